Context: an optimization exercise on an open-source flow, tuned for small area, a short achievable clock period and few clock cycles per item. The choices shown serve that exercise and are no tape-out recipe. In this exercise RTL edits were held to simulation tests only and were not proved equivalent to the original. Order is by start time. A run may have started before the one above it ended, and the first run may already hold edits. Some runs may be left out. An edit can pass the tests and still lose a function that they never use.

===== flow/config.mk =====
export PLATFORM = sky130hd
export DESIGN_NAME = aes128_core
export DESIGN_NICKNAME = aes128_core
export VERILOG_FILES = /design/flow/design.v
export SDC_FILE = /design/flow/constraint.sdc
export NUM_CORES = 4
export LEC_CHECK = 0
export CAP_MARGIN = 20
export CORE_MARGIN = 2
export CORE_UTILIZATION = 20
export PLACE_DENSITY = 0.35
export SLEW_MARGIN = 20

===== flow/run.sh =====
#!/bin/bash
# synth_recipe.tcl (not shown) runs the flow's synth.tcl, then flattens the netlist and writes it again
# the make line also repeats each setting of config.mk as NAME=value (left out here)
make -C /OpenROAD-flow-scripts/flow DESIGN_CONFIG=/design/flow/config.mk WORK_HOME=/design/flow/orfs CLKGATE_MAP_FILE= SYNTH_SCRIPT=/design/flow/synth_recipe.tcl finish

===== flow/design.v =====
module aes128_core (
    input  wire         clk,
    input  wire         rst,         
    input  wire         in_valid,
    output wire         in_ready,
    input  wire [127:0] key,
    input  wire [127:0] block_in,
    output reg          out_valid,
    output wire [127:0] block_out
);
    function automatic [7:0] sbox(input [7:0] x);
        reg U0,U1,U2,U3,U4,U5,U6,U7;
        reg T1,T2,T3,T4,T5,T6,T7,T8,T9,T10,T11,T12,T13,T14,T15,T16,T17,T18,T19,T20,T21,T22,T23,T24,T25,T26,T27,M1,M2,M3,M4,M5,M6,M7,M8,M9,M10,M11,M12,M13,M14,M15,M16,M17,M18,M19,M20,M21,M22,M23,M24,M25,M26,M27,M28,M29,M30,M31,M32,M33,M34,M35,M36,M37,M38,M39,M40,M41,M42,M43,M44,M45,M46,M47,M48,M49,M50,M51,M52,M53,M54,M55,M56,M57,M58,M59,M60,M61,M62,M63,L0,L1,L2,L3,L4,L5,L6,L7,L8,L9,L10,L11,L12,L13,L14,L15,L16,L17,L18,L19,L20,L21,L22,L23,L24,L25,L26,L27,L28,L29;
        begin
            {U0,U1,U2,U3,U4,U5,U6,U7} = x;
            T1 = U0 ^ U3;
            T2 = U0 ^ U5;
            T3 = U0 ^ U6;
            T4 = U3 ^ U5;
            T5 = U4 ^ U6;
            T6 = T1 ^ T5;
            T7 = U1 ^ U2;
            T8 = U7 ^ T6;
            T9 = U7 ^ T7;
            T10 = T6 ^ T7;
            T11 = U1 ^ U5;
            T12 = U2 ^ U5;
            T13 = T3 ^ T4;
            T14 = T6 ^ T11;
            T15 = T5 ^ T11;
            T16 = T5 ^ T12;
            T17 = T9 ^ T16;
            T18 = U3 ^ U7;
            T19 = T7 ^ T18;
            T20 = T1 ^ T19;
            T21 = U6 ^ U7;
            T22 = T7 ^ T21;
            T23 = T2 ^ T22;
            T24 = T2 ^ T10;
            T25 = T20 ^ T17;
            T26 = T3 ^ T16;
            T27 = T1 ^ T12;
            M1 = T13 & T6;
            M2 = T23 & T8;
            M3 = T14 ^ M1;
            M4 = T19 & U7;
            M5 = M4 ^ M1;
            M6 = T3 & T16;
            M7 = T22 & T9;
            M8 = T26 ^ M6;
            M9 = T20 & T17;
            M10 = M9 ^ M6;
            M11 = T1 & T15;
            M12 = T4 & T27;
            M13 = M12 ^ M11;
            M14 = T2 & T10;
            M15 = M14 ^ M11;
            M16 = M3 ^ M2;
            M17 = M5 ^ T24;
            M18 = M8 ^ M7;
            M19 = M10 ^ M15;
            M20 = M16 ^ M13;
            M21 = M17 ^ M15;
            M22 = M18 ^ M13;
            M23 = M19 ^ T25;
            M24 = M22 ^ M23;
            M25 = M22 & M20;
            M26 = M21 ^ M25;
            M27 = M20 ^ M21;
            M28 = M23 ^ M25;
            M29 = M28 & M27;
            M30 = M26 & M24;
            M31 = M20 & M23;
            M32 = M27 & M31;
            M33 = M27 ^ M25;
            M34 = M21 & M22;
            M35 = M24 & M34;
            M36 = M24 ^ M25;
            M37 = M21 ^ M29;
            M38 = M32 ^ M33;
            M39 = M23 ^ M30;
            M40 = M35 ^ M36;
            M41 = M38 ^ M40;
            M42 = M37 ^ M39;
            M43 = M37 ^ M38;
            M44 = M39 ^ M40;
            M45 = M42 ^ M41;
            M46 = M44 & T6;
            M47 = M40 & T8;
            M48 = M39 & U7;
            M49 = M43 & T16;
            M50 = M38 & T9;
            M51 = M37 & T17;
            M52 = M42 & T15;
            M53 = M45 & T27;
            M54 = M41 & T10;
            M55 = M44 & T13;
            M56 = M40 & T23;
            M57 = M39 & T19;
            M58 = M43 & T3;
            M59 = M38 & T22;
            M60 = M37 & T20;
            M61 = M42 & T1;
            M62 = M45 & T4;
            M63 = M41 & T2;
            L0 = M61 ^ M62;
            L1 = M50 ^ M56;
            L2 = M46 ^ M48;
            L3 = M47 ^ M55;
            L4 = M54 ^ M58;
            L5 = M49 ^ M61;
            L6 = M62 ^ L5;
            L7 = M46 ^ L3;
            L8 = M51 ^ M59;
            L9 = M52 ^ M53;
            L10 = M53 ^ L4;
            L11 = M60 ^ L2;
            L12 = M48 ^ M51;
            L13 = M50 ^ L0;
            L14 = M52 ^ M61;
            L15 = M55 ^ L1;
            L16 = M56 ^ L0;
            L17 = M57 ^ L1;
            L18 = M58 ^ L8;
            L19 = M63 ^ L4;
            L20 = L0 ^ L1;
            L21 = L1 ^ L7;
            L22 = L3 ^ L12;
            L23 = L18 ^ L2;
            L24 = L15 ^ L9;
            L25 = L6 ^ L10;
            L26 = L7 ^ L9;
            L27 = L8 ^ L10;
            L28 = L11 ^ L14;
            L29 = L11 ^ L17;
            sbox = {L6 ^ L24, ~(L16 ^ L26), ~(L19 ^ L28), L6 ^ L21, L20 ^ L22, L25 ^ L29, ~(L13 ^ L27), ~(L6 ^ L23)};
        end
    endfunction
    function automatic [7:0] xtime(input [7:0] b);
        xtime = {b[6:0], 1'b0} ^ (b[7] ? 8'h1b : 8'h00);
    endfunction
    function automatic [31:0] sub_word(input [31:0] w);
        sub_word = {sbox(w[31:24]), sbox(w[23:16]), sbox(w[15:8]), sbox(w[7:0])};
    endfunction
    function automatic [127:0] sub_bytes(input [127:0] s);
        sub_bytes = {sub_word(s[127:96]), sub_word(s[95:64]),
                     sub_word(s[63:32]),  sub_word(s[31:0])};
    endfunction
    function automatic [127:0] shift_rows(input [127:0] s);
        integer r, c;
        for (c = 0; c < 4; c = c + 1)
            for (r = 0; r < 4; r = r + 1)
                shift_rows[127 - 8*(4*c + r) -: 8] = s[127 - 8*(4*((c + r) % 4) + r) -: 8];
    endfunction
    function automatic [31:0] mix_column(input [31:0] col);
        reg [7:0] a0, a1, a2, a3;
        begin
            a0 = col[31:24]; a1 = col[23:16]; a2 = col[15:8]; a3 = col[7:0];
            mix_column = {xtime(a0) ^ xtime(a1) ^ a1 ^ a2 ^ a3,
                          a0 ^ xtime(a1) ^ xtime(a2) ^ a2 ^ a3,
                          a0 ^ a1 ^ xtime(a2) ^ xtime(a3) ^ a3,
                          xtime(a0) ^ a0 ^ a1 ^ a2 ^ xtime(a3)};
        end
    endfunction
    function automatic [127:0] mix_columns(input [127:0] s);
        mix_columns = {mix_column(s[127:96]), mix_column(s[95:64]),
                       mix_column(s[63:32]),  mix_column(s[31:0])};
    endfunction
    function automatic [7:0] rcon(input [3:0] round);
        case (round)
            4'd1:    rcon = 8'h01;
            4'd2:    rcon = 8'h02;
            4'd3:    rcon = 8'h04;
            4'd4:    rcon = 8'h08;
            4'd5:    rcon = 8'h10;
            4'd6:    rcon = 8'h20;
            4'd7:    rcon = 8'h40;
            4'd8:    rcon = 8'h80;
            4'd9:    rcon = 8'h1b;
            4'd10:   rcon = 8'h36;
            default: rcon = 8'h00;
        endcase
    endfunction
    function automatic [127:0] next_key(input [127:0] k, input [3:0] round);
        reg [31:0] w0, w1, w2, w3, t;
        begin
            t  = sub_word({k[23:0], k[31:24]}) ^ {rcon(round), 24'h000000};
            w0 = k[127:96] ^ t;
            w1 = k[95:64]  ^ w0;
            w2 = k[63:32]  ^ w1;
            w3 = k[31:0]   ^ w2;
            next_key = {w0, w1, w2, w3};
        end
    endfunction
    reg  [127:0] state;
    reg  [127:0] round_key;
    reg  [3:0]   round;       
    reg          busy;
    wire [127:0] rk_next   = next_key(round_key, round);
    wire [127:0] sr        = shift_rows(sub_bytes(state));
    wire [127:0] state_nxt = ((round == 4'd10) ? sr : mix_columns(sr)) ^ rk_next;
    assign in_ready  = !busy;
    assign block_out = state;
    always @(posedge clk) begin
        if (rst) begin
            busy      <= 1'b0;
            out_valid <= 1'b0;
            round     <= 4'd0;
        end else begin
            out_valid <= 1'b0;
            if (busy) begin
                state     <= state_nxt;
                round_key <= rk_next;
                round     <= round + 4'd1;
                if (round == 4'd10) begin
                    busy      <= 1'b0;
                    out_valid <= 1'b1;
                end
            end else if (in_valid) begin
                state     <= block_in ^ key;
                round_key <= key;
                round     <= 4'd1;
                busy      <= 1'b1;
            end
        end
    end
endmodule

===== flow/constraint.sdc =====
create_clock -name core_clock -period 10.0 [get_ports {clk}]
set_input_delay 2.0000 -clock core_clock [delete_from_list [all_inputs] [get_ports {clk}]]
set_output_delay 2.0000 -clock core_clock [all_outputs]
set_load 0.01 [all_outputs]

==> results of run 1 <==
[stage by stage]
stage               hold slack (ns)  instance area (um2)  std cells   util  setup slack [ns]
floorplan                     0.519                59900       7289      -             0.650
global placement              0.554                68000      11300  0.229              1.30
detailed placement            0.559                68100      11300  0.229              1.59
CTS                           0.573                69700      11400  0.234              1.59
global route                  0.617                69700      11400  0.234              1.04
finish                        0.590                69700      11400  0.234              1.58
[synthesized netlist by cell type (42+ instances only)]
| master | n | area share |
|---|---|---|
| a211oi_1 | 103 | 0.013 |
| a21oi_1 | 523 | 0.044 |
| a221oi_1 | 42 | 0.0061 |
| a22oi_1 | 50 | 0.0063 |
| a31oi_1 | 74 | 0.0077 |
| and2_1 | 57 | 0.0060 |
| and3_1 | 43 | 0.0045 |
| buf_2 | 183 | 0.015 |
| clkbuf_1 | 279 | 0.017 |
| edfxtp_1 | 256 | 0.13 |
| ha_1 | 46 | 0.0096 |
| inv_1 | 93 | 0.0058 |
| mux2_2 | 66 | 0.012 |
| mux2i_1 | 103 | 0.017 |
| nand2_1 | 553 | 0.035 |
| nand3_1 | 214 | 0.018 |
| nand4_1 | 48 | 0.0050 |
| nor2_1 | 583 | 0.037 |
| nor2b_1 | 49 | 0.0051 |
| nor3_1 | 185 | 0.015 |
| nor4_1 | 50 | 0.0052 |
| o211ai_1 | 110 | 0.014 |
| o21ai_0 | 397 | 0.033 |
| o21ai_1 | 53 | 0.0044 |
| o221ai_1 | 59 | 0.0086 |
| o22ai_1 | 118 | 0.012 |
| or3_1 | 49 | 0.0051 |
| xnor2_1 | 1205 | 0.18 |
| xnor2_2 | 60 | 0.016 |
| xnor3_1 | 242 | 0.091 |
| xor2_1 | 616 | 0.090 |
| xor3_1 | 58 | 0.023 |
[state kept, by name, indices dropped and copies added, names as in the netlist, named ones only]
register and cells:
busy 1, out_valid 1, round 4, round_key 128, state 128
[how the worst max path moves through the flow]
stage | slack, ns | startpoint | depth (start not counted) | to
floorplan | 0.65 | rst | 2 | round_key[0]
global placement | 1.30 | round_key[31] | 17 | state[33]
detailed placement | 1.59 | state[71] | 19 | state[33]
CTS | 1.59 | state[79] | 22 | state[9]
global route | 1.04 | state[95] | 19 | state[73]
finish | 1.58 | round_key[7] | 19 | state[9]
[routing by layer]
layer  GRT usage  routed length (um)  vias to the layer above
met5           0                   0                        -
met4      0.0852               15300                        0
met3      0.0185               14300                      304
met2       0.317              141000                     1907
met1       0.243              128000                    28000
li1            -                   -                    26600
[kinds of logic (layout without fill, tap and decap cells)]
family,count (synthesis),count (layout),synth area share
xor+xnor,2216,2216,0.408
buf+inv,606,743,0.0429
simple gates,1962,1962,0.153
fa+ha+maj,63,63,0.0124
compound gates,2002,2002,0.221
mux,170,170,0.0300
flops,270,270,0.133
other cells,0,6,0
[cell type report]
type / count / area, um2
Multi-Input combinational cell: 6413 / 49600
Sequential cell: 270 / 7970
Tap cell: 3939 / 4930
Antenna cell: 6 / 15.0
Clock inverter: 25 / 335
Fill cell: 32500 / 228000
Timing Repair Buffer: 567 / 5290
Clock buffer: 56 / 1240
Inverter: 95 / 364
==> run summary, run 1 <==
Syn Inst Count = 7289
Vias in the first global route = 54900
Clk root buf = clkbuf_16
Startpoint types = register
CP Buf/Inv Count = 2
Tmin final = 8.42 ns
Fmax = 119 MHz
Final setup fails = 0
Post-CTS setup buffers = 0
Kind of critical path = reg2reg
Area Growth Syn to Fin = 16.4%
Share of post-route cells with drive strength above 1 = 0.0731
Drt drc = 0
Min-Delay Startpoint = round[0]
Synth Flop Type = edfxtp_1
Final net count = 7698
GPL Wtd Cong = 0.932
Final Max Tran Viols = 0
Worst reg2reg path startpoint = round_key[7]
Routed len/inst = 26.3 um
FF-to-FF End = state[9]
Hold Path Cell Cnt = 1
Reg2reg path depth = 19
Status = timing/DRC/antenna clean
Routed Antenna Nets = 0
Clk slew on worst S/H paths = 0.06 ns
Largest net degree at the start of global routing = 153
DP HPWL = 239 mm
Max Cap Violations = 0
Crit path max-delay family = XOR/XNOR gates
Async S/R FF share, synth = 0
Max FO, Critical Path = 11
Total CTS buffers = 46
CTS tree = done
Antenna violations before repair = 9
Number of flops mapped to enable cells by yosys = 256
Setup TNS = 0 ns
Fin crit share = 0.842
Initial Util = 0.201
Ordered list of cells on the worst path = xnor2_2 -> xnor2_1 -> xnor2_1 -> inv_1 -> ha_1 -> xor2_1 -> xnor3_1 -> xnor2_1 -> nor2_1 -> a211oi_1 -> xnor3_1 -> xor3_1 -> xnor2_1 -> buf_4 -> xnor2_1 -> xor2_1 -> xnor2_1 -> xor2_1 -> o21ai_0
Crit path DAT = 8.73 ns
Yosys cell types = 115
Commonest non-fill, non-tap cell in the layout = xnor2_1
Vias per inst = 5.00
Min-Delay Path Class = reg2reg
CTS Hold Buffers Added = 0
Slowest stage cell, crit path = o21ai_0
Syn avg cell area = 8.22 um2
Via Count = 56800
Die Area = 304000 um2
Mapped Area = 59900 um2
CP required = 10.31 ns
CTS sink cnt = 270
Mapped Nets = 7594
Global-route wire length before repair = 420 mm
Gr ovfl total = 0
Routed wire length = 299 mm
CTS Buffer Depth = 3
Clk Latency, worst-skew pair = 0.69 ns
Worst slew pin tran = 1.23 ns
Die Y = 551 um
Nature of the critical path endpoint = register
Ys Warns = 1
RSZ-0062 raised after global routing = false
DR pass1 iterations = 6
Core footprint = 298000 um2
Rel. slew slack = 0.170
Clock H-tree levels = 2
Register area share after synthesis = 0.133
CTS resizes = 0
Die width = 551 um
Core Rows = 200
Clk_skew = 0.0337 ns
R2R Setup Slk = 1.58 ns
Num ports = 389
Final Hold Fails = 0
DRT iter0 DRCs = 5206
#FFs+latches synth = 270
Max incr delay on CP = 0.95 ns
Hold Path End = round[0]
Most frequent cells in the layout = xnor2_1, xor2_1, nor2_1, nand2_1, a21oi_1
Total GRT Usage = 0.188
Top cell by count, worst path = xnor2_1
Port buffer count = 388
Testbench counts, summed over its fixed seeds: cycles 35,208, blocks 3,200.
Power of run 1 is not shown: default switching activity piles up to over one toggle a cycle in this logic, so the estimate is an artifact.
==> inputs of run 2 (changes only) <==
--- a/flow/design.v
+++ b/flow/design.v
@@ -168,58 +168,47 @@
     endfunction
-    function automatic [7:0] rcon(input [3:0] round);
-        case (round)
-            4'd1:    rcon = 8'h01;
-            4'd2:    rcon = 8'h02;
-            4'd3:    rcon = 8'h04;
-            4'd4:    rcon = 8'h08;
-            4'd5:    rcon = 8'h10;
-            4'd6:    rcon = 8'h20;
-            4'd7:    rcon = 8'h40;
-            4'd8:    rcon = 8'h80;
-            4'd9:    rcon = 8'h1b;
-            4'd10:   rcon = 8'h36;
-            default: rcon = 8'h00;
-        endcase
-    endfunction
-    function automatic [127:0] next_key(input [127:0] k, input [3:0] round);
-        reg [31:0] w0, w1, w2, w3, t;
-        begin
-            t  = sub_word({k[23:0], k[31:24]}) ^ {rcon(round), 24'h000000};
-            w0 = k[127:96] ^ t;
-            w1 = k[95:64]  ^ w0;
-            w2 = k[63:32]  ^ w1;
-            w3 = k[31:0]   ^ w2;
-            next_key = {w0, w1, w2, w3};
-        end
-    endfunction
-    reg  [127:0] state;
-    reg  [127:0] round_key;
-    reg  [3:0]   round;       
-    reg          busy;
-    wire [127:0] rk_next   = next_key(round_key, round);
-    wire [127:0] sr        = shift_rows(sub_bytes(state));
-    wire [127:0] state_nxt = ((round == 4'd10) ? sr : mix_columns(sr)) ^ rk_next;
-    assign in_ready  = !busy;
-    assign block_out = state;
+    reg  [127:0] s1;
+    reg  [127:0] k1;
+    reg  [7:0]   rc1;
+    reg          v1;          
+    reg  [127:0] s2;
+    reg  [127:0] k2;
+    reg  [31:0]  t2;
+    reg  [7:0]   rc2;
+    reg          v2;
+    reg  [127:0] res;
+    reg          rdy;
+    wire [31:0]  w0 = k2[127:96] ^ t2 ^ {rc2, 24'h000000};
+    wire [31:0]  w1 = k2[95:64]  ^ w0;
+    wire [31:0]  w2 = k2[63:32]  ^ w1;
+    wire [31:0]  w3 = k2[31:0]   ^ w2;
+    wire [127:0] rk = {w0, w1, w2, w3};
+    wire         last = (rc2 == 8'h36);
+    wire         free = !v2 || last;
+    assign in_ready  = rdy;
+    assign block_out = res;
     always @(posedge clk) begin
+        s2  <= shift_rows(sub_bytes(s1));
+        k2  <= k1;
+        t2  <= sub_word({k1[23:0], k1[31:24]});
+        rc2 <= rc1;
+        if (free) begin
+            s1  <= block_in ^ key;
+            k1  <= key;
+            rc1 <= 8'h01;
+        end else begin
+            s1  <= mix_columns(s2) ^ rk;
+            k1  <= rk;
+            rc1 <= xtime(rc2);
+        end
+        res <= s2 ^ rk;
         if (rst) begin
-            busy      <= 1'b0;
+            v1        <= 1'b0;
+            v2        <= 1'b0;
             out_valid <= 1'b0;
-            round     <= 4'd0;
+            rdy       <= 1'b1;
         end else begin
-            out_valid <= 1'b0;
-            if (busy) begin
-                state     <= state_nxt;
-                round_key <= rk_next;
-                round     <= round + 4'd1;
-                if (round == 4'd10) begin
-                    busy      <= 1'b0;
-                    out_valid <= 1'b1;
-                end
-            end else if (in_valid) begin
-                state     <= block_in ^ key;
-                round_key <= key;
-                round     <= 4'd1;
-                busy      <= 1'b1;
-            end
+            v2        <= v1;
+            v1        <= free ? in_valid : 1'b1;
+            out_valid <= v2 && last;
+            rdy       <= !v1 || (rc1 == 8'h36);
         end
--- a/flow/config.mk
+++ b/flow/config.mk
@@ -7,6 +7,7 @@
 export LEC_CHECK = 0
+export ABC_AREA = 1
 export CAP_MARGIN = 20
 export CORE_MARGIN = 2
-export CORE_UTILIZATION = 20
-export PLACE_DENSITY = 0.35
+export CORE_UTILIZATION = 45
+export PLACE_DENSITY = 0.6
 export SLEW_MARGIN = 20
==> run summary, run 2 <==
Status = timing/DRC/antenna clean
Ys Warns = 1
Core footprint = 136000 um2
GPL Wtd Cong = 0.972
Max Cap Violations = 0
Initial Util = 0.455
R2R Setup Slk = 5.84 ns
Port buffer count = 388
Startpoint types = register
Clk Latency, worst-skew pair = 0.73 ns
Worst slew pin tran = 1.11 ns
Routed wire length = 233 mm
Largest area contributor in the netlist = nand2_1
Clk root buf = clkbuf_16
DP HPWL = 196 mm
Largest net degree at the start of global routing = 115
Most frequent cells in the layout = nand2_1, nand3_1, xor2_1, inv_1, dfxtp_1
Final setup fails = 0
Share of post-route cells with drive strength above 1 = 0.0791
Total CTS buffers = 82
CTS tree = done
Number of flops mapped to enable cells by yosys = 0
Clk_skew = 0.0485 ns
Syn Inst Count = 10400
Top cell type's share of synthesized area = 0.307
Vias per inst = 5.13
Vias in the first global route = 58900
Cell with the most instances after synthesis = nand2_1
Fmax = 240 MHz
Syn avg cell area = 5.92 um2
Hold Path End = k2[53]
Async S/R FF share, synth = 0
Synth Flop Type = dfxtp_1
Min-Delay Path Class = reg2reg
Yosys cell types = 54
CTS sink cnt = 692
Synth cell count leaders = nand2_1, nand3_1, xor2_1
Drt drc = 0
Worst reg2reg path startpoint = s1[72]
Min-Delay Startpoint = k1[53]
Commonest non-fill, non-tap cell in the layout = nand2_1
Clock H-tree levels = 3
Routed len/inst = 18.5 um
Num ports = 389
CTS Buffer Depth = 3
Rel. slew slack = 0.256
Routed Antenna Nets = 0
Post-CTS setup buffers = 0
CTS Hold Buffers Added = 0
Global-route wire length before repair = 348 mm
RSZ-0062 raised after global routing = false
Nature of the critical path endpoint = register
Gr ovfl total = 0
Hold Path Cell Cnt = 0
Final Hold Fails = 0
Clk slew on worst S/H paths = 0.07 ns
DRT iter0 DRCs = 5087
Via Count = 64600
Worst hold slack = 0.303 ns
Mapped Nets = 10700
Register area share after synthesis = 0.224
CTS resizes = 0
Setup TNS = 0 ns
Fin crit share = 0.416
Mapped Area = 61800 um2
Area Growth Syn to Fin = 13.3%
#FFs+latches synth = 692
Tmin final = 4.16 ns
DP Worst Slack = 5.98 ns
DR pass1 iterations = 8
Core Rows = 135
Final Max Tran Viols = 0
Synth area leaders = nand2_1, dfxtp_1, xor2_1, nand3_1, xnor2_1
Die Area = 140000 um2
Reg2reg path depth = 25
Max FO, Critical Path = 10
CP required = 10.60 ns
Die Y = 375 um
Die width = 375 um
Kind of critical path = reg2reg
FF-to-FF End = s2[9]
Crit path DAT = 4.76 ns
Layout filler cell count = 14000
Final net count = 11000
Final WS setup = 5.84 ns
Antenna violations before repair = 13
Total GRT Usage = 0.322
[run 2: cell types whose count changed after synthesis, sizes merged, moves of 173 or more]
cell	change
nand2	+4821
nand3	+807
inv	+765
xnor2	-738
dfxtp	+678
a21oi	-505
edfxtp	-256
xnor3	-245
clkbuf	-181
nor3	-181
o21ai	-173
[run 2: cell families (layout without fill, tap and decap cells)]
kind of cell	after synthesis	in the layout	synth area share
other	0	6	0
adder cells (fa/ha/maj)	40	40	0.00810
AO/OA/AOI/OAI	340	340	0.0292
flip-flops	692	692	0.224
AND/OR/NAND/NOR	7023	7023	0.479
multiplexers	3	3	0.000547
buffers and inverters	1048	1419	0.0676
XOR/XNOR	1298	1298	0.191
[run 2: worst max-delay path: stages, from the launching register on]
cell	delay, ns
dfxtp_1	0.59
inv_1	0.26
nand2_1	0.14
nand2_1	0.16
xor2_1	0.26
inv_1	0.07
ha_1	0.31
xnor2_1	0.19
xor2_1	0.22
inv_1	0.06
nand2_1	0.05
nand2_1	0.12
inv_1	0.20
nand2_1	0.09
nand2_1	0.11
nand3_2	0.12
nand2_1	0.09
nand2_1	0.12
nand2_1	0.11
nand3_1	0.16
nand2_1	0.17
nand2_2	0.11
nand2_1	0.08
nand2_1	0.08
nand3_1	0.09
nand2_1	0.06
[run 2: through the flow]
stage / std cells / utilization / area [um2]
2_1_floorplan: 10400 / - / 61800
6_report: 12600 / 0.516 / 70000
4_1_cts: 12600 / 0.516 / 70000
5_1_grt: 12600 / 0.516 / 70000
3_5_place_dp: 12400 / 0.494 / 67100
3_3_place_gp: 12400 / 0.494 / 67100
[run 2: worst max-delay path by stage]
stage | start | end | cells after the start
6_report | s1[72] | s2[9] | 25
5_1_grt | s1[109] | s2[43] | 25
4_1_cts | s1[72] | s2[15] | 25
3_5_place_dp | s1[72] | s2[15] | 25
3_3_place_gp | s1[72] | s2[15] | 25
2_1_floorplan | s1[62] | s2[57] | 27
[run 2: per-layer routing]
layer  up-vias  GRT usage  part of all wire
met2      1848      0.523              0.45
li1      32800          -                 -
met5         -          0           0.00018
met4         8      0.119             0.040
met3       342     0.0414             0.056
met1     29600      0.435              0.46
[run 2: final cells by class]
cell class	instances	area (um2)	share of cell area
clock inverters	50	656	0.00936
multi-input cells	8704	43800	0.625
inverters	863	3260	0.0466
clock buffers	103	2260	0.0323
repair buffers	403	4000	0.0571
diodes	6	15.0	0.000214
well taps	1781	2230	0.0318
flip-flops and latches	692	13900	0.198
Testbench counts for the RTL of run 2, summed over its fixed seeds: cycles 32,024, blocks 3,200.
Power of run 2 is left out for the same reason.
==> inputs of run 3 (changes only) <==
--- a/flow/design.v
+++ b/flow/design.v
@@ -10,5 +10,5 @@
 );
-    function automatic [7:0] sbox(input [7:0] x);
+    function automatic [17:0] sbox_nl(input [7:0] x);
         reg U0,U1,U2,U3,U4,U5,U6,U7;
-        reg T1,T2,T3,T4,T5,T6,T7,T8,T9,T10,T11,T12,T13,T14,T15,T16,T17,T18,T19,T20,T21,T22,T23,T24,T25,T26,T27,M1,M2,M3,M4,M5,M6,M7,M8,M9,M10,M11,M12,M13,M14,M15,M16,M17,M18,M19,M20,M21,M22,M23,M24,M25,M26,M27,M28,M29,M30,M31,M32,M33,M34,M35,M36,M37,M38,M39,M40,M41,M42,M43,M44,M45,M46,M47,M48,M49,M50,M51,M52,M53,M54,M55,M56,M57,M58,M59,M60,M61,M62,M63,L0,L1,L2,L3,L4,L5,L6,L7,L8,L9,L10,L11,L12,L13,L14,L15,L16,L17,L18,L19,L20,L21,L22,L23,L24,L25,L26,L27,L28,L29;
+        reg T1,T2,T3,T4,T5,T6,T7,T8,T9,T10,T11,T12,T13,T14,T15,T16,T17,T18,T19,T20,T21,T22,T23,T24,T25,T26,T27,M1,M2,M3,M4,M5,M6,M7,M8,M9,M10,M11,M12,M13,M14,M15,M16,M17,M18,M19,M20,M21,M22,M23,M24,M25,M26,M27,M28,M29,M30,M31,M32,M33,M34,M35,M36,M37,M38,M39,M40,M41,M42,M43,M44,M45,M46,M47,M48,M49,M50,M51,M52,M53,M54,M55,M56,M57,M58,M59,M60,M61,M62,M63;
         begin
@@ -105,2 +105,10 @@
             M63 = M41 & T2;
+            sbox_nl = {M46, M47, M48, M49, M50, M51, M52, M53, M54, M55, M56, M57, M58, M59, M60, M61, M62, M63};
+        end
+    endfunction
+    function automatic [7:0] sbox_lin(input [17:0] m);
+        reg M46,M47,M48,M49,M50,M51,M52,M53,M54,M55,M56,M57,M58,M59,M60,M61,M62,M63;
+        reg L0,L1,L2,L3,L4,L5,L6,L7,L8,L9,L10,L11,L12,L13,L14,L15,L16,L17,L18,L19,L20,L21,L22,L23,L24,L25,L26,L27,L28,L29;
+        begin
+            {M46, M47, M48, M49, M50, M51, M52, M53, M54, M55, M56, M57, M58, M59, M60, M61, M62, M63} = m;
             L0 = M61 ^ M62;
@@ -135,3 +143,3 @@
             L29 = L11 ^ L17;
-            sbox = {L6 ^ L24, ~(L16 ^ L26), ~(L19 ^ L28), L6 ^ L21, L20 ^ L22, L25 ^ L29, ~(L13 ^ L27), ~(L6 ^ L23)};
+            sbox_lin = {L6 ^ L24, ~(L16 ^ L26), ~(L19 ^ L28), L6 ^ L21, L20 ^ L22, L25 ^ L29, ~(L13 ^ L27), ~(L6 ^ L23)};
         end
@@ -140,15 +148,2 @@
         xtime = {b[6:0], 1'b0} ^ (b[7] ? 8'h1b : 8'h00);
-    endfunction
-    function automatic [31:0] sub_word(input [31:0] w);
-        sub_word = {sbox(w[31:24]), sbox(w[23:16]), sbox(w[15:8]), sbox(w[7:0])};
-    endfunction
-    function automatic [127:0] sub_bytes(input [127:0] s);
-        sub_bytes = {sub_word(s[127:96]), sub_word(s[95:64]),
-                     sub_word(s[63:32]),  sub_word(s[31:0])};
-    endfunction
-    function automatic [127:0] shift_rows(input [127:0] s);
-        integer r, c;
-        for (c = 0; c < 4; c = c + 1)
-            for (r = 0; r < 4; r = r + 1)
-                shift_rows[127 - 8*(4*c + r) -: 8] = s[127 - 8*(4*((c + r) % 4) + r) -: 8];
     endfunction
@@ -168,2 +163,28 @@
     endfunction
+    function automatic [127:0] shift_rows(input [127:0] s);
+        integer r, c;
+        for (c = 0; c < 4; c = c + 1)
+            for (r = 0; r < 4; r = r + 1)
+                shift_rows[127 - 8*(4*c + r) -: 8] = s[127 - 8*(4*((c + r) % 4) + r) -: 8];
+    endfunction
+    function automatic [287:0] nl_state(input [127:0] s);
+        integer i;
+        for (i = 0; i < 16; i = i + 1)
+            nl_state[287 - 18*i -: 18] = sbox_nl(s[127 - 8*i -: 8]);
+    endfunction
+    function automatic [71:0] nl_word(input [31:0] w);
+        integer i;
+        for (i = 0; i < 4; i = i + 1)
+            nl_word[71 - 18*i -: 18] = sbox_nl(w[31 - 8*i -: 8]);
+    endfunction
+    function automatic [127:0] lin_state(input [287:0] m);
+        integer i;
+        for (i = 0; i < 16; i = i + 1)
+            lin_state[127 - 8*i -: 8] = sbox_lin(m[287 - 18*i -: 18]);
+    endfunction
+    function automatic [31:0] lin_word(input [71:0] m);
+        integer i;
+        for (i = 0; i < 4; i = i + 1)
+            lin_word[31 - 8*i -: 8] = sbox_lin(m[71 - 18*i -: 18]);
+    endfunction
     reg  [127:0] s1;
@@ -172,5 +193,5 @@
     reg          v1;          
-    reg  [127:0] s2;
+    reg  [287:0] m2;
+    reg  [71:0]  t2;
     reg  [127:0] k2;
-    reg  [31:0]  t2;
     reg  [7:0]   rc2;
@@ -179,3 +200,4 @@
     reg          rdy;
-    wire [31:0]  w0 = k2[127:96] ^ t2 ^ {rc2, 24'h000000};
+    wire [127:0] sb = lin_state(m2);
+    wire [31:0]  w0 = k2[127:96] ^ lin_word(t2) ^ {rc2, 24'h000000};
     wire [31:0]  w1 = k2[95:64]  ^ w0;
@@ -189,5 +211,5 @@
     always @(posedge clk) begin
-        s2  <= shift_rows(sub_bytes(s1));
+        m2  <= nl_state(shift_rows(s1));
+        t2  <= nl_word({k1[23:0], k1[31:24]});
         k2  <= k1;
-        t2  <= sub_word({k1[23:0], k1[31:24]});
         rc2 <= rc1;
@@ -198,3 +220,3 @@
         end else begin
-            s1  <= mix_columns(s2) ^ rk;
+            s1  <= mix_columns(sb) ^ rk;
             k1  <= rk;
@@ -202,3 +224,3 @@
         end
-        res <= s2 ^ rk;
+        res <= sb ^ rk;
         if (rst) begin
==> run summary, run 3 <==
Kind of critical path = reg2reg
DRT iter0 DRCs = 4990
Syn avg cell area = 6.54 um2
Number of cells on the critical path = 17
Share of post-route cells with drive strength above 1 = 0.0280
Vias in the first global route = 52500
Min-Delay Path Class = reg2reg
Max FO, Critical Path = 5
DP Worst Slack = 6.15 ns
Core footprint = 132000 um2
Cell with the most instances after synthesis = nand2_1
Synth cell count leaders = nand2_1, xor2_1, inv_1
Final WS setup = 6.06 ns
Crit path DAT = 4.50 ns
GPL Wtd Cong = 1.02
Top cell by count, worst path = nand2_1
Antenna violations before repair = 8
Routed len/inst = 19.8 um
Rel. slew slack = 0.179
Final setup fails = 0
Post-CTS setup buffers = 0
Most frequent cells in the layout = nand2_1, xor2_1, inv_1, dfxtp_1, nand3_1
Total GRT Usage = 0.324
Vias per inst = 4.97
Fmax = 254 MHz
Area occupied by multi-input gates = 37600 um2
Routed Antenna Nets = 0
Clk Latency, worst-skew pair = 0.77 ns
R2R Setup Slk = 6.06 ns
Setup TNS = 0 ns
Routed wire length = 225 mm
Synth area leaders = dfxtp_1, nand2_1, xor2_1, xnor2_1, inv_1
Final Max Tran Viols = 0
Total CTS buffers = 103
Status = timing/DRC/antenna clean
CTS Hold Buffers Added = 0
Largest area contributor in the netlist = dfxtp_1
Ordered list of cells on the worst path = inv_1 -> nand2_1 -> nand2_1 -> xor2_1 -> xnor2_1 -> nand2_1 -> nand2_1 -> nand2_1 -> nand2_1 -> nand2_1 -> nand2_1 -> nand2_1 -> nand2_1 -> inv_1 -> nand2_1 -> nand3_1 -> a21oi_1
Yosys cell types = 40
Core Rows = 133
Final Cell Area = 69100 um2
Register area share after synthesis = 0.299
Max Cap Violations = 0
Startpoint types = register
Final net count = 9811
Num ports = 389
Port buffer count = 388
Layout filler cell count = 13200
#FFs+latches synth = 892
Max FFs per register = 288
CTS sink cnt = 892
RSZ-0062 raised after global routing = false
Reg area = 17900 um2
Clk root buf = clkbuf_16
DR pass1 iterations = 7
Slowest stage cell, crit path = a21oi_1
Initial Util = 0.454
Mapped Area = 59800 um2
Global-route wire length before repair = 330 mm
Clk_skew = 0.0583 ns
Syn Inst Count = 9144
Number of flops mapped to enable cells by yosys = 0
Area Growth Syn to Fin = 15.6%
Async S/R FF share, synth = 0
DP HPWL = 189 mm
CTS tree = done
Hold Path Cell Cnt = 0
Clk slew on worst S/H paths = 0.06 ns
Mapped Nets = 9443
CP Buf/Inv Count = 2
Largest net degree at the start of global routing = 165
Clock H-tree levels = 3
Synth Flop Type = dfxtp_1
Tmin final = 3.94 ns
Ys Warns = 1
Worst hold slack = 0.323 ns
CP required = 10.56 ns
Max incr delay on CP = 0.62 ns
Fin crit share = 0.394
Die width = 368 um
CTS resizes = 0
Gr ovfl total = 0
Post-DP Area = 65400 um2
Top cell type's share of synthesized area = 0.299
Die Y = 368 um
Crit path max-delay family = simple AND/OR/NAND/NOR gates
Commonest non-fill, non-tap cell in the layout = nand2_1
Largest register by flop count = m2
Die Area = 136000 um2
Drt drc = 0
Via Count = 56500
Nature of the critical path endpoint = register
Reg2reg path depth = 17
Worst slew pin tran = 1.23 ns
Final Hold Fails = 0
CTS Buffer Depth = 3
## run 3: cell types whose count changed after synthesis, moves of 33 or more
| cell | change |
|---|---|
| buf_2 | +33 |
| dfxtp_1 | +200 |
| inv_1 | +254 |
| inv_2 | -122 |
| nand2_1 | -1389 |
| nand2_2 | -300 |
| nand3_1 | -283 |
| nand3_2 | -48 |
| nor2_1 | +226 |
| nor2_2 | -62 |
| o21ai_0 | -53 |
| or2_2 | -37 |
| xnor2_1 | +125 |
| xor2_1 | +311 |
## run 3: path summary, 6_finish.rpt
check / start / to
setup reg to reg: t2[56] / s1[26]
hold / removal: k1[65] / k2[65]
setup / recovery: t2[56] / s1[26]
hold reg to reg: k1[65] / k2[65]
## run 3: layer usage
metal / global-route usage / share of wire
met1: 0.436 / 0.45
met2: 0.515 / 0.44
met3: 0.0485 / 0.070
met4: 0.142 / 0.047
met5: 0 / 0.00018
## run 3: through the flow
stage | cells | util
floorplan | 9144 | -
global placement | 11200 | 0.497
detailed placement | 11200 | 0.497
CTS | 11400 | 0.525
global route | 11400 | 0.525
finish | 11400 | 0.525
## run 3: worst register-to-register path, delay by kind of cell, from the launching register on
family                 cells  cell delay [ns]
AO/OA/AOI/OAI              1             0.62
XOR/XNOR                   2             0.53
buffers and inverters      2             0.31
flip-flops                 1             0.38
AND/OR/NAND/NOR           12             1.91
## run 3: cell type report
| type | instances | area share |
|---|---|---|
| flip-flops and latches | 892 | 0.258 |
| repair buffers | 412 | 0.0590 |
| diodes | 4 | 0.000145 |
| clock inverters | 60 | 0.0119 |
| multi-input cells | 7118 | 0.544 |
| clock buffers | 128 | 0.0413 |
| well taps | 1755 | 0.0318 |
| inverters | 985 | 0.0536 |
## run 3: cell families (layout without fill, tap and decap cells)
family | Yosys count | in the layout | share of synthesized area
flops | 892 | 892 | 0.299
xor+xnor | 1713 | 1713 | 0.255
other cells | 0 | 4 | 0
buf+inv | 1134 | 1585 | 0.0730
fa+ha+maj | 40 | 40 | 0.00837
compound gates | 294 | 294 | 0.0256
simple gates | 5071 | 5071 | 0.340
Testbench counts for the RTL of run 3, summed over its fixed seeds: cycles 32,024, blocks 3,200.
Power of run 3 is left out for the same reason.
==> inputs of run 4 (changes only) <==
--- a/flow/config.mk
+++ b/flow/config.mk
@@ -8,6 +8,6 @@
 export ABC_AREA = 1
-export CAP_MARGIN = 20
+export CAP_MARGIN = 50
 export CORE_MARGIN = 2
-export CORE_UTILIZATION = 45
-export PLACE_DENSITY = 0.6
-export SLEW_MARGIN = 20
+export CORE_UTILIZATION = 55
+export PLACE_DENSITY = 0.7
+export SLEW_MARGIN = 70
==> run summary, run 4 <==
Status = timing/DRC/antenna clean
Via Count = 58500
Clk slew on worst S/H paths = 0.07 ns
Syn Inst Count = 9144
Min-Delay Startpoint = k1[125]
CP Buf/Inv Count = 1
CTS resizes = 0
Port buffer count = 388
Kind of critical path = reg2out
Worst slew pin tran = 0.520 ns
Register area share after synthesis = 0.299
Post-CTS setup buffers = 0
Worst setup path start = res[14]
Final Max Tran Viols = 0
Commonest non-fill, non-tap cell in the layout = nand2_1
Fin crit share = 0.375
Ys Warns = 1
Cell with the most instances after synthesis = nand2_1
RSZ-0062 raised after global routing = false
Routed Antenna Nets = 0
Total GRT Usage = 0.391
Synth area leaders = dfxtp_1, nand2_1, xor2_1, xnor2_1, inv_1
Share of post-route cells with drive strength above 1 = 0.0698
Clk_skew = 0.0292 ns
Ordered list of cells on the worst path = clkdlybuf4s50_1
Tmin final = 3.75 ns
Gr ovfl total = 0
Routed wire length = 225 mm
Antenna violations before repair = 16
#FFs+latches synth = 892
Number of flops mapped to enable cells by yosys = 0
CTS Buffer Depth = 3
Clk root buf = clkbuf_16
CTS tree = done
CP required = 8.00 ns
CTS sink cnt = 892
Clock H-tree levels = 3
Synth Flop Type = dfxtp_1
Total CTS buffers = 95
Global-route wire length before repair = 327 mm
Most frequent cells in the layout = nand2_1, inv_1, xor2_1, dfxtp_1, nand3_1
Fmax = 267 MHz
Yosys cell types = 40
Num ports = 389
Min-Delay Path Class = reg2reg
Clk Latency, worst-skew pair = 0.70 ns
Crit path max-delay family = buffers and inverters
Initial Util = 0.557
Syn avg cell area = 6.54 um2
Worst reg2reg path startpoint = t2[64]
Crit path DAT = 1.75 ns
Max incr delay on CP = 0.60 ns
Mapped Nets = 9443
Max FO, Critical Path = 1
DRT iter0 DRCs = 5747
Final net count = 9845
Max FFs per register = 288
Post-DP Area = 67700 um2
Final setup fails = 0
Area Growth Syn to Fin = 20.6%
Core Rows = 120
Nature of the critical path endpoint = output pin
Routed len/inst = 20.4 um
Die width = 334 um
Vias in the first global route = 54100
Die Y = 334 um
Mapped Area = 59800 um2
Final Cell Area = 72100 um2
Vias per inst = 5.30
Synth cell count leaders = nand2_1, xor2_1, inv_1
Setup TNS = 0 ns
GPL Wtd Cong = 1.07
Rel. slew slack = 0.650
Slowest stage cell, crit path = clkdlybuf4s50_1
DP HPWL = 187 mm
Max Cap Violations = 0
Final Hold Fails = 0
Core footprint = 107000 um2
CTS Hold Buffers Added = 0
Top cell type's share of synthesized area = 0.299
DR pass1 iterations = 8
Drt drc = 0
Async S/R FF share, synth = 0
Die Area = 111000 um2
Worst hold slack = 0.318 ns
Startpoint types = register
Largest net degree at the start of global routing = 72
Largest register by flop count = m2
Largest area contributor in the netlist = dfxtp_1
[run 4: kinds of logic (layout without fill, tap and decap cells)]
logic type | after synthesis | count (layout) | share of synthesized area
fa+ha+maj | 40 | 40 | 0.00837
compound gates | 294 | 294 | 0.0256
simple gates | 5071 | 5071 | 0.340
flops | 892 | 892 | 0.299
xor+xnor | 1713 | 1713 | 0.255
buf+inv | 1134 | 1614 | 0.0730
other cells | 0 | 6 | 0
[run 4: path summary, 6_finish.rpt]
| path | end | slack [ns] | depth (start not counted) |
|---|---|---|---|
| setup / recovery | block_out[14] | 6.25 | 1 |
| hold / removal | k2[125] | 0.32 | 0 |
| setup reg to reg | res[31] | 6.35 | 12 |
| hold reg to reg | k2[125] | 0.32 | 0 |
[run 4: per-stage QoR]
stage               worst slack [ns]   util  instances
finish                          6.25  0.672      11000
global route                    5.99  0.672      11000
CTS                             6.27  0.662      11000
detailed placement              6.46  0.630      10800
global placement                5.90  0.605      10800
floorplan                       6.88      -       9144
[run 4: layout make-up]
cell class | instances | area (um2)
Multi-Input combinational cell | 7118 | 40800
Fill cell | 9347 | 35200
Sequential cell | 892 | 17900
Timing Repair Buffer | 454 | 4490
Inverter | 985 | 3700
Clock buffer | 134 | 2810
Tap cell | 1403 | 1760
Clock inverter | 41 | 598
Antenna cell | 6 | 15.0
[run 4: metal layers]
layer,up-vias,GRT usage,wire length [um]
li1,28400,-,-
met1,26800,0.499,90200
met2,2692,0.613,97600
met3,588,0.0731,21200
met4,14,0.239,16000
met5,-,0,86
Power of run 4 is left out for the same reason.
==> inputs of run 5 (changes only) <==
==> flow/flow/run.sh (new file) <==
#!/bin/bash
# Layout flow: the standard flow (standard.sh), with the input and output
# port buffers made of sky130_fd_sc_hd__buf_4 cells rather than the
# smallest buffer that buffer_ports picks by default. Every port still gets
# its buffer; everything else is as in the standard flow.
set -euo pipefail
export BUFFER_PORTS_ARGS="-buffer_cell sky130_fd_sc_hd__buf_4"
bash standard.sh > standard_flow.log 2>&1
==> flow/standard.sh (new file) <==
#!/bin/bash
# synth_recipe.tcl (not shown) runs the flow's synth.tcl, then flattens the netlist and writes it again
# the make line also repeats each setting of config.mk as NAME=value (left out here)
make -C /OpenROAD-flow-scripts/flow DESIGN_CONFIG=/design/flow/config.mk WORK_HOME=/design/flow/orfs CLKGATE_MAP_FILE= SYNTH_SCRIPT=/design/flow/synth_recipe.tcl "${@:-finish}"
--- a/flow/config.mk
+++ b/flow/config.mk
@@ -8,6 +8,6 @@
 export ABC_AREA = 1
-export CAP_MARGIN = 50
+export CAP_MARGIN = 20
 export CORE_MARGIN = 2
-export CORE_UTILIZATION = 55
-export PLACE_DENSITY = 0.7
-export SLEW_MARGIN = 70
+export CORE_UTILIZATION = 45
+export PLACE_DENSITY = 0.6
+export SLEW_MARGIN = 20
removed: flow/run.sh
==> run summary, run 5 <==
Status = timing/DRC/antenna clean
Post-DP Area = 64400 um2
Clock H-tree levels = 3
Top cell type's share of synthesized area = 0.299
Worst slew pin tran = 1.15 ns
CTS sink cnt = 892
Share of post-route cells with drive strength above 1 = 0.0664
Max FO, Critical Path = 4
CP required = 10.53 ns
Compound-cell area share of the yosys netlist = 0.0256
CTS Buffer Depth = 3
Largest register by flop count = m2
Yosys cell types = 40
Post-synthesis xor/xnor area fraction = 0.255
Post-CTS setup buffers = 0
Antenna violations before repair = 13
Largest family of logic cells by synthesized area = simple AND/OR/NAND/NOR gates
R2R Setup Slk = 5.83 ns
Clk Latency, worst-skew pair = 0.74 ns
Core footprint = 132000 um2
Largest net degree at the start of global routing = 165
CTS resizes = 0
Area Growth Syn to Fin = 13.5%
Min-Delay Path Class = reg2reg
Vias in the first global route = 52200
Drt drc = 0
Mapped Area = 59800 um2
Commonest non-fill, non-tap cell in the layout = nand2_1
Die Area = 136000 um2
Core Util, Final = 0.516
Worst hold slack = 0.319 ns
Final net count = 9805
Rel. slew slack = 0.226
Tmin final = 4.17 ns
Worst reg2reg path startpoint = t2[56]
Register area share after synthesis = 0.299
Mux cell area share after synthesis = 0
Kind of critical path = reg2reg
Max Cap Violations = 0
Post-synthesis adder-cell area fraction = 0.00837
Final Max Tran Viols = 0
Clk_skew = 0.0482 ns
CTS tree = done
CTS Hold Buffers Added = 0
Clk slew on worst S/H paths = 0.07 ns
Fmax = 240 MHz
Num ports = 389
Final Cell Area = 67900 um2
Total GRT Usage = 0.325
Cell with the most instances after synthesis = nand2_1
Final setup fails = 0
Reg2reg path depth = 17
Global-route wire length before repair = 329 mm
Most frequent cells in the layout = nand2_1, xor2_1, inv_1, dfxtp_1, nand3_1
Startpoint types = register
Routed Antenna Nets = 0
Die width = 368 um
DRT iter0 DRCs = 5255
Synth cell count leaders = nand2_1, xor2_1, inv_1
FF-to-FF End = s1[26]
Core Rows = 133
Largest area contributor in the netlist = dfxtp_1
Clk root buf = clkbuf_16
Worst setup path start = t2[56]
#FFs+latches synth = 892
Routed len/inst = 19.9 um
Ys Warns = 1
Setup TNS = 0 ns
Crit path DAT = 4.70 ns
Final Hold Fails = 0
Vias per inst = 4.99
Port buffer count = 388
Number of flops mapped to enable cells by yosys = 0
Nature of the critical path endpoint = register
Synth Flop Type = dfxtp_1
GPL Wtd Cong = 1.01
DP HPWL = 191 mm
Gr ovfl total = 0
Fin crit share = 0.417
Simple-gate share of the synthesized area = 0.340
DR pass1 iterations = 8
Routed wire length = 226 mm
Die Y = 368 um
Syn avg cell area = 6.54 um2
Syn Inst Count = 9144
Initial Util = 0.454
Mapped Nets = 9443
Total CTS buffers = 101
Async S/R FF share, synth = 0
Max FFs per register = 288
RSZ-0062 raised after global routing = false
Synth area leaders = dfxtp_1, nand2_1, xor2_1, xnor2_1, inv_1
Via Count = 56600
End point of the critical path = s1[26]
run 5: worst min-delay path by stage:
stage | startpoint | to | depth (start not counted)
detailed placement | k1[107] | k2[107] | 0
global route | k1[80] | k2[80] | 0
global placement | k1[124] | k2[124] | 0
floorplan | k1[100] | k2[100] | 0
CTS | k1[80] | k2[80] | 0
finish | k1[80] | k2[80] | 0
run 5: layout make-up:
class                   count  area [um2]
clock buffers             145        2950
diodes                      9        22.5
clock inverters            39         482
flip-flops and latches    892       17900
multi-input cells        7118       37600
fillers                 13300       63800
well taps                1755        2200
repair buffers            408        3080
inverters                 985        3700
run 5: layer usage:
layer  up-vias  part of all wire  track usage
li1      28500                 -            -
met1     25800              0.44        0.437
met2      2011              0.44        0.513
met3       374             0.077       0.0541
met4        10             0.047        0.134
met5         -           0.00027            0
run 5: kinds of logic (layout without fill, tap and decap cells):
logic type	count (synthesis)	in the layout
and+or+nand+nor	5071	5071
xor gates and xnor gates	1713	1713
buffers and inverters	1134	1577
DFF	892	892
AOI/OAI and AO/OA	294	294
adders and majority gates	40	40
other	0	9
run 5: through the flow:
step,worst slack [ns],cells
final,5.83,11400
after CTS,5.91,11300
after detailed placement,5.95,11200
after global routing,5.67,11300
after global placement,5.91,11200
after floorplan,6.88,9144
run 5: worst max-delay path, cell delays in order, from the launching register on:
cell	delay [ns]
dfxtp_1	0.39
inv_1	0.07
nand2_1	0.06
nand2_1	0.14
xor2_1	0.39
xnor2_1	0.17
nand2_1	0.09
nand2_1	0.07
nand2_1	0.06
nand2_1	0.45
nand2_1	0.20
nand2_1	0.18
nand2_1	0.07
nand2_1	0.36
inv_1	0.27
nand2_1	0.14
nand3_1	0.10
a21oi_1	0.75
Power of run 5 is left out for the same reason.
==> inputs of run 6 (changes only) <==
==> flow/flow/run.sh (replaced) <==
#!/bin/bash
# Layout flow: the standard flow (standard.sh) with two changes.
# - The input and output port buffers are sky130_fd_sc_hd__buf_2 cells rather
#   than the delay buffer that buffer_ports picks by default. Every port still
#   gets its own buffer.
# - Timing repair aims for a setup slack of at least 6.4 ns at the design's
#   10 ns clock, so that the resizer speeds up the critical paths; the clock
#   and the constraints are the design's, unchanged.
set -euo pipefail
export BUFFER_PORTS_ARGS="-buffer_cell sky130_fd_sc_hd__buf_2"
export SETUP_SLACK_MARGIN=6.4
bash standard.sh > standard_flow.log 2>&1
==> run summary, run 6 <==
Worst reg2reg path startpoint = m2[20]
Crit path DAT = 4.09 ns
Final Cell Area = 67800 um2
Ordered list of cells on the worst path = nor2_1 -> nor2_1 -> nand2_1 -> nand2_1 -> xor2_1 -> xor2_1 -> inv_1 -> nand2_1 -> nand2_1 -> inv_1 -> nand2_1 -> nand2_1 -> a21oi_1 -> a21oi_2
R2R Setup Slk = 6.47 ns
Tmin final = 3.53 ns
Top cell by count, worst path = nand2_1
Syn Inst Count = 9144
Via Count = 56900
Largest net degree at the start of global routing = 162
Status = timing/DRC/antenna clean
Num ports = 389
Global-route wire length before repair = 323 mm
Max incr delay on CP = 0.67 ns
Vias per inst = 5.01
Ys Warns = 1
Cell with the most instances after synthesis = nand2_1
Setup TNS = 0 ns
Share of post-route cells with drive strength above 1 = 0.0874
Worst slew pin tran = 1.11 ns
Die Area = 136000 um2
Vias in the first global route = 52100
Synth area leaders = dfxtp_1, nand2_1, xor2_1, xnor2_1, inv_1
Core footprint = 132000 um2
DR pass1 iterations = 8
GPL Wtd Cong = 1.01
Fin crit share = 0.353
Antenna violations before repair = 11
Synth Flop Type = dfxtp_1
Max FO, Critical Path = 5
Mapped Area = 59800 um2
Routed len/inst = 19.6 um
Rel. slew slack = 0.255
Clk_skew = 0.0334 ns
RSZ-0062 raised after global routing = true
Port buffer count = 388
CP required = 10.56 ns
Gr ovfl total = 0
Total CTS buffers = 101
Reg2reg path depth = 14
Synth cell count leaders = nand2_1, xor2_1, inv_1
Top cell type's share of synthesized area = 0.299
Min-Delay Path Class = reg2reg
Final net count = 9818
#FFs+latches synth = 892
CTS Buffer Depth = 3
Max Cap Violations = 0
Clk root buf = clkbuf_16
Mapped Nets = 9443
Post-Layout Cell Count = 11400
Area Growth Syn to Fin = 13.4%
Die width = 368 um
Async S/R FF share, synth = 0
Nature of the critical path endpoint = register
Max FFs per register = 288
CTS sink cnt = 892
Placed cells = 11200
FF-to-FF End = s1[26]
Routed Antenna Nets = 0
DRT iter0 DRCs = 5132
Routed wire length = 223 mm
Total GRT Usage = 0.318
CTS Hold Buffers Added = 0
Slowest stage cell, crit path = xor2_1
Final setup fails = 0
Number of flops mapped to enable cells by yosys = 0
Drt drc = 0
Register area share after synthesis = 0.299
Largest register by flop count = m2
Kind of critical path = reg2reg
Yosys cell types = 40
Final Max Tran Viols = 0
Worst setup path start = m2[20]
CTS tree = done
Post-DP Area = 63400 um2
Commonest non-fill, non-tap cell in the layout = nand2_1
DP HPWL = 187 mm
End point of the critical path = s1[26]
Clock H-tree levels = 3
Syn avg cell area = 6.54 um2
Largest area contributor in the netlist = dfxtp_1
Final Hold Fails = 0
Die Y = 368 um
Most frequent cells in the layout = nand2_1, xor2_1, inv_1, dfxtp_1, nand3_1
Fmax = 284 MHz
Clk slew on worst S/H paths = 0.07 ns
Core Rows = 133
Worst hold slack = 0.325 ns
Startpoint types = register
Clk Latency, worst-skew pair = 0.73 ns
Initial Util = 0.454
run 6: repair_timing:
action	in CTS	in global routing
pin swaps	2	9
endpoints found under the setup margin	21	207
setup buffers	1	11
resized for setup	20	182
run 6: stage by stage:
stage	setup slack (ns)	util
after floorplan	6.88	-
after global placement	5.92	0.482
after detailed placement	5.96	0.482
after CTS	6.32	0.510
after global routing	6.37	0.515
final	6.47	0.515
run 6: logic make-up after synthesis:
family                     share of synthesized area
AOI/OAI and AO/OA                             0.0256
xor gates and xnor gates                       0.255
adders and majority gates                    0.00837
buffers and inverters                         0.0730
DFF                                            0.299
and+or+nand+nor                                0.340
run 6: area by class of cell:
type                       count  area (um2)
timing repair buffer         421        2210
antenna                        5        12.5
inverter                     985        3710
clock inverter                73         870
tap                         1755        2200
clock buffer                 115        2650
fill                       13300       63800
multi-input combinational   7118       38200
sequential                   892       18000
run 6: how the worst min path moves through the flow:
stage | slack [ns] | to | cells past startpoint | startpoint
2_1_floorplan | 0.31 | k2[100] | 0 | k1[100]
3_3_place_gp | 0.31 | k2[81] | 0 | k1[81]
3_5_place_dp | 0.31 | k2[52] | 0 | k1[52]
4_1_cts | 0.32 | k2[113] | 0 | k1[113]
5_1_grt | 0.33 | k2[79] | 0 | k1[79]
6_report | 0.33 | k2[96] | 0 | k1[96]
run 6: critical path, delay by kind of cell (launching register included):
family	cells	cell delay, ns
DFF	1	0.38
xor gates and xnor gates	2	0.89
and+or+nand+nor	8	1.35
buffers and inverters	2	0.21
AOI/OAI and AO/OA	2	0.55
run 6: per-layer routing:
layer	vias to the layer above	GRT usage	routed length [um]
li1	28500	-	-
met1	26000	0.433	98200
met2	2126	0.505	97000
met3	369	0.0397	17100
met4	10	0.133	10400
met5	-	0	66
Power of run 6 is left out for the same reason.
==> inputs of run 7 (changes only) <==
--- a/flow/flow/run.sh
+++ b/flow/flow/run.sh
@@ -5,3 +5,3 @@
 #   gets its own buffer.
-# - Timing repair aims for a setup slack of at least 6.4 ns at the design's
+# - Timing repair aims for a setup slack of at least 6.7 ns at the design's
 #   10 ns clock, so that the resizer speeds up the critical paths; the clock
@@ -10,3 +10,3 @@
 export BUFFER_PORTS_ARGS="-buffer_cell sky130_fd_sc_hd__buf_2"
-export SETUP_SLACK_MARGIN=6.4
+export SETUP_SLACK_MARGIN=6.7
 bash standard.sh > standard_flow.log 2>&1
--- a/flow/config.mk
+++ b/flow/config.mk
@@ -10,4 +10,4 @@
 export CORE_MARGIN = 2
-export CORE_UTILIZATION = 45
-export PLACE_DENSITY = 0.6
+export CORE_UTILIZATION = 55
+export PLACE_DENSITY = 0.7
 export SLEW_MARGIN = 20
==> run summary, run 7 <==
Status = timing/DRC/antenna clean
Yosys cell types = 40
Num ports = 389
End point of the critical path = s1[14]
Syn Inst Count = 9144
DP HPWL = 182 mm
Mapped Nets = 9443
Reg2reg path depth = 14
Post-Layout Cell Count = 11000
Die Y = 334 um
Max FFs per register = 288
Clk Latency, worst-skew pair = 0.71 ns
Vias in the first global route = 52700
Startpoint types = register
Mapped Area = 59800 um2
Fin crit share = 0.335
Antenna violations before repair = 9
CTS tree = done
Nature of the critical path endpoint = register
Number of flops mapped to enable cells by yosys = 0
Clk root buf = clkbuf_16
Worst setup path start = t2[26]
Core Rows = 120
Clk_skew = 0.0314 ns
Clk slew on worst S/H paths = 0.07 ns
Area Growth Syn to Fin = 16.0%
Final Hold Fails = 0
Setup TNS = 0 ns
Core Util, Final = 0.646
Routed Antenna Nets = 0
CTS sink cnt = 892
Routed wire length = 221 mm
Global-route wire length before repair = 317 mm
Vias per inst = 5.26
Total GRT Usage = 0.379
R2R Setup Slk = 6.65 ns
Gr ovfl total = 0
Commonest non-fill, non-tap cell in the layout = nand2_1
Routed len/inst = 20.0 um
Largest net degree at the start of global routing = 79
DRT iter0 DRCs = 5299
Final setup fails = 0
Rel. slew slack = 0.239
Worst reg2reg path startpoint = t2[26]
Final Max Tran Viols = 0
Final net count = 9846
DP Worst Slack = 6.15 ns
Cell with the most instances after synthesis = nand2_1
Layout filler cell count = 9928
Kind of critical path = reg2reg
Max FO, Critical Path = 5
Port buffer count = 388
Min-Delay Path Class = reg2reg
Share of post-route cells with drive strength above 1 = 0.124
Fmax = 299 MHz
Largest register by flop count = m2
FF-to-FF End = s1[14]
Synth Flop Type = dfxtp_1
DR pass1 iterations = 7
#FFs+latches synth = 892
CTS Hold Buffers Added = 0
Crit path DAT = 3.92 ns
Via Count = 58000
Worst slew pin tran = 1.14 ns
Register area share after synthesis = 0.299
Total CTS buffers = 99
Top cell type's share of synthesized area = 0.299
Ys Warns = 1
Final WS setup = 6.65 ns
Core footprint = 107000 um2
Drt drc = 0
Die Area = 111000 um2
RSZ-0062 raised after global routing = true
Initial Util = 0.557
Placed cells = 10800
Tmin final = 3.35 ns
Most frequent cells in the layout = nand2_1, inv_1, xor2_1, dfxtp_1, nand3_1
CTS Buffer Depth = 3
Synth cell count leaders = nand2_1, xor2_1, inv_1
Max Cap Violations = 0
Die width = 334 um
Syn avg cell area = 6.54 um2
Largest area contributor in the netlist = dfxtp_1
GPL Wtd Cong = 1.02
Clock H-tree levels = 3
Synth area leaders = dfxtp_1, nand2_1, xor2_1, xnor2_1, inv_1
CP required = 10.58 ns
Async S/R FF share, synth = 0
run 7: cell counts after synthesis:
Identical to the previous run, type by type.
run 7: kinds of logic (layout without fill, tap and decap cells):
logic type | Yosys count | after routing | synth area share
AOI/OAI and AO/OA | 294 | 294 | 0.0256
xor gates and xnor gates | 1713 | 1713 | 0.255
adders and majority gates | 40 | 40 | 0.00837
buffers and inverters | 1134 | 1615 | 0.0730
DFF | 892 | 892 | 0.299
other | 0 | 7 | 0
and+or+nand+nor | 5071 | 5073 | 0.340
run 7: layout make-up:
| class | instances | area (um2) | area share |
|---|---|---|---|
| antenna | 7 | 17.5 | 0.000253 |
| clock buffer | 133 | 2760 | 0.0397 |
| clock inverter | 48 | 547 | 0.00788 |
| inverter | 985 | 3720 | 0.0536 |
| multi-input combinational | 7120 | 39900 | 0.576 |
| sequential | 892 | 18200 | 0.262 |
| tap | 1403 | 1760 | 0.0253 |
| timing repair buffer | 449 | 2420 | 0.0349 |
run 7: stage by stage:
stage	cell area, um2	hold slack [ns]
after CTS	66900	0.318
after detailed placement	62900	0.312
after floorplan	59800	0.310
after global placement	62900	0.310
final	69400	0.318
after global routing	69300	0.325
run 7: timing repair:
action | CTS | global route
endpoints found under the setup margin | 274 | 365
pin swaps | 6 | 42
gates cloned | 0 | 2
setup buffers | 6 | 41
resized for setup | 161 | 508
run 7: worst min path at each step:
stage,depth (start not counted),to,startpoint
2_1_floorplan,0,k2[100],k1[100]
3_3_place_gp,0,k2[61],k1[61]
3_5_place_dp,0,k2[35],k1[35]
4_1_cts,0,k2[40],k1[40]
5_1_grt,0,k2[40],k1[40]
6_report,0,k2[40],k1[40]
run 7: critical path: stages (launching register included):
cell and delay (ns):
dfxtp_1 0.32, inv_1 0.13, nand2_1 0.08, nand2_1 0.11
xor2_1 0.32, xnor2_1 0.27, xor2_2 0.57, nand2_1 0.10
nand2_1 0.36, nand2_1 0.09, nand2_1 0.21, nand2_1 0.11
nand2_1 0.19, nor2_1 0.06, o21ai_0 0.29
run 7: layer usage:
| layer | part of all wire | global-route usage | vias to the layer above |
|---|---|---|---|
| li1 | - | - | 28500 |
| met1 | 0.41 | 0.493 | 26600 |
| met2 | 0.44 | 0.606 | 2429 |
| met3 | 0.083 | 0.0549 | 486 |
| met4 | 0.064 | 0.210 | 8 |
| met5 | 0.00027 | 0 | - |
Power of run 7 is left out for the same reason.
==> inputs of run 8 (changes only) <==
==> flow/flow/run.sh (replaced) <==
#!/bin/bash
# Layout flow: the standard flow (standard.sh) with three changes.
# - Synthesis is the standard synthesis script (synth_recipe.tcl, ORFS's
#   synth.tcl) except that ABC maps the logic with flow/abc_map_area.script,
#   an area-oriented mapping. Registers are mapped before ABC runs, so they
#   are the standard synthesis's, with the same names and cells.
# - The input and output port buffers are sky130_fd_sc_hd__buf_2 cells rather
#   than the delay buffer that buffer_ports picks by default. Every port still
#   gets its own buffer.
# - Timing repair aims for a setup slack of at least 6.4 ns at the design's
#   10 ns clock, so that the resizer speeds up the critical paths; the clock
#   and the constraints are the design's, unchanged.
set -euo pipefail
here=$(pwd)
# synth.tcl with the ABC script replaced right after the preamble sets it
sed "s#^source \$::env(SCRIPTS_DIR)/synth_preamble.tcl\$#&\nset abc_args [lreplace \$abc_args 1 1 $here/flow/abc_map_area.script]#" \
  "$FLOW_HOME/scripts/synth.tcl" > my_synth_body.tcl
grep -q "abc_map_area.script" my_synth_body.tcl
sed "s#^source \$::env(SCRIPTS_DIR)/synth.tcl\$#source $here/my_synth_body.tcl#" synth_recipe.tcl > my_synth.tcl
grep -q "my_synth_body.tcl" my_synth.tcl
sed "s#SYNTH_SCRIPT=[^ ]*#SYNTH_SCRIPT=$here/my_synth.tcl#" standard.sh > my_standard.sh
grep -q "my_synth.tcl" my_standard.sh
export BUFFER_PORTS_ARGS="-buffer_cell sky130_fd_sc_hd__buf_2"
export SETUP_SLACK_MARGIN=6.4
bash my_standard.sh > standard_flow.log 2>&1
==> flow/flow/abc_map_area.script (new file) <==
strash
dch
map -a
topo
stime -c
buffer -c
upsize -c
dnsize -c
--- a/flow/config.mk
+++ b/flow/config.mk
@@ -10,4 +10,4 @@
 export CORE_MARGIN = 2
-export CORE_UTILIZATION = 55
-export PLACE_DENSITY = 0.7
+export CORE_UTILIZATION = 45
+export PLACE_DENSITY = 0.6
 export SLEW_MARGIN = 20
==> run summary, run 8 <==
Final setup fails = 0
FF-to-FF End = s1[13]
Rel. slew slack = 0.254
Synth cell count leaders = xor2_1, nand2_1, dfxtp_1
Max Cap Violations = 0
Status = timing/DRC/antenna clean
Cell with the most instances after synthesis = xor2_1
Mapped Area = 51500 um2
Top cell type's share of synthesized area = 0.346
Core Rows = 124
Clock H-tree levels = 3
Die width = 342 um
Final Hold Fails = 0
Final Max Tran Viols = 0
Number of flops mapped to enable cells by yosys = 0
Async S/R FF share, synth = 0
Yosys cell types = 56
CTS Hold Buffers Added = 0
Antenna violations before repair = 10
Port buffer count = 388
Setup TNS = 0 ns
Min-Delay Path Class = reg2reg
Core footprint = 114000 um2
Synth area leaders = dfxtp_1, xor2_1, xnor2_1, nand2_1, inv_1
Nature of the critical path endpoint = register
Clk slew on worst S/H paths = 0.07 ns
Worst reg2reg path startpoint = t2[35]
Syn avg cell area = 8.37 um2
Routed len/inst = 20.1 um
Worst slew pin tran = 1.11 ns
Drt drc = 0
Total GRT Usage = 0.274
Clk root buf = clkbuf_16
Register area share after synthesis = 0.346
Worst setup path start = t2[35]
Reg2reg path depth = 9
Vias per inst = 4.78
CTS sink cnt = 892
#FFs+latches synth = 892
GPL Wtd Cong = 0.964
End point of the critical path = s1[13]
Fmax = 286 MHz
Syn Inst Count = 6155
Fin crit share = 0.349
Die Y = 342 um
Total CTS buffers = 96
Tmin final = 3.49 ns
Max FFs per register = 288
Synth Flop Type = dfxtp_1
DP HPWL = 136 mm
Via Count = 39400
CTS tree = done
DR pass1 iterations = 6
Max FO, Critical Path = 4
Final net count = 6938
Ys Warns = 1
Worst hold slack = 0.320 ns
CP required = 10.54 ns
DRT iter0 DRCs = 2562
Largest area contributor in the netlist = dfxtp_1
Vias in the first global route = 38000
Clk Latency, worst-skew pair = 0.69 ns
Gr ovfl total = 0
Area Growth Syn to Fin = 17.1%
Global-route wire length before repair = 238 mm
Clk_skew = 0.0308 ns
Largest register by flop count = m2
Kind of critical path = reg2reg
Share of post-route cells with drive strength above 1 = 0.178
Crit path DAT = 4.03 ns
Most frequent cells in the layout = xor2_1, nand2_1, dfxtp_1, xnor2_1, inv_1
Num ports = 389
Die Area = 117000 um2
RSZ-0062 raised after global routing = true
Mapped Nets = 6454
Routed Antenna Nets = 0
Largest net degree at the start of global routing = 169
R2R Setup Slk = 6.51 ns
Initial Util = 0.452
Commonest non-fill, non-tap cell in the layout = xor2_1
Startpoint types = register
Routed wire length = 165 mm
CTS Buffer Depth = 3
## run 8: cell types whose count changed after synthesis, sizes merged, moves of 23 or more
cell / change
a21oi: +26
buf: -61
inv: -350
nand2: -2614
nand3: -647
nand3b: -29
nand4: -46
nor2: +26
o22ai: +23
or2: +153
xnor2: +171
xor2: +296
## run 8: stage by stage
stage	std cells	worst slack (ns)	utilization	cell area (um2)
6_report	8232	6.51	0.529	60300
5_1_grt	8230	6.31	0.529	60300
4_1_cts	8192	6.36	0.517	59000
3_5_place_dp	8012	5.98	0.486	55400
3_3_place_gp	8011	5.89	0.485	55400
2_1_floorplan	6155	6.80	-	51500
## run 8: timing repair
item                       CTS  global route
cloned                       0             0
resized for setup           30           196
pin swaps                    3            37
setup endpoints to repair   36           176
setup buffers                3            38
## run 8: cells by family (layout without fill, tap and decap cells)
family | count (synthesis) | in the layout | synth area share
adder cells (fa/ha/maj) | 40 | 40 | 0.00971
AND/OR/NAND/NOR | 1917 | 1917 | 0.158
multiplexers | 6 | 6 | 0.00119
AO/OA/AOI/OAI | 408 | 408 | 0.0476
flip-flops | 892 | 892 | 0.346
other | 0 | 2 | 0
buffers and inverters | 712 | 1275 | 0.0522
XOR/XNOR | 2180 | 2180 | 0.385
## run 8: final cells by class
cell class                 instances  area (um2)
sequential                       892       17900
timing repair buffer             461        2510
fill                           10800       53700
clock buffer                     119        2630
multi-input combinational       4551       32300
inverter                         637        2390
antenna                            2        5.00
clock inverter                    58         718
tap                             1512        1890
## run 8: worst min path at each step
stage | start | cells after the start | slack (ns) | endpoint
floorplan | k1[100] | 0 | 0.31 | k2[100]
global placement | k1[86] | 0 | 0.31 | k2[86]
detailed placement | k1[102] | 0 | 0.31 | k2[102]
CTS | k1[105] | 0 | 0.32 | k2[105]
global route | k1[105] | 0 | 0.33 | k2[105]
finish | k1[105] | 0 | 0.32 | k2[105]
## run 8: critical path: stages, from the launching register on
cell and delay, ns:
dfxtp_1 0.37, xor2_1 0.27, xor2_1 0.28, xnor2_1 0.19, xor2_1 0.59, xnor2_2 0.36, xor2_2 0.44, xnor2_1 0.25
xor2_1 0.44, o21ai_0 0.16
## run 8: metal layers
layer,global-route usage,vias to the layer above,routed length [um],part of all wire
met2,0.441,1258,74600,0.45
met4,0.0997,12,6240,0.038
met5,0,-,69,0.00042
met1,0.371,18400,73800,0.45
met3,0.0398,259,10400,0.063
li1,-,19500,-,-
Power of run 8 is left out for the same reason.
==> inputs of run 9 (changes only) <==
--- a/flow/design.v
+++ b/flow/design.v
@@ -201,9 +201,7 @@
     wire [127:0] sb = lin_state(m2);
-    wire [31:0]  w0 = k2[127:96] ^ lin_word(t2) ^ {rc2, 24'h000000};
-    wire [31:0]  w1 = k2[95:64]  ^ w0;
-    wire [31:0]  w2 = k2[63:32]  ^ w1;
-    wire [31:0]  w3 = k2[31:0]   ^ w2;
-    wire [127:0] rk = {w0, w1, w2, w3};
+    wire [31:0]  tk = lin_word(t2);
+    wire [127:0] rk = k2 ^ {tk, tk, tk, tk};
     wire         last = (rc2 == 8'h36);
     wire         free = !v2 || last;
+    wire [31:0]  rcw = {rc1, 24'h000000};
     assign in_ready  = rdy;
@@ -211,8 +209,11 @@
     always @(posedge clk) begin
-        m2  <= nl_state(shift_rows(s1));
+        m2  <= nl_state(shift_rows(s1 ^ k1));
         t2  <= nl_word({k1[23:0], k1[31:24]});
-        k2  <= k1;
+        k2  <= {k1[127:96] ^ rcw,
+                k1[127:96] ^ k1[95:64] ^ rcw,
+                k1[127:96] ^ k1[95:64] ^ k1[63:32] ^ rcw,
+                k1[127:96] ^ k1[95:64] ^ k1[63:32] ^ k1[31:0] ^ rcw};
         rc2 <= rc1;
         if (free) begin
-            s1  <= block_in ^ key;
+            s1  <= block_in;
             k1  <= key;
@@ -220,3 +221,3 @@
         end else begin
-            s1  <= mix_columns(sb) ^ rk;
+            s1  <= mix_columns(sb);
             k1  <= rk;
==> flow/flow/run.sh (replaced) <==
#!/bin/bash
# Layout flow: the standard flow (standard.sh) with two changes.
# - The input and output port buffers are sky130_fd_sc_hd__buf_2 cells rather
#   than the delay buffer that buffer_ports picks by default. Every port still
#   gets its own buffer.
# - Timing repair aims for a setup slack of at least 6.7 ns at the design's
#   10 ns clock, so that the resizer speeds up the critical paths; the clock
#   and the constraints are the design's, unchanged.
set -euo pipefail
export BUFFER_PORTS_ARGS="-buffer_cell sky130_fd_sc_hd__buf_2"
export SETUP_SLACK_MARGIN=6.7
bash standard.sh > standard_flow.log 2>&1
--- a/flow/config.mk
+++ b/flow/config.mk
@@ -10,4 +10,4 @@
 export CORE_MARGIN = 2
-export CORE_UTILIZATION = 45
-export PLACE_DENSITY = 0.6
+export CORE_UTILIZATION = 55
+export PLACE_DENSITY = 0.7
 export SLEW_MARGIN = 20
removed: flow/flow/abc_map_area.script
==> run summary, run 9 <==
Ordered list of cells on the worst path = xnor2_4 -> xor2_1 -> xor2_1 -> xor2_1 -> xnor2_1 -> xor2_1 -> xnor2_1 -> o21ai_1
Top cell type's share of synthesized area = 0.306
Area Growth Syn to Fin = 20.6%
Core footprint = 105000 um2
Reg2reg path depth = 8
Final Max Tran Viols = 0
Vias in the first global route = 49800
Share of post-route cells with drive strength above 1 = 0.182
CTS Hold Buffers Added = 0
Vias per inst = 5.19
Setup TNS = 0 ns
Max incr delay on CP = 0.90 ns
R2R Setup Slk = 6.63 ns
Post-DP Area = 62200 um2
CP required = 10.50 ns
Syn Inst Count = 8519
Status = timing/DRC/antenna clean
Worst hold slack = 0.384 ns
Min-Delay Path Class = reg2reg
Kind of critical path = reg2reg
Syn avg cell area = 6.86 um2
RSZ-0062 raised after global routing = true
Final Cell Area = 70500 um2
Cell with the most instances after synthesis = nand2_1
Worst reg2reg path startpoint = m2[218]
Core Rows = 119
CTS sink cnt = 892
Largest register by flop count = m2
CTS Buffer Depth = 3
Initial Util = 0.555
Nature of the critical path endpoint = register
#FFs+latches synth = 892
Core Util, Final = 0.669
Crit path max-delay family = XOR/XNOR gates
Fmax = 296 MHz
Commonest non-fill, non-tap cell in the layout = nand2_1
Drt drc = 0
CP Buf/Inv Count = 0
Max FO, Critical Path = 4
DP HPWL = 160 mm
DR pass1 iterations = 8
Total GRT Usage = 0.348
Yosys cell types = 43
Clk_skew = 0.0235 ns
Number of flops mapped to enable cells by yosys = 0
Fin crit share = 0.337
Via Count = 54900
Clk Latency, worst-skew pair = 0.69 ns
Total CTS buffers = 97
CTS tree = done
Mapped Nets = 8818
Max Cap Violations = 0
End point of the critical path = s1[121]
Worst setup path start = m2[218]
Synth cell count leaders = nand2_1, xor2_1, dfxtp_1
Num ports = 389
GPL Wtd Cong = 1.00
Routed wire length = 199 mm
Routed len/inst = 18.8 um
Final net count = 9412
Mapped Area = 58400 um2
Clk root buf = clkbuf_16
Max FFs per register = 288
Async S/R FF share, synth = 0
Crit path DAT = 3.87 ns
Global-route wire length before repair = 287 mm
FF-to-FF End = s1[121]
Layout filler cell count = 9169
Antenna violations before repair = 17
Die width = 330 um
Slowest stage cell, crit path = xor2_1
Final Hold Fails = 0
Ys Warns = 1
Tmin final = 3.37 ns
Largest net degree at the start of global routing = 138
Largest area contributor in the netlist = dfxtp_1
Rel. slew slack = 0.212
Number of cells on the critical path = 8
Worst slew pin tran = 1.17 ns
Gr ovfl total = 0
Synth Flop Type = dfxtp_1
Most frequent cells in the layout = nand2_1, xor2_1, dfxtp_1, inv_1, xnor2_1
Startpoint types = register
Top cell by count, worst path = xor2_1
Routed Antenna Nets = 0
Register area share after synthesis = 0.306
Clk slew on worst S/H paths = 0.06 ns
Synth area leaders = dfxtp_1, nand2_1, xor2_1, xnor2_1, inv_1
Die Area = 109000 um2
Port buffer count = 388
Final setup fails = 0
DRT iter0 DRCs = 4622
Die Y = 330 um
Clock H-tree levels = 3
==> run 9: cell count changes after synthesis, moves of 35 or more <==
cell / previous run / this run
or2_2: 100 / 18
inv_1: 589 / 724
or2_1: 60 / 6
xnor2_1: 786 / 658
inv_2: 46 / 11
nand2_1: 1007 / 3553
xor2_1: 1301 / 1043
nand3_1: 42 / 462
nor2_1: 561 / 484
==> run 9: layer usage <==
layer,vias up,track usage,share of wire
li1,27100,-,-
met1,25400,0.461,0.41
met2,2036,0.562,0.45
met3,467,0.0438,0.079
met4,6,0.170,0.055
met5,-,0,0.00016
==> run 9: stage by stage <==
stage          worst slack (ns)  instances
3_3_place_gp               6.27      10300
5_1_grt                    6.60      10600
4_1_cts                    6.70      10500
2_1_floorplan              6.96       8519
3_5_place_dp               6.19      10300
6_report                   6.63      10600
==> run 9: repair_timing <==
action                                  4_1_cts  5_1_grt
setup buffers                                 9      126
endpoints found under the setup margin      211      333
gates resized for setup                     238      727
gates cloned                                  0        0
pin swaps                                    17      142
==> run 9: cell families after synthesis <==
family	Yosys count	share of synthesized area
AOI/OAI and AO/OA	306	0.0267
DFF	892	0.306
adders and majority gates	40	0.00857
xor gates and xnor gates	1795	0.286
buffers and inverters	815	0.0537
and+or+nand+nor	4671	0.319
==> run 9: worst min-delay path by stage <==
stage                start      to  slack [ns]  cells after the start
finish              rc1[7]  rc2[7]        0.38                      0
global placement    rc1[7]  rc2[7]        0.37                      0
floorplan           rc1[7]  rc2[7]        0.36                      0
detailed placement  rc1[7]  rc2[7]        0.37                      0
global route        rc1[7]  rc2[7]        0.40                      0
CTS                 rc1[6]  rc2[6]        0.39                      0
==> run 9: cell type report <==
type / count / area [um2] / area share
clock buffers: 127 / 2760 / 0.0392
repair buffers: 574 / 3370 / 0.0478
well taps: 1391 / 1740 / 0.0247
inverters: 736 / 2790 / 0.0397
multi-input cells: 6812 / 40800 / 0.579
clock inverters: 54 / 753 / 0.0107
flip-flops and latches: 892 / 18200 / 0.259
diodes: 9 / 22.5 / 0.000320
==> run 9: worst register-to-register path, delay by kind of cell (launching register included) <==
family	cells	cell delay (ns)
AO/OA/AOI/OAI	1	0.53
XOR/XNOR	7	2.30
flip-flops	1	0.37
Testbench counts for the RTL of run 9, summed over its fixed seeds: cycles 32,024, blocks 3,200.
Power of run 9 is left out for the same reason.
==> inputs of run 10 (changes only) <==
--- a/flow/flow/run.sh
+++ b/flow/flow/run.sh
@@ -1,3 +1,7 @@
 #!/bin/bash
-# Layout flow: the standard flow (standard.sh) with two changes.
+# Layout flow: the standard flow (standard.sh) with three changes.
+# - Synthesis is the standard synthesis script (synth_recipe.tcl, ORFS's
+#   synth.tcl) except that ABC maps the logic with flow/abc_map_area.script,
+#   an area-oriented mapping. Registers are mapped before ABC runs, so they
+#   are the standard synthesis's, with the same names and cells.
 # - The input and output port buffers are sky130_fd_sc_hd__buf_2 cells rather
@@ -9,4 +13,13 @@
 set -euo pipefail
+here=$(pwd)
+# synth.tcl with the ABC script replaced right after the preamble sets it
+sed "s#^source \$::env(SCRIPTS_DIR)/synth_preamble.tcl\$#&\nset abc_args [lreplace \$abc_args 1 1 $here/flow/abc_map_area.script]#" \
+  "$FLOW_HOME/scripts/synth.tcl" > my_synth_body.tcl
+grep -q "abc_map_area.script" my_synth_body.tcl
+sed "s#^source \$::env(SCRIPTS_DIR)/synth.tcl\$#source $here/my_synth_body.tcl#" synth_recipe.tcl > my_synth.tcl
+grep -q "my_synth_body.tcl" my_synth.tcl
+sed "s#SYNTH_SCRIPT=[^ ]*#SYNTH_SCRIPT=$here/my_synth.tcl#" standard.sh > my_standard.sh
+grep -q "my_synth.tcl" my_standard.sh
 export BUFFER_PORTS_ARGS="-buffer_cell sky130_fd_sc_hd__buf_2"
 export SETUP_SLACK_MARGIN=6.7
-bash standard.sh > standard_flow.log 2>&1
+bash my_standard.sh > standard_flow.log 2>&1
==> flow/flow/abc_map_area.script (new file) <==
strash
dch
map -a
topo
stime -c
buffer -c
upsize -c
dnsize -c
==> run summary, run 10 <==
Largest area contributor in the netlist = dfxtp_1
Layout filler cell count = 6596
Ys Warns = 1
Min-Delay Path Class = reg2reg
Total GRT Usage = 0.350
Via Count = 42600
Gr ovfl total = 0
Worst reg2reg path startpoint = k1[19]
Max FO, Critical Path = 4
CTS Hold Buffers Added = 0
Die width = 306 um
Clk_skew = 0.0187 ns
Syn Inst Count = 6002
Commonest non-fill, non-tap cell in the layout = xor2_1
Mapped Nets = 6301
Global-route wire length before repair = 246 mm
Routed wire length = 176 mm
Reg area = 18100 um2
Max FFs per register = 288
Vias in the first global route = 41000
Clk root buf = clkbuf_16
Share of post-route cells with drive strength above 1 = 0.331
Worst slew pin tran = 1.15 ns
FF-to-FF End = m2[109]
Final setup fails = 0
Final net count = 7231
Clk slew on worst S/H paths = 0.06 ns
Final Hold Fails = 0
Synth Flop Type = dfxtp_1
Clock H-tree levels = 3
Reg2reg path depth = 17
Fmax = 276 MHz
Status = timing/DRC/antenna clean
CTS tree = done
Hold Path End = k2[119]
Synth area leaders = dfxtp_1, xor2_1, xnor2_1, nand2_1, nor2_1
Die Area = 93800 um2
Num ports = 389
Clk Latency, worst-skew pair = 0.68 ns
Setup TNS = 0 ns
Top cell type's share of synthesized area = 0.355
Antenna violations before repair = 10
CTS Buffer Depth = 3
RSZ-0062 raised after global routing = true
DR pass1 iterations = 6
Largest net degree at the start of global routing = 215
Core footprint = 90300 um2
Routed Antenna Nets = 0
Top cell by count, worst path = xor2_2
Cell with the most instances after synthesis = xor2_1
Port buffer count = 388
Number of flops mapped to enable cells by yosys = 0
Die Y = 306 um
DP HPWL = 132 mm
Tmin final = 3.63 ns
Area occupied by multi-input gates = 35800 um2
Slowest stage cell, crit path = dfxtp_1
Drt drc = 0
Core Rows = 110
Ordered list of cells on the worst path = xnor2_1 -> or2_1 -> nand2_2 -> or2_1 -> nand2_2 -> xor2_2 -> ha_1 -> xor2_1 -> xor2_1 -> xor2_2 -> buf_4 -> inv_4 -> nor2_4 -> a32o_2 -> xor2_2 -> xnor2_1 -> nor2_1
Min-Delay Startpoint = k1[119]
DRT iter0 DRCs = 3404
Final Max Tran Viols = 0
R2R Setup Slk = 6.37 ns
Nature of the critical path endpoint = register
Vias per inst = 5.20
Initial Util = 0.557
Async S/R FF share, synth = 0
GPL Wtd Cong = 1.01
Register area share after synthesis = 0.355
Routed len/inst = 21.5 um
Hold Path Cell Cnt = 0
Max incr delay on CP = 0.37 ns
Synth cell count leaders = xor2_1, nand2_1, dfxtp_1
Startpoint types = register
CTS sink cnt = 892
Largest register by flop count = m2
Fin crit share = 0.363
Max Cap Violations = 0
Kind of critical path = reg2reg
Worst hold slack = 0.385 ns
CP required = 10.55 ns
Syn avg cell area = 8.37 um2
Rel. slew slack = 0.233
Most frequent cells in the layout = xor2_1, nand2_1, dfxtp_1, xnor2_1, buf_4
Total CTS buffers = 95
Crit path DAT = 4.18 ns
Yosys cell types = 58
Mapped Area = 50300 um2
#FFs+latches synth = 892
Area Growth Syn to Fin = 32.4%
==> run 10: changes by cell type after synthesis, sizes merged, moves of 29 or more <==
cell	change
nand2	-2517
nand3	-390
inv	-233
xnor2	+201
or2	+180
xor2	+148
nor2	+38
a21oi	+32
nand3b	-32
o21ai	+31
nand4	-29
==> run 10: timing repair <==
action | 4_1_cts | 5_1_grt
gates resized for setup | 617 | 758
setup buffers | 272 | 203
setup endpoints to repair | 326 | 336
pin swaps | 278 | 425
==> run 10: cell type report <==
class / instances / area share
diodes: 5 / 0.000188
clock buffers: 133 / 0.0416
clock inverters: 43 / 0.00686
inverters: 503 / 0.0291
multi-input cells: 4539 / 0.537
flip-flops and latches: 892 / 0.272
well taps: 1176 / 0.0221
repair buffers: 901 / 0.0910
==> run 10: per-layer routing <==
metal	global-route usage	up-vias	wire [um]	share of wire
li1	-	20100	-	-
met5	0	-	23	0.00013
met1	0.463	20400	73000	0.41
met3	0.0469	470	12400	0.070
met4	0.175	4	10100	0.057
met2	0.563	1676	80800	0.46
==> run 10: per-stage QoR <==
step           area [um2]  utilization  setup WS (ns)  cells
4_1_cts             61800        0.685           6.49   7984
3_3_place_gp        53900        0.598           6.01   7536
5_1_grt             66500        0.737           6.19   8189
3_5_place_dp        54000        0.598           6.09   7536
6_report            66500        0.737           6.37   8192
2_1_floorplan       50400            -           6.69   6002
==> run 10: worst max path at each step <==
| stage | start | to | depth (start not counted) |
|---|---|---|---|
| 2_1_floorplan | k1[17] | m2[109] | 20 |
| 3_3_place_gp | k1[21] | t2[55] | 17 |
| 3_5_place_dp | k1[2] | m2[217] | 18 |
| 4_1_cts | k1[53] | m2[181] | 19 |
| 5_1_grt | k1[52] | m2[181] | 21 |
| 6_report | k1[19] | m2[109] | 17 |
==> run 10: worst max-delay path: cells and delay by family, from the launching register on <==
kind                       cells  cell delay (ns)
xor gates and xnor gates       7             1.64
and+or+nand+nor                6             0.80
DFF                            1             0.37
adders and majority gates      1             0.28
buffers and inverters          2             0.21
AOI/OAI and AO/OA              1             0.21
==> run 10: cells by family (layout without fill, tap and decap cells) <==
kind of cell	Yosys count	in the layout	share of synthesized area
DFF	892	892	0.355
and+or+nand+nor	1934	1934	0.164
adders and majority gates	40	40	0.00996
AOI/OAI and AO/OA	421	421	0.0474
buffers and inverters	571	1580	0.0431
xor gates and xnor gates	2144	2144	0.381
other	0	5	0
Power of run 10 is left out for the same reason.
==> inputs of run 11 (changes only) <==
--- a/flow/design.v
+++ b/flow/design.v
@@ -201,7 +201,9 @@
     wire [127:0] sb = lin_state(m2);
-    wire [31:0]  tk = lin_word(t2);
-    wire [127:0] rk = k2 ^ {tk, tk, tk, tk};
+    wire [31:0]  w0 = k2[127:96] ^ lin_word(t2) ^ {rc2, 24'h000000};
+    wire [31:0]  w1 = k2[95:64]  ^ w0;
+    wire [31:0]  w2 = k2[63:32]  ^ w1;
+    wire [31:0]  w3 = k2[31:0]   ^ w2;
+    wire [127:0] rk = {w0, w1, w2, w3};
     wire         last = (rc2 == 8'h36);
     wire         free = !v2 || last;
-    wire [31:0]  rcw = {rc1, 24'h000000};
     assign in_ready  = rdy;
@@ -209,11 +211,8 @@
     always @(posedge clk) begin
-        m2  <= nl_state(shift_rows(s1 ^ k1));
+        m2  <= nl_state(shift_rows(s1));
         t2  <= nl_word({k1[23:0], k1[31:24]});
-        k2  <= {k1[127:96] ^ rcw,
-                k1[127:96] ^ k1[95:64] ^ rcw,
-                k1[127:96] ^ k1[95:64] ^ k1[63:32] ^ rcw,
-                k1[127:96] ^ k1[95:64] ^ k1[63:32] ^ k1[31:0] ^ rcw};
+        k2  <= k1;
         rc2 <= rc1;
         if (free) begin
-            s1  <= block_in;
+            s1  <= block_in ^ key;
             k1  <= key;
@@ -221,3 +220,3 @@
         end else begin
-            s1  <= mix_columns(sb);
+            s1  <= mix_columns(sb) ^ rk;
             k1  <= rk;
==> flow/flow/abc_map_area.script (replaced) <==
strash
dch
amap
topo
stime -c
buffer -c
upsize -c
dnsize -c
==> run summary, run 11 <==
Worst slew pin tran = 1.35 ns
Die Area = 91500 um2
Initial Util = 0.555
Synth cell count leaders = nor2_1, inv_1, o22ai_1
Via Count = 60100
CTS tree = done
#FFs+latches synth = 892
Total GRT Usage = 0.389
Commonest non-fill, non-tap cell in the layout = nor2_1
Clock H-tree levels = 3
Mapped Area = 49000 um2
Vias per inst = 6.28
Final Hold Fails = 0
Nature of the critical path endpoint = register
Tmin final = 3.78 ns
CTS sink cnt = 892
Synth area leaders = dfxtp_1, o22ai_1, nor2_1, a21oi_1, inv_1
Syn avg cell area = 6.89 um2
Gr ovfl total = 0
Port buffer count = 388
Startpoint types = register
GPL Wtd Cong = 1.02
Kind of critical path = reg2reg
Clk root buf = clkbuf_16
Rel. slew slack = 0.0920
Largest area contributor in the netlist = dfxtp_1
Max Cap Violations = 0
Ys Warns = 1
Antenna violations before repair = 15
Routed len/inst = 23.1 um
Fmax = 265 MHz
Clk Latency, worst-skew pair = 0.70 ns
Clk_skew = 0.0204 ns
Most frequent cells in the layout = nor2_1, buf_4, dfxtp_1, inv_1, o22ai_1
Cell with the most instances after synthesis = nor2_1
Number of flops mapped to enable cells by yosys = 0
Vias in the first global route = 48400
Mapped Nets = 7410
Worst reg2reg path startpoint = k1[2]
Drt drc = 0
Largest register by flop count = m2
Max FO, Critical Path = 4
Syn Inst Count = 7111
Status = timing/DRC/antenna clean
Top cell type's share of synthesized area = 0.364
CP required = 10.57 ns
RSZ-0062 raised after global routing = true
R2R Setup Slk = 6.22 ns
Share of post-route cells with drive strength above 1 = 0.406
Final setup fails = 0
Layout filler cell count = 5556
Min-Delay Path Class = reg2reg
Crit path DAT = 4.35 ns
Clk slew on worst S/H paths = 0.07 ns
Die Y = 303 um
Routed Antenna Nets = 0
Die width = 303 um
Reg2reg path depth = 17
Final Max Tran Viols = 0
Global-route wire length before repair = 275 mm
Core footprint = 88400 um2
Register area share after synthesis = 0.364
Min-Delay Startpoint = k1[59]
Num ports = 389
Area Growth Syn to Fin = 47.1%
Yosys cell types = 51
Async S/R FF share, synth = 0
Fin crit share = 0.378
Final net count = 8629
Largest net degree at the start of global routing = 146
CTS Hold Buffers Added = 0
Total CTS buffers = 95
End point of the critical path = t2[28]
Worst setup path start = k1[2]
CTS Buffer Depth = 3
Core Rows = 109
DP HPWL = 140 mm
DR pass1 iterations = 10
Synth Flop Type = dfxtp_1
FF-to-FF End = t2[28]
Setup TNS = 0 ns
Max FFs per register = 288
Routed wire length = 221 mm
DRT iter0 DRCs = 7119
-- run 11: changes by cell type after synthesis, sizes merged, moves of 88 or more --
| cell | change |
|---|---|
| a21oi | +848 |
| inv | +624 |
| nand2 | -517 |
| nor2 | +899 |
| o21ai | +324 |
| o22a | +88 |
| o22ai | +1068 |
| or2 | -200 |
| xnor2 | -871 |
| xor2 | -1165 |
-- run 11: cell type report --
cell class                      count  area [um2]  share of cell area
Multi-Input combinational cell   5033       36300               0.503
Sequential cell                   892       18400               0.255
Timing Repair Buffer             1180        8240               0.114
Inverter                         1127        4470              0.0620
Clock buffer                      123        2600              0.0361
Tap cell                         1165        1460              0.0202
Clock inverter                     51         631             0.00875
Antenna cell                        6        15.0            0.000208
Timing Repair inverter              1        11.3            0.000156
-- run 11: per-layer routing --
layer	wire [um]	up-vias	GRT usage
li1	-	27200	-
met1	80800	27600	0.507
met2	98100	4086	0.607
met3	24200	1212	0.0752
met4	17700	12	0.212
met5	82	-	0
-- run 11: per-stage QoR --
stage	setup WS (ns)	cells	hold WS [ns]	area (um2)	utilization
CTS	6.54	9082	0.319	62200	0.704
global route	6.19	9574	0.320	72100	0.816
finish	6.22	9578	0.316	72100	0.816
floorplan	6.71	7111	0.310	49100	-
global placement	5.21	8654	0.310	52600	0.596
detailed placement	5.16	8654	0.312	52600	0.596
-- run 11: cell families after synthesis --
group / after synthesis / share of synthesized area
xor+xnor: 108 / 0.0199
flops: 892 / 0.364
simple gates: 2052 / 0.161
compound gates: 2833 / 0.353
buf+inv: 1186 / 0.0908
fa+ha+maj: 40 / 0.0102
-- run 11: critical path, cell delays in order, from the launching register on --
cell and delay, ns:
dfxtp_4 0.44, clkinvlp_4 0.17, buf_4 0.17, buf_4 0.12
o22ai_1 0.56, nor2_1 0.16, a21oi_1 0.24, nor2_1 0.10
o21ai_1 0.23, xor2_2 0.22, inv_2 0.11, nor2_1 0.37
nor2_4 0.10, a21oi_4 0.20, buf_4 0.16, o21ai_4 0.07
o21ai_2 0.16, nor2_1 0.07
-- run 11: worst min path at each step --
stage                   end  slack, ns  depth (start not counted)
floorplan           k2[100]       0.31                          0
global placement     k2[36]       0.31                          0
detailed placement  k2[117]       0.31                          0
CTS                  k2[59]       0.32                          0
global route         k2[99]       0.32                          0
finish               k2[59]       0.32                          0
-- run 11: what timing repair did --
item / 4_1_cts / 5_1_grt
pin swaps: 159 / 469
setup buffers: 254 / 489
setup endpoints to repair: 588 / 492
gates resized for setup: 1100 / 1583
cloned: 0 / 1
Testbench counts for the RTL of run 11, summed over its fixed seeds: cycles 32,024, blocks 3,200.
Power of run 11 is left out for the same reason.
==> inputs of run 12 (changes only) <==
--- a/flow/design.v
+++ b/flow/design.v
@@ -201,9 +201,7 @@
     wire [127:0] sb = lin_state(m2);
-    wire [31:0]  w0 = k2[127:96] ^ lin_word(t2) ^ {rc2, 24'h000000};
-    wire [31:0]  w1 = k2[95:64]  ^ w0;
-    wire [31:0]  w2 = k2[63:32]  ^ w1;
-    wire [31:0]  w3 = k2[31:0]   ^ w2;
-    wire [127:0] rk = {w0, w1, w2, w3};
+    wire [31:0]  tk = lin_word(t2);
+    wire [127:0] rk = k2 ^ {tk, tk, tk, tk};
     wire         last = (rc2 == 8'h36);
     wire         free = !v2 || last;
+    wire [31:0]  rcw = {rc1, 24'h000000};
     assign in_ready  = rdy;
@@ -211,8 +209,11 @@
     always @(posedge clk) begin
-        m2  <= nl_state(shift_rows(s1));
+        m2  <= nl_state(shift_rows(s1 ^ k1));
         t2  <= nl_word({k1[23:0], k1[31:24]});
-        k2  <= k1;
+        k2  <= {k1[127:96] ^ rcw,
+                k1[127:96] ^ k1[95:64] ^ rcw,
+                k1[127:96] ^ k1[95:64] ^ k1[63:32] ^ rcw,
+                k1[127:96] ^ k1[95:64] ^ k1[63:32] ^ k1[31:0] ^ rcw};
         rc2 <= rc1;
         if (free) begin
-            s1  <= block_in ^ key;
+            s1  <= block_in;
             k1  <= key;
@@ -220,3 +221,3 @@
         end else begin
-            s1  <= mix_columns(sb) ^ rk;
+            s1  <= mix_columns(sb);
             k1  <= rk;
--- a/flow/flow/run.sh
+++ b/flow/flow/run.sh
@@ -9,3 +9,3 @@
 #   gets its own buffer.
-# - Timing repair aims for a setup slack of at least 6.7 ns at the design's
+# - Timing repair aims for a setup slack of at least 6.4 ns at the design's
 #   10 ns clock, so that the resizer speeds up the critical paths; the clock
@@ -23,3 +23,3 @@
 export BUFFER_PORTS_ARGS="-buffer_cell sky130_fd_sc_hd__buf_2"
-export SETUP_SLACK_MARGIN=6.7
+export SETUP_SLACK_MARGIN=6.4
 bash my_standard.sh > standard_flow.log 2>&1
==> flow/flow/abc_map_area.script (replaced) <==
strash
dch
map -a
topo
stime -c
buffer -c
upsize -c
dnsize -c
--- a/flow/config.mk
+++ b/flow/config.mk
@@ -10,4 +10,4 @@
 export CORE_MARGIN = 2
-export CORE_UTILIZATION = 55
-export PLACE_DENSITY = 0.7
+export CORE_UTILIZATION = 45
+export PLACE_DENSITY = 0.6
 export SLEW_MARGIN = 20
==> run summary, run 12 <==
Status = timing/DRC/antenna clean
Total CTS buffers = 98
Drt drc = 0
Synth cell count leaders = xor2_1, nand2_1, dfxtp_1
Vias in the first global route = 37900
Die Area = 114000 um2
Final Max Tran Viols = 0
Async S/R FF share, synth = 0
Num ports = 389
Routed len/inst = 20.5 um
Routed wire length = 169 mm
Total GRT Usage = 0.280
Syn avg cell area = 8.37 um2
Hold Path Cell Cnt = 0
Final Hold Fails = 0
Largest net degree at the start of global routing = 96
Share of post-route cells with drive strength above 1 = 0.233
Cell with the most instances after synthesis = xor2_1
Port buffer count = 388
Routed Antenna Nets = 0
Fin crit share = 0.360
Hold Path End = k2[109]
Mapped Nets = 6301
Kind of critical path = reg2reg
Final net count = 6967
Core footprint = 111000 um2
DP HPWL = 136 mm
Max incr delay on CP = 0.39 ns
Ys Warns = 1
Commonest non-fill, non-tap cell in the layout = xor2_1
Clk root buf = clkbuf_16
Initial Util = 0.454
Max FO, Critical Path = 5
RSZ-0062 raised after global routing = true
Antenna violations before repair = 15
Worst hold slack = 0.374 ns
Die width = 338 um
Synth Flop Type = dfxtp_1
CTS Hold Buffers Added = 0
Min-Delay Startpoint = k1[109]
FF-to-FF End = m2[163]
Most frequent cells in the layout = xor2_1, nand2_1, dfxtp_1, xnor2_1, nor2_1
Gr ovfl total = 0
Fmax = 278 MHz
Worst reg2reg path startpoint = k1[8]
Core Rows = 122
DR pass1 iterations = 6
Max FFs per register = 288
Clk_skew = 0.0280 ns
Nature of the critical path endpoint = register
Via Count = 39900
Area Growth Syn to Fin = 23.2%
Vias per inst = 4.84
Mapped Area = 50300 um2
R2R Setup Slk = 6.40 ns
Crit path DAT = 4.17 ns
Max Cap Violations = 0
DRT iter0 DRCs = 3034
Yosys cell types = 58
Slowest stage cell, crit path = dfxtp_2
Reg2reg path depth = 19
Worst slew pin tran = 1.22 ns
Register area share after synthesis = 0.355
#FFs+latches synth = 892
Clock H-tree levels = 3
CTS tree = done
Syn Inst Count = 6002
CTS sink cnt = 892
Layout filler cell count = 10100
Number of flops mapped to enable cells by yosys = 0
Worst setup path start = k1[8]
Top cell type's share of synthesized area = 0.355
Startpoint types = register
Global-route wire length before repair = 239 mm
CP required = 10.57 ns
GPL Wtd Cong = 0.956
Ordered list of cells on the worst path = inv_1 -> or2_2 -> nand2_1 -> inv_1 -> nand2_1 -> nand2_2 -> xor2_1 -> ha_1 -> xor2_2 -> xor2_1 -> xnor2_2 -> inv_2 -> nor2_4 -> o21ai_2 -> inv_2 -> nor2_4 -> xor2_2 -> xnor2_1 -> nor2_1
Setup TNS = 0 ns
Clk slew on worst S/H paths = 0.06 ns
CTS Buffer Depth = 3
Largest area contributor in the netlist = dfxtp_1
Tmin final = 3.60 ns
Rel. slew slack = 0.181
Final setup fails = 0
Die Y = 338 um
Min-Delay Path Class = reg2reg
Synth area leaders = dfxtp_1, xor2_1, xnor2_1, nand2_1, nor2_1
Clk Latency, worst-skew pair = 0.70 ns
Largest register by flop count = m2
[run 12: changes by cell type after synthesis, moves of 87 or more]
cell     change
inv_1      -566
nand2_1    +466
a21oi_1    -773
o22ai_1    -990
nor2_1     -894
o21ai_1     -96
xor2_1    +1144
xnor2_1    +854
o22a_1      -87
or2_2       +88
or2_1       +99
o21ai_0    -194
[run 12: metrics by stage]
step | worst slack, ns | util | area (um2) | instances
global route | 6.23 | 0.559 | 61900 | 8232
CTS | 6.40 | 0.531 | 58700 | 8086
detailed placement | 6.02 | 0.490 | 54300 | 7867
finish | 6.40 | 0.559 | 61900 | 8235
floorplan | 6.58 | - | 50300 | 6002
global placement | 6.05 | 0.490 | 54300 | 7867
[run 12: logic make-up (layout without fill, tap and decap cells)]
| family | count (synthesis) | count (layout) | share of synthesized area |
|---|---|---|---|
| xor gates and xnor gates | 2144 | 2144 | 0.381 |
| and+or+nand+nor | 1934 | 1934 | 0.164 |
| DFF | 892 | 892 | 0.355 |
| buffers and inverters | 571 | 1313 | 0.0431 |
| AOI/OAI and AO/OA | 421 | 421 | 0.0474 |
| adders and majority gates | 40 | 40 | 0.00996 |
| other | 0 | 3 | 0 |
[run 12: how the worst max path moves through the flow]
stage | endpoint | slack (ns)
after floorplan | m2[217] | 6.58
after global placement | t2[55] | 6.05
after detailed placement | t2[55] | 6.02
after CTS | m2[1] | 6.40
after global routing | m2[235] | 6.23
final | m2[163] | 6.40
[run 12: cell type report]
cell class / instances / area, um2 / area share
Antenna cell: 3 / 7.51 / 0.000121
Clock buffer: 130 / 2780 / 0.0448
Clock inverter: 46 / 606 / 0.00978
Inverter: 503 / 1900 / 0.0307
Multi-Input combinational cell: 4539 / 33000 / 0.532
Sequential cell: 892 / 18000 / 0.290
Tap cell: 1488 / 1860 / 0.0301
Timing Repair Buffer: 634 / 3820 / 0.0617
[run 12: what timing repair did]
item | in CTS | in global routing
endpoints found under the hold margin | 0 | 0
setup buffers | 43 | 146
resized for setup | 143 | 488
pin swaps | 47 | 228
endpoints found under the setup margin | 121 | 225
[run 12: worst max-delay path: cells and delay by family, from the launching register on]
| family | cells | cell delay (ns) |
|---|---|---|
| AND/OR/NAND/NOR | 7 | 0.96 |
| adder cells (fa/ha/maj) | 1 | 0.33 |
| AO/OA/AOI/OAI | 1 | 0.09 |
| XOR/XNOR | 6 | 1.25 |
| flip-flops | 1 | 0.39 |
| buffers and inverters | 4 | 0.44 |
[run 12: per-layer routing]
layer / share of wire / global-route usage / vias to the layer above
met5: 0.00011 / 0 / -
met1: 0.45 / 0.384 / 18800
met2: 0.45 / 0.449 / 1347
li1: - / - / 19500
met4: 0.035 / 0.0926 / 4
met3: 0.069 / 0.0445 / 245
Testbench counts for the RTL of run 12, summed over its fixed seeds: cycles 32,024, blocks 3,200.
Power of run 12 is left out for the same reason.
==> inputs of run 13 (changes only) <==
--- a/flow/design.v
+++ b/flow/design.v
@@ -201,7 +201,9 @@
     wire [127:0] sb = lin_state(m2);
-    wire [31:0]  tk = lin_word(t2);
-    wire [127:0] rk = k2 ^ {tk, tk, tk, tk};
+    wire [31:0]  w0 = k2[127:96] ^ lin_word(t2) ^ {rc2, 24'h000000};
+    wire [31:0]  w1 = k2[95:64]  ^ w0;
+    wire [31:0]  w2 = k2[63:32]  ^ w1;
+    wire [31:0]  w3 = k2[31:0]   ^ w2;
+    wire [127:0] rk = {w0, w1, w2, w3};
     wire         last = (rc2 == 8'h36);
     wire         free = !v2 || last;
-    wire [31:0]  rcw = {rc1, 24'h000000};
     assign in_ready  = rdy;
@@ -209,11 +211,8 @@
     always @(posedge clk) begin
-        m2  <= nl_state(shift_rows(s1 ^ k1));
+        m2  <= nl_state(shift_rows(s1));
         t2  <= nl_word({k1[23:0], k1[31:24]});
-        k2  <= {k1[127:96] ^ rcw,
-                k1[127:96] ^ k1[95:64] ^ rcw,
-                k1[127:96] ^ k1[95:64] ^ k1[63:32] ^ rcw,
-                k1[127:96] ^ k1[95:64] ^ k1[63:32] ^ k1[31:0] ^ rcw};
+        k2  <= k1;
         rc2 <= rc1;
         if (free) begin
-            s1  <= block_in;
+            s1  <= block_in ^ key;
             k1  <= key;
@@ -221,3 +220,3 @@
         end else begin
-            s1  <= mix_columns(sb);
+            s1  <= mix_columns(sb) ^ rk;
             k1  <= rk;
--- a/flow/flow/run.sh
+++ b/flow/flow/run.sh
@@ -9,3 +9,3 @@
 #   gets its own buffer.
-# - Timing repair aims for a setup slack of at least 6.4 ns at the design's
+# - Timing repair aims for a setup slack of at least 6.55 ns at the design's
 #   10 ns clock, so that the resizer speeds up the critical paths; the clock
@@ -23,3 +23,3 @@
 export BUFFER_PORTS_ARGS="-buffer_cell sky130_fd_sc_hd__buf_2"
-export SETUP_SLACK_MARGIN=6.4
+export SETUP_SLACK_MARGIN=6.55
 bash my_standard.sh > standard_flow.log 2>&1
==> run summary, run 13 <==
Fmax = 289 MHz
Top cell type's share of synthesized area = 0.346
Clock H-tree levels = 3
Vias per inst = 4.79
CTS tree = done
Tmin final = 3.46 ns
Final setup fails = 0
Final Max Tran Viols = 0
Gr ovfl total = 0
Routed Antenna Nets = 0
Async S/R FF share, synth = 0
Layout filler cell count = 10600
Routed len/inst = 20.1 um
Initial Util = 0.452
Clk Latency, worst-skew pair = 0.69 ns
Hold Path Cell Cnt = 0
Max FO, Critical Path = 4
Synth Flop Type = dfxtp_1
Port buffer count = 388
Reg area = 18000 um2
Num ports = 389
Syn Inst Count = 6155
CTS sink cnt = 892
Mapped Area = 51500 um2
Mapped Nets = 6454
Drt drc = 0
Rel. slew slack = 0.300
Area occupied by multi-input gates = 33300 um2
Synth cell count leaders = xor2_1, nand2_1, dfxtp_1
Vias in the first global route = 38200
Final net count = 7006
Setup TNS = 0 ns
Register area share after synthesis = 0.346
CTS Buffer Depth = 3
Max FFs per register = 288
Clk_skew = 0.0273 ns
Final Hold Fails = 0
#FFs+latches synth = 892
Fin crit share = 0.346
Total CTS buffers = 96
DR pass1 iterations = 5
Largest area contributor in the netlist = dfxtp_1
Syn avg cell area = 8.37 um2
Area Growth Syn to Fin = 20.2%
DP HPWL = 136 mm
Nature of the critical path endpoint = register
Reg2reg path depth = 9
Min-Delay Path Class = reg2reg
Status = timing/DRC/antenna clean
Yosys cell types = 56
Share of post-route cells with drive strength above 1 = 0.207
Clk slew on worst S/H paths = 0.07 ns
Crit path DAT = 4.00 ns
Global-route wire length before repair = 239 mm
Die Y = 342 um
Cell with the most instances after synthesis = xor2_1
Die Area = 117000 um2
Antenna violations before repair = 9
Max Cap Violations = 0
Total GRT Usage = 0.274
Die width = 342 um
Largest register by flop count = m2
Core footprint = 114000 um2
Commonest non-fill, non-tap cell in the layout = xor2_1
CP required = 10.54 ns
Most frequent cells in the layout = xor2_1, nand2_1, dfxtp_1, xnor2_1, inv_1
Startpoint types = register
Clk root buf = clkbuf_16
RSZ-0062 raised after global routing = true
Ys Warns = 1
Largest net degree at the start of global routing = 169
DRT iter0 DRCs = 2578
Synth area leaders = dfxtp_1, xor2_1, xnor2_1, nand2_1, inv_1
Worst slew pin tran = 1.05 ns
CTS Hold Buffers Added = 0
Number of flops mapped to enable cells by yosys = 0
Routed wire length = 167 mm
Via Count = 39700
Core Rows = 124
Kind of critical path = reg2reg
GPL Wtd Cong = 0.964
run 13: cell types whose count changed in the layout (fill, tap and decap cells not counted), moves of 22 or more:
cell / previous run / this run
nor2_1: 497 / 551
o21ai_0: 259 / 197
xor2_1: 1153 / 1196
or2_1: 93 / 60
nand3_1: 63 / 41
nand2_2: 155 / 80
nand2_1: 878 / 966
xor2_2: 75 / 130
xnor2_1: 804 / 713
inv_1: 424 / 577
buf_4: 243 / 135
nand2_4: 53 / 14
run 13: cell families (layout without fill, tap and decap cells):
logic type | after synthesis | after routing | synth area share
AO/OA/AOI/OAI | 408 | 408 | 0.0476
AND/OR/NAND/NOR | 1917 | 1917 | 0.158
other | 0 | 5 | 0
XOR/XNOR | 2180 | 2180 | 0.385
flip-flops | 892 | 892 | 0.346
buffers and inverters | 712 | 1343 | 0.0522
adder cells (fa/ha/maj) | 40 | 40 | 0.00971
multiplexers | 6 | 6 | 0.00119
run 13: per-stage QoR:
stage / hold WS (ns) / util / instances / setup slack (ns) / cell area (um2)
after floorplan: 0.310 / - / 6155 / 6.80 / 51500
after global placement: 0.310 / 0.485 / 8011 / 5.89 / 55400
after detailed placement: 0.312 / 0.486 / 8012 / 5.98 / 55400
after CTS: 0.323 / 0.521 / 8201 / 6.44 / 59400
after global routing: 0.326 / 0.543 / 8298 / 6.47 / 61900
final: 0.321 / 0.543 / 8303 / 6.54 / 62000
run 13: per-layer routing:
metal	global-route usage	part of all wire	wire length (um)
met4	0.101	0.040	6720
met3	0.0395	0.063	10500
met1	0.372	0.44	74000
met2	0.443	0.45	75400
met5	0	0.00033	55
run 13: worst paths after layout:
| path | startpoint | end | slack, ns |
|---|---|---|---|
| min | k1[107] | k2[107] | 0.32 |
| max reg2reg | m2[37] | s1[12] | 6.54 |
| min reg2reg | k1[107] | k2[107] | 0.32 |
| max | m2[37] | s1[12] | 6.54 |
run 13: cell type report:
| cell class | count | share of cell area |
|---|---|---|
| antenna | 5 | 0.000202 |
| clock buffer | 119 | 0.0424 |
| clock inverter | 58 | 0.0116 |
| inverter | 637 | 0.0386 |
| multi-input combinational | 4551 | 0.537 |
| sequential | 892 | 0.290 |
| tap | 1512 | 0.0305 |
| timing repair buffer | 529 | 0.0492 |
run 13: critical path, cell delays in order, from the launching register on:
cell,delay [ns]
dfxtp_1,0.32
xnor2_2,0.36
xor2_2,0.29
xor2_1,0.27
xor2_1,0.73
xor2_1,0.44
xor2_1,0.22
xnor2_1,0.13
xnor2_1,0.41
o21ai_0,0.15
run 13: what timing repair did:
item                                    in CTS  in global routing
hold endpoints to repair                     0                  0
pin swaps                                    6                102
resized for setup                           94                336
setup buffers                               12                 97
endpoints found under the setup margin     110                232
Testbench counts for the RTL of run 13, summed over its fixed seeds: cycles 32,024, blocks 3,200.
Power of run 13 is left out for the same reason.
==> inputs of run 14 (changes only) <==
--- a/flow/flow/run.sh
+++ b/flow/flow/run.sh
@@ -9,3 +9,3 @@
 #   gets its own buffer.
-# - Timing repair aims for a setup slack of at least 6.55 ns at the design's
+# - Timing repair aims for a setup slack of at least 6.4 ns at the design's
 #   10 ns clock, so that the resizer speeds up the critical paths; the clock
@@ -23,3 +23,3 @@
 export BUFFER_PORTS_ARGS="-buffer_cell sky130_fd_sc_hd__buf_2"
-export SETUP_SLACK_MARGIN=6.55
+export SETUP_SLACK_MARGIN=6.4
 bash my_standard.sh > standard_flow.log 2>&1
--- a/flow/config.mk
+++ b/flow/config.mk
@@ -10,4 +10,4 @@
 export CORE_MARGIN = 2
-export CORE_UTILIZATION = 45
-export PLACE_DENSITY = 0.6
+export CORE_UTILIZATION = 55
+export PLACE_DENSITY = 0.65
 export SLEW_MARGIN = 20
==> run summary, run 14 <==
Vias per inst = 4.98
Tmin final = 3.52 ns
Max FO, Critical Path = 4
Hold Path Cell Cnt = 0
Die Area = 96200 um2
Clk Latency, worst-skew pair = 0.69 ns
Final WS setup = 6.48 ns
Mapped Nets = 6454
GPL Wtd Cong = 0.971
Clk root buf = clkbuf_16
Core footprint = 93000 um2
CTS tree = done
CTS sink cnt = 892
Final Hold Fails = 0
Total GRT Usage = 0.320
RSZ-0062 raised after global routing = false
Clk_skew = 0.0413 ns
Max Cap Violations = 0
Most frequent cells in the layout = xor2_1, nand2_1, dfxtp_1, xnor2_1, inv_1
Drt drc = 0
Nature of the critical path endpoint = register
Crit path DAT = 4.00 ns
Final Max Tran Viols = 0
Clock H-tree levels = 3
Core Rows = 112
Gr ovfl total = 0
Final net count = 6911
Initial Util = 0.554
CP required = 10.48 ns
#FFs+latches synth = 892
Final setup fails = 0
Die width = 310 um
Clk slew on worst S/H paths = 0.06 ns
Post-Layout Cell Count = 7950
Routed len/inst = 20.1 um
Max FFs per register = 288
Synth Flop Type = dfxtp_1
Gr busiest metal = met2
Setup TNS = 0 ns
Status = timing/DRC/antenna clean
Largest net degree at the start of global routing = 212
Largest area contributor in the netlist = dfxtp_1
Antenna violations before repair = 12
Via Count = 39600
Vias in the first global route = 37400
Placed cells = 7738
Die Y = 310 um
Fin crit share = 0.352
Total CTS buffers = 96
DR pass1 iterations = 6
DP HPWL = 129 mm
DP Worst Slack = 6.01 ns
Global-route wire length before repair = 227 mm
Synth area leaders = dfxtp_1, xor2_1, xnor2_1, nand2_1, inv_1
Routed wire length = 160 mm
Final Cell Area = 59800 um2
Layout filler cell count = 8208
Fmax = 284 MHz
Routed Antenna Nets = 0
Kind of critical path = reg2reg
Syn avg cell area = 8.37 um2
Met3 Track Usage GR = 0.0425
Async S/R FF share, synth = 0
CTS Buffer Depth = 3
Number of flops mapped to enable cells by yosys = 0
Post-DP Area = 54900 um2
Min-Delay Path Class = reg2reg
Synth cell count leaders = xor2_1, nand2_1, dfxtp_1
CTS Hold Buffers Added = 0
Syn Inst Count = 6155
Share of post-route cells with drive strength above 1 = 0.172
Worst slew pin tran = 1.06 ns
Ys Warns = 1
Port buffer count = 388
DRT iter0 DRCs = 3422
Mapped Area = 51500 um2
Yosys cell types = 56
Cell with the most instances after synthesis = xor2_1
Reg2reg path depth = 11
Commonest non-fill, non-tap cell in the layout = xor2_1
Largest register by flop count = m2
Num ports = 389
M2 GR Usage = 0.525
Register area share after synthesis = 0.346
Rel. slew slack = 0.290
Top cell type's share of synthesized area = 0.346
Startpoint types = register
GR Util met1 = 0.430
Area Growth Syn to Fin = 16.1%
run 14: cell counts after synthesis:
No cell type changed its count.
run 14: routing by layer:
layer  share of wire  up-vias
li1                -    19400
met3           0.071      267
met4           0.037       14
met2            0.46     1383
met5         0.00054        -
met1            0.44    18500
run 14: area by class of cell:
cell class	instances	area, um2	area share
Antenna cell	5	12.5	0.000209
Clock buffer	127	2730	0.0457
Clock inverter	50	583	0.00975
Inverter	637	2390	0.0400
Multi-Input combinational cell	4551	32300	0.540
Sequential cell	892	17900	0.299
Tap cell	1254	1570	0.0262
Timing Repair Buffer	434	2330	0.0390
run 14: timing repair:
action	in CTS	in global routing
setup buffers	0	29
setup endpoints to repair	38	230
pin swaps	0	28
resized for setup	24	199
gates cloned	0	1
run 14: per-stage QoR:
stage           util  hold WS [ns]
2_1_floorplan      -         0.310
3_3_place_gp   0.590         0.310
3_5_place_dp   0.590         0.312
4_1_cts        0.628         0.323
5_1_grt        0.643         0.326
6_report       0.643         0.313
run 14: worst paths after layout:
path                 from      end  slack, ns
setup reg to reg  m2[287]  s1[109]       6.48
setup / recovery  m2[287]  s1[109]       6.48
hold / removal     k1[67]   k2[67]       0.31
hold reg to reg    k1[67]   k2[67]       0.31
run 14: cells by family (layout without fill, tap and decap cells):
kind of cell,Yosys count,after routing,synth area share
AO/OA/AOI/OAI,408,408,0.0476
adder cells (fa/ha/maj),40,40,0.00971
AND/OR/NAND/NOR,1917,1917,0.158
XOR/XNOR,2180,2180,0.385
multiplexers,6,6,0.00119
flip-flops,892,892,0.346
other,0,5,0
buffers and inverters,712,1248,0.0522
run 14: critical path, stage by stage, from the launching register on:
cell and delay, ns:
dfxtp_1 0.32, inv_1 0.06, or2_2 0.26, nand2_1 0.11, xor2_1 0.30, xor2_1 0.20
or2_2 0.13, nand2_1 0.32, xnor2_1 0.57, xor2_1 0.24, xor2_1 0.15, o21ai_0 0.67
Power of run 14 is left out for the same reason.
==> inputs of run 15 (changes only) <==
==> flow/flow/abc_map_area.script (replaced) <==
strash
&get -n
&dch
&nf -R 1000
&put
topo
stime -c
buffer -c
upsize -c
dnsize -c
--- a/flow/config.mk
+++ b/flow/config.mk
@@ -10,4 +10,4 @@
 export CORE_MARGIN = 2
-export CORE_UTILIZATION = 55
-export PLACE_DENSITY = 0.65
+export CORE_UTILIZATION = 45
+export PLACE_DENSITY = 0.6
 export SLEW_MARGIN = 20
==> run summary, run 15 <==
RSZ-0062 raised after global routing = true
Max FO, Critical Path = 6
Largest area contributor in the netlist = dfxtp_1
Number of flops mapped to enable cells by yosys = 0
Mapped Nets = 5391
Routed wire length = 158 mm
Largest net degree at the start of global routing = 140
Most frequent cells in the layout = xnor2_1, dfxtp_1, xor2_1, nor2_1, buf_2
Hold Path Cell Cnt = 0
Synth Flop Type = dfxtp_1
Total CTS buffers = 96
R2R Setup Slk = 6.44 ns
Area occupied by multi-input gates = 31500 um2
Clock H-tree levels = 3
Rel. slew slack = 0.237
Post-DP Area = 52500 um2
Antenna violations before repair = 4
Routed len/inst = 22.4 um
DP Worst Slack = 5.94 ns
Synth cell count leaders = xnor2_1, dfxtp_1, xor2_1
Area Growth Syn to Fin = 18.5%
Num ports = 389
CTS Buffer Depth = 3
Worst slew pin tran = 1.14 ns
CTS sink cnt = 892
CP required = 10.55 ns
#FFs+latches synth = 892
Total GRT Usage = 0.278
Crit path DAT = 4.11 ns
Clk slew on worst S/H paths = 0.07 ns
CTS tree = done
Vias in the first global route = 34500
Final Hold Fails = 0
Clk_skew = 0.0383 ns
Yosys cell types = 50
Cell with the most instances after synthesis = xnor2_1
DR pass1 iterations = 5
Core Rows = 120
Die Area = 110000 um2
Vias per inst = 4.96
Final Max Tran Viols = 0
Setup TNS = 0 ns
Reg area = 17900 um2
Layout filler cell count = 9813
Clk Latency, worst-skew pair = 0.70 ns
Die Y = 332 um
Drt drc = 0
Syn avg cell area = 9.53 um2
DRT iter0 DRCs = 2863
Register area share after synthesis = 0.368
Max FFs per register = 288
Ys Warns = 1
Core footprint = 107000 um2
Port buffer count = 388
Hold Path End = k2[79]
Fmax = 281 MHz
Kind of critical path = reg2reg
DP HPWL = 128 mm
FF-to-FF End = s1[68]
Status = timing/DRC/antenna clean
Clk root buf = clkbuf_16
Final WS setup = 6.44 ns
Fin crit share = 0.356
Commonest non-fill, non-tap cell in the layout = xnor2_1
Top cell type's share of synthesized area = 0.368
Share of post-route cells with drive strength above 1 = 0.167
Min-Delay Startpoint = k1[79]
Gr ovfl total = 0
GPL Wtd Cong = 0.969
Synth area leaders = dfxtp_1, xnor2_1, xor2_1, nor2_1, xnor2_2
Final net count = 5879
Startpoint types = register
Final setup fails = 0
Core Util, Final = 0.537
Reg2reg path depth = 10
Mapped Area = 48500 um2
Global-route wire length before repair = 227 mm
Syn Inst Count = 5092
Die width = 332 um
Max Cap Violations = 0
Min-Delay Path Class = reg2reg
Worst reg2reg path startpoint = m2[200]
CTS Hold Buffers Added = 0
Largest register by flop count = m2
Async S/R FF share, synth = 0
Routed Antenna Nets = 0
Nature of the critical path endpoint = register
Final Cell Area = 57500 um2
Initial Util = 0.453
Via Count = 35000
Tmin final = 3.56 ns
## run 15: how the worst max path moves through the flow
stage | slack, ns | to | start | cells after the start
global route | 6.29 | m2[19] | s1[79] | 13
detailed placement | 5.94 | s1[2] | t2[2] | 10
finish | 6.44 | s1[68] | m2[200] | 10
global placement | 5.77 | s1[15] | t2[20] | 9
floorplan | 6.85 | m2[1] | s1[34] | 14
CTS | 6.27 | s1[2] | t2[2] | 10
## run 15: metrics by stage
| step | instances | hold WS, ns |
|---|---|---|
| final | 7062 | 0.316 |
| after global routing | 7058 | 0.325 |
| after CTS | 7044 | 0.325 |
| after detailed placement | 6871 | 0.312 |
| after global placement | 6871 | 0.310 |
| after floorplan | 5092 | 0.310 |
## run 15: cell families (layout without fill, tap and decap cells)
kind of cell    Yosys count  in the layout  share of synthesized area
fa+ha+maj                40             40                     0.0103
flops                   892            892                      0.368
buf+inv                 175            737                     0.0138
xor+xnor               2568           2568                      0.477
compound gates          371            371                     0.0430
other cells               0              4                          0
mux                      10             10                    0.00224
simple gates           1036           1037                     0.0856
## run 15: routing by layer
layer / routed length [um] / vias up / GRT usage
met1: 69900 / 16800 / 0.377
met3: 9520 / 245 / 0.0336
li1: - / 16800 / -
met4: 6820 / 0 / 0.114
met5: 0 / - / 0
met2: 72000 / 1228 / 0.447
## run 15: worst max-delay path: stages, from the launching register on
cell and delay (ns):
dfxtp_1 0.36, xor2_1 0.41, xnor2_1 0.28, xor2_1 0.21, xnor2_2 0.60, xnor2_1 0.20, xnor2_1 0.32, xor2_1 0.37
xnor2_1 0.16, nor2_1 0.43, a21oi_1 0.08
## run 15: what timing repair did
| item | in CTS | in global routing |
|---|---|---|
| gates cloned | 0 | 1 |
| gates resized for setup | 39 | 185 |
| setup endpoints to repair | 70 | 175 |
| setup buffers | 0 | 13 |
| pin swaps | 0 | 14 |
## run 15: cell type report
cell class                      instances  share of cell area
Antenna cell                            4            0.000174
Clock buffer                          130              0.0481
Clock inverter                         43             0.00971
Inverter                               88             0.00575
Multi-Input combinational cell       4026               0.549
Sequential cell                       892               0.311
Tap cell                             1403              0.0305
Timing Repair Buffer                  476              0.0458
Power of run 15 is left out for the same reason.
==> inputs of run 16 (changes only) <==
==> flow/flow/abc_map_area.script (replaced) <==
strash
dch
map -a
topo
stime -c
buffer -c
upsize -c
dnsize -c
--- a/flow/config.mk
+++ b/flow/config.mk
@@ -11,2 +11,3 @@
 export CORE_UTILIZATION = 45
+export GPL_TIMING_DRIVEN = 1
 export PLACE_DENSITY = 0.6
==> run summary, run 16 <==
Clk Latency, worst-skew pair = 0.69 ns
CTS sink cnt = 892
Mux cell area share after synthesis = 0.00119
Most frequent cells in the layout = xor2_1, nand2_1, dfxtp_1, xnor2_1, inv_1
Startpoint types = register
Routed Antenna Nets = 0
Tmin final = 3.49 ns
Rel. slew slack = 0.254
CP required = 10.54 ns
CTS Buffer Depth = 3
Max FO, Critical Path = 4
Routed wire length = 165 mm
Core footprint = 114000 um2
DR pass1 iterations = 6
Clock H-tree levels = 3
Antenna violations before repair = 10
Max FFs per register = 288
Clk root buf = clkbuf_16
Compound-cell area share of the yosys netlist = 0.0476
Yosys cell types = 56
Final net count = 6938
Die Area = 117000 um2
Setup TNS = 0 ns
GPL Wtd Cong = 0.964
Gr ovfl total = 0
Vias per inst = 4.78
Port buffer count = 388
Cell with the most instances after synthesis = xor2_1
Synth cell count leaders = xor2_1, nand2_1, dfxtp_1
Share of post-route cells with drive strength above 1 = 0.178
Largest area contributor in the netlist = dfxtp_1
Post-Layout Cell Count = 8232
DP HPWL = 136 mm
#FFs+latches synth = 892
Synth area leaders = dfxtp_1, xor2_1, xnor2_1, nand2_1, inv_1
Register area share after synthesis = 0.346
Mapped Nets = 6454
Kind of critical path = reg2reg
Crit path DAT = 4.03 ns
Ys Warns = 1
Area occupied by multi-input gates = 32300 um2
Simple-gate share of the synthesized area = 0.158
Syn avg cell area = 8.37 um2
Min-Delay Path Class = reg2reg
Synth Flop Type = dfxtp_1
Die width = 342 um
Commonest non-fill, non-tap cell in the layout = xor2_1
Global-route wire length before repair = 238 mm
Hold Path Cell Cnt = 0
DRT iter0 DRCs = 2562
Initial Util = 0.452
Fin crit share = 0.349
Largest register by flop count = m2
Layout filler cell count = 10800
Final Hold Fails = 0
Total CTS buffers = 96
Number of flops mapped to enable cells by yosys = 0
Drt drc = 0
Die Y = 342 um
Final setup fails = 0
Total GRT Usage = 0.274
Area Growth Syn to Fin = 17.1%
CTS tree = done
Core Rows = 124
Async S/R FF share, synth = 0
Vias in the first global route = 38000
Reg area = 17900 um2
Placed cells = 8012
Reg2reg path depth = 9
Final Max Tran Viols = 0
Nature of the critical path endpoint = register
Clk_skew = 0.0308 ns
Post-synthesis adder-cell area fraction = 0.00971
Largest net degree at the start of global routing = 169
Clk slew on worst S/H paths = 0.07 ns
Worst slew pin tran = 1.11 ns
Largest family of logic cells by synthesized area = XOR/XNOR gates
Status = timing/DRC/antenna clean
Fmax = 286 MHz
Top cell type's share of synthesized area = 0.346
Mapped Area = 51500 um2
RSZ-0062 raised after global routing = true
Max Cap Violations = 0
Routed len/inst = 20.1 um
Syn Inst Count = 6155
Via Count = 39400
Post-synthesis xor/xnor area fraction = 0.385
Num ports = 389
-- run 16: kinds of logic after synthesis --
logic type / after synthesis
and+or+nand+nor: 1917
adders and majority gates: 40
xor gates and xnor gates: 2180
DFF: 892
buffers and inverters: 712
muxes: 6
AOI/OAI and AO/OA: 408
-- run 16: cell type report --
class / instances / area share
diodes: 2 / 0.0000829
flip-flops and latches: 892 / 0.297
clock inverters: 58 / 0.0119
clock buffers: 119 / 0.0436
multi-input cells: 4551 / 0.535
inverters: 637 / 0.0397
well taps: 1512 / 0.0313
repair buffers: 461 / 0.0416
-- run 16: what timing repair did --
action                     4_1_cts  5_1_grt
pin swaps                        3       37
setup endpoints to repair       36      176
hold buffers                     0        0
gates resized for setup         30      196
setup buffers                    3       38
-- run 16: worst max-delay path, cell delays in order, from the launching register on --
cell and delay (ns):
dfxtp_1 0.37, xor2_1 0.27, xor2_1 0.28, xnor2_1 0.19, xor2_1 0.59, xnor2_2 0.36
xor2_2 0.44, xnor2_1 0.25, xor2_1 0.44, o21ai_0 0.16
-- run 16: routing by layer --
layer | up-vias | global-route usage | routed length (um)
met5 | - | 0 | 69
met4 | 12 | 0.0997 | 6240
met3 | 259 | 0.0398 | 10400
met2 | 1258 | 0.441 | 74600
met1 | 18400 | 0.371 | 73800
li1 | 19500 | - | -
-- run 16: path summary, 6_finish.rpt --
| check | start | endpoint | slack [ns] |
|---|---|---|---|
| worst max-delay path | t2[35] | s1[13] | 6.51 |
| worst min register to register | k1[105] | k2[105] | 0.32 |
| worst max register to register | t2[35] | s1[13] | 6.51 |
| worst min-delay path | k1[105] | k2[105] | 0.32 |
-- run 16: stage by stage --
stage / hold slack (ns) / area (um2) / setup WS, ns / util
2_1_floorplan: 0.310 / 51500 / 6.80 / -
3_3_place_gp: 0.310 / 55400 / 5.89 / 0.485
3_5_place_dp: 0.312 / 55400 / 5.98 / 0.486
4_1_cts: 0.323 / 59000 / 6.36 / 0.517
5_1_grt: 0.326 / 60300 / 6.31 / 0.529
6_report: 0.320 / 60300 / 6.51 / 0.529
Power of run 16 is left out for the same reason.
==> inputs of run 17 (changes only) <==
--- a/flow/flow/run.sh
+++ b/flow/flow/run.sh
@@ -9,3 +9,3 @@
 #   gets its own buffer.
-# - Timing repair aims for a setup slack of at least 6.4 ns at the design's
+# - Timing repair aims for a setup slack of at least 6.6 ns at the design's
 #   10 ns clock, so that the resizer speeds up the critical paths; the clock
@@ -23,3 +23,3 @@
 export BUFFER_PORTS_ARGS="-buffer_cell sky130_fd_sc_hd__buf_2"
-export SETUP_SLACK_MARGIN=6.4
+export SETUP_SLACK_MARGIN=6.6
 bash my_standard.sh > standard_flow.log 2>&1
==> flow/flow/abc_map_area.script (replaced) <==
strash
&get -n
&dch
&nf -R 1000
&put
topo
stime -c
buffer -c
upsize -c
dnsize -c
--- a/flow/config.mk
+++ b/flow/config.mk
@@ -11,3 +11,2 @@
 export CORE_UTILIZATION = 45
-export GPL_TIMING_DRIVEN = 1
 export PLACE_DENSITY = 0.6
==> run summary, run 17 <==
CP required = 10.55 ns
Core Rows = 120
Die width = 332 um
CTS tree = done
Min-Delay Path Class = reg2reg
#FFs+latches synth = 892
Antenna violations before repair = 11
DR pass1 iterations = 5
Max Cap Violations = 0
Clk root buf = clkbuf_16
Max FO, Critical Path = 6
Top cell type's share of synthesized area = 0.368
CTS sink cnt = 892
Worst setup path start = m2[200]
Worst reg2reg path startpoint = m2[200]
Fin crit share = 0.336
Clock H-tree levels = 3
Initial Util = 0.453
Register area share after synthesis = 0.368
Status = timing/DRC/antenna clean
Total GRT Usage = 0.281
Final net count = 5965
Most frequent cells in the layout = xnor2_1, dfxtp_1, xor2_1, nor2_1, buf_2
Share of post-route cells with drive strength above 1 = 0.217
Rel. slew slack = 0.284
FF-to-FF End = s1[68]
Die Area = 110000 um2
Final Hold Fails = 0
Routed wire length = 162 mm
Core footprint = 107000 um2
Routed Antenna Nets = 0
RSZ-0062 raised after global routing = true
GPL Wtd Cong = 0.969
Synth Flop Type = dfxtp_1
Syn Inst Count = 5092
Yosys cell types = 50
Clk_skew = 0.0406 ns
Reg2reg path depth = 10
CTS Hold Buffers Added = 0
R2R Setup Slk = 6.64 ns
Cell with the most instances after synthesis = xnor2_1
Drt drc = 0
Kind of critical path = reg2reg
Synth cell count leaders = xnor2_1, dfxtp_1, xor2_1
Via Count = 35700
Async S/R FF share, synth = 0
Total CTS buffers = 96
Vias per inst = 4.99
Crit path DAT = 3.92 ns
Mapped Nets = 5391
DP HPWL = 128 mm
Num ports = 389
Global-route wire length before repair = 229 mm
Gr ovfl total = 0
Largest register by flop count = m2
Ys Warns = 1
Startpoint types = register
Clk Latency, worst-skew pair = 0.69 ns
Commonest non-fill, non-tap cell in the layout = xnor2_1
End point of the critical path = s1[68]
Nature of the critical path endpoint = register
Vias in the first global route = 34900
Area Growth Syn to Fin = 23.9%
Synth area leaders = dfxtp_1, xnor2_1, xor2_1, nor2_1, xnor2_2
Routed len/inst = 22.7 um
Fmax = 297 MHz
Final Max Tran Viols = 0
Max FFs per register = 288
Clk slew on worst S/H paths = 0.07 ns
Setup TNS = 0 ns
Tmin final = 3.36 ns
Number of flops mapped to enable cells by yosys = 0
Syn avg cell area = 9.53 um2
Mapped Area = 48500 um2
Largest area contributor in the netlist = dfxtp_1
DRT iter0 DRCs = 2899
CTS Buffer Depth = 3
Die Y = 332 um
Port buffer count = 388
Worst slew pin tran = 1.07 ns
Final setup fails = 0
Min-Delay Startpoint = k1[79]
Largest net degree at the start of global routing = 140
[run 17: how the worst min path moves through the flow]
stage | endpoint | slack (ns) | cells past startpoint
after floorplan | k2[100] | 0.31 | 0
after global placement | k2[60] | 0.31 | 0
after detailed placement | k2[32] | 0.31 | 0
after CTS | k2[113] | 0.32 | 0
after global routing | k2[79] | 0.32 | 0
final | k2[79] | 0.32 | 0
[run 17: layout make-up]
cell class	count	area (um2)
diodes	2	5.00
clock buffers	130	2770
clock inverters	43	558
fillers	9499	47000
inverters	88	330
multi-input cells	4027	33300
flip-flops and latches	892	18000
well taps	1403	1760
repair buffers	561	3340
[run 17: cell families (layout without fill, tap and decap cells)]
logic type / count (synthesis) / count (layout) / share of synthesized area
xor+xnor: 2568 / 2569 / 0.477
simple gates: 1036 / 1037 / 0.0856
flops: 892 / 892 / 0.368
compound gates: 371 / 371 / 0.0430
buf+inv: 175 / 822 / 0.0138
fa+ha+maj: 40 / 40 / 0.0103
mux: 10 / 10 / 0.00224
other cells: 0 / 2 / 0
[run 17: stage by stage]
stage	setup WS [ns]	hold slack, ns	utilization	area [um2]	cells
finish	6.64	0.315	0.561	60100	7146
global route	6.48	0.324	0.561	60100	7144
CTS	6.38	0.325	0.533	57000	7056
detailed placement	5.94	0.312	0.490	52500	6871
global placement	5.77	0.310	0.490	52500	6871
floorplan	6.85	0.310	-	48500	5092
[run 17: critical path, stage by stage (launching register included)]
cell and delay, ns:
dfxtp_1 0.39, xor2_2 0.29, xnor2_1 0.30, xor2_2 0.23, xnor2_4 0.44, xnor2_1 0.15
xnor2_1 0.31, xor2_1 0.43, xnor2_1 0.18, nor2_1 0.44, a21oi_1 0.07
[run 17: layer usage]
| layer | vias up | global-route usage | routed length (um) |
|---|---|---|---|
| li1 | 16900 | - | - |
| met1 | 17200 | 0.377 | 69900 |
| met2 | 1312 | 0.445 | 73000 |
| met3 | 289 | 0.0408 | 10800 |
| met4 | 2 | 0.133 | 8310 |
| met5 | - | 0 | 13 |
[run 17: what timing repair did]
action	in CTS	in global routing
setup endpoints to repair	194	233
gates resized for setup	159	357
pin swaps	15	86
setup buffers	11	86
cloned	1	2
Power of run 17 is left out for the same reason.
==> inputs of run 18 (changes only) <==
--- a/flow/design.v
+++ b/flow/design.v
@@ -150,9 +150,10 @@
     function automatic [31:0] mix_column(input [31:0] col);
-        reg [7:0] a0, a1, a2, a3;
+        reg [7:0] a0, a1, a2, a3, t;
         begin
             a0 = col[31:24]; a1 = col[23:16]; a2 = col[15:8]; a3 = col[7:0];
-            mix_column = {xtime(a0) ^ xtime(a1) ^ a1 ^ a2 ^ a3,
-                          a0 ^ xtime(a1) ^ xtime(a2) ^ a2 ^ a3,
-                          a0 ^ a1 ^ xtime(a2) ^ xtime(a3) ^ a3,
-                          xtime(a0) ^ a0 ^ a1 ^ a2 ^ xtime(a3)};
+            t  = a0 ^ a1 ^ a2 ^ a3;
+            mix_column = {a0 ^ t ^ xtime(a0 ^ a1),
+                          a1 ^ t ^ xtime(a1 ^ a2),
+                          a2 ^ t ^ xtime(a2 ^ a3),
+                          a3 ^ t ^ xtime(a3 ^ a0)};
         end
--- a/flow/flow/run.sh
+++ b/flow/flow/run.sh
@@ -9,3 +9,3 @@
 #   gets its own buffer.
-# - Timing repair aims for a setup slack of at least 6.6 ns at the design's
+# - Timing repair aims for a setup slack of at least 6.4 ns at the design's
 #   10 ns clock, so that the resizer speeds up the critical paths; the clock
@@ -23,3 +23,3 @@
 export BUFFER_PORTS_ARGS="-buffer_cell sky130_fd_sc_hd__buf_2"
-export SETUP_SLACK_MARGIN=6.6
+export SETUP_SLACK_MARGIN=6.4
 bash my_standard.sh > standard_flow.log 2>&1
==> run summary, run 18 <==
Status = timing/DRC/antenna clean
Total GRT Usage = 0.269
Register area share after synthesis = 0.367
DR pass1 iterations = 5
Startpoint types = register
Synth area leaders = dfxtp_1, xnor2_1, xor2_1, nor2_1, xnor2_2
#FFs+latches synth = 892
Yosys cell types = 50
Syn avg cell area = 9.62 um2
Worst setup path start = t2[71]
Worst reg2reg path startpoint = t2[71]
GPL Wtd Cong = 0.977
Clk slew on worst S/H paths = 0.07 ns
Async S/R FF share, synth = 0
Most frequent cells in the layout = xnor2_1, dfxtp_1, xor2_1, nor2_1, buf_2
Syn Inst Count = 5062
Routed wire length = 153 mm
Initial Util = 0.454
DRT iter0 DRCs = 2475
Max FFs per register = 288
Clk_skew = 0.0469 ns
Core footprint = 107000 um2
Num ports = 389
Crit path DAT = 4.02 ns
Commonest non-fill, non-tap cell in the layout = xnor2_1
Share of post-route cells with drive strength above 1 = 0.171
Routed len/inst = 21.9 um
Fmax = 282 MHz
Via Count = 34300
Drt drc = 0
Min-Delay Path Class = reg2reg
Port buffer count = 388
CP required = 10.47 ns
Global-route wire length before repair = 220 mm
Die Y = 333 um
Area Growth Syn to Fin = 17.6%
Die width = 333 um
CTS Buffer Depth = 3
Vias per inst = 4.90
Top cell type's share of synthesized area = 0.367
FF-to-FF End = k1[29]
Max Cap Violations = 0
End point of the critical path = k1[29]
Synth Flop Type = dfxtp_1
Final Hold Fails = 0
Clock H-tree levels = 3
Final net count = 5823
Fin crit share = 0.355
RSZ-0062 raised after global routing = false
Cell with the most instances after synthesis = xnor2_1
Mapped Nets = 5361
Synth cell count leaders = xnor2_1, dfxtp_1, xor2_1
Final Max Tran Viols = 0
Clk Latency, worst-skew pair = 0.69 ns
R2R Setup Slk = 6.45 ns
Layout filler cell count = 9746
Vias in the first global route = 34000
CTS Hold Buffers Added = 0
Antenna violations before repair = 5
Final setup fails = 0
DP Worst Slack = 5.45 ns
Kind of critical path = reg2reg
Reg2reg path depth = 10
Max FO, Critical Path = 4
Routed Antenna Nets = 0
Worst hold slack = 0.318 ns
Mapped Area = 48700 um2
CTS sink cnt = 892
Largest register by flop count = m2
Largest net degree at the start of global routing = 154
CTS tree = done
Rel. slew slack = 0.244
Tmin final = 3.55 ns
Number of flops mapped to enable cells by yosys = 0
Largest area contributor in the netlist = dfxtp_1
Gr ovfl total = 0
Die Area = 111000 um2
Ys Warns = 1
Core Util, Final = 0.534
Reg area = 17900 um2
Total CTS buffers = 96
Clk root buf = clkbuf_16
Nature of the critical path endpoint = register
Setup TNS = 0 ns
DP HPWL = 125 mm
Worst slew pin tran = 1.13 ns
Core Rows = 120
Final WS setup = 6.45 ns
Area occupied by multi-input gates = 31500 um2
==> run 18: cell types whose count changed after synthesis, sizes merged, moves of 4 or more <==
cell | previous run | this run
a211oi | 1 | 5
a21oi | 155 | 146
and2 | 34 | 48
clkbuf | 76 | 71
mux2 | 4 | 8
nor2 | 646 | 653
o21ai | 151 | 157
o311a | 5 | 0
o31ai | 14 | 10
xnor2 | 1781 | 1736
xor2 | 787 | 792
==> run 18: stage by stage <==
stage	instances	instance area (um2)
after detailed placement	6818	52500
after global routing	7004	57300
after global placement	6818	52500
after floorplan	5062	48700
final	7007	57300
after CTS	6993	56200
==> run 18: logic make-up (layout without fill, tap and decap cells) <==
family | Yosys count | count (layout) | synth area share
compound gates | 355 | 355 | 0.0407
xor+xnor | 2528 | 2528 | 0.476
fa+ha+maj | 40 | 40 | 0.0103
buf+inv | 170 | 709 | 0.0136
flops | 892 | 892 | 0.367
mux | 15 | 15 | 0.00367
other cells | 0 | 3 | 0
simple gates | 1062 | 1062 | 0.0888
==> run 18: worst min-delay path by stage <==
stage	start	end	slack, ns	cells past startpoint
finish	k1[68]	k2[68]	0.32	0
floorplan	k1[100]	k2[100]	0.31	0
global route	k1[34]	k2[34]	0.32	0
CTS	k1[104]	k2[104]	0.32	0
global placement	k1[52]	k2[52]	0.31	0
detailed placement	k1[37]	k2[37]	0.31	0
==> run 18: worst max-delay path, cell delays in order (launching register included) <==
cell	delay, ns
dfxtp_1	0.37
xor2_1	0.29
xnor2_1	0.24
xnor2_1	0.14
xnor2_1	0.16
buf_4	0.20
xnor2_1	0.52
xor2_1	0.19
buf_4	0.24
xor2_1	0.59
a21oi_1	0.36
==> run 18: timing repair <==
item / in CTS / in global routing
setup buffers: 0 / 11
gates cloned: 0 / 0
pin swaps: 0 / 10
hold endpoints to repair: 0 / 0
gates resized for setup: 47 / 141
setup endpoints to repair: 72 / 135
==> run 18: area by class of cell <==
class | count | share of cell area
diodes | 3 | 0.000131
clock buffers | 130 | 0.0479
clock inverters | 45 | 0.0111
inverters | 85 | 0.00557
multi-input cells | 4000 | 0.550
flip-flops and latches | 892 | 0.312
well taps | 1403 | 0.0307
repair buffers | 449 | 0.0422
==> run 18: routing by layer <==
| layer | track usage | routed length [um] | vias up |
|---|---|---|---|
| met5 | 0 | 26 | - |
| met4 | 0.105 | 6280 | 4 |
| met3 | 0.0348 | 9140 | 256 |
| met2 | 0.427 | 69100 | 1200 |
| met1 | 0.370 | 68900 | 16300 |
| li1 | - | - | 16600 |
Testbench counts for the RTL of run 18, summed over its fixed seeds: cycles 32,024, blocks 3,200.
Power of run 18 is left out for the same reason.
==> inputs of run 19 (changes only) <==
--- a/flow/flow/run.sh
+++ b/flow/flow/run.sh
@@ -9,3 +9,3 @@
 #   gets its own buffer.
-# - Timing repair aims for a setup slack of at least 6.4 ns at the design's
+# - Timing repair aims for a setup slack of at least 6.6 ns at the design's
 #   10 ns clock, so that the resizer speeds up the critical paths; the clock
@@ -23,3 +23,3 @@
 export BUFFER_PORTS_ARGS="-buffer_cell sky130_fd_sc_hd__buf_2"
-export SETUP_SLACK_MARGIN=6.4
+export SETUP_SLACK_MARGIN=6.6
 bash my_standard.sh > standard_flow.log 2>&1
==> run summary, run 19 <==
Clk slew on worst S/H paths = 0.07 ns
Nature of the critical path endpoint = register
Fmax = 298 MHz
Kind of critical path = reg2reg
Syn avg cell area = 9.62 um2
Ordered list of cells on the worst path = xor2_1 -> xnor2_1 -> xnor2_1 -> xnor2_1 -> buf_4 -> xnor2_2 -> xor2_1 -> buf_4 -> xor2_1 -> a21oi_1
Area Growth Syn to Fin = 22.6%
Total GRT Usage = 0.270
Clk Latency, worst-skew pair = 0.69 ns
Largest area contributor in the netlist = dfxtp_1
Port buffer count = 388
CP required = 10.47 ns
Core footprint = 107000 um2
CTS Buffer Depth = 3
Die Area = 111000 um2
Clk_skew = 0.0449 ns
Drt drc = 0
DP HPWL = 125 mm
Setup TNS = 0 ns
Register area share after synthesis = 0.367
Routed len/inst = 22.0 um
RSZ-0062 raised after global routing = true
CTS sink cnt = 892
Status = timing/DRC/antenna clean
Mapped Nets = 5361
Largest net degree at the start of global routing = 154
Synth Flop Type = dfxtp_1
Gr ovfl total = 0
Routed Antenna Nets = 0
Number of flops mapped to enable cells by yosys = 0
Share of post-route cells with drive strength above 1 = 0.220
Final Hold Fails = 0
Max FO, Critical Path = 4
Vias in the first global route = 34200
Worst slew pin tran = 1.09 ns
Final net count = 5891
Max FFs per register = 288
Final Cell Area = 59700 um2
Fin crit share = 0.336
DR pass1 iterations = 5
CTS tree = done
Routed wire length = 156 mm
Slowest stage cell, crit path = xor2_1
Mapped Area = 48700 um2
Global-route wire length before repair = 221 mm
Startpoint types = register
Antenna violations before repair = 4
Rel. slew slack = 0.266
Commonest non-fill, non-tap cell in the layout = xnor2_1
Max incr delay on CP = 0.60 ns
Initial Util = 0.454
Clk root buf = clkbuf_16
Ys Warns = 1
Crit path DAT = 3.82 ns
Num ports = 389
GPL Wtd Cong = 0.977
DRT iter0 DRCs = 2530
Die width = 333 um
Top cell type's share of synthesized area = 0.367
Yosys cell types = 50
Core Util, Final = 0.557
Async S/R FF share, synth = 0
Min-Delay Path Class = reg2reg
Cell with the most instances after synthesis = xnor2_1
CTS Hold Buffers Added = 0
Clock H-tree levels = 3
Die Y = 333 um
Most frequent cells in the layout = xnor2_1, dfxtp_1, xor2_1, nor2_1, buf_2
Final Max Tran Viols = 0
Synth area leaders = dfxtp_1, xnor2_1, xor2_1, nor2_1, xnor2_2
Vias per inst = 4.91
Final setup fails = 0
Syn Inst Count = 5062
Core Rows = 120
Max Cap Violations = 0
Largest register by flop count = m2
Post-DP Area = 52500 um2
Tmin final = 3.36 ns
Total CTS buffers = 96
Synth cell count leaders = xnor2_1, dfxtp_1, xor2_1
Via Count = 34700
#FFs+latches synth = 892
-- run 19: logic make-up after synthesis --
logic type | Yosys count | share of synthesized area
AOI/OAI and AO/OA | 355 | 0.0407
xor gates and xnor gates | 2528 | 0.476
adders and majority gates | 40 | 0.0103
buffers and inverters | 170 | 0.0136
DFF | 892 | 0.367
muxes | 15 | 0.00367
and+or+nand+nor | 1062 | 0.0888
-- run 19: area by class of cell --
| type | count | area (um2) |
|---|---|---|
| fill | 9513 | 47500 |
| multi-input combinational | 4000 | 33300 |
| sequential | 892 | 18000 |
| timing repair buffer | 517 | 2980 |
| clock buffer | 130 | 2750 |
| tap | 1403 | 1760 |
| clock inverter | 45 | 638 |
| inverter | 85 | 319 |
| antenna | 2 | 5.00 |
-- run 19: worst max-delay path: cells and delay by family (launching register included) --
family,cells,cell delay [ns]
flops,1,0.37
buf+inv,2,0.45
xor+xnor,7,1.93
compound gates,1,0.35
-- run 19: timing repair --
action | 4_1_cts | 5_1_grt
cloned | 0 | 0
setup buffers | 3 | 76
resized for setup | 146 | 332
endpoints found under the setup margin | 186 | 199
pin swaps | 3 | 82
-- run 19: final timing paths --
kind / slack, ns / to / cells past startpoint / startpoint
max: 6.64 / k1[29] / 10 / t2[71]
min reg2reg: 0.32 / k2[68] / 0 / k1[68]
max reg2reg: 6.64 / k1[29] / 10 / t2[71]
min: 0.32 / k2[68] / 0 / k1[68]
-- run 19: per-stage QoR --
stage / worst slack [ns] / std cells / hold WS [ns]
detailed placement: 5.45 / 6818 / 0.312
CTS: 6.39 / 6996 / 0.321
global placement: 5.36 / 6818 / 0.310
global route: 6.52 / 7072 / 0.320
finish: 6.64 / 7074 / 0.316
floorplan: 6.85 / 5062 / 0.310
-- run 19: layer usage --
metal	wire length, um	global-route usage	up-vias
met5	12	0	-
li1	-	-	16700
met1	68200	0.369	16600
met4	6910	0.109	2
met2	70400	0.429	1218
met3	10100	0.0373	258
Power of run 19 is left out for the same reason.
==> inputs of run 20 (changes only) <==
--- a/flow/flow/run.sh
+++ b/flow/flow/run.sh
@@ -9,3 +9,3 @@
 #   gets its own buffer.
-# - Timing repair aims for a setup slack of at least 6.6 ns at the design's
+# - Timing repair aims for a setup slack of at least 6.5 ns at the design's
 #   10 ns clock, so that the resizer speeds up the critical paths; the clock
@@ -23,3 +23,3 @@
 export BUFFER_PORTS_ARGS="-buffer_cell sky130_fd_sc_hd__buf_2"
-export SETUP_SLACK_MARGIN=6.6
+export SETUP_SLACK_MARGIN=6.5
 bash my_standard.sh > standard_flow.log 2>&1
==> run summary, run 20 <==
Synth Flop Type = dfxtp_1
DP HPWL = 125 mm
Max incr delay on CP = 0.63 ns
Max Cap Violations = 0
Port buffer count = 388
Gr busiest metal = met2
Routed wire length = 154 mm
Met3 Track Usage GR = 0.0346
Vias in the first global route = 34000
CTS tree = done
Largest area contributor in the netlist = dfxtp_1
Final net count = 5839
Async S/R FF share, synth = 0
GPL Wtd Cong = 0.977
Post-Layout Cell Count = 7022
Via Count = 34400
Vias per inst = 4.91
Fmax = 290 MHz
Yosys cell types = 50
Routed Antenna Nets = 0
Status = timing/DRC/antenna clean
Share of post-route cells with drive strength above 1 = 0.191
CP required = 10.43 ns
Reg2reg path depth = 8
Most frequent cells in the layout = xnor2_1, dfxtp_1, xor2_1, nor2_1, buf_2
Cell with the most instances after synthesis = xnor2_1
CTS Buffer Depth = 3
Ys Warns = 1
Final setup fails = 0
Number of flops mapped to enable cells by yosys = 0
Total CTS buffers = 96
Clk slew on worst S/H paths = 0.07 ns
Drt drc = 0
Final WS setup = 6.55 ns
Max FO, Critical Path = 66
DR pass1 iterations = 5
Nature of the critical path endpoint = register
Top cell type's share of synthesized area = 0.367
Die Y = 333 um
Syn avg cell area = 9.62 um2
Routed len/inst = 22.0 um
Die Area = 111000 um2
Clk Latency, worst-skew pair = 0.69 ns
Startpoint types = register
Area Growth Syn to Fin = 19.6%
Total GRT Usage = 0.269
Register area share after synthesis = 0.367
Core footprint = 107000 um2
Global-route wire length before repair = 220 mm
Min-Delay Path Class = reg2reg
Largest net degree at the start of global routing = 154
Fin crit share = 0.345
Final Cell Area = 58200 um2
Post-DP Area = 52500 um2
DRT iter0 DRCs = 2567
Core Rows = 120
Slowest stage cell, crit path = buf_4
Worst slew pin tran = 1.07 ns
Syn Inst Count = 5062
Mapped Area = 48700 um2
Antenna violations before repair = 4
Initial Util = 0.454
Num ports = 389
Placed cells = 6818
Top cell by count, worst path = a21oi_1
Clock H-tree levels = 3
GR Util met1 = 0.370
Hold Path Cell Cnt = 0
Largest register by flop count = m2
Crit path DAT = 3.87 ns
DP Worst Slack = 5.45 ns
Clk root buf = clkbuf_16
Die width = 333 um
Final Hold Fails = 0
Max FFs per register = 288
Setup TNS = 0 ns
#FFs+latches synth = 892
M2 GR Usage = 0.428
Rel. slew slack = 0.277
Commonest non-fill, non-tap cell in the layout = xnor2_1
Mapped Nets = 5361
RSZ-0062 raised after global routing = true
Final Max Tran Viols = 0
Synth cell count leaders = xnor2_1, dfxtp_1, xor2_1
Tmin final = 3.45 ns
CTS sink cnt = 892
Ordered list of cells on the worst path = nor2b_1 -> nand4_1 -> and2_4 -> buf_6 -> buf_4 -> o21ai_0 -> a21oi_1 -> a21oi_1
Gr ovfl total = 0
Kind of critical path = reg2reg
Synth area leaders = dfxtp_1, xnor2_1, xor2_1, nor2_1, xnor2_2
Clk_skew = 0.0463 ns
-- run 20: what timing repair did --
item,CTS,global route
gates resized for setup,87,224
hold endpoints to repair,0,0
hold buffers,0,0
pin swaps,1,34
setup buffers,1,26
endpoints found under the setup margin,131,167
-- run 20: critical path: cells and delay by family, from the launching register on --
kind,cells,cell delay (ns)
flip-flops,1,0.48
AO/OA/AOI/OAI,3,0.53
buffers and inverters,2,1.13
AND/OR/NAND/NOR,3,0.95
-- run 20: metrics by stage --
stage          hold slack (ns)  utilization
3_5_place_dp             0.312        0.489
2_1_floorplan            0.310            -
3_3_place_gp             0.310        0.489
5_1_grt                  0.320        0.543
4_1_cts                  0.321        0.527
6_report                 0.318        0.543
-- run 20: layout make-up --
cell class              instances  area [um2]
fillers                      9670       49000
multi-input cells            4000       32300
flip-flops and latches        892       17900
clock buffers                 130        2750
repair buffers                465        2560
well taps                    1403        1760
clock inverters                45         638
inverters                      85         319
diodes                          2        5.00
-- run 20: metal layers --
layer,part of all wire,vias to the layer above,wire [um]
met4,0.041,2,6300
met1,0.44,16400,68300
met3,0.064,251,9870
met2,0.45,1231,69700
li1,-,16600,-
met5,0.000078,-,12
-- run 20: cell families after synthesis --
group                      count (synthesis)  synth area share
xor gates and xnor gates                2528             0.476
DFF                                      892             0.367
buffers and inverters                    170            0.0136
and+or+nand+nor                         1062            0.0888
adders and majority gates                 40            0.0103
AOI/OAI and AO/OA                        355            0.0407
muxes                                     15           0.00367
-- run 20: path summary, 6_finish.rpt --
path	start	to	slack [ns]
worst max register to register	rc2[7]	s1[45]	6.55
worst min-delay path	k1[34]	k2[34]	0.32
worst max-delay path	rc2[7]	s1[45]	6.55
worst min register to register	k1[34]	k2[34]	0.32
Power of run 20 is left out for the same reason.
==> inputs of run 21 (changes only) <==
--- a/flow/flow/run.sh
+++ b/flow/flow/run.sh
@@ -9,3 +9,3 @@
 #   gets its own buffer.
-# - Timing repair aims for a setup slack of at least 6.5 ns at the design's
+# - Timing repair aims for a setup slack of at least 6.7 ns at the design's
 #   10 ns clock, so that the resizer speeds up the critical paths; the clock
@@ -23,3 +23,3 @@
 export BUFFER_PORTS_ARGS="-buffer_cell sky130_fd_sc_hd__buf_2"
-export SETUP_SLACK_MARGIN=6.5
+export SETUP_SLACK_MARGIN=6.7
 bash my_standard.sh > standard_flow.log 2>&1
==> run summary, run 21 <==
Most frequent cells in the layout = xnor2_1, dfxtp_1, nor2_1, xor2_1, buf_2
Synth cell count leaders = xnor2_1, dfxtp_1, xor2_1
Die width = 333 um
DRT iter0 DRCs = 2563
Final setup fails = 0
Routed wire length = 158 mm
R2R Setup Slk = 6.65 ns
GPL Wtd Cong = 0.977
Fmax = 299 MHz
Via Count = 35200
Max Cap Violations = 0
Max FO, Critical Path = 5
Layout filler cell count = 9235
Core Rows = 120
Total CTS buffers = 96
Final Hold Fails = 0
Max FFs per register = 288
Register area share after synthesis = 0.367
Total GRT Usage = 0.272
Synth area leaders = dfxtp_1, xnor2_1, xor2_1, nor2_1, xnor2_2
Area Growth Syn to Fin = 27.1%
Top cell type's share of synthesized area = 0.367
Mapped Area = 48700 um2
Largest register by flop count = m2
Largest area contributor in the netlist = dfxtp_1
Clk Latency, worst-skew pair = 0.69 ns
Rel. slew slack = 0.245
Tmin final = 3.35 ns
Crit path DAT = 3.83 ns
Vias in the first global route = 34400
Antenna violations before repair = 4
DP HPWL = 125 mm
Cell with the most instances after synthesis = xnor2_1
Routed len/inst = 22.1 um
Final Max Tran Viols = 0
Startpoint types = register
Yosys cell types = 50
Final net count = 5978
CTS Buffer Depth = 3
CP required = 10.48 ns
Min-Delay Path Class = reg2reg
Core footprint = 107000 um2
CTS tree = done
Worst slew pin tran = 1.13 ns
Largest net degree at the start of global routing = 154
Number of flops mapped to enable cells by yosys = 0
DR pass1 iterations = 5
Clk_skew = 0.0462 ns
Ys Warns = 1
Fin crit share = 0.335
Die Y = 333 um
Nature of the critical path endpoint = register
Status = timing/DRC/antenna clean
Syn Inst Count = 5062
CTS sink cnt = 892
Clk slew on worst S/H paths = 0.07 ns
Setup TNS = 0 ns
Clock H-tree levels = 3
Reg area = 18100 um2
Clk root buf = clkbuf_16
Num ports = 389
Drt drc = 0
Syn avg cell area = 9.62 um2
CTS Hold Buffers Added = 0
Gr ovfl total = 0
Port buffer count = 388
Global-route wire length before repair = 222 mm
Area occupied by multi-input gates = 34600 um2
Share of post-route cells with drive strength above 1 = 0.256
Synth Flop Type = dfxtp_1
Mapped Nets = 5361
Initial Util = 0.454
Commonest non-fill, non-tap cell in the layout = xnor2_1
Routed Antenna Nets = 0
Async S/R FF share, synth = 0
Die Area = 111000 um2
RSZ-0062 raised after global routing = true
Vias per inst = 4.92
Kind of critical path = reg2reg
#FFs+latches synth = 892
## run 21: cell types whose count changed in the layout (fill, tap and decap cells not counted), sizes merged
cell / previous run / this run
buf: 465 / 604
diode: 2 / 3
## run 21: what timing repair did
action	CTS	global route
pin swaps	16	159
setup endpoints to repair	280	240
resized for setup	236	462
setup buffers	17	149
## run 21: cells by family (layout without fill, tap and decap cells)
family / count (synthesis) / after routing / synth area share
AOI/OAI and AO/OA: 355 / 355 / 0.0407
xor gates and xnor gates: 2528 / 2528 / 0.476
adders and majority gates: 40 / 40 / 0.0103
buffers and inverters: 170 / 864 / 0.0136
DFF: 892 / 892 / 0.367
muxes: 15 / 15 / 0.00367
other: 0 / 3 / 0
and+or+nand+nor: 1062 / 1062 / 0.0888
## run 21: final timing paths
check,startpoint,to,cells past startpoint
max reg2reg,m2[236],s1[116],9
min,k1[68],k2[68],0
min reg2reg,k1[68],k2[68],0
max,m2[236],s1[116],9
## run 21: metrics by stage
| stage | std cells | hold WS [ns] | util | setup slack [ns] | cell area, um2 |
|---|---|---|---|---|---|
| floorplan | 5062 | 0.310 | - | 6.85 | 48700 |
| global placement | 6818 | 0.310 | 0.489 | 5.36 | 52500 |
| detailed placement | 6818 | 0.312 | 0.489 | 5.45 | 52500 |
| CTS | 7010 | 0.321 | 0.538 | 6.48 | 57600 |
| global route | 7159 | 0.321 | 0.577 | 6.59 | 61900 |
| finish | 7162 | 0.315 | 0.577 | 6.65 | 61900 |
## run 21: cell type report
cell class / count / area share
multi-input combinational: 4000 / 0.560
sequential: 892 / 0.292
timing repair buffer: 604 / 0.0603
clock buffer: 130 / 0.0443
tap: 1403 / 0.0284
clock inverter: 45 / 0.0103
inverter: 85 / 0.00515
antenna: 3 / 0.000121
## run 21: metal layers
metal | part of all wire | track usage | up-vias
li1 | - | - | 16800
met1 | 0.44 | 0.370 | 16900
met2 | 0.46 | 0.431 | 1203
met3 | 0.063 | 0.0389 | 259
met4 | 0.044 | 0.112 | 2
met5 | 0.000076 | 0 | -
## run 21: critical path, cell delays in order, from the launching register on
cell and delay (ns):
dfxtp_1 0.40, xor2_2 0.29, xnor2_1 0.25, xor2_1 0.42, xnor2_2 0.28, xnor2_4 0.37
xor2_1 0.15, xnor2_1 0.40, nor2_1 0.09, a21oi_1 0.48
Power of run 21 is left out for the same reason.
==> inputs of run 22 (changes only) <==
--- a/flow/flow/run.sh
+++ b/flow/flow/run.sh
@@ -9,3 +9,3 @@
 #   gets its own buffer.
-# - Timing repair aims for a setup slack of at least 6.7 ns at the design's
+# - Timing repair aims for a setup slack of at least 6.6 ns at the design's
 #   10 ns clock, so that the resizer speeds up the critical paths; the clock
@@ -23,3 +23,3 @@
 export BUFFER_PORTS_ARGS="-buffer_cell sky130_fd_sc_hd__buf_2"
-export SETUP_SLACK_MARGIN=6.7
+export SETUP_SLACK_MARGIN=6.6
 bash my_standard.sh > standard_flow.log 2>&1
--- a/flow/config.mk
+++ b/flow/config.mk
@@ -10,4 +10,4 @@
 export CORE_MARGIN = 2
-export CORE_UTILIZATION = 45
-export PLACE_DENSITY = 0.6
+export CORE_UTILIZATION = 55
+export PLACE_DENSITY = 0.65
 export SLEW_MARGIN = 20
==> run summary, run 22 <==
Fin crit share = 0.341
Clk slew on worst S/H paths = 0.06 ns
CTS Hold Buffers Added = 0
Fmax = 293 MHz
Die Y = 302 um
DP HPWL = 120 mm
Max FO, Critical Path = 4
Area occupied by multi-input gates = 33300 um2
Yosys cell types = 50
Nature of the critical path endpoint = register
Die width = 302 um
Tmin final = 3.41 ns
Compound-cell area share of the yosys netlist = 0.0407
Largest register by flop count = m2
GPL Wtd Cong = 0.993
#FFs+latches synth = 892
Clk root buf = clkbuf_16
Max Cap Violations = 0
Kind of critical path = reg2reg
Vias per inst = 5.06
Mapped Area = 48700 um2
Syn Inst Count = 5062
Ys Warns = 1
Top cell type's share of synthesized area = 0.367
Status = timing/DRC/antenna clean
Drt drc = 0
Post-synthesis adder-cell area fraction = 0.0103
DRT iter0 DRCs = 2656
Routed Antenna Nets = 0
Num ports = 389
Die Area = 90900 um2
Register area share after synthesis = 0.367
DR pass1 iterations = 5
CP required = 10.49 ns
Total CTS buffers = 93
Most frequent cells in the layout = xnor2_1, dfxtp_1, nor2_1, xor2_1, buf_2
Worst slew pin tran = 1.25 ns
Cell with the most instances after synthesis = xnor2_1
Clk_skew = 0.0379 ns
Vias in the first global route = 34200
Synth cell count leaders = xnor2_1, dfxtp_1, xor2_1
Crit path DAT = 3.90 ns
Layout filler cell count = 7146
Reg area = 18000 um2
Setup TNS = 0 ns
Share of post-route cells with drive strength above 1 = 0.220
Startpoint types = register
CTS Buffer Depth = 3
Total GRT Usage = 0.320
RSZ-0062 raised after global routing = true
Clock H-tree levels = 3
Min-Delay Path Class = reg2reg
Clk Latency, worst-skew pair = 0.66 ns
Syn avg cell area = 9.62 um2
Area Growth Syn to Fin = 22.2%
Largest area contributor in the netlist = dfxtp_1
Final setup fails = 0
CTS sink cnt = 892
Final Max Tran Viols = 0
Rel. slew slack = 0.162
Worst hold slack = 0.305 ns
Initial Util = 0.553
Via Count = 34700
Core Rows = 109
Placed cells = 6580
Core footprint = 88100 um2
Largest family of logic cells by synthesized area = XOR/XNOR gates
Final Hold Fails = 0
Mux cell area share after synthesis = 0.00367
Gr ovfl total = 0
Global-route wire length before repair = 215 mm
Routed len/inst = 22.0 um
Simple-gate share of the synthesized area = 0.0888
Post-Layout Cell Count = 6848
CTS tree = done
Final net count = 5903
Async S/R FF share, synth = 0
Port buffer count = 388
Routed wire length = 151 mm
Synth Flop Type = dfxtp_1
Number of flops mapped to enable cells by yosys = 0
Max FFs per register = 288
Largest net degree at the start of global routing = 135
Synth area leaders = dfxtp_1, xnor2_1, xor2_1, nor2_1, xnor2_2
Mapped Nets = 5361
Post-synthesis xor/xnor area fraction = 0.476
Antenna violations before repair = 4
Commonest non-fill, non-tap cell in the layout = xnor2_1
-- run 22: changes by cell type in the layout (fill, tap and decap cells not counted), sizes merged, moves of 2 or more --
cell,delta
buf,-74
clkbuf,-9
bufinv,+3
clkinv,+3
diode,-2
inv,+2
-- run 22: kinds of logic (layout without fill, tap and decap cells) --
family,after synthesis,count (layout)
xor+xnor,2528,2528
simple gates,1062,1064
flops,892,892
compound gates,355,355
buf+inv,170,788
fa+ha+maj,40,40
mux,15,15
other cells,0,1
-- run 22: final cells by class --
type                       count  share of cell area
antenna                        1           0.0000420
inverter                      85             0.00536
multi-input combinational   4002               0.560
clock inverter                52              0.0120
tap                         1165              0.0245
timing repair buffer         530              0.0520
clock buffer                 121              0.0444
sequential                   892               0.302
-- run 22: per-stage QoR --
step / setup WS (ns) / util / cell area, um2
6_report: 6.59 / 0.676 / 59500
5_1_grt: 6.49 / 0.676 / 59500
4_1_cts: 6.34 / 0.644 / 56700
3_5_place_dp: 5.73 / 0.592 / 52200
3_3_place_gp: 5.71 / 0.592 / 52200
2_1_floorplan: 6.85 / - / 48700
-- run 22: path summary, 6_finish.rpt --
check / end / slack [ns] / cells after the start / start
hold reg to reg: k2[57] / 0.30 / 0 / k1[57]
hold / removal: k2[57] / 0.30 / 0 / k1[57]
setup / recovery: s1[1] / 6.59 / 9 / t2[5]
setup reg to reg: s1[1] / 6.59 / 9 / t2[5]
-- run 22: repair_timing --
item	4_1_cts	5_1_grt
pin swaps	6	81
setup buffers	5	87
gates cloned	0	2
endpoints found under the setup margin	195	235
gates resized for setup	152	313
-- run 22: critical path, stage by stage, from the launching register on --
cell and delay, ns:
dfxtp_1 0.36, xor2_1 0.24, xnor2_1 0.24, xnor2_1 0.17, xnor2_2 0.46, xnor2_2 0.27
xor2_2 0.56, xnor2_1 0.30, xnor2_1 0.20, a21oi_1 0.44
-- run 22: routing by layer --
layer / part of all wire / GRT usage
met2: 0.46 / 0.522
met5: 0.00018 / 0
met1: 0.42 / 0.422
met3: 0.061 / 0.0419
met4: 0.051 / 0.145
Power of run 22 is left out for the same reason.
==> inputs of run 23 (changes only) <==
==> flow/flow/abc_map_area.script (replaced) <==
strash
dc2
&get -n
&dch
&nf -R 1000
&put
topo
stime -c
buffer -c
upsize -c
dnsize -c
--- a/flow/config.mk
+++ b/flow/config.mk
@@ -10,4 +10,4 @@
 export CORE_MARGIN = 2
-export CORE_UTILIZATION = 55
-export PLACE_DENSITY = 0.65
+export CORE_UTILIZATION = 45
+export PLACE_DENSITY = 0.6
 export SLEW_MARGIN = 20
==> run summary, run 23 <==
Tmin final = 3.38 ns
Clk root buf = clkbuf_16
Setup TNS = 0 ns
Nature of the critical path endpoint = register
FF-to-FF End = s1[118]
Cell with the most instances after synthesis = xnor2_1
CTS tree = done
Number of flops mapped to enable cells by yosys = 0
Clk Latency, worst-skew pair = 0.68 ns
Largest area contributor in the netlist = dfxtp_1
Synth cell count leaders = xnor2_1, dfxtp_1, xor2_1
Port buffer count = 388
Mapped Area = 47900 um2
Yosys cell types = 60
Gr ovfl total = 0
End point of the critical path = s1[118]
Die width = 330 um
Max FFs per register = 288
DR pass1 iterations = 22
GPL Wtd Cong = 0.955
Commonest non-fill, non-tap cell in the layout = xnor2_1
Rel. slew slack = 0.256
DRT iter0 DRCs = 2671
DP Worst Slack = 5.64 ns
Mapped Nets = 5263
Core footprint = 105000 um2
Routed len/inst = 22.1 um
Layout filler cell count = 9406
Vias in the first global route = 33700
Area occupied by multi-input gates = 32600 um2
Synth area leaders = dfxtp_1, xnor2_1, xor2_1, nor2_1, xnor2_2
Min-Delay Path Class = reg2reg
Antenna violations before repair = 4
Fin crit share = 0.338
Most frequent cells in the layout = xnor2_1, dfxtp_1, nor2_1, xor2_1, buf_2
Reg area = 18000 um2
Num ports = 389
Total CTS buffers = 98
Area Growth Syn to Fin = 23.1%
Register area share after synthesis = 0.373
CTS sink cnt = 892
Worst slew pin tran = 1.11 ns
M2 GR Usage = 0.433
Clk_skew = 0.0326 ns
Top cell type's share of synthesized area = 0.373
Vias per inst = 4.94
Via Count = 34500
Kind of critical path = reg2reg
Max FO, Critical Path = 4
Post-DP Area = 51700 um2
Largest net degree at the start of global routing = 159
Clock H-tree levels = 3
Synth Flop Type = dfxtp_1
Die Y = 330 um
Syn avg cell area = 9.65 um2
Fmax = 296 MHz
DP HPWL = 124 mm
GR Util met1 = 0.384
Final Hold Fails = 0
Syn Inst Count = 4964
Final Max Tran Viols = 0
Die Area = 109000 um2
Final Cell Area = 59000 um2
Final net count = 5796
CTS Buffer Depth = 3
Global-route wire length before repair = 220 mm
Async S/R FF share, synth = 0
Crit path DAT = 3.84 ns
Initial Util = 0.454
Clk slew on worst S/H paths = 0.06 ns
Core Rows = 119
Status = timing/DRC/antenna clean
Reg2reg path depth = 8
Largest register by flop count = m2
Total GRT Usage = 0.275
#FFs+latches synth = 892
Max Cap Violations = 0
Worst setup path start = m2[224]
Share of post-route cells with drive strength above 1 = 0.221
Worst reg2reg path startpoint = m2[224]
CP required = 10.46 ns
Startpoint types = register
Ys Warns = 1
Routed wire length = 154 mm
Final WS setup = 6.62 ns
RSZ-0062 raised after global routing = true
Routed Antenna Nets = 0
Met3 Track Usage GR = 0.0323
R2R Setup Slk = 6.62 ns
Final setup fails = 0
Drt drc = 0
CTS Hold Buffers Added = 0
Gr busiest metal = met2
-- run 23: per-stage QoR --
step / utilization / cells / hold WS (ns)
floorplan: - / 4964 / 0.310
global placement: 0.490 / 6717 / 0.310
detailed placement: 0.491 / 6717 / 0.312
CTS: 0.535 / 6913 / 0.319
global route: 0.559 / 6969 / 0.320
finish: 0.559 / 6971 / 0.317
-- run 23: cell families (layout without fill, tap and decap cells) --
logic type	after synthesis	after routing	share of synthesized area
AO/OA/AOI/OAI	418	418	0.0506
adder cells (fa/ha/maj)	40	40	0.0104
AND/OR/NAND/NOR	1081	1081	0.0948
buffers and inverters	140	753	0.0114
multiplexers	14	14	0.00316
XOR/XNOR	2379	2379	0.457
other	0	3	0
flip-flops	892	892	0.373
-- run 23: worst max-delay path, cell delays in order (launching register included) --
cell     delay (ns)
dfxtp_1        0.33
xor2_1         0.19
xnor2_1        0.36
xnor2_1        0.13
xnor2_1        0.87
xnor2_1        0.31
xnor2_1        0.22
xnor2_1        0.50
a21oi_1        0.26
-- run 23: layout make-up --
class                      instances  share of cell area
timing repair buffer             517              0.0499
sequential                       892               0.305
clock buffer                     121              0.0458
antenna                            3            0.000127
tap                             1391              0.0295
clock inverter                    59              0.0125
multi-input combinational       3932               0.554
inverter                          56             0.00356
-- run 23: worst min path at each step --
stage                 start  endpoint  slack, ns  cells after the start
global route         k1[36]    k2[36]       0.32                      0
floorplan           k1[100]   k2[100]       0.31                      0
detailed placement   k1[80]    k2[80]       0.31                      0
CTS                 k1[118]   k2[118]       0.32                      0
global placement     k1[56]    k2[56]       0.31                      0
finish               k1[36]    k2[36]       0.32                      0
-- run 23: what timing repair did --
action / CTS / global route
pin swaps: 13 / 65
hold endpoints to repair: 0 / 0
setup buffers: 16 / 55
endpoints found under the setup margin: 197 / 217
resized for setup: 164 / 318
-- run 23: routing by layer --
layer | vias up | share of wire
met5 | - | 0
met4 | 0 | 0.042
li1 | 16600 | -
met1 | 16500 | 0.45
met2 | 1089 | 0.45
met3 | 266 | 0.054
Power of run 23 is left out for the same reason.
==> inputs of run 24 (changes only) <==
==> flow/flow/abc_map_area.script (replaced) <==
strash
&get -n
&dch
&nf -R 1000
&put
topo
stime -c
buffer -c
upsize -c
dnsize -c
--- a/flow/config.mk
+++ b/flow/config.mk
@@ -10,3 +10,3 @@
 export CORE_MARGIN = 2
-export CORE_UTILIZATION = 45
+export CORE_UTILIZATION = 50
 export PLACE_DENSITY = 0.6
==> run summary, run 24 <==
Final Cell Area = 59800 um2
Clk root buf = clkbuf_16
CP required = 10.54 ns
Largest net degree at the start of global routing = 84
Area occupied by multi-input gates = 33400 um2
Mapped Area = 48700 um2
Most frequent cells in the layout = xnor2_1, dfxtp_1, nor2_1, xor2_1, buf_2
Clk Latency, worst-skew pair = 0.67 ns
Top cell type's share of synthesized area = 0.367
Commonest non-fill, non-tap cell in the layout = xnor2_1
Startpoint types = register
Max Cap Violations = 0
Status = timing/DRC/antenna clean
Core Rows = 114
Fmax = 292 MHz
Crit path max-delay family = XOR/XNOR gates
Die Y = 316 um
GPL Wtd Cong = 1.00
#FFs+latches synth = 892
Largest area contributor in the netlist = dfxtp_1
Final WS setup = 6.57 ns
Tmin final = 3.43 ns
Global-route wire length before repair = 221 mm
DP Worst Slack = 5.53 ns
Max FFs per register = 288
Via Count = 34600
Antenna violations before repair = 8
Syn avg cell area = 9.62 um2
Clock H-tree levels = 3
Rel. slew slack = 0.202
DP HPWL = 124 mm
Max FO, Critical Path = 4
Final Max Tran Viols = 0
Gr ovfl total = 0
Port buffer count = 388
Largest register by flop count = m2
R2R Setup Slk = 6.57 ns
Clk slew on worst S/H paths = 0.06 ns
Routed Antenna Nets = 0
Reg area = 18000 um2
Initial Util = 0.504
Final Hold Fails = 0
Max incr delay on CP = 0.49 ns
CTS sink cnt = 892
Synth cell count leaders = xnor2_1, dfxtp_1, xor2_1
Nature of the critical path endpoint = register
Layout filler cell count = 8228
Worst slew pin tran = 1.19 ns
Num ports = 389
Core footprint = 96600 um2
Slowest stage cell, crit path = xnor2_1
Routed len/inst = 22.2 um
Final net count = 5903
Ys Warns = 1
Routed wire length = 155 mm
Vias in the first global route = 34000
Cell with the most instances after synthesis = xnor2_1
Area Growth Syn to Fin = 22.8%
Final setup fails = 0
Crit path DAT = 3.96 ns
Post-DP Area = 52300 um2
CTS tree = done
Mapped Nets = 5361
Top cell by count, worst path = xnor2_1
Drt drc = 0
Number of flops mapped to enable cells by yosys = 0
Register area share after synthesis = 0.367
Vias per inst = 4.97
Kind of critical path = reg2reg
Min-Delay Path Class = reg2reg
Die width = 316 um
Async S/R FF share, synth = 0
Yosys cell types = 50
Die Area = 99900 um2
Syn Inst Count = 5062
Total GRT Usage = 0.302
Ordered list of cells on the worst path = xor2_1 -> xor2_1 -> xnor2_1 -> xnor2_2 -> xnor2_4 -> xor2_4 -> xnor2_1 -> xnor2_1 -> a21oi_2
CTS Hold Buffers Added = 0
Total CTS buffers = 94
Fin crit share = 0.343
Synth Flop Type = dfxtp_1
RSZ-0062 raised after global routing = true
Synth area leaders = dfxtp_1, xnor2_1, xor2_1, nor2_1, xnor2_2
DRT iter0 DRCs = 2843
DR pass1 iterations = 6
Setup TNS = 0 ns
Share of post-route cells with drive strength above 1 = 0.223
CP Buf/Inv Count = 0
Clk_skew = 0.0221 ns
CTS Buffer Depth = 3
-- run 24: cell count changes after synthesis, moves of 12 or more --
cell | before | now
nand2_1 | 168 | 291
o21ai_0 | 85 | 130
nor2_1 | 720 | 642
a21o_1 | 23 | 0
nor2b_1 | 52 | 12
a31oi_1 | 12 | 0
inv_1 | 53 | 83
nand2b_1 | 30 | 6
a21oi_1 | 201 | 141
xnor2_1 | 1488 | 1634
-- run 24: layout make-up --
type,instances,area share
Sequential cell,892,0.301
Antenna cell,1,0.0000418
Clock buffer,119,0.0436
Inverter,85,0.00533
Tap cell,1276,0.0267
Multi-Input combinational cell,4000,0.558
Timing Repair Buffer,531,0.0515
Clock inverter,54,0.0138
-- run 24: kinds of logic (layout without fill, tap and decap cells) --
| group | count (synthesis) | in the layout | synth area share |
|---|---|---|---|
| adders and majority gates | 40 | 40 | 0.0103 |
| other | 0 | 1 | 0 |
| xor gates and xnor gates | 2528 | 2528 | 0.476 |
| AOI/OAI and AO/OA | 355 | 355 | 0.0407 |
| buffers and inverters | 170 | 789 | 0.0136 |
| DFF | 892 | 892 | 0.367 |
| and+or+nand+nor | 1062 | 1062 | 0.0888 |
| muxes | 15 | 15 | 0.00367 |
-- run 24: worst paths after layout --
| kind | start | end | depth (start not counted) |
|---|---|---|---|
| setup reg to reg | t2[43] | s1[23] | 9 |
| setup / recovery | t2[43] | s1[23] | 9 |
| hold / removal | k1[37] | k2[37] | 0 |
| hold reg to reg | k1[37] | k2[37] | 0 |
-- run 24: per-stage QoR --
step / util / hold slack (ns) / instances
finish: 0.619 / 0.317 / 6958
global route: 0.619 / 0.324 / 6957
global placement: 0.542 / 0.310 / 6693
floorplan: - / 0.310 / 5062
detailed placement: 0.542 / 0.312 / 6693
CTS: 0.591 / 0.313 / 6875
-- run 24: routing by layer --
layer  vias up  routed length [um]  GRT usage
li1      16700                   -          -
met1     16500               66500      0.400
met2      1081               72200      0.491
met3       266                8550     0.0377
met4         6                7550      0.141
met5         -                  39          0
-- run 24: timing repair --
action | CTS | global route
setup endpoints to repair | 215 | 211
setup buffers | 9 | 82
gates resized for setup | 171 | 320
hold endpoints to repair | 0 | 0
pin swaps | 10 | 75
-- run 24: worst register-to-register path, stage by stage, from the launching register on --
cell	delay [ns]
dfxtp_1	0.36
xor2_1	0.45
xor2_1	0.18
xnor2_1	0.36
xnor2_2	0.27
xnor2_4	0.43
xor2_4	0.24
xnor2_1	0.49
xnor2_1	0.15
a21oi_2	0.35
Power of run 24 is left out for the same reason.

## what the ideal ports hide
How much do the figures lean on ideal ports? The routed layouts below were timed once more, with nothing changed but the port constraints. Step 1 (the two cells are an assumption about what drives the block):
set clk [get_ports {clk}]
set_driving_cell -lib_cell sky130_fd_sc_hd__clkbuf_16 $clk
set_driving_cell -lib_cell sky130_fd_sc_hd__buf_2 [delete_from_list [all_inputs] $clk]
Step 2 also shifts input and output timing later by t, the mid clock arrival at the registers, as if the neighbouring blocks saw the same clock. Slacks: ideal ports / drivers / drivers and shift; pairs: ideal ports / drivers.
| run | shift t [ns] | slack for setup (ns) | worst register clock-pin slew, ns |
|---|---|---|---|
| run 1 | 0.758 | 1.579 / 1.579 / 1.579 | 0.08 / 0.08 |
| run 2 | 0.784 | 5.840 / 5.840 / 5.840 | 0.07 / 0.07 |
| run 3 | 0.828 | 6.062 / 6.062 / 6.062 | 0.07 / 0.07 |
| run 4 | 0.771 | 6.254 / 6.172 / 6.349 | 0.07 / 0.07 |
| run 5 | 0.794 | 5.829 / 5.829 / 5.829 | 0.07 / 0.07 |
| run 6 | 0.795 | 6.473 / 6.473 / 6.473 | 0.07 / 0.07 |
| run 7 | 0.772 | 6.654 / 6.654 / 6.654 | 0.07 / 0.07 |
| run 8 | 0.753 | 6.507 / 6.466 / 6.507 | 0.07 / 0.07 |
| run 9 | 0.755 | 6.627 / 6.627 / 6.627 | 0.07 / 0.07 |
| run 10 | 0.744 | 6.371 / 6.371 / 6.371 | 0.07 / 0.07 |
| run 11 | 0.772 | 6.223 / 6.223 / 6.223 | 0.07 / 0.07 |
| run 12 | 0.760 | 6.397 / 6.397 / 6.397 | 0.07 / 0.07 |
| run 13 | 0.755 | 6.537 / 6.470 / 6.537 | 0.07 / 0.07 |
| run 14 | 0.748 | 6.482 / 6.482 / 6.482 | 0.08 / 0.08 |
| run 15 | 0.750 | 6.438 / 6.438 / 6.438 | 0.07 / 0.07 |
| run 16 | 0.753 | 6.507 / 6.466 / 6.507 | 0.07 / 0.07 |
| run 17 | 0.744 | 6.636 / 6.631 / 6.636 | 0.07 / 0.07 |
| run 18 | 0.741 | 6.448 / 6.448 / 6.448 | 0.07 / 0.07 |
| run 19 | 0.740 | 6.645 / 6.606 / 6.542 | 0.07 / 0.07 |
| run 20 | 0.738 | 6.554 / 6.554 / 6.552 | 0.07 / 0.07 |
| run 21 | 0.743 | 6.650 / 6.639 / 6.650 | 0.07 / 0.07 |
| run 22 | 0.710 | 6.586 / 6.586 / 6.586 | 0.07 / 0.07 |
| run 23 | 0.740 | 6.622 / 6.622 / 6.622 | 0.07 / 0.07 |
| run 24 | 0.728 | 6.574 / 6.574 / 6.574 | 0.07 / 0.07 |
After both steps every run listed still meets setup and hold. For run 19, which loses most, drivers alone change the setup slack by -0.039 ns; drivers and shift together by -0.103 ns.
